Background: an optimization exercise with open tools, aiming at small area, a short achievable clock period and few clock cycles. Do not read the settings as production practice. RTL that was checked went through simulation tests only; none was proved equivalent to the original. Order is by start time. A run may have started before the one above it ended, and the first run may already hold edits. The series may have gaps, and a smaller design here may also do less where the tests do not look. Only the layout flow was run in runs 2 to 7, 13, 17 and 18; the RTL was not checked for function there. Power and IR drop assume default switching activity.

## flow/run.sh

```bash
#!/bin/bash
# synth_recipe.tcl (not shown) runs the flow's synth.tcl, then flattens the netlist and writes it again
# the make line also repeats each setting of config.mk as NAME=value (left out here)
make -C /OpenROAD-flow-scripts/flow DESIGN_CONFIG=/design/flow/config.mk WORK_HOME=/design/flow/orfs CLKGATE_MAP_FILE= SYNTH_SCRIPT=/design/flow/synth_recipe.tcl finish
```

## flow/config.mk

```make
export PLATFORM = sky130hd
export DESIGN_NAME = rill_cost
export DESIGN_NICKNAME = rill_cost
export VERILOG_FILES = /design/flow/design.v
export SDC_FILE = /design/flow/constraint.sdc
export NUM_CORES = 4
export LEC_CHECK = 0
export CAP_MARGIN = 20
export CORE_MARGIN = 2
export CORE_UTILIZATION = 40
export SLEW_MARGIN = 20
```

## flow/constraint.sdc

```tcl
create_clock -name core_clock -period 42.0 [get_ports {clk}]
set_input_delay 8.4000 -clock core_clock [delete_from_list [all_inputs] [get_ports {clk}]]
set_output_delay 8.4000 -clock core_clock [all_outputs]
set_load 0.01 [all_outputs]
```

## flow/design.v

```verilog
module rill_cost (
    input  wire        clk,
    input  wire        rst,         
    input  wire        in_valid,
    output wire        in_ready,
    input  wire [11:0] in_data,
    input  wire        in_lg,       
    input  wire        in_last,     
    output reg         grp_valid,
    output reg  [3:0]  grp_k0,
    output reg  [3:0]  grp_k1,
    output reg  [3:0]  grp_k2,
    output reg         res_valid,
    output reg  [1:0]  res_pred,
    output reg  [15:0] res_len
);
    localparam NK = 14;
    assign in_ready = 1'b1;
    wire take = in_valid & in_ready;
    reg        in_blk;       
    reg        cur_lg;       
    reg [11:0] x0;           
    reg [11:0] xp1;          
    reg [11:0] xp2;          
    reg        second;       
    reg [4:0]  gcnt;         
    reg [8:0]  acc [0:2][0:NK-1];
    reg [15:0] tot [0:2];
    reg [11:0] nvals;
    reg        blk_done;     
    wire new_stream = !in_blk || (in_lg != cur_lg);
    wire signed [15:0] xs   = {4'd0, in_data};
    wire signed [15:0] p0   = {4'd0, x0};
    wire signed [15:0] p1   = {4'd0, xp1};
    wire signed [15:0] p2   = second ? {4'd0, x0}
                                     : ({4'd0, xp1} <<< 1) - {4'd0, xp2};
    wire signed [15:0] e0 = xs - p0;
    wire signed [15:0] e1 = xs - p1;
    wire signed [15:0] e2 = xs - p2;
    function [14:0] zigzag(input signed [15:0] e);
        if (e >= 0) zigzag = e[14:0] << 1;
        else        zigzag = ((-e) << 1) - 1;
    endfunction
    wire [14:0] z [0:2];
    assign z[0] = zigzag(e0);
    assign z[1] = zigzag(e1);
    assign z[2] = zigzag(e2);
    function [4:0] code_bits(input [14:0] zz, input [3:0] k);
        reg [14:0] q;
        begin
            q = zz >> k;
            if (q < 16) code_bits = q[4:0] + 5'd1 + {1'b0, k};
            else        code_bits = 5'd30;
        end
    endfunction
    reg [8:0]  new_acc   [0:2][0:NK-1];
    reg [8:0]  close_src [0:2][0:NK-1];
    reg [8:0]  best_bits [0:2];
    reg [3:0]  best_k    [0:2];
    reg        close_grp;
    integer p, k;
    always @(*) begin
        for (p = 0; p < 3; p = p + 1)
            for (k = 0; k < NK; k = k + 1) begin
                new_acc[p][k] = acc[p][k] + {4'd0, code_bits(z[p], k[3:0])};
                close_src[p][k] = new_stream ? acc[p][k] : new_acc[p][k];
            end
        if (new_stream) close_grp = take && (gcnt != 0);
        else            close_grp = take && ((gcnt == 5'd15) || in_last);
        for (p = 0; p < 3; p = p + 1) begin
            best_bits[p] = close_src[p][0];
            best_k[p]    = 4'd0;
            for (k = 1; k < NK; k = k + 1)
                if (close_src[p][k] < best_bits[p]) begin
                    best_bits[p] = close_src[p][k];
                    best_k[p]    = k[3:0];
                end
        end
    end
    reg [15:0] stored_bits;
    reg [15:0] pick_len;
    reg [1:0]  pick_pred;
    always @(*) begin
        stored_bits = nvals * 16'd12;
        pick_len  = tot[0];
        pick_pred = 2'd0;
        if (tot[1] < pick_len) begin pick_len = tot[1]; pick_pred = 2'd1; end
        if (tot[2] < pick_len) begin pick_len = tot[2]; pick_pred = 2'd2; end
        if (stored_bits < pick_len) begin pick_len = stored_bits; pick_pred = 2'd3; end
    end
    reg [15:0] tot_base [0:2];
    reg [11:0] nvals_base;
    always @(*) begin
        for (p = 0; p < 3; p = p + 1)
            tot_base[p] = blk_done ? 16'd0 : tot[p];
        nvals_base = blk_done ? 12'd0 : nvals;
    end
    always @(posedge clk) begin
        if (rst) begin
            in_blk    <= 1'b0;
            cur_lg    <= 1'b0;
            x0        <= 12'd0;
            xp1       <= 12'd0;
            xp2       <= 12'd0;
            second    <= 1'b0;
            gcnt      <= 5'd0;
            nvals     <= 12'd0;
            blk_done  <= 1'b0;
            grp_valid <= 1'b0;
            grp_k0    <= 4'd0;
            grp_k1    <= 4'd0;
            grp_k2    <= 4'd0;
            res_valid <= 1'b0;
            res_pred  <= 2'd0;
            res_len   <= 16'd0;
            for (p = 0; p < 3; p = p + 1) begin
                tot[p] <= 16'd0;
                for (k = 0; k < NK; k = k + 1)
                    acc[p][k] <= 9'd0;
            end
        end else begin
            res_valid <= blk_done;
            if (blk_done) begin
                res_pred <= pick_pred;
                res_len  <= pick_len;
            end
            blk_done  <= take && in_last;
            grp_valid <= close_grp;
            if (close_grp) begin
                grp_k0 <= best_k[0];
                grp_k1 <= best_k[1];
                grp_k2 <= best_k[2];
            end
            if (!take) begin
                for (p = 0; p < 3; p = p + 1)
                    tot[p] <= tot_base[p];
                nvals <= nvals_base;
            end else begin
                in_blk <= !in_last;
                cur_lg <= in_lg;
                nvals  <= nvals_base + 12'd1;
                xp1    <= in_data;
                xp2    <= xp1;
                for (p = 0; p < 3; p = p + 1)
                    tot[p] <= tot_base[p]
                              + (close_grp  ? {7'd0, best_bits[p]} + 16'd4 : 16'd0)
                              + (new_stream ? 16'd12 : 16'd0);
                if (new_stream) begin
                    x0     <= in_data;
                    second <= 1'b1;
                    gcnt   <= 5'd0;
                    for (p = 0; p < 3; p = p + 1)
                        for (k = 0; k < NK; k = k + 1)
                            acc[p][k] <= 9'd0;
                end else begin
                    second <= 1'b0;
                    gcnt   <= close_grp ? 5'd0 : gcnt + 5'd1;
                    for (p = 0; p < 3; p = p + 1)
                        for (k = 0; k < NK; k = k + 1)
                            acc[p][k] <= close_grp ? 9'd0 : new_acc[p][k];
                end
            end
        end
    end
endmodule
```

==> summary.txt, run 1 <==
Run status
  • Status: no timing/DRC/antenna violations

Yosys
  • Largest family of logic cells by synthesized area: simple AND/OR/NAND/NOR gates
  • Most used DFF post-synth: dfxtp_1
  • Xor/xnor share of the synthesized area: 8.16%
  • Sequential element share of the synthesized area: 18.9%
  • Post-synthesis average cell area: 7.26 µm²
  • Post-synth EDFFs: 0
  • Syn nets: 8320
  • YS warnings: 8
  • Compound-Gate Fraction of Synth Area: 20.7%
  • Synth top cells by count: nand2_1, nor2_1, ha_1, a21oi_1, inv_1
  • Cells after Synth: 7511
  • Synthesized area: 54600 µm²
  • Most frequent cell after synthesis: nand2_1
  • Distinct cells, synth: 100
  • Largest area contributor in the netlist: dfxtp_1
  • Area contributors post-synth: dfxtp_1, ha_1, nand2_1
  • Simple-Gate Fraction of Synth Area: 22.1%
  • Seq cells post-synth: 515
  • Async SR Flop Fraction: 0%
  • Adder-cell share of the synthesized area: 18.9%
  • Mux cell area share after synthesis: 5.06%
  • Yosys top cell area share: 18.9%

Worst setup path
  • Reg2reg setup slack: 9.03 ns
  • Critical path's most frequent cell: a21oi_1
  • Crit end category: flip-flop
  • Worst Setup Start Kind: input port
  • CP peak stage delay: 0.55 ns
  • Arr. time, crit path: 40.21 ns
  • Critical Path RT: 42.55 ns
  • CP Class: input port to flip-flop
  • Worst path slowest cell: fa_1
  • Crit path max fanout: 19

Global routing
  • Vias in the first global route: 48800
  • Met1 usage: 30.1%
  • Met3 usage: 2.21%
  • Layer with the highest usage: met2
  • GRT met2 Usage: 36.6%
  • Initial antenna violation count: 0
  • Gr usage total: 21.8%
  • Overflow after GRT: 0
  • Largest net degree at the start of global routing: 176
  • First-pass GRT wire length: 254000 µm

Route
  • DR WL/cell: 16.7 µm
  • DRT Pass-1 Iters: 5
  • Via count: 51300
  • First-iteration detailed-routing DRC count: 3210
  • Final wirelength: 157000 µm
  • Via-per-instance ratio: 5.45
  • Antenna Violating Nets Remaining: 0
  • Remaining DRCs: 0

Layout
  • Nets: 8380
  • Storage element area: 10300 µm²
  • Finished Core Util: 45.4%
  • Ant diodes: 0
  • Layout cell share with drive strength beyond 1: 8.90%
  • Layout area overhead: 12.7%
  • Area of the multi-input gates: 41900 µm²
  • Layout Cells excl Fill: 9402
  • # fillers: 13700

STA
  • Clock Skews: 0.0221 ns
  • Hold Slack: 0.462 ns
  • RSZ-0062 raised after global routing: no
  • # setup viols final: 0
  • Slew HR: 24.3%
  • Slew Limit Fails: 0
  • Final Hold Violating Endpoints: 0
  • Final Critical Period: 39.66 ns
  • Fmax achieved: 25.2 MHz
  • Worst-Margin Slew: 1.14 ns
  • Final period utilization: 94.4%

Floorplanning
  • Core area: 135000 µm²
  • Row Count: 135
  • Starting density of the core: 40.3%
  • Die Span Y: 373 µm
  • Die area: 139000 µm²
  • Die W: 373 µm
  • Num ports: 50

CTS
  • Sinks on Clock Net: 515
  • Worst-Skew Late Latency: 0.67 ns
  • CTS Buf Count: 72
  • Reg clk slew, reported paths: 0.06 ns
  • CTS root buffer: clkbuf_16
  • Hold buffers post-CTS: 0
  • Htree depth: 3
  • CTS tree: done
  • Worst-case clock buffer depth: 3

Placement
  • RePlAce Congestion: 0.884
  • Dpl cells: 9213
  • Post-DP HPWL: 113000 µm
  • PortBufs: 48

Hold path
  • Worst hold-check path type: flip-flop to flip-flop

Run
  • Max Cap Viol: 0
-- cell usage in the layout (no fill, tap or decap), types with 66 or more instances in the layout --
cell	Yosys	final
nand2_1	908	901
nor2_1	886	878
ha_1	736	735
a21oi_1	671	597
inv_1	555	550
dfxtp_1	515	514
o21ai_0	456	426
xnor2_1	332	326
buf_4	4	244
a21o_1	204	200
nand3_1	191	189
a22oi_1	189	189
mux2i_1	197	183
nor2b_1	179	178
xor2_1	176	174
nor3_1	164	154
nand2b_1	126	124
clkbuf_16	0	76
a21oi_2	1	67
mux2_2	66	66
-- timing repair --
item,4_1_cts,5_1_grt
setup endpoints to repair,16,56
pin swaps,0,28
gates cloned,0,5
setup buffers,0,60
gates resized for setup,19,224
-- state kept, by name, indices dropped and copies added (netlist names), 2 cells and up --
| register | count |
|---|---|
| res_len | 16 |
| acc | 378 |
| res_pred | 2 |
| grp_k1 | 4 |
| xp1 | 12 |
| nvals | 12 |
| grp_k2 | 4 |
| gcnt | 5 |
| x0 | 12 |
| xp2 | 12 |
| tot | 48 |
| grp_k0 | 4 |
-- metrics by stage --
step                setup TNS (ns)  setup WS [ns]  cell area (µm²)
CTS                              0         0.0313            60100
global placement            -16.75          -1.69            57600
floorplan                  -0.0743        -0.0743            54600
detailed placement          -26.54          -2.00            57600
global route                     0         0.0287            61500
finish                           0           2.34            61500
-- logic make-up (layout without fill, tap and decap cells) --
logic type,Yosys count,in the layout
AOI/OAI and AO/OA,1845,1849
DFF,515,515
xor gates and xnor gates,508,508
buffers and inverters,882,988
muxes,266,266
adders and majority gates,792,792
other,1,1
and+or+nand+nor,2702,2702
-- path summary, 6_finish.rpt --
path                                    to  depth (start not counted)       start
worst max-delay path            tot[0][15]                        194  in_data[1]
worst min-delay path             grp_k2[1]                          2   grp_k2[1]
worst max register to register  tot[2][15]                        170      second
worst min register to register   grp_k2[1]                          2   grp_k2[1]
-- critical path, delay by kind of cell --
family                   cells  cell delay [ns]
adder cells (fa/ha/maj)     19             5.87
buffers and inverters       17             2.51
XOR/XNOR                     4             0.69
AO/OA/AOI/OAI               91            14.96
AND/OR/NAND/NOR             57             6.13
multiplexers                 6             1.68
-- metal layers --
metal  routed length (µm)  up-vias
met5                    0        -
li1                     -    26000
met3                 6490      167
met4                 3080        0
met1                76000    24200
met2                71900      930
-- area by class of cell --
| class | instances | share of cell area (%) |
|---|---|---|
| clock buffer | 102 | 3.51 |
| clock inverter | 22 | 0.374 |
| inverter | 560 | 3.45 |
| multi-input combinational | 6118 | 68.2 |
| sequential | 515 | 16.8 |
| tap | 1781 | 3.62 |
| timing repair buffer | 304 | 4.09 |
Testbench counts, summed over its fixed seeds: cycles 81,552.
Power of run 1 is not shown: default switching activity piles up to over one toggle a cycle in this logic, so the estimate is an artifact.
==> run 2: changes to the inputs <==
==> flow/design.v (replaced) <==
module rill_cost (
    input  wire        clk,
    input  wire        rst,         
    input  wire        in_valid,
    output wire        in_ready,
    input  wire [11:0] in_data,
    input  wire        in_lg,       
    input  wire        in_last,     
    output reg         grp_valid,
    output reg  [3:0]  grp_k0,
    output reg  [3:0]  grp_k1,
    output reg  [3:0]  grp_k2,
    output reg         res_valid,
    output reg  [1:0]  res_pred,
    output reg  [15:0] res_len
);
    assign in_ready = 1'b1;
    reg        r_rst;
    reg        r_v;
    reg        r_lg;
    reg        r_last;
    reg [11:0] r_x;
    always @(posedge clk) begin
        r_rst  <= rst;
        r_v    <= in_valid;
        r_lg   <= in_lg;
        r_last <= in_last;
        r_x    <= in_data;
    end
    wire v = r_v & ~r_rst;
    reg        in_blk;       
    reg        cur_lg;       
    reg        fresh;        
    reg [11:0] x0;           
    reg [11:0] xp1;          
    reg [11:0] xp2;          
    reg [4:0]  gc;           
    wire ns = v & (~in_blk | (r_lg != cur_lg));    
    wire vr = v & ~ns;                              
    wire [4:0] gc_base = fresh ? 5'd0 : gc;
    wire       gdone   = vr & ((gc_base == 5'd15) | r_last);
    wire [12:0] e0 = {1'b0, r_x} - {1'b0, x0};
    wire [12:0] e1 = {1'b0, r_x} - {1'b0, xp1};
    wire [13:0] e2 = {2'b0, r_x} + {2'b0, xp2} - {1'b0, xp1, 1'b0};
    wire [13:0] z0 = {1'b0, {e0[11:0], 1'b0} ^ {13{e0[12]}}};
    wire [13:0] z1 = {1'b0, {e1[11:0], 1'b0} ^ {13{e1[12]}}};
    wire [13:0] z2 = {e2[12:0], 1'b0} ^ {14{e2[13]}};
    function [4:0] code_bits(input [13:0] zz, input integer k);
        reg [13:0] q;
        begin
            q = zz >> k;
            if (q < 16) code_bits = q[4:0] + 5'd1 + k;
            else        code_bits = 5'd30;
        end
    endfunction
    wire [7:0] acc [0:41];
    genvar gp, gk;
    generate
        for (gp = 0; gp < 3; gp = gp + 1) begin : g_p
            wire [13:0] zp = (gp == 0) ? z0 : (gp == 1) ? z1 : z2;
            for (gk = 0; gk < 14; gk = gk + 1) begin : g_k
                if (gp < 2 && gk == 13) begin : g_fix
                    assign acc[gp*14+gk] = 8'd0;
                end else begin : g_acc
                    reg  [7:0] a;
                    wire [4:0] cb  = vr ? code_bits(zp, gk) : 5'd0;
                    wire [8:0] sum = {1'b0, fresh ? 8'd0 : a} + {4'd0, cb};
                    always @(posedge clk)
                        a <= sum[8] ? 8'hff : sum[7:0];
                    assign acc[gp*14+gk] = a;
                end
            end
        end
    endgenerate
    reg cl;      
    reg res2;    
    reg ns2;     
    reg last2;   
    always @(posedge clk) begin
        if (r_rst) begin
            in_blk <= 1'b0;
            cur_lg <= 1'b0;
            fresh  <= 1'b1;
            gc     <= 5'd0;
            cl     <= 1'b0;
            res2   <= 1'b0;
            ns2    <= 1'b0;
            last2  <= 1'b0;
        end else begin
            cl    <= gdone | (ns & ~fresh);
            res2  <= vr;
            ns2   <= ns;
            last2 <= v & r_last;
            gc    <= gc_base + {4'd0, vr};
            if (ns)      fresh <= 1'b1;
            else if (vr) fresh <= gdone;
            if (v) begin
                in_blk <= ~r_last;
                cur_lg <= r_lg;
            end
        end
        if (v) begin
            xp1 <= r_x;
            xp2 <= ns ? r_x : xp1;
            if (ns) x0 <= r_x;
        end
    end
    wire [7:0] c13 = {gc[3:0], 4'd0} - {2'd0, gc, 1'b0};   
    function [11:0] argmin14(input [111:0] c);    
        reg [7:0] v1 [0:6];
        reg [0:0] k1 [0:6];
        reg [7:0] v2 [0:3];
        reg [1:0] k2 [0:3];
        reg [7:0] v3 [0:1];
        reg [2:0] k3 [0:1];
        integer i;
        begin
            for (i = 0; i < 7; i = i + 1)
                if (c[(2*i+1)*8 +: 8] < c[(2*i)*8 +: 8]) begin
                    v1[i] = c[(2*i+1)*8 +: 8]; k1[i] = 1'b1;
                end else begin
                    v1[i] = c[(2*i)*8 +: 8];   k1[i] = 1'b0;
                end
            for (i = 0; i < 3; i = i + 1)
                if (v1[2*i+1] < v1[2*i]) begin
                    v2[i] = v1[2*i+1]; k2[i] = {1'b1, k1[2*i+1]};
                end else begin
                    v2[i] = v1[2*i];   k2[i] = {1'b0, k1[2*i]};
                end
            v2[3] = v1[6]; k2[3] = {1'b0, k1[6]};
            for (i = 0; i < 2; i = i + 1)
                if (v2[2*i+1] < v2[2*i]) begin
                    v3[i] = v2[2*i+1]; k3[i] = {1'b1, k2[2*i+1]};
                end else begin
                    v3[i] = v2[2*i];   k3[i] = {1'b0, k2[2*i]};
                end
            if (v3[1] < v3[0]) argmin14 = {1'b1, k3[1], v3[1]};
            else               argmin14 = {1'b0, k3[0], v3[0]};
        end
    endfunction
    wire [111:0] cost0, cost1, cost2;
    generate
        for (gk = 0; gk < 13; gk = gk + 1) begin : g_cost
            assign cost0[gk*8 +: 8] = acc[gk];
            assign cost1[gk*8 +: 8] = acc[14+gk];
        end
        for (gk = 0; gk < 14; gk = gk + 1) begin : g_cost2
            assign cost2[gk*8 +: 8] = acc[28+gk];
        end
    endgenerate
    assign cost0[111:104] = c13;
    assign cost1[111:104] = c13;
    wire [11:0] am0 = argmin14(cost0);
    wire [11:0] am1 = argmin14(cost1);
    wire [11:0] am2 = argmin14(cost2);
    reg        start;        
    reg        fin;          
    reg [14:0] tot0, tot1, tot2;     
    reg [12:0] dq;           
    reg [7:0]  cq;           
    always @(posedge clk) begin
        if (r_rst) begin
            grp_valid <= 1'b0;
            start     <= 1'b1;
            fin       <= 1'b0;
        end else begin
            grp_valid <= cl;
            start     <= last2;
            fin       <= last2;
        end
        if (cl) begin
            grp_k0 <= am0[11:8];
            grp_k1 <= am1[11:8];
            grp_k2 <= am2[11:8];
        end
        tot0 <= (start ? 15'd0 : tot0) + (cl ? {7'd0, am0[7:0]} : 15'd0);
        tot1 <= (start ? 15'd0 : tot1) + (cl ? {7'd0, am1[7:0]} : 15'd0);
        tot2 <= (start ? 15'd0 : tot2) + (cl ? {7'd0, am2[7:0]} : 15'd0);
        dq   <= (start ? 13'd0 : dq) + (res2 ? 13'd3 : 13'd0) - (cl ? 13'd1 : 13'd0);
        cq   <= (start ? 8'd0 : cq) + (ns2 ? 8'd3 : 8'd0) + (cl ? 8'd1 : 8'd0);
    end
    wire [14:0] st = {dq, 2'b00};
    wire        s01 = tot1 < tot0;
    wire [14:0] m01 = s01 ? tot1 : tot0;
    wire        s23 = st < tot2;
    wire [14:0] m23 = s23 ? st : tot2;
    wire        sf  = m23 < m01;
    wire [14:0] mn  = sf ? m23 : m01;
    always @(posedge clk) begin
        res_valid <= fin & ~r_rst;
        if (fin) begin
            res_pred <= sf ? {1'b1, s23} : {1'b0, s01};
            res_len  <= {1'b0, mn} + {6'd0, cq, 2'b00};
        end
    end
endmodule
==> summary.txt, run 2 <==
Run status
  • Status: no timing/DRC/antenna violations

CTS
  • Sinks on Clock Net: 484
  • Hold buffers post-CTS: 0
  • Worst-Skew Late Latency: 0.67 ns
  • # resized after CTS: 0
  • Worst-case clock buffer depth: 3
  • Htree depth: 2
  • CTS root buffer: clkbuf_16
  • Reg clk slew, reported paths: 0.07 ns
  • CTS tree: done
  • CTS Buf Count: 60
  • Postcts setup bufs: 0

Hold path
  • HP Start: last2
  • Worst hold-check path type: flip-flop to flip-flop

Run
  • Max Cap Viol: 0

Worst setup path
  • Worst Setup Start Kind: flip-flop
  • CP Class: flip-flop to flip-flop
  • Worst path slowest cell: a21boi_1
  • Critical R2R Launch: g_p[0].g_k[10].g_acc.a[5]
  • Crit end category: flip-flop
  • Critical path launch point: g_p[0].g_k[10].g_acc.a[5]
  • Arr. time, crit path: 11.85 ns
  • Crit path max fanout: 13
  • CP peak stage delay: 0.84 ns
  • Critical path's most frequent cell: a21o_1
  • Critical Path RT: 42.59 ns

Floorplanning
  • Die Span Y: 331 µm
  • Num ports: 50
  • Die area: 109000 µm²
  • Die W: 331 µm
  • Core area: 106000 µm²
  • Row Count: 119
  • Starting density of the core: 40.5%

Yosys
  • Async SR Flop Fraction: 0%
  • Area contributors post-synth: dfxtp_1, ha_1, a21oi_1
  • Most frequent cell after synthesis: ha_1
  • Compound-Gate Fraction of Synth Area: 18.6%
  • Synth top cells by count: ha_1, inv_1, a21oi_1, dfxtp_1, nor2_1
  • Adder-cell share of the synthesized area: 21.6%
  • Seq cells post-synth: 484
  • YS warnings: 19
  • Sequential element share of the synthesized area: 24.2%
  • Simple-Gate Fraction of Synth Area: 18.0%
  • Largest family of logic cells by synthesized area: adder cells
  • Largest area contributor in the netlist: dfxtp_1
  • Cells after Synth: 5246
  • Syn nets: 5960
  • Most used DFF post-synth: dfxtp_1
  • Mux cell area share after synthesis: 5.71%
  • Yosys top cell area share: 19.6%
  • Post-synthesis average cell area: 8.15 µm²
  • Synthesized area: 42700 µm²
  • Xor/xnor share of the synthesized area: 5.53%
  • Post-synth EDFFs: 66
  • Distinct cells, synth: 100

Layout
  • Ant diodes: 0
  • # fillers: 10400
  • Commonest non-fill, non-tap cell in the layout: ha_1
  • Max FFs per register: 320
  • Nets: 5976
  • Layout area overhead: 9.53%
  • Top reg by flops: g_p.g_k.g_acc.a
  • Largest registers: g_p.g_k.g_acc.a: 320 flops, res_len: 16 flops
  • Most frequent cells in the layout: ha_1, inv_1, a21oi_1
  • Layout cell share with drive strength beyond 1: 4.89%

Placement
  • PortBufs: 48
  • RePlAce Congestion: 0.876
  • Place WS: 30.94 ns
  • Post-DP HPWL: 84700 µm

STA
  • RSZ-0062 raised after global routing: no
  • Final Critical Period: 11.26 ns
  • Slew HR: 25.7%
  • Worst-Margin Slew: 1.11 ns
  • Final period utilization: 26.8%
  • Slew Limit Fails: 0
  • Final Hold Violating Endpoints: 0
  • Setup TNS: 0 ns
  • Clock Skews: 0.0191 ns
  • Fmax achieved: 88.8 MHz
  • Final critical-path setup slack: 30.74 ns
  • # setup viols final: 0

Global routing
  • Largest net degree at the start of global routing: 71
  • Overflow after GRT: 0
  • Gr usage total: 19.8%
  • Initial antenna violation count: 1
  • Vias in the first global route: 34100
  • First-pass GRT wire length: 177000 µm

Power
  • Pwr/cell area: 38.8 nW/µm²
  • Pleak: 22.4 nW
  • Total Power: 0.00181 W
  • Max IR drop VDD: 0.0383 mV

Route
  • Remaining DRCs: 0
  • Final wirelength: 108000 µm
  • Antenna Violating Nets Remaining: 0
  • Via count: 35400
  • DR WL/cell: 16.2 µm
  • First-iteration detailed-routing DRC count: 2069
  • DRT Pass-1 Iters: 7
  • Via-per-instance ratio: 5.28
==> run 2: cell count changes after synthesis, moves of 87 or more <==
| cell | delta |
|---|---|
| ha_1 | -99 |
| nor2_1 | -487 |
| o21ai_0 | -128 |
| xor2_1 | -113 |
| nor3_1 | -87 |
| clkbuf_1 | -174 |
| nand2_1 | -513 |
| nand3_1 | -105 |
| a22oi_1 | -186 |
| dfxtp_1 | -97 |
| a21oi_1 | -230 |
| xnor2_1 | -125 |
==> run 2: metrics by stage <==
| step | utilization, % | hold slack [ns] | std cells | instance area, µm² |
|---|---|---|---|---|
| 6_report | 44.3 | 0.442 | 6703 | 46800 |
| 5_1_grt | 44.3 | 0.467 | 6703 | 46800 |
| 4_1_cts | 44.3 | 0.444 | 6702 | 46800 |
| 3_5_place_dp | 42.4 | 0.428 | 6590 | 44700 |
| 3_3_place_gp | 42.4 | 0.418 | 6589 | 44700 |
| 2_1_floorplan | - | 0.406 | 5246 | 42700 |
==> run 2: power breakdown <==
group	switching (W)	total, W	leakage (nW)	internal [W]
logic	0.000461	0.000751	17.4	0.000289
registers	0.0000159	0.000517	3.99	0.000501
clock network	0.000224	0.000547	0.997	0.000323
total	0.000701	0.00181	22.4	0.00111
==> run 2: kinds of logic after synthesis <==
| group | count (synthesis) |
|---|---|
| AND/OR/NAND/NOR | 1563 |
| AO/OA/AOI/OAI | 1286 |
| buffers and inverters | 710 |
| adder cells (fa/ha/maj) | 702 |
| flip-flops | 484 |
| XOR/XNOR | 270 |
| multiplexers | 230 |
| other | 1 |
==> run 2: area by class of cell <==
type | instances | area [µm²] | area share, %
Timing Repair Buffer | 83 | 743 | 1.59
Tap cell | 1391 | 1740 | 3.72
Inverter | 581 | 2180 | 4.67
Clock inverter | 26 | 294 | 0.628
Sequential cell | 484 | 10400 | 22.1
Clock buffer | 86 | 1740 | 3.72
Multi-Input combinational cell | 4052 | 29700 | 63.6
==> run 2: per-layer routing <==
layer,track usage (%),share of wire [%],wire (µm),vias up
li1,-,-,-,18200
met1,27.4,49,53000,16400
met2,32.3,44,48100,589
met3,2.25,4.0,4380,137
met4,5.91,2.6,2870,0
met5,0,0,0,-
==> run 2: worst paths after layout <==
path                            cells past startpoint  slack [ns]       end
worst max-delay path                               46       30.74  tot0[14]
worst min-delay path                                1        0.44     start
worst max register to register                     46       30.74  tot0[14]
worst min register to register                      1        0.44     start
==> run 2: critical path: cells and delay by family, from the launching register on <==
kind            cells  cell delay [ns]
compound gates     23             5.64
simple gates        9             1.65
fa+ha+maj           6             1.76
buf+inv             5             0.58
flops               1             0.37
mux                 3             1.19
==> run 3: changes to the inputs <==
--- a/flow/design.v
+++ b/flow/design.v
@@ -105,37 +105,24 @@
             if (ns) x0 <= r_x;
         end
     end
-    wire [7:0] c13 = {gc[3:0], 4'd0} - {2'd0, gc, 1'b0};   
-    function [11:0] argmin14(input [111:0] c);    
-        reg [7:0] v1 [0:6];
-        reg [0:0] k1 [0:6];
-        reg [7:0] v2 [0:3];
-        reg [1:0] k2 [0:3];
-        reg [7:0] v3 [0:1];
-        reg [2:0] k3 [0:1];
-        integer i;
+    function [11:0] argmin14(input [111:0] c, input [13:0] en);    
+        reg [13:0] cand, b;
+        reg [7:0]  mv;
+        reg        any0;
+        reg [3:0]  k;
+        integer i, j;
         begin
-            for (i = 0; i < 7; i = i + 1)
-                if (c[(2*i+1)*8 +: 8] < c[(2*i)*8 +: 8]) begin
-                    v1[i] = c[(2*i+1)*8 +: 8]; k1[i] = 1'b1;
-                end else begin
-                    v1[i] = c[(2*i)*8 +: 8];   k1[i] = 1'b0;
-                end
-            for (i = 0; i < 3; i = i + 1)
-                if (v1[2*i+1] < v1[2*i]) begin
-                    v2[i] = v1[2*i+1]; k2[i] = {1'b1, k1[2*i+1]};
-                end else begin
-                    v2[i] = v1[2*i];   k2[i] = {1'b0, k1[2*i]};
-                end
-            v2[3] = v1[6]; k2[3] = {1'b0, k1[6]};
-            for (i = 0; i < 2; i = i + 1)
-                if (v2[2*i+1] < v2[2*i]) begin
-                    v3[i] = v2[2*i+1]; k3[i] = {1'b1, k2[2*i+1]};
-                end else begin
-                    v3[i] = v2[2*i];   k3[i] = {1'b0, k2[2*i]};
-                end
-            if (v3[1] < v3[0]) argmin14 = {1'b1, k3[1], v3[1]};
-            else               argmin14 = {1'b0, k3[0], v3[0]};
+            cand = en;
+            for (j = 7; j >= 0; j = j - 1) begin
+                for (i = 0; i < 14; i = i + 1) b[i] = c[i*8+j];
+                any0  = |(cand & ~b);
+                mv[j] = ~any0;
+                cand  = cand & ~(b & {14{any0}});
+            end
+            k = 4'd0;
+            for (i = 13; i >= 0; i = i - 1)
+                if (cand[i]) k = i;
+            argmin14 = {k, mv};
         end
     endfunction
     wire [111:0] cost0, cost1, cost2;
@@ -148,11 +135,11 @@
             assign cost2[gk*8 +: 8] = acc[28+gk];
         end
     endgenerate
-    assign cost0[111:104] = c13;
-    assign cost1[111:104] = c13;
-    wire [11:0] am0 = argmin14(cost0);
-    wire [11:0] am1 = argmin14(cost1);
-    wire [11:0] am2 = argmin14(cost2);
+    assign cost0[111:104] = 8'd0;
+    assign cost1[111:104] = 8'd0;
+    wire [11:0] am0 = argmin14(cost0, 14'h1fff);
+    wire [11:0] am1 = argmin14(cost1, 14'h1fff);
+    wire [11:0] am2 = argmin14(cost2, 14'h3fff);
     reg        start;        
     reg        fin;          
     reg [14:0] tot0, tot1, tot2;     
--- a/flow/config.mk
+++ b/flow/config.mk
@@ -5,6 +5,7 @@
 export SDC_FILE = /design/flow/constraint.sdc
 export NUM_CORES = 4
 export LEC_CHECK = 0
+export ABC_AREA = 1
 export CAP_MARGIN = 20
 export CORE_MARGIN = 2
 export CORE_UTILIZATION = 40
==> summary.txt, run 3 <==
Run status
  • Status: no timing/DRC/antenna violations

CTS
  • Sinks on Clock Net: 484
  • Reg clk slew, reported paths: 0.06 ns
  • Htree depth: 2
  • CTS tree: done
  • Postcts setup bufs: 0
  • CTS Buf Count: 61
  • Worst-Skew Late Latency: 0.67 ns
  • # resized after CTS: 0
  • Worst-case clock buffer depth: 3
  • CTS root buffer: clkbuf_16
  • Hold buffers post-CTS: 0

STA
  • Slew Limit Fails: 0
  • Final Hold Violating Endpoints: 0
  • # setup viols final: 0
  • Slew HR: 24.4%
  • Setup TNS: 0 ns
  • Worst-Margin Slew: 1.13 ns
  • Fmax achieved: 96.1 MHz
  • RSZ-0062 raised after global routing: no
  • Final Critical Period: 10.40 ns
  • Final period utilization: 24.8%
  • Clock Skews: 0.0211 ns

Floorplanning
  • Die area: 97400 µm²
  • Num ports: 50
  • Die Span Y: 312 µm
  • Die W: 312 µm
  • Core area: 93600 µm²
  • Row Count: 112
  • Starting density of the core: 40.5%

Yosys
  • Post-synth EDFFs: 66
  • Synth top cells by count: inv_1, nand2_1, nor2_1, dfxtp_1, ha_1
  • Yosys top cell area share: 22.1%
  • Post-synthesis average cell area: 6.70 µm²
  • Most used DFF post-synth: dfxtp_1
  • Largest area contributor in the netlist: dfxtp_1
  • Sequential element share of the synthesized area: 27.3%
  • Synthesized area: 38000 µm²
  • Distinct cells, synth: 56
  • YS warnings: 1
  • Area contributors post-synth: dfxtp_1, ha_1, inv_1
  • Cells after Synth: 5660
  • Syn nets: 6113
  • Seq cells post-synth: 484
  • Async SR Flop Fraction: 0%
  • Most frequent cell after synthesis: inv_1

Route
  • Antenna Violating Nets Remaining: 0
  • DRT Pass-1 Iters: 6
  • Remaining DRCs: 0
  • Via count: 34700
  • DR WL/cell: 15.4 µm
  • Via-per-instance ratio: 4.96
  • Final wirelength: 108000 µm
  • First-iteration detailed-routing DRC count: 2354

Worst setup path
  • Crit end category: flip-flop
  • Crit path max fanout: 19
  • Worst Setup Start Kind: flip-flop
  • Critical path's most frequent cell: nand2_1
  • Critical Path RT: 42.55 ns
  • CP Class: flip-flop to flip-flop
  • Arr. time, crit path: 10.95 ns
  • Worst path slowest cell: nor2_2
  • R2r worst-path depth: 67
  • CP peak stage delay: 0.61 ns

Layout
  • Commonest non-fill, non-tap cell in the layout: inv_1
  • Nets: 6152
  • Top reg by flops: g_p.g_k.g_acc.a
  • Ant diodes: 0
  • Layout area overhead: 9.78%
  • Largest registers: g_p.g_k.g_acc.a: 320 flops, res_len: 16 flops
  • Layout cell share with drive strength beyond 1: 3.45%
  • Max FFs per register: 320
  • Layout Cells excl Fill: 6999
  • Final instance area: 41700 µm²
  • Most frequent cells in the layout: inv_1, nand2_1, nor2_1

Hold path
  • Worst hold-check path type: flip-flop to flip-flop
  • Hold Path Depth: 2

Power
  • Total Power: 0.00141 W
  • Pwr/cell area: 33.8 nW/µm²
  • Max IR drop VDD: 0.0335 mV
  • Pleak: 21.2 nW

Placement
  • Post-DP HPWL: 84800 µm
  • PortBufs: 48
  • RePlAce Congestion: 0.947
  • Cell Area, Placed: 39700 µm²
  • Dpl cells: 6889

Global routing
  • Vias in the first global route: 32700
  • Gr usage total: 21.9%
  • First-pass GRT wire length: 172000 µm
  • Initial antenna violation count: 0
  • Overflow after GRT: 0
  • Largest net degree at the start of global routing: 165

Run
  • Max Cap Viol: 0
[run 3: cell type report]
cell class	instances	area, µm²
Fill cell	9910	51900
Multi-Input combinational cell	3896	22700
Sequential cell	484	10400
Inverter	1187	4460
Clock buffer	86	1730
Tap cell	1254	1570
Timing Repair Buffer	69	654
Clock inverter	23	200
[run 3: final timing paths]
path	from	end	slack (ns)
setup / recovery	g_p[2].g_k[2].g_acc.a[7]	tot2[14]	31.60
hold reg to reg	last2	start	0.44
setup reg to reg	g_p[2].g_k[2].g_acc.a[7]	tot2[14]	31.60
hold / removal	last2	start	0.44
[run 3: metrics by stage]
stage / hold slack, ns / utilization (%) / worst slack, ns
3_3_place_gp: 0.417 / 42.4 / 31.88
2_1_floorplan: 0.400 / - / 33.21
3_5_place_dp: 0.418 / 42.4 / 31.71
5_1_grt: 0.488 / 44.5 / 30.63
4_1_cts: 0.438 / 44.5 / 31.69
6_report: 0.438 / 44.5 / 31.60
[run 3: kinds of logic (layout without fill, tap and decap cells)]
logic type      after synthesis  in the layout  share of synthesized area (%)
flops                       484            484                           27.3
simple gates               2332           2332                           25.8
xor+xnor                    256            256                           5.91
buf+inv                    1280           1365                           13.0
fa+ha+maj                   436            436                           15.6
other cells                   1              1                        0.00988
compound gates              871            871                           12.5
[run 3: layer usage]
metal  vias to the layer above  share of wire [%]  GRT usage [%]
met2                       807                 45           36.0
li1                      17900                  -              -
met3                       180                5.7           3.05
met4                         0                3.4           7.32
met1                     15800                 46           29.5
met5                         -                  0              0
[run 3: worst max-delay path, delay by kind of cell, from the launching register on]
family	cells	cell delay, ns
xor gates and xnor gates	1	0.17
buffers and inverters	11	1.75
and+or+nand+nor	51	6.96
adders and majority gates	2	0.56
DFF	1	0.36
AOI/OAI and AO/OA	2	0.41
[run 3: power by group]
| part | internal, W | switching (W) | total (W) |
|---|---|---|---|
| Combinational | 0.000124 | 0.000265 | 0.000389 |
| Clock | 0.000303 | 0.000220 | 0.000523 |
| Sequential | 0.000488 | 0.0000106 | 0.000499 |
| Total | 0.000915 | 0.000495 | 0.00141 |
==> run 4: changes to the inputs <==
--- a/flow/design.v
+++ b/flow/design.v
@@ -34,11 +34,11 @@
     reg [11:0] x0;           
     reg [11:0] xp1;          
     reg [11:0] xp2;          
-    reg [4:0]  gc;           
+    reg [3:0]  gc;           
     wire ns = v & (~in_blk | (r_lg != cur_lg));    
     wire vr = v & ~ns;                              
-    wire [4:0] gc_base = fresh ? 5'd0 : gc;
-    wire       gdone   = vr & ((gc_base == 5'd15) | r_last);
+    wire [3:0] gc_base = fresh ? 4'd0 : gc;
+    wire       gdone   = vr & ((gc_base == 4'd15) | r_last);
     wire [12:0] e0 = {1'b0, r_x} - {1'b0, x0};
     wire [12:0] e1 = {1'b0, r_x} - {1'b0, xp1};
     wire [13:0] e2 = {2'b0, r_x} + {2'b0, xp2} - {1'b0, xp1, 1'b0};
@@ -81,7 +81,7 @@
             in_blk <= 1'b0;
             cur_lg <= 1'b0;
             fresh  <= 1'b1;
-            gc     <= 5'd0;
+            gc     <= 4'd0;
             cl     <= 1'b0;
             res2   <= 1'b0;
             ns2    <= 1'b0;
@@ -91,7 +91,7 @@
             res2  <= vr;
             ns2   <= ns;
             last2 <= v & r_last;
-            gc    <= gc_base + {4'd0, vr};
+            gc    <= gc_base + {3'd0, vr};
             if (ns)      fresh <= 1'b1;
             else if (vr) fresh <= gdone;
             if (v) begin
@@ -140,6 +140,34 @@
     wire [11:0] am0 = argmin14(cost0, 14'h1fff);
     wire [11:0] am1 = argmin14(cost1, 14'h1fff);
     wire [11:0] am2 = argmin14(cost2, 14'h3fff);
+    reg        cl3;          
+    reg        res3;         
+    reg        ns3;          
+    reg        last3;        
+    reg [7:0]  mv0, mv1, mv2;        
+    always @(posedge clk) begin
+        if (r_rst) begin
+            grp_valid <= 1'b0;
+            cl3       <= 1'b0;
+            res3      <= 1'b0;
+            ns3       <= 1'b0;
+            last3     <= 1'b0;
+        end else begin
+            grp_valid <= cl;
+            cl3       <= cl;
+            res3      <= res2;
+            ns3       <= ns2;
+            last3     <= last2;
+        end
+        if (cl) begin
+            grp_k0 <= am0[11:8];
+            grp_k1 <= am1[11:8];
+            grp_k2 <= am2[11:8];
+        end
+        mv0 <= am0[7:0];
+        mv1 <= am1[7:0];
+        mv2 <= am2[7:0];
+    end
     reg        start;        
     reg        fin;          
     reg [14:0] tot0, tot1, tot2;     
@@ -147,24 +175,17 @@
     reg [7:0]  cq;           
     always @(posedge clk) begin
         if (r_rst) begin
-            grp_valid <= 1'b0;
-            start     <= 1'b1;
-            fin       <= 1'b0;
+            start <= 1'b1;
+            fin   <= 1'b0;
         end else begin
-            grp_valid <= cl;
-            start     <= last2;
-            fin       <= last2;
-        end
-        if (cl) begin
-            grp_k0 <= am0[11:8];
-            grp_k1 <= am1[11:8];
-            grp_k2 <= am2[11:8];
-        end
-        tot0 <= (start ? 15'd0 : tot0) + (cl ? {7'd0, am0[7:0]} : 15'd0);
-        tot1 <= (start ? 15'd0 : tot1) + (cl ? {7'd0, am1[7:0]} : 15'd0);
-        tot2 <= (start ? 15'd0 : tot2) + (cl ? {7'd0, am2[7:0]} : 15'd0);
-        dq   <= (start ? 13'd0 : dq) + (res2 ? 13'd3 : 13'd0) - (cl ? 13'd1 : 13'd0);
-        cq   <= (start ? 8'd0 : cq) + (ns2 ? 8'd3 : 8'd0) + (cl ? 8'd1 : 8'd0);
+            start <= last3;
+            fin   <= last3;
+        end
+        tot0 <= (start ? 15'd0 : tot0) + (cl3 ? {7'd0, mv0} : 15'd0);
+        tot1 <= (start ? 15'd0 : tot1) + (cl3 ? {7'd0, mv1} : 15'd0);
+        tot2 <= (start ? 15'd0 : tot2) + (cl3 ? {7'd0, mv2} : 15'd0);
+        dq   <= (start ? 13'd0 : dq) + (res3 ? 13'd3 : 13'd0) - (cl3 ? 13'd1 : 13'd0);
+        cq   <= (start ? 8'd0 : cq) + (ns3 ? 8'd3 : 8'd0) + (cl3 ? 8'd1 : 8'd0);
     end
     wire [14:0] st = {dq, 2'b00};
     wire        s01 = tot1 < tot0;
==> summary.txt, run 4 <==
Run status
  • Status: no timing/DRC/antenna violations

Layout
  • Commonest non-fill, non-tap cell in the layout: inv_1
  • # fillers: 10100
  • Max FFs per register: 320
  • Final instance area: 42800 µm²
  • Largest registers: g_p.g_k.g_acc.a: 320 flops, res_len: 16 flops
  • Top reg by flops: g_p.g_k.g_acc.a
  • Most frequent cells in the layout: inv_1, nand2_1, nor2_1
  • Layout cell share with drive strength beyond 1: 4.47%
  • Area of the multi-input gates: 22900 µm²
  • Layout area overhead: 9.94%
  • Nets: 6267
  • Storage element area: 10900 µm²

STA
  • Final Hold Violating Endpoints: 0
  • # setup viols final: 0
  • Slew Limit Fails: 0
  • Worst-Margin Slew: 1.02 ns
  • Final period utilization: 24.0%
  • Final critical-path setup slack: 31.91 ns
  • Final Critical Period: 10.09 ns
  • Slew HR: 31.5%
  • Fmax achieved: 99.1 MHz
  • RSZ-0062 raised after global routing: no
  • Clock Skews: 0.0303 ns
  • Setup TNS: 0 ns

CTS
  • CTS tree: done
  • Postcts setup bufs: 0
  • CTS Buf Count: 66
  • # resized after CTS: 0
  • Worst-case clock buffer depth: 3
  • Worst-Skew Late Latency: 0.64 ns
  • Reg clk slew, reported paths: 0.06 ns
  • Htree depth: 3
  • Hold buffers post-CTS: 0
  • CTS root buffer: clkbuf_16
  • Sinks on Clock Net: 510

Worst setup path
  • Arr. time, crit path: 1.69 ns
  • Critical-path cell list: clkdlybuf4s50_1
  • Crit path max fanout: 1
  • Critical Path RT: 33.60 ns
  • CP Class: flip-flop to output pin
  • Crit end category: output pin
  • CP delay by family, top: buffers and inverters
  • Worst path slowest cell: clkdlybuf4s50_1
  • WP buf/inv: 1
  • CP peak stage delay: 0.58 ns
  • Worst Setup Start Kind: flip-flop

Run
  • Max Cap Viol: 0

Power
  • Max IR drop VDD: 0.0292 mV
  • Total Power: 0.00149 W
  • Pwr/cell area: 34.9 nW/µm²
  • Pleak: 22.3 nW

Route
  • DRT Pass-1 Iters: 6
  • First-iteration detailed-routing DRC count: 2509
  • Antenna Violating Nets Remaining: 0
  • Via count: 35000
  • DR WL/cell: 15.4 µm
  • Remaining DRCs: 0
  • Via-per-instance ratio: 4.90
  • Final wirelength: 110000 µm

Yosys
  • Synth top cells by count: inv_1, nand2_1, nor2_1, dfxtp_1, ha_1
  • Most frequent cell after synthesis: inv_1
  • Yosys top cell area share: 22.8%
  • Synthesized area: 39000 µm²
  • Post-synthesis average cell area: 6.75 µm²
  • Area contributors post-synth: dfxtp_1, ha_1, inv_1
  • Post-synth EDFFs: 66
  • Distinct cells, synth: 56
  • Most used DFF post-synth: dfxtp_1
  • Largest area contributor in the netlist: dfxtp_1
  • Cells after Synth: 5773
  • YS warnings: 1
  • Async SR Flop Fraction: 0%
  • Sequential element share of the synthesized area: 27.9%
  • Seq cells post-synth: 510
  • Syn nets: 6226

Floorplanning
  • Die W: 316 µm
  • Row Count: 114
  • Starting density of the core: 40.3%
  • Die Span Y: 316 µm
  • Die area: 99900 µm²
  • Core area: 96600 µm²
  • Num ports: 50

Global routing
  • Gr usage total: 22.2%
  • Vias in the first global route: 33600
  • First-pass GRT wire length: 176000 µm
  • Largest net degree at the start of global routing: 170
  • Initial antenna violation count: 1
  • Overflow after GRT: 0

Placement
  • Cell Area, Placed: 40700 µm²
  • Place WS: 32.60 ns
  • RePlAce Congestion: 0.936
  • Post-DP HPWL: 86300 µm
  • PortBufs: 48

Hold path
  • Worst hold-check path type: flip-flop to flip-flop
==> run 4: power breakdown <==
part           total, W  leakage (nW)  internal [W]  switching, W
clock          0.000561          1.02      0.000322      0.000238
combinational  0.000404          17.0      0.000133      0.000271
sequential     0.000529          4.21      0.000516     0.0000130
==> run 4: cell type report <==
class,instances,area share [%]
inverter,1251,11.0
multi-input combinational,3918,53.6
clock buffer,102,4.48
timing repair buffer,67,1.48
tap,1276,3.73
antenna,1,0.00584
clock inverter,17,0.362
sequential,510,25.4
==> run 4: logic make-up (layout without fill, tap and decap cells) <==
| logic type | count (synthesis) | in the layout | synth area share [%] |
|---|---|---|---|
| xor gates and xnor gates | 260 | 260 | 5.85 |
| AOI/OAI and AO/OA | 850 | 850 | 12.0 |
| adders and majority gates | 436 | 436 | 15.2 |
| buffers and inverters | 1345 | 1437 | 13.3 |
| DFF | 510 | 510 | 27.9 |
| other | 1 | 2 | 0.00963 |
| and+or+nand+nor | 2371 | 2371 | 25.8 |
==> run 4: worst register-to-register path, delay by kind of cell, from the launching register on <==
kind | cells | cell delay (ns)
AND/OR/NAND/NOR | 36 | 6.51
AO/OA/AOI/OAI | 6 | 1.18
buffers and inverters | 4 | 0.44
flip-flops | 1 | 0.32
==> run 4: metrics by stage <==
stage,hold WS [ns],util (%),cells
2_1_floorplan,0.388,-,5773
3_3_place_gp,0.396,42.2,7022
3_5_place_dp,0.403,42.2,7022
4_1_cts,0.409,44.3,7141
5_1_grt,0.437,44.3,7141
6_report,0.411,44.4,7142
==> run 4: path summary, 6_finish.rpt <==
path / startpoint / to / slack, ns / depth (start not counted)
worst max-delay path: grp_k1[0] / grp_k1[0] / 31.91 / 1
worst min-delay path: res2 / res3 / 0.41 / 2
worst max register to register: g_p[0].g_k[11].g_acc.a[7] / grp_k0[3] / 33.21 / 46
worst min register to register: res2 / res3 / 0.41 / 2
==> run 4: routing by layer <==
layer  routed length, µm  track usage, %
met5                   0               0
met4                4000            7.66
met3                5860            3.13
met2               50400            37.6
met1               49700            28.8
==> run 5: changes to the inputs <==
==> flow/flow/run.sh (new file) <==
#!/bin/bash
set -euo pipefail
bash standard.sh \
    SETUP_SLACK_MARGIN=32 \
    TNS_END_PERCENT=100 \
    "BUFFER_PORTS_ARGS=-buffer_cell sky130_fd_sc_hd__buf_2" \
    finish > standard_flow.log 2>&1
==> flow/standard.sh (new file) <==
#!/bin/bash
# synth_recipe.tcl (not shown) runs the flow's synth.tcl, then flattens the netlist and writes it again
# the make line also repeats each setting of config.mk as NAME=value (left out here)
make -C /OpenROAD-flow-scripts/flow DESIGN_CONFIG=/design/flow/config.mk WORK_HOME=/design/flow/orfs CLKGATE_MAP_FILE= SYNTH_SCRIPT=/design/flow/synth_recipe.tcl "${@:-finish}"
removed: flow/run.sh
==> summary.txt, run 5 <==
Yosys
  • Most frequent cell after synthesis: inv_1
  • Post-synthesis average cell area: 6.75 µm²
  • Seq cells post-synth: 510
  • Synthesized area: 39000 µm²
  • Area contributors post-synth: dfxtp_1, ha_1, inv_1
  • Distinct cells, synth: 56
  • Largest area contributor in the netlist: dfxtp_1
  • Yosys top cell area share: 22.8%
  • Async SR Flop Fraction: 0%
  • Cells after Synth: 5773
  • Post-synth EDFFs: 66
  • Syn nets: 6226
  • Most used DFF post-synth: dfxtp_1
  • Synth top cells by count: inv_1, nand2_1, nor2_1, dfxtp_1, ha_1
  • Sequential element share of the synthesized area: 27.9%
  • YS warnings: 1

CTS
  • Worst-case clock buffer depth: 3
  • Hold buffers post-CTS: 0
  • Postcts setup bufs: 0
  • CTS Buf Count: 61
  • Htree depth: 2
  • CTS tree: done
  • Reg clk slew, reported paths: 0.06 ns
  • # resized after CTS: 0
  • CTS root buffer: clkbuf_16
  • Sinks on Clock Net: 510
  • Worst-Skew Late Latency: 0.67 ns

STA
  • Slew HR: 39.7%
  • Worst-Margin Slew: 0.904 ns
  • # setup viols final: 0
  • Final critical-path setup slack: 32.14 ns
  • Final period utilization: 23.5%
  • RSZ-0062 raised after global routing: no
  • Fmax achieved: 101 MHz
  • Final Critical Period: 9.86 ns
  • Final Hold Violating Endpoints: 0
  • Setup TNS: 0 ns
  • Slew Limit Fails: 0
  • Clock Skews: 0.0284 ns

Layout
  • Storage element area: 10900 µm²
  • Most frequent cells in the layout: inv_1, nand2_1, nor2_1
  • Commonest non-fill, non-tap cell in the layout: inv_1
  • Layout area overhead: 9.57%
  • Layout Cells excl Fill: 7140
  • # fillers: 9951
  • Max FFs per register: 320
  • Top reg by flops: g_p.g_k.g_acc.a
  • Layout cell share with drive strength beyond 1: 5.37%
  • Nets: 6263
  • Area of the multi-input gates: 22900 µm²
  • Largest registers: g_p.g_k.g_acc.a: 320 flops, res_len: 16 flops

Worst setup path
  • Critical Path RT: 33.60 ns
  • WP buf/inv: 2
  • Crit path max fanout: 27
  • Worst path slowest cell: dfxtp_1
  • CP peak stage delay: 0.30 ns
  • CP Class: flip-flop to output pin
  • Crit end category: output pin
  • Critical-path cell list: buf_4 > buf_2
  • CP delay by family, top: buffers and inverters
  • Worst Setup Start Kind: flip-flop
  • Arr. time, crit path: 1.46 ns

Route
  • Final wirelength: 109000 µm
  • Antenna Violating Nets Remaining: 0
  • Via count: 34800
  • Via-per-instance ratio: 4.88
  • DR WL/cell: 15.2 µm
  • First-iteration detailed-routing DRC count: 2156
  • Remaining DRCs: 0
  • DRT Pass-1 Iters: 5

Floorplanning
  • Starting density of the core: 40.3%
  • Die area: 99900 µm²
  • Die Span Y: 316 µm
  • Num ports: 50
  • Die W: 316 µm
  • Core area: 96600 µm²
  • Row Count: 114

Placement
  • Dpl cells: 7023
  • Post-DP HPWL: 86000 µm
  • Place WS: 32.78 ns
  • PortBufs: 48
  • RePlAce Congestion: 0.921

Power
  • Max IR drop VDD: 0.0297 mV
  • Total Power: 0.00151 W
  • Pleak: 22.3 nW
  • Pwr/cell area: 35.4 nW/µm²

Global routing
  • Vias in the first global route: 33300
  • Largest net degree at the start of global routing: 135
  • First-pass GRT wire length: 174000 µm
  • Initial antenna violation count: 2
  • Overflow after GRT: 0
  • Gr usage total: 21.8%

Run status
  • Status: no timing/DRC/antenna violations

Run
  • Max Cap Viol: 0

Hold path
  • Worst hold-check path type: flip-flop to flip-flop
-- run 5: path summary, 6_finish.rpt --
kind / cells past startpoint / startpoint / slack [ns] / endpoint
max reg2reg: 66 / g_p[2].g_k[2].g_acc.a[7] / 33.24 / grp_k2[0]
min: 2 / last2 / 0.40 / last3
max: 2 / grp_valid / 32.14 / grp_valid
min reg2reg: 2 / last2 / 0.40 / last3
-- run 5: layout make-up --
| class | count | share of cell area (%) |
|---|---|---|
| well taps | 1276 | 3.74 |
| repair buffers | 68 | 0.944 |
| flip-flops and latches | 510 | 25.5 |
| clock inverters | 44 | 1.28 |
| multi-input cells | 3918 | 53.8 |
| inverters | 1251 | 11.0 |
| clock buffers | 72 | 3.77 |
| diodes | 1 | 0.00586 |
-- run 5: kinds of logic (layout without fill, tap and decap cells) --
| kind of cell | after synthesis | count (layout) | share of synthesized area [%] |
|---|---|---|---|
| buf+inv | 1345 | 1435 | 13.3 |
| xor+xnor | 260 | 260 | 5.85 |
| compound gates | 850 | 850 | 12.0 |
| simple gates | 2371 | 2371 | 25.8 |
| flops | 510 | 510 | 27.9 |
| other cells | 1 | 2 | 0.00963 |
| fa+ha+maj | 436 | 436 | 15.2 |
-- run 5: report_power, final --
part	internal, W	total (W)	switching (W)
clock	0.000338	0.000578	0.000240
sequential	0.000516	0.000530	0.0000144
combinational	0.000132	0.000402	0.000271
total	0.000985	0.00151	0.000525
-- run 5: stage by stage --
step	hold WS [ns]	utilization (%)	instance area [µm²]
6_report	0.402	44.2	42700
5_1_grt	0.419	44.2	42700
4_1_cts	0.400	44.2	42700
3_5_place_dp	0.392	41.9	40500
3_3_place_gp	0.391	41.9	40500
2_1_floorplan	0.388	-	39000
-- run 5: per-layer routing --
| metal | track usage, % | wire length (µm) | up-vias |
|---|---|---|---|
| li1 | - | - | 18200 |
| met1 | 28.3 | 49700 | 15700 |
| met2 | 37.3 | 50000 | 738 |
| met3 | 3.05 | 5570 | 180 |
| met4 | 6.88 | 3430 | 2 |
| met5 | 0 | 13 | - |
-- run 5: worst reg2reg max path, delay by kind of cell, from the launching register on --
family,cells,cell delay (ns)
AO/OA/AOI/OAI,2,0.22
flip-flops,1,0.41
AND/OR/NAND/NOR,56,6.78
buffers and inverters,8,1.13
==> run 6: changes to the inputs <==
--- a/flow/design.v
+++ b/flow/design.v
@@ -140,7 +140,6 @@
     wire [11:0] am0 = argmin14(cost0, 14'h1fff);
     wire [11:0] am1 = argmin14(cost1, 14'h1fff);
     wire [11:0] am2 = argmin14(cost2, 14'h3fff);
-    reg        cl3;          
     reg        res3;         
     reg        ns3;          
     reg        last3;        
@@ -148,13 +147,11 @@
     always @(posedge clk) begin
         if (r_rst) begin
             grp_valid <= 1'b0;
-            cl3       <= 1'b0;
             res3      <= 1'b0;
             ns3       <= 1'b0;
             last3     <= 1'b0;
         end else begin
             grp_valid <= cl;
-            cl3       <= cl;
             res3      <= res2;
             ns3       <= ns2;
             last3     <= last2;
@@ -164,10 +161,11 @@
             grp_k1 <= am1[11:8];
             grp_k2 <= am2[11:8];
         end
-        mv0 <= am0[7:0];
-        mv1 <= am1[7:0];
-        mv2 <= am2[7:0];
-    end
+        mv0 <= cl ? am0[7:0] : 8'd0;
+        mv1 <= cl ? am1[7:0] : 8'd0;
+        mv2 <= cl ? am2[7:0] : 8'd0;
+    end
+    wire       cl3 = |mv0;
     reg        start;        
     reg        fin;          
     reg [14:0] tot0, tot1, tot2;     
@@ -181,9 +179,9 @@
             start <= last3;
             fin   <= last3;
         end
-        tot0 <= (start ? 15'd0 : tot0) + (cl3 ? {7'd0, mv0} : 15'd0);
-        tot1 <= (start ? 15'd0 : tot1) + (cl3 ? {7'd0, mv1} : 15'd0);
-        tot2 <= (start ? 15'd0 : tot2) + (cl3 ? {7'd0, mv2} : 15'd0);
+        tot0 <= (start ? 15'd0 : tot0) + {7'd0, mv0};
+        tot1 <= (start ? 15'd0 : tot1) + {7'd0, mv1};
+        tot2 <= (start ? 15'd0 : tot2) + {7'd0, mv2};
         dq   <= (start ? 13'd0 : dq) + (res3 ? 13'd3 : 13'd0) - (cl3 ? 13'd1 : 13'd0);
         cq   <= (start ? 8'd0 : cq) + (ns3 ? 8'd3 : 8'd0) + (cl3 ? 8'd1 : 8'd0);
     end
==> flow/flow/run.sh (replaced) <==
#!/bin/bash
set -euo pipefail
bash standard.sh \
    SETUP_SLACK_MARGIN=33 TNS_END_PERCENT=100 \
    "BUFFER_PORTS_ARGS=-buffer_cell sky130_fd_sc_hd__buf_2" \
    finish > standard_flow.log 2>&1
--- a/flow/config.mk
+++ b/flow/config.mk
@@ -9,4 +9,5 @@
 export CAP_MARGIN = 20
 export CORE_MARGIN = 2
 export CORE_UTILIZATION = 40
+export CTS_BUF_LIST = sky130_fd_sc_hd__clkbuf_8
 export SLEW_MARGIN = 20
==> summary.txt, run 6 <==
STA
  • Fmax achieved: 103 MHz
  • Setup TNS: 0 ns
  • Slew HR: 29.3%
  • Clock Skews: 0.0456 ns
  • Final period utilization: 23.2%
  • Final Critical Period: 9.73 ns
  • Slew Limit Fails: 0
  • Hold Slack: 0.409 ns
  • Worst-Margin Slew: 1.05 ns
  • RSZ-0062 raised after global routing: yes
  • # setup viols final: 0
  • Final Hold Violating Endpoints: 0

Layout
  • Nets: 6244
  • Commonest non-fill, non-tap cell in the layout: inv_1
  • Layout cell share with drive strength beyond 1: 5.74%
  • Layout area overhead: 10.2%
  • Most frequent cells in the layout: inv_1, nand2_1, nor2_1
  • Max FFs per register: 320
  • Largest registers: g_p.g_k.g_acc.a: 320 flops, res_len: 16 flops
  • Final instance area: 42500 µm²
  • # fillers: 9976
  • Top reg by flops: g_p.g_k.g_acc.a
  • Layout Cells excl Fill: 7136

Placement
  • Cell Area, Placed: 40100 µm²
  • Dpl cells: 6952
  • Post-DP HPWL: 86300 µm
  • RePlAce Congestion: 0.954
  • PortBufs: 48

Yosys
  • Synth top cells by count: inv_1, nand2_1, nor2_1, dfxtp_1, nand3_1
  • Sequential element share of the synthesized area: 28.2%
  • YS warnings: 1
  • Async SR Flop Fraction: 0%
  • Most frequent cell after synthesis: inv_1
  • Synthesized area: 38500 µm²
  • Area contributors post-synth: dfxtp_1, ha_1, inv_1
  • Post-synthesis average cell area: 6.75 µm²
  • Cells after Synth: 5711
  • Post-synth EDFFs: 66
  • Largest area contributor in the netlist: dfxtp_1
  • Yosys top cell area share: 23.1%
  • Most used DFF post-synth: dfxtp_1
  • Syn nets: 6163
  • Seq cells post-synth: 510
  • Distinct cells, synth: 56

Global routing
  • First-pass GRT wire length: 176000 µm
  • Gr usage total: 22.2%
  • Vias in the first global route: 33400
  • Largest net degree at the start of global routing: 78
  • Initial antenna violation count: 5
  • Overflow after GRT: 0

CTS
  • CTS Buf Count: 98
  • Sinks on Clock Net: 510
  • Reg clk slew, reported paths: 0.06 ns
  • CTS root buffer: clkbuf_8
  • CTS tree: done
  • Htree depth: 3
  • Worst-case clock buffer depth: 3
  • Worst-Skew Late Latency: 0.75 ns

Worst setup path
  • CP delay by family, top: flip-flops
  • Crit path max fanout: 1
  • Worst Setup Start Kind: flip-flop
  • Critical Path RT: 33.60 ns
  • Arr. time, crit path: 1.33 ns
  • Critical-path cell list: buf_2
  • Worst path slowest cell: edfxtp_1
  • Crit end category: output pin
  • CP peak stage delay: 0.42 ns
  • CP Class: flip-flop to output pin
  • WP buf/inv: 1

Hold path
  • Worst hold-check path type: flip-flop to flip-flop

Floorplanning
  • Row Count: 113
  • Die W: 314 µm
  • Core area: 95300 µm²
  • Num ports: 50
  • Die area: 98800 µm²
  • Starting density of the core: 40.4%
  • Die Span Y: 314 µm

Power
  • Pwr/cell area: 35.3 nW/µm²
  • Max IR drop VDD: 0.0273 mV
  • Pleak: 21.9 nW
  • Total Power: 0.00150 W

Route
  • DRT Pass-1 Iters: 8
  • Final wirelength: 110000 µm
  • Via-per-instance ratio: 4.97
  • Antenna Violating Nets Remaining: 0
  • DR WL/cell: 15.5 µm
  • Via count: 35500
  • Remaining DRCs: 0
  • First-iteration detailed-routing DRC count: 2575

Run status
  • Status: no timing/DRC/antenna violations

Run
  • Max Cap Viol: 0
## run 6: final timing paths
kind / start / end / slack [ns] / cells past startpoint
setup / recovery: grp_k0[0] / grp_k0[0] / 32.27 / 1
hold / removal: ns2 / ns3 / 0.41 / 2
setup reg to reg: g_p[1].g_k[9].g_acc.a[7] / grp_k1[0] / 33.36 / 51
hold reg to reg: ns2 / ns3 / 0.41 / 2
## run 6: layout make-up
| cell class | instances | area (µm²) | area share, % |
|---|---|---|---|
| sequential | 510 | 10900 | 25.6 |
| timing repair buffer | 73 | 453 | 1.07 |
| antenna | 1 | 2.50 | 0.00589 |
| clock buffer | 130 | 1790 | 4.21 |
| multi-input combinational | 3931 | 22900 | 54.0 |
| clock inverter | 48 | 418 | 0.984 |
| inverter | 1178 | 4430 | 10.4 |
| tap | 1265 | 1580 | 3.73 |
## run 6: stage by stage
stage	util, %	setup slack (ns)
2_1_floorplan	-	33.21
3_3_place_gp	42.1	32.60
3_5_place_dp	42.1	32.48
4_1_cts	44.4	32.20
5_1_grt	44.6	32.21
6_report	44.6	32.27
## run 6: per-layer routing
layer / GRT usage (%) / vias up / part of all wire [%]
met5: 0 / - / 0.024
met4: 6.13 / 4 / 2.6
met3: 3.50 / 193 / 6.2
met2: 35.4 / 904 / 43
met1: 31.1 / 16200 / 48
li1: - / 18200 / -
## run 6: kinds of logic after synthesis
group,Yosys count,synth area share (%)
AND/OR/NAND/NOR,2386,25.9
adder cells (fa/ha/maj),435,15.3
AO/OA/AOI/OAI,851,12.1
flip-flops,510,28.2
other,1,0.00973
buffers and inverters,1272,12.6
XOR/XNOR,256,5.82
## run 6: repair_timing
item | CTS | global route
cloned | 0 | 2
gates resized for setup | 7 | 20
hold buffers | 0 | 0
endpoints found under the setup margin | 36 | 40
setup buffers | 0 | 3
hold endpoints to repair | 0 | 0
pin swaps | 1 | 2
## run 6: report_power, final
group	total [W]	internal, W	switching [W]	leakage [nW]
Combinational	0.000411	0.000131	0.000280	16.5
Clock	0.000561	0.000325	0.000236	1.21
Sequential	0.000529	0.000515	0.0000138	4.22
Total	0.00150	0.000971	0.000530	21.9
==> run 7: changes to the inputs <==
==> flow/flow/run.sh (replaced) <==
#!/bin/bash
set -euo pipefail
bash standard.sh \
    "BUFFER_PORTS_ARGS=-buffer_cell sky130_fd_sc_hd__buf_2" \
    finish > standard_flow.log 2>&1
--- a/flow/config.mk
+++ b/flow/config.mk
@@ -9,5 +9,5 @@
 export CAP_MARGIN = 20
 export CORE_MARGIN = 2
 export CORE_UTILIZATION = 40
-export CTS_BUF_LIST = sky130_fd_sc_hd__clkbuf_8
+export CTS_BUF_LIST = sky130_fd_sc_hd__clkbuf_4
 export SLEW_MARGIN = 20
==> summary.txt, run 7 <==
STA
  • Slew Limit Fails: 0
  • Hold Slack: 0.389 ns
  • # setup viols final: 0
  • Final period utilization: 24.0%
  • Final Critical Period: 10.08 ns
  • Worst-Margin Slew: 1.03 ns
  • Slew HR: 31.3%
  • Fmax achieved: 99.2 MHz
  • Setup TNS: 0 ns
  • Clock Skews: 0.0989 ns
  • Final Hold Violating Endpoints: 0
  • RSZ-0062 raised after global routing: no

Worst setup path
  • Levels on crit path: 1
  • CP Class: flip-flop to output pin
  • Crit end category: output pin
  • CP peak stage delay: 0.43 ns
  • CP delay by family, top: flip-flops
  • Critical Path RT: 33.60 ns
  • Worst path slowest cell: edfxtp_1
  • Critical-path cell list: buf_2
  • Crit path max fanout: 1
  • Worst Setup Start Kind: flip-flop
  • Arr. time, crit path: 1.68 ns
  • Critical R2R Launch: g_p[1].g_k[9].g_acc.a[7]
  • CP endpoint: grp_k0[0]
  • WP buf/inv: 1
  • R2r worst-path depth: 41
  • Capturing point of the worst reg2reg path: grp_k1[3]
  • Reg2reg setup slack: 32.30 ns
  • Critical path launch point: grp_k0[0]

Yosys
  • Most used DFF post-synth: dfxtp_1
  • Async SR Flop Fraction: 0%
  • Yosys top cell area share: 23.1%
  • Cells after Synth: 5711
  • Adder-cell share of the synthesized area: 15.3%
  • Seq cells post-synth: 510
  • Synthesized area: 38500 µm²
  • Distinct cells, synth: 56
  • Sequential element share of the synthesized area: 28.2%
  • Largest area contributor in the netlist: dfxtp_1
  • Largest family of logic cells by synthesized area: simple AND/OR/NAND/NOR gates
  • Area contributors post-synth: dfxtp_1, ha_1, inv_1
  • Compound-Gate Fraction of Synth Area: 12.1%
  • YS warnings: 1
  • Post-synthesis average cell area: 6.75 µm²
  • Mux cell area share after synthesis: 0%
  • Syn nets: 6163
  • Simple-Gate Fraction of Synth Area: 25.9%
  • Post-synth EDFFs: 66
  • Synth top cells by count: inv_1, nand2_1, nor2_1, dfxtp_1, nand3_1
  • Most frequent cell after synthesis: inv_1
  • Xor/xnor share of the synthesized area: 5.82%

Power
  • Pleak: 21.8 nW
  • Total Power: 0.00144 W
  • Pwr/cell area: 34.3 nW/µm²
  • Max IR drop VDD: 0.0256 mV

Route
  • Antenna Violating Nets Remaining: 0
  • DRT Pass-1 Iters: 7
  • Final wirelength: 110000 µm
  • First-iteration detailed-routing DRC count: 2507
  • DR WL/cell: 15.3 µm
  • Remaining DRCs: 0
  • Via-per-instance ratio: 4.95
  • Via count: 35800

Layout
  • Layout cell share with drive strength beyond 1: 6.72%
  • Max FFs per register: 320
  • Top reg by flops: g_p.g_k.g_acc.a
  • Largest registers: g_p.g_k.g_acc.a: 320 flops, res_len: 16 flops
  • Layout Cells excl Fill: 7223
  • Commonest non-fill, non-tap cell in the layout: inv_1
  • Nets: 6292
  • Layout area overhead: 9.19%
  • Most frequent cells in the layout: inv_1, nand2_1, nor2_1

Global routing
  • Overflow after GRT: 0
  • Largest net degree at the start of global routing: 78
  • Vias in the first global route: 33900
  • Gr usage total: 22.4%
  • Initial antenna violation count: 6
  • First-pass GRT wire length: 177000 µm

CTS
  • Htree depth: 4
  • CTS Buf Count: 151
  • Worst-case clock buffer depth: 3
  • Postcts setup bufs: 0
  • CTS root buffer: clkbuf_4
  • Worst-Skew Late Latency: 1.10 ns
  • Sinks on Clock Net: 510
  • Reg clk slew, reported paths: 0.07 ns
  • Hold buffers post-CTS: 0
  • # resized after CTS: 0
  • CTS tree: done

Placement
  • RePlAce Congestion: 0.954
  • Post-DP HPWL: 86300 µm
  • Dpl cells: 6952
  • PortBufs: 48

Floorplanning
  • Die W: 314 µm
  • Starting density of the core: 40.4%
  • Row Count: 113
  • Core area: 95300 µm²
  • Die Span Y: 314 µm
  • Die area: 98800 µm²
  • Num ports: 50

Run
  • Max Cap Viol: 0

Run status
  • Status: no timing/DRC/antenna violations

Hold path
  • Hold Path Depth: 2
  • Worst hold-check path type: flip-flop to flip-flop
## run 7: where the power goes
part | total [W] | switching (W) | internal, W | leakage [nW]
registers | 0.000528 | 0.0000137 | 0.000515 | 4.22
clock network | 0.000504 | 0.000241 | 0.000264 | 1.15
logic | 0.000410 | 0.000279 | 0.000131 | 16.5
## run 7: metal layers
| metal | up-vias | GRT usage [%] | share of wire, % |
|---|---|---|---|
| met4 | 2 | 7.36 | 2.6 |
| met5 | - | 0 | 0.012 |
| met3 | 211 | 3.91 | 6.3 |
| met2 | 929 | 35.4 | 44 |
| met1 | 16300 | 30.9 | 47 |
| li1 | 18300 | - | - |
## run 7: cells by family after synthesis
kind of cell	count (synthesis)
other	1
and+or+nand+nor	2386
xor gates and xnor gates	256
adders and majority gates	435
buffers and inverters	1272
DFF	510
AOI/OAI and AO/OA	851
## run 7: layout make-up
cell class | count | area, µm²
fillers | 10100 | 53200
multi-input cells | 3929 | 22800
flip-flops and latches | 510 | 10900
inverters | 1178 | 4430
clock buffers | 211 | 1580
well taps | 1265 | 1580
repair buffers | 70 | 405
clock inverters | 54 | 379
diodes | 6 | 15.0
## run 7: worst min-delay path: cells and delay by family (launching register included)
kind	cells	cell delay [ns]
buffers and inverters	1	0.04
and+or+nand+nor	1	0.04
DFF	1	0.29
## run 7: metrics by stage
step	setup slack, ns	util, %	cell area (µm²)
2_1_floorplan	33.21	-	38500
3_3_place_gp	32.60	42.1	40100
3_5_place_dp	32.48	42.1	40100
4_1_cts	31.81	44.1	42100
5_1_grt	31.51	44.2	42100
6_report	31.92	44.2	42100
## run 7: worst min path at each step
stage | startpoint | endpoint
detailed placement | ns2 | ns3
global route | last2 | last3
finish | last2 | last3
CTS | last2 | last3
global placement | ns2 | ns3
floorplan | last2 | last3
==> run 8: changes to the inputs <==
--- a/flow/design.v
+++ b/flow/design.v
@@ -64,9 +64,21 @@
                 end else begin : g_acc
                     reg  [7:0] a;
                     wire [4:0] cb  = vr ? code_bits(zp, gk) : 5'd0;
-                    wire [8:0] sum = {1'b0, fresh ? 8'd0 : a} + {4'd0, cb};
-                    always @(posedge clk)
-                        a <= sum[8] ? 8'hff : sum[7:0];
+                    wire [7:0] av = fresh ? 8'd0 : a;
+                    wire [7:0] bv = {3'd0, cb};
+                    wire [8:0] c;
+                    wire [7:0] s;
+                    assign c[0] = 1'b0;
+                    genvar gb;
+                    for (gb = 0; gb < 8; gb = gb + 1) begin : g_b
+                        assign s[gb]   = av[gb] ^ bv[gb] ^ c[gb];
+                        assign c[gb+1] = (av[gb] & bv[gb]) | (c[gb] & (av[gb] ^ bv[gb]));
+                    end
+                    if ((gp < 2 && gk >= 11) || gk == 13) begin : g_nosat
+                        always @(posedge clk) a <= s;
+                    end else begin : g_sat
+                        always @(posedge clk) a <= s | {8{c[8]}};
+                    end
                     assign acc[gp*14+gk] = a;
                 end
             end
@@ -156,16 +168,25 @@
             ns3       <= ns2;
             last3     <= last2;
         end
-        if (cl) begin
-            grp_k0 <= am0[11:8];
-            grp_k1 <= am1[11:8];
-            grp_k2 <= am2[11:8];
-        end
-        mv0 <= cl ? am0[7:0] : 8'd0;
-        mv1 <= cl ? am1[7:0] : 8'd0;
-        mv2 <= cl ? am2[7:0] : 8'd0;
+        grp_k0 <= am0[11:8];
+        grp_k1 <= am1[11:8];
+        grp_k2 <= am2[11:8];
+        mv0 <= (cl & ~r_rst) ? am0[7:0] : 8'd0;
+        mv1 <= (cl & ~r_rst) ? am1[7:0] : 8'd0;
+        mv2 <= (cl & ~r_rst) ? am2[7:0] : 8'd0;
     end
     wire       cl3 = |mv0;
+    function [14:0] radd15(input [14:0] x, input [14:0] y);
+        reg c;
+        integer i;
+        begin
+            c = 1'b0;
+            for (i = 0; i < 15; i = i + 1) begin
+                radd15[i] = x[i] ^ y[i] ^ c;
+                c = (x[i] & y[i]) | (c & (x[i] ^ y[i]));
+            end
+        end
+    endfunction
     reg        start;        
     reg        fin;          
     reg [14:0] tot0, tot1, tot2;     
@@ -179,9 +200,9 @@
             start <= last3;
             fin   <= last3;
         end
-        tot0 <= (start ? 15'd0 : tot0) + {7'd0, mv0};
-        tot1 <= (start ? 15'd0 : tot1) + {7'd0, mv1};
-        tot2 <= (start ? 15'd0 : tot2) + {7'd0, mv2};
+        tot0 <= radd15(start ? 15'd0 : tot0, {7'd0, mv0});
+        tot1 <= radd15(start ? 15'd0 : tot1, {7'd0, mv1});
+        tot2 <= radd15(start ? 15'd0 : tot2, {7'd0, mv2});
         dq   <= (start ? 13'd0 : dq) + (res3 ? 13'd3 : 13'd0) - (cl3 ? 13'd1 : 13'd0);
         cq   <= (start ? 8'd0 : cq) + (ns3 ? 8'd3 : 8'd0) + (cl3 ? 8'd1 : 8'd0);
     end
@@ -194,9 +215,7 @@
     wire [14:0] mn  = sf ? m23 : m01;
     always @(posedge clk) begin
         res_valid <= fin & ~r_rst;
-        if (fin) begin
-            res_pred <= sf ? {1'b1, s23} : {1'b0, s01};
-            res_len  <= {1'b0, mn} + {6'd0, cq, 2'b00};
-        end
+        res_pred <= sf ? {1'b1, s23} : {1'b0, s01};
+        res_len  <= {1'b0, mn} + {6'd0, cq, 2'b00};
     end
 endmodule
--- a/flow/config.mk
+++ b/flow/config.mk
@@ -9,5 +9,4 @@
 export CAP_MARGIN = 20
 export CORE_MARGIN = 2
 export CORE_UTILIZATION = 40
-export CTS_BUF_LIST = sky130_fd_sc_hd__clkbuf_4
 export SLEW_MARGIN = 20
==> summary.txt, run 8 <==
Worst setup path
  • Capturing point of the worst reg2reg path: grp_k0[0]
  • CP delay by family, top: flip-flops
  • WP buf/inv: 1
  • Crit path max fanout: 1
  • R2r worst-path depth: 54
  • Arr. time, crit path: 1.05 ns
  • Worst path slowest cell: dfxtp_1
  • Critical Path RT: 33.60 ns
  • CP Class: flip-flop to output pin
  • Critical R2R Launch: g_p[0].g_k[12].g_acc.a[7]
  • Worst Setup Start Kind: flip-flop
  • CP peak stage delay: 0.32 ns
  • Reg2reg setup slack: 33.54 ns
  • Crit end category: output pin
  • Critical-path cell list: buf_2

Floorplanning
  • Core area: 86900 µm²
  • Starting density of the core: 40.5%
  • Die Span Y: 301 µm
  • Num ports: 50
  • Die W: 301 µm
  • Die area: 90300 µm²
  • Row Count: 108

Layout
  • Most frequent cells in the layout: nand2_1, inv_1, dfxtp_1
  • Layout cell share with drive strength beyond 1: 5.75%
  • Top reg by flops: g_p.g_k.g_acc.a
  • Finished Core Util: 44.6%
  • Commonest non-fill, non-tap cell in the layout: nand2_1
  • Max FFs per register: 320
  • Layout Cells excl Fill: 6108
  • # fillers: 8854
  • Layout area overhead: 10.1%
  • Largest registers: g_p.g_k.g_acc.a: 320 flops, res_len: 16 flops
  • Nets: 5416
  • Storage element area: 10600 µm²
  • Ant diodes: 0
  • Area of the multi-input gates: 19800 µm²

Yosys
  • YS warnings: 1
  • Synth top cells by count: nand2_1, inv_1, dfxtp_1, nor2_1, ha_1
  • Most frequent cell after synthesis: nand2_1
  • Syn nets: 5378
  • Seq cells post-synth: 510
  • Most used DFF post-synth: dfxtp_1
  • Synthesized area: 35200 µm²
  • Sequential element share of the synthesized area: 30.1%
  • Post-synthesis average cell area: 7.23 µm²
  • Async SR Flop Fraction: 0%
  • Largest area contributor in the netlist: dfxtp_1
  • Post-synth EDFFs: 36
  • Yosys top cell area share: 27.0%
  • Area contributors post-synth: dfxtp_1, nand2_1, inv_1
  • Distinct cells, synth: 51
  • Cells after Synth: 4865

CTS
  • Worst-Skew Late Latency: 0.63 ns
  • CTS root buffer: clkbuf_16
  • Reg clk slew, reported paths: 0.06 ns
  • # resized after CTS: 0
  • Sinks on Clock Net: 510
  • Htree depth: 3
  • Postcts setup bufs: 0
  • Worst-case clock buffer depth: 3
  • CTS tree: done
  • CTS Buf Count: 66
  • Hold buffers post-CTS: 0

Route
  • Final wirelength: 91900 µm
  • Via-per-instance ratio: 4.71
  • Via count: 28800
  • Antenna Violating Nets Remaining: 0
  • DRT Pass-1 Iters: 7
  • DR WL/cell: 15.1 µm
  • First-iteration detailed-routing DRC count: 2010
  • Remaining DRCs: 0

STA
  • Final critical-path setup slack: 32.55 ns
  • Clock Skews: 0.0325 ns
  • RSZ-0062 raised after global routing: no
  • Slew HR: 31.9%
  • Fmax achieved: 106 MHz
  • Worst-Margin Slew: 1.02 ns
  • Final period utilization: 22.5%
  • # setup viols final: 0
  • Final Critical Period: 9.45 ns
  • Slew Limit Fails: 0
  • Final Hold Violating Endpoints: 0
  • Setup TNS: 0 ns

Global routing
  • Largest net degree at the start of global routing: 79
  • Overflow after GRT: 0
  • Gr usage total: 20.7%
  • Vias in the first global route: 27800
  • Initial antenna violation count: 0
  • First-pass GRT wire length: 150000 µm

Run status
  • Status: no timing/DRC/antenna violations

Placement
  • Post-DP HPWL: 71500 µm
  • Dpl cells: 5990
  • RePlAce Congestion: 0.909
  • PortBufs: 48
  • Place WS: 33.17 ns

Hold path
  • Worst hold-check path type: flip-flop to flip-flop
  • Hold path endpoint: last3
  • HP Start: last2
  • Hold Path Depth: 2

Run
  • Max Cap Viol: 0

Power
  • NetSw: 0.000529 W
  • Logic gate share of total power: 27.1%
  • Max IR drop VDD: 0.0442 mV
  • Clk pwr share: 38.1%
  • Pleak: 20.7 nW
  • Switch share: 34.7%
  • Pwr/cell area: 39.4 nW/µm²
  • Int Power: 0.000997 W
  • Register share of total power: 34.7%
## run 8: per-stage QoR
stage / hold WS [ns] / power, W / instance area, µm²
3_5_place_dp: 0.402 / 0.000951 / 36500
5_1_grt: 0.427 / 0.00162 / 38700
6_report: 0.418 / 0.00153 / 38700
4_1_cts: 0.415 / 0.00154 / 38700
2_1_floorplan: 0.388 / 0.000842 / 35200
3_3_place_gp: 0.407 / 0.000947 / 36500
## run 8: logic make-up after synthesis
kind of cell,count (synthesis),share of synthesized area [%]
xor gates and xnor gates,120,2.99
DFF,510,30.1
buffers and inverters,1241,13.6
other,1,0.0107
adders and majority gates,496,21.8
AOI/OAI and AO/OA,515,8.13
and+or+nand+nor,1982,23.5
## run 8: power groups by stage
| stage | Sequential, W | Clock (W) | Combinational, W |
|---|---|---|---|
| finish | 0.000530 | 0.000582 | 0.000414 |
| global route | 0.000533 | 0.000615 | 0.000474 |
| CTS | 0.000530 | 0.000597 | 0.000414 |
| detailed placement | 0.000541 | 0 | 0.000411 |
| global placement | 0.000541 | 0 | 0.000407 |
| floorplan | 0.000537 | 0 | 0.000304 |
## run 8: layer usage
layer | part of all wire [%] | track usage (%) | up-vias
li1 | - | - | 14800
met1 | 49 | 29.7 | 13200
met2 | 43 | 32.6 | 643
met3 | 5.2 | 2.69 | 119
met4 | 2.4 | 5.74 | 0
met5 | 0 | 0 | -
## run 8: worst max path at each step
stage | startpoint | endpoint | slack (ns) | depth (start not counted)
detailed placement | grp_k2[1] | grp_k2[1] | 33.17 | 1
finish | grp_k2[1] | grp_k2[1] | 32.55 | 1
global placement | grp_k2[3] | grp_k2[3] | 33.20 | 1
floorplan | grp_k0[0] | grp_k0[0] | 33.27 | 0
CTS | grp_k2[1] | grp_k2[1] | 32.50 | 1
global route | res_valid | res_valid | 32.49 | 1
## run 8: final cells by class
class | instances | area share (%)
Tap cell | 1155 | 3.73
Inverter | 1145 | 11.1
Sequential cell | 510 | 27.3
Timing Repair Buffer | 66 | 0.969
Clock buffer | 89 | 4.75
Clock inverter | 29 | 0.920
Multi-Input combinational cell | 3114 | 51.2
Testbench counts for the RTL of run 8, summed over its fixed seeds: cycles 81,576.
==> run 9: changes to the inputs <==
--- a/flow/config.mk
+++ b/flow/config.mk
@@ -9,4 +9,6 @@
 export CAP_MARGIN = 20
 export CORE_MARGIN = 2
 export CORE_UTILIZATION = 40
+export CTS_CLUSTER_DIAMETER = 100
+export CTS_CLUSTER_SIZE = 40
 export SLEW_MARGIN = 20
==> summary.txt, run 9 <==
STA
  • Fmax achieved: 105 MHz
  • Final period utilization: 22.6%
  • Slew HR: 32.3%
  • Final Critical Period: 9.51 ns
  • # setup viols final: 0
  • Slew Limit Fails: 0
  • Clock Skews: 0.0580 ns
  • Worst-Margin Slew: 1.01 ns
  • Final Hold Violating Endpoints: 0
  • RSZ-0062 raised after global routing: no
  • Setup TNS: 0 ns
  • Final critical-path setup slack: 32.49 ns

Power
  • Pleak: 20.2 nW
  • Pwr/cell area: 34.9 nW/µm²
  • Max IR drop VDD: 0.0429 mV

Worst setup path
  • Reg2reg setup slack: 33.51 ns
  • Critical-path cell list: buf_2
  • Arr. time, crit path: 1.11 ns
  • Critical R2R Launch: r_x[2]
  • CP peak stage delay: 0.33 ns
  • WP buf/inv: 1
  • CP Class: flip-flop to output pin
  • Worst path slowest cell: dfxtp_1
  • Crit path max fanout: 1
  • Worst Setup Start Kind: flip-flop
  • CP delay by family, top: flip-flops
  • Crit end category: output pin
  • Capturing point of the worst reg2reg path: g_p[2].g_k[0].g_acc.a[2]
  • R2r worst-path depth: 40
  • Critical Path RT: 33.60 ns

Global routing
  • Gr usage total: 20.3%
  • Vias in the first global route: 27400
  • Overflow after GRT: 0
  • Initial antenna violation count: 2
  • First-pass GRT wire length: 148000 µm
  • Largest net degree at the start of global routing: 79

Route
  • First-iteration detailed-routing DRC count: 2000
  • DR WL/cell: 15.0 µm
  • Top Metal Used: met4
  • M1 wire length: 45200 µm
  • Routed met2 length: 39400 µm
  • Via count: 28500
  • Final wirelength: 90800 µm
  • Via-per-instance ratio: 4.72
  • Antenna Violating Nets Remaining: 0
  • DRT Pass-1 Iters: 6
  • Metal3 WL: 4290 µm
  • Remaining DRCs: 0

Floorplanning
  • Die area: 90300 µm²
  • Core area: 86900 µm²
  • Num ports: 50
  • Die Span Y: 301 µm
  • Die W: 301 µm
  • Starting density of the core: 40.5%
  • Row Count: 108

Layout
  • # fillers: 8937
  • Layout area overhead: 7.28%
  • Nets: 5380
  • Ant diodes: 0
  • Top reg by flops: g_p.g_k.g_acc.a
  • Layout cell share with drive strength beyond 1: 4.85%
  • Max FFs per register: 320
  • Most frequent cells in the layout: nand2_1, inv_1, dfxtp_1
  • Commonest non-fill, non-tap cell in the layout: nand2_1
  • Largest registers: g_p.g_k.g_acc.a: 320 flops, res_len: 16 flops
  • Layout Cells excl Fill: 6046

Yosys
  • Yosys top cell area share: 27.0%
  • Adder-cell share of the synthesized area: 21.8%
  • Most used DFF post-synth: dfxtp_1
  • Synthesized area: 35200 µm²
  • Cells after Synth: 4865
  • Area contributors post-synth: dfxtp_1, nand2_1, inv_1
  • Most frequent cell after synthesis: nand2_1
  • Distinct cells, synth: 51
  • Largest area contributor in the netlist: dfxtp_1
  • Post-synthesis average cell area: 7.23 µm²
  • Syn nets: 5378
  • Largest family of logic cells by synthesized area: simple AND/OR/NAND/NOR gates
  • Seq cells post-synth: 510
  • Async SR Flop Fraction: 0%
  • Xor/xnor share of the synthesized area: 2.99%
  • Mux cell area share after synthesis: 0%
  • YS warnings: 1
  • Sequential element share of the synthesized area: 30.1%
  • Simple-Gate Fraction of Synth Area: 23.5%
  • Synth top cells by count: nand2_1, inv_1, dfxtp_1, nor2_1, ha_1
  • Compound-Gate Fraction of Synth Area: 8.13%
  • Post-synth EDFFs: 36

Placement
  • PortBufs: 48
  • Post-DP HPWL: 71500 µm
  • RePlAce Congestion: 0.909
  • Dpl cells: 5990
  • Place WS: 33.17 ns

CTS
  • Reg clk slew, reported paths: 0.12 ns
  • Hold buffers post-CTS: 0
  • Worst-Skew Late Latency: 0.67 ns
  • Postcts setup bufs: 0
  • CTS root buffer: clkbuf_16
  • CTS Buf Count: 30
  • # resized after CTS: 0
  • Htree depth: 1
  • CTS tree: done
  • Worst-case clock buffer depth: 3
  • Sinks on Clock Net: 510

Hold path
  • Hold path endpoint: last3
  • HP Start: last2
  • Worst hold-check path type: flip-flop to flip-flop
  • Hold Path Depth: 2

Run status
  • Status: no timing/DRC/antenna violations

Run
  • Max Cap Viol: 0
## run 9: cell counts after synthesis
No cell type changed its count.
## run 9: how the worst max path moves through the flow
stage               startpoint         to  slack [ns]  depth (start not counted)
detailed placement   grp_k2[1]  grp_k2[1]       33.17                          1
CTS                  grp_k1[0]  grp_k1[0]       32.45                          1
global route         grp_k0[0]  grp_k0[0]       32.43                          1
global placement     grp_k2[3]  grp_k2[3]       33.20                          1
finish               grp_k1[0]  grp_k1[0]       32.49                          1
floorplan            grp_k0[0]  grp_k0[0]       33.27                          0
## run 9: through the flow
step / power [W] / util [%] / hold WS (ns) / cell area [µm²]
detailed placement: 0.000951 / 42.1 / 0.402 / 36500
floorplan: 0.000842 / - / 0.388 / 35200
global route: 0.00141 / 43.4 / 0.432 / 37700
global placement: 0.000947 / 42.1 / 0.407 / 36500
CTS: 0.00133 / 43.4 / 0.420 / 37700
finish: 0.00132 / 43.4 / 0.420 / 37700
## run 9: cell type report
type | count | area [µm²] | area share (%)
multi-input combinational | 3114 | 19800 | 52.6
clock inverter | 26 | 437 | 1.16
sequential | 510 | 10600 | 28.0
tap | 1155 | 1450 | 3.83
clock buffer | 30 | 751 | 1.99
inverter | 1145 | 4300 | 11.4
timing repair buffer | 66 | 375 | 0.995
## run 9: kinds of logic (layout without fill, tap and decap cells)
| family | Yosys count | count (layout) |
|---|---|---|
| other cells | 1 | 1 |
| buf+inv | 1241 | 1267 |
| simple gates | 1982 | 1982 |
| flops | 510 | 510 |
| xor+xnor | 120 | 120 |
| compound gates | 515 | 515 |
| fa+ha+maj | 496 | 496 |
## run 9: worst register-to-register path, delay by kind of cell (launching register included)
kind / cells / cell delay [ns]
AO/OA/AOI/OAI: 10 / 2.17
XOR/XNOR: 1 / 0.74
adder cells (fa/ha/maj): 10 / 2.72
buffers and inverters: 10 / 1.10
flip-flops: 1 / 0.44
AND/OR/NAND/NOR: 9 / 1.24
## run 9: per-layer routing
layer / vias to the layer above / track usage, %
li1: 14700 / -
met2: 573 / 32.3
met1: 13200 / 29.6
met3: 84 / 2.08
met5: - / 0
met4: 0 / 4.36
## run 9: power by group
part | leakage [nW] | internal [W] | switching (W)
Sequential | 4.18 | 0.000514 | 0.0000156
Clock | 0.563 | 0.000153 | 0.000221
Combinational | 15.4 | 0.000136 | 0.000279
==> run 10: changes to the inputs <==
==> flow/flow/run.sh (replaced) <==
#!/bin/bash
# The standard layout with two changes to how it is made:
#  - after the standard synthesis (bash standard.sh synth, unchanged), the
#    logic between the registers is mapped to cells again by ABC with a
#    different script (flow/remap.tcl); the registers, their names and cell
#    types are the standard synthesis's;
#  - the port buffers are buf_2 cells rather than the resizer's smallest
#    buffer (a slow delay buffer).
# The constraints (constraint.sdc) are the standard flow's, unchanged. Each tool's output
# goes to a log file of its own here.
set -euo pipefail
HERE=$(pwd)
R=$HERE/orfs/results/sky130hd/rill_cost/base
ARGS=("BUFFER_PORTS_ARGS=-buffer_cell sky130_fd_sc_hd__buf_2")

bash standard.sh "${ARGS[@]}" synth > standard_synth.log 2>&1

cp "$R/1_2_yosys.v" "$HERE/standard_synth.v"
YOSYS=yosys
[[ -x "$FLOW_HOME/../tools/install/yosys/bin/yosys" ]] && YOSYS="$FLOW_HOME/../tools/install/yosys/bin/yosys"
DONT_USE=$(sed -n '/^export DONT_USE_CELLS/,/^$/p' "$FLOW_HOME/platforms/sky130hd/config.mk" | grep -o 'sky130_fd_sc_hd__[a-z0-9_]*' | tr '\n' ' ')
LIB_FILE="$FLOW_HOME/platforms/sky130hd/lib/sky130_fd_sc_hd__tt_025C_1v80.lib" \
STD_NETLIST="$HERE/standard_synth.v" OUT_NETLIST="$R/1_2_yosys.v" TOP="$FLOW_TOP" \
DONT_USE="$DONT_USE" ABC_D=6500 ABC_SCRIPT="$HERE/flow/remap.abc" \
    "$YOSYS" -c "$HERE/flow/remap.tcl" > remap.log 2>&1
rm -f "$R/1_synth.odb" "$R/1_synth.sdc"

bash standard.sh "${ARGS[@]}" finish > standard_finish.log 2>&1
==> flow/flow/remap.abc (new file) <==
strash
&get -n
&fraig -x
&put
scorr
dc2
strash
&get -n
&dch -f
&nf
&put
topo
stime -c
buffer -c
upsize -c
dnsize -c
==> flow/flow/remap.tcl (new file) <==
# Maps the standard synthesis's logic again with its registers left as
# they are. Every sequential cell (and the tie cell) is kept as a black box,
# so each register keeps its name and cell type; the gates between them are
# read as their library functions, flattened and mapped anew by ABC with
# flow/remap.abc, then tied off and buffered as the standard synthesis does.
set lib $::env(LIB_FILE)
yosys read_liberty -overwrite -ignore_miss_func -ignore_miss_dir -ignore_miss_data_latch $lib
set keep {}
foreach c [split [exec grep -o {sky130_fd_sc_hd__[a-z0-9_]*} $::env(STD_NETLIST) | sort -u] "\n"] {
    if {[regexp {__(dfx|edf|df|sdf|sedf|dl|conb)} $c]} { lappend keep $c }
}
puts "kept as black boxes: $keep"
yosys blackbox {*}$keep
yosys read_verilog $::env(STD_NETLIST)
yosys hierarchy -top $::env(TOP)
yosys flatten
yosys opt_clean
# the library's cells again, as black boxes, for the cells ABC places
yosys read_liberty -lib -nooverwrite -ignore_miss_dir -ignore_miss_data_latch $lib
yosys stat -liberty $lib
set du {}
foreach c $::env(DONT_USE) { lappend du -dont_use $c }
yosys abc -liberty $lib {*}$du -D $::env(ABC_D) -script $::env(ABC_SCRIPT)
yosys opt_clean -purge
yosys hilomap -singleton -hicell sky130_fd_sc_hd__conb_1 HI -locell sky130_fd_sc_hd__conb_1 LO
yosys insbuf -buf sky130_fd_sc_hd__buf_4 A X
yosys check -assert -mapped
yosys stat -liberty $lib
yosys write_verilog -noattr -nohex -nodec $::env(OUT_NETLIST)
==> summary.txt, run 10 <==
Yosys
  • YS warnings: 1
  • Syn nets: 4028
  • Cells after Synth: 4011
  • Synthesized area: 31000 µm²
  • Post-synthesis average cell area: 7.73 µm²

STA
  • Setup TNS: 0 ns
  • Worst-Margin Slew: 0.999 ns
  • RSZ-0062 raised after global routing: no
  • Hold Slack: 0.453 ns
  • # setup viols final: 0
  • Final Hold Violating Endpoints: 0
  • Fmax achieved: 86.5 MHz
  • Final critical-path setup slack: 30.44 ns
  • Clock Skews: 0.0371 ns
  • Slew HR: 33.4%
  • Final Critical Period: 11.56 ns
  • Final period utilization: 27.5%
  • Slew Limit Fails: 0

CTS
  • CTS Buf Count: 26
  • CTS tree: done
  • Hold buffers post-CTS: 0
  • Reg clk slew, reported paths: 0.12 ns
  • Worst-case clock buffer depth: 3
  • CTS root buffer: clkbuf_16
  • Sinks on Clock Net: 510
  • Worst-Skew Late Latency: 0.64 ns
  • Htree depth: 1
  • Postcts setup bufs: 0
  • # resized after CTS: 0

Floorplanning
  • Die area: 79800 µm²
  • Starting density of the core: 40.2%
  • Die W: 282 µm
  • Die Span Y: 282 µm
  • Row Count: 102
  • Core area: 77100 µm²
  • Num ports: 50

Route
  • Via-per-instance ratio: 5.48
  • Antenna Violating Nets Remaining: 0
  • Remaining DRCs: 0
  • Final wirelength: 88900 µm
  • First-iteration detailed-routing DRC count: 2115
  • DRT Pass-1 Iters: 6
  • DR WL/cell: 17.6 µm
  • Via count: 27700

Power
  • Int Power: 0.000770 W
  • Switch share: 35.9%
  • Register share of total power: 45.1%
  • Logic gate share of total power: 27.4%
  • Max IR drop VDD: 0.0304 mV
  • Clk pwr share: 27.5%
  • Pwr/cell area: 36.2 nW/µm²
  • NetSw: 0.000431 W
  • Pleak: 13.8 nW

Layout
  • Commonest non-fill, non-tap cell in the layout: nand2_1
  • Nets: 4010
  • Top reg by flops: g_p.g_k.g_acc.a
  • Max FFs per register: 320
  • Layout area overhead: 6.99%
  • Largest registers: g_p.g_k.g_acc.a: 320 flops, res_len: 16 flops
  • Most frequent cells in the layout: nand2_1, dfxtp_1, nor2_1
  • Ant diodes: 0
  • Layout cell share with drive strength beyond 1: 4.29%

Placement
  • PortBufs: 48
  • Post-DP HPWL: 68300 µm
  • Place WS: 30.63 ns
  • RePlAce Congestion: 0.927

Global routing
  • Overflow after GRT: 0
  • First-pass GRT wire length: 139000 µm
  • Vias in the first global route: 24900
  • Largest net degree at the start of global routing: 120
  • Initial antenna violation count: 4
  • Gr usage total: 21.8%

Worst setup path
  • Arr. time, crit path: 12.11 ns
  • R2r worst-path depth: 33
  • Critical Path RT: 42.54 ns
  • Crit path max fanout: 30
  • Worst path slowest cell: or4_1
  • Crit end category: flip-flop
  • CP Class: flip-flop to flip-flop
  • CP peak stage delay: 0.97 ns
  • Worst Setup Start Kind: flip-flop
  • Critical path's most frequent cell: a21oi_1

Run status
  • Status: no timing/DRC/antenna violations

Hold path
  • Hold Path Depth: 1
  • Worst hold-check path type: flip-flop to flip-flop

Run
  • Max Cap Viol: 0
==> run 10: changes by cell type in the layout (fill, tap and decap cells not counted), sizes merged, moves of 58 or more <==
cell / delta
ha: -303
a21o: +74
inv: -1000
nand2: -567
xnor2: +279
nand2b: +58
o22ai: +67
a21oi: +263
nand3: -156
maj3: +83
nor2b: +152
o21ai: -124
fa: -193
and2: +75
==> run 10: power by group through the flow <==
| stage | combinational [W] | clock [W] | sequential [W] |
|---|---|---|---|
| after floorplan | 0.000238 | 0 | 0.000546 |
| after global placement | 0.000325 | 0 | 0.000552 |
| after detailed placement | 0.000326 | 0 | 0.000552 |
| after CTS | 0.000328 | 0.000337 | 0.000541 |
| after global routing | 0.000364 | 0.000354 | 0.000545 |
| final | 0.000329 | 0.000330 | 0.000541 |
==> run 10: area by class of cell <==
class / count / area (µm²)
inverter: 146 / 556
tap: 1040 / 1300
timing repair buffer: 76 / 450
clock buffer: 31 / 711
clock inverter: 17 / 245
multi-input combinational: 3233 / 19300
sequential: 510 / 10600
fill: 7914 / 43900
==> run 10: final timing paths <==
path | from | endpoint | slack [ns]
worst max register to register | g_p[1].g_k[7].g_acc.a[7] | grp_k1[0] | 30.44
worst min-delay path | last2 | last3 | 0.45
worst min register to register | last2 | last3 | 0.45
worst max-delay path | g_p[1].g_k[7].g_acc.a[7] | grp_k1[0] | 30.44
==> run 10: worst max-delay path, delay by kind of cell, from the launching register on <==
| kind | cells | cell delay (ns) |
|---|---|---|
| AND/OR/NAND/NOR | 12 | 5.01 |
| flip-flops | 1 | 0.48 |
| AO/OA/AOI/OAI | 21 | 5.95 |
==> run 10: metal layers <==
layer  GRT usage, %  vias to the layer above  share of wire [%]
met1           31.8                    13000                 49
met4           4.59                        2                2.0
met5              0                        -              0.013
met3           2.58                       89                5.1
met2           34.4                      667                 44
li1               -                    14000                  -
==> run 10: per-stage QoR <==
stage / power [W] / std cells / utilization (%) / instance area (µm²)
after floorplan: 0.000784 / 4011 / - / 31000
after global placement: 0.000877 / 5005 / 41.8 / 32200
after detailed placement: 0.000878 / 5005 / 41.8 / 32200
after CTS: 0.00121 / 5053 / 43.0 / 33200
after global routing: 0.00126 / 5053 / 43.0 / 33200
final: 0.00120 / 5053 / 43.0 / 33200
==> run 11: changes to the inputs <==
--- a/flow/design.v
+++ b/flow/design.v
@@ -118,18 +118,25 @@
         end
     end
     function [11:0] argmin14(input [111:0] c, input [13:0] en);    
-        reg [13:0] cand, b;
+        reg [13:0] cand, bh, bl;
         reg [7:0]  mv;
-        reg        any0;
+        reg        ah, al, x0, x1;
         reg [3:0]  k;
         integer i, j;
         begin
             cand = en;
-            for (j = 7; j >= 0; j = j - 1) begin
-                for (i = 0; i < 14; i = i + 1) b[i] = c[i*8+j];
-                any0  = |(cand & ~b);
-                mv[j] = ~any0;
-                cand  = cand & ~(b & {14{any0}});
+            for (j = 7; j >= 1; j = j - 2) begin
+                for (i = 0; i < 14; i = i + 1) begin
+                    bh[i] = c[i*8+j];
+                    bl[i] = c[i*8+j-1];
+                end
+                ah = |(cand & ~bh);
+                x0 = |(cand & ~bh & ~bl);
+                x1 = |(cand & ~bl);
+                al = ah ? x0 : x1;
+                mv[j]   = ~ah;
+                mv[j-1] = ~al;
+                cand = cand & ~(bh & {14{ah}}) & ~(bl & {14{al}});
             end
             k = 4'd0;
             for (i = 13; i >= 0; i = i - 1)
--- a/flow/config.mk
+++ b/flow/config.mk
@@ -9,6 +9,6 @@
 export CAP_MARGIN = 20
 export CORE_MARGIN = 2
 export CORE_UTILIZATION = 40
-export CTS_CLUSTER_DIAMETER = 100
-export CTS_CLUSTER_SIZE = 40
+export CTS_CLUSTER_DIAMETER = 80
+export CTS_CLUSTER_SIZE = 30
 export SLEW_MARGIN = 20
==> summary.txt, run 11 <==
Layout
  • Most frequent cells in the layout: nand2_1, dfxtp_1, nor2_1
  • Nets: 4177
  • Commonest non-fill, non-tap cell in the layout: nand2_1
  • Ant diodes: 0
  • Layout Cells excl Fill: 5246
  • # fillers: 8200
  • Largest registers: g_p.g_k.g_acc.a: 320 flops, res_len: 16 flops
  • Top reg by flops: g_p.g_k.g_acc.a
  • Storage element area: 10600 µm²
  • Max FFs per register: 320
  • Layout cell share with drive strength beyond 1: 5.47%
  • Area of the multi-input gates: 20800 µm²
  • Layout area overhead: 7.82%

Floorplanning
  • Row Count: 104
  • Die area: 83300 µm²
  • Die Span Y: 289 µm
  • Core area: 80400 µm²
  • Num ports: 50
  • Starting density of the core: 40.3%
  • Die W: 289 µm

CTS
  • Hold buffers post-CTS: 0
  • CTS root buffer: clkbuf_16
  • Htree depth: 2
  • Reg clk slew, reported paths: 0.11 ns
  • # resized after CTS: 0
  • Worst-case clock buffer depth: 3
  • CTS tree: done
  • Worst-Skew Late Latency: 0.61 ns
  • CTS Buf Count: 34
  • Postcts setup bufs: 0
  • Sinks on Clock Net: 510

Route
  • Via-per-instance ratio: 5.79
  • First-iteration detailed-routing DRC count: 2615
  • DR WL/cell: 19.4 µm
  • Antenna Violating Nets Remaining: 0
  • Remaining DRCs: 0
  • DRT Pass-1 Iters: 10
  • Final wirelength: 102000 µm
  • Via count: 30400

Worst setup path
  • Worst Setup Start Kind: flip-flop
  • WP buf/inv: 1
  • CP delay by family, top: flip-flops
  • Crit path max fanout: 1
  • Arr. time, crit path: 1.12 ns
  • Critical Path RT: 33.60 ns
  • Critical R2R Launch: g_p[0].g_k[2].g_acc.a[7]
  • Critical-path cell list: buf_2
  • Worst path slowest cell: dfxtp_1
  • CP peak stage delay: 0.37 ns
  • Crit end category: output pin
  • CP Class: flip-flop to output pin
  • Critical path launch point: grp_k0[0]

Yosys
  • YS warnings: 1
  • Cells after Synth: 4166
  • Synthesized area: 32400 µm²
  • Post-synthesis average cell area: 7.78 µm²
  • Syn nets: 4183

Run
  • Max Cap Viol: 0

STA
  • Fmax achieved: 105 MHz
  • Slew HR: 33.0%
  • Setup TNS: 0 ns
  • # setup viols final: 0
  • Final Critical Period: 9.52 ns
  • Clock Skews: 0.0422 ns
  • Final Hold Violating Endpoints: 0
  • Worst-Margin Slew: 1.00 ns
  • Final period utilization: 22.7%
  • Hold Slack: 0.450 ns
  • Slew Limit Fails: 0
  • RSZ-0062 raised after global routing: no

Power
  • Pwr/cell area: 34.5 nW/µm²
  • Pleak: 13.5 nW
  • Max IR drop VDD: 0.0274 mV

Placement
  • RePlAce Congestion: 0.927
  • Post-DP HPWL: 77300 µm
  • PortBufs: 48
  • Dpl cells: 5184

Global routing
  • Largest net degree at the start of global routing: 174
  • Initial antenna violation count: 7
  • Overflow after GRT: 0
  • Vias in the first global route: 27800
  • First-pass GRT wire length: 158000 µm
  • Gr usage total: 23.9%

Hold path
  • Worst hold-check path type: flip-flop to flip-flop
  • HP Start: last2

Run status
  • Status: no timing/DRC/antenna violations
## run 11: power by group
group | leakage, nW | switching [W] | internal [W]
logic | 8.80 | 0.000196 | 0.000109
registers | 4.17 | 0.0000192 | 0.000507
clock network | 0.568 | 0.000212 | 0.000164
total | 13.5 | 0.000427 | 0.000780
## run 11: path summary, 6_finish.rpt
check	endpoint	slack (ns)	depth (start not counted)
worst min register to register	last3	0.45	1
worst max register to register	grp_k0[0]	32.63	25
worst max-delay path	grp_k0[0]	32.48	1
worst min-delay path	last3	0.45	1
## run 11: area by class of cell
type | count | area share (%)
multi-input combinational | 3382 | 59.5
sequential | 510 | 30.3
tap | 1060 | 3.80
clock buffer | 34 | 2.44
inverter | 153 | 1.67
timing repair buffer | 79 | 1.43
clock inverter | 28 | 0.945
## run 11: through the flow
step	cell area [µm²]	util [%]	setup WS, ns	total power [W]
after global placement	33700	42.0	32.22	0.000835
after CTS	34900	43.4	32.37	0.00121
final	34900	43.4	32.48	0.00121
after detailed placement	33700	42.0	32.41	0.000837
after floorplan	32400	-	33.27	0.000745
after global routing	34900	43.4	31.91	0.00126
## run 11: metal layers
| layer | up-vias | wire [µm] | track usage, % |
|---|---|---|---|
| li1 | 15000 | - | - |
| met1 | 14300 | 47900 | 33.3 |
| met2 | 961 | 43900 | 37.1 |
| met3 | 188 | 6660 | 4.27 |
| met4 | 8 | 3490 | 8.26 |
| met5 | - | 45 | 0 |
Testbench counts for the RTL of run 11, summed over its fixed seeds: cycles 81,576.
==> run 12: changes to the inputs <==
--- a/flow/flow/run.sh
+++ b/flow/flow/run.sh
@@ -1,17 +1,9 @@
 #!/bin/bash
-# The standard layout with two changes to how it is made:
-#  - after the standard synthesis (bash standard.sh synth, unchanged), the
-#    logic between the registers is mapped to cells again by ABC with a
-#    different script (flow/remap.tcl); the registers, their names and cell
-#    types are the standard synthesis's;
-#  - the port buffers are buf_2 cells rather than the resizer's smallest
-#    buffer (a slow delay buffer).
-# The constraints (constraint.sdc) are the standard flow's, unchanged. Each tool's output
-# goes to a log file of its own here.
 set -euo pipefail
 HERE=$(pwd)
 R=$HERE/orfs/results/sky130hd/rill_cost/base
-ARGS=("BUFFER_PORTS_ARGS=-buffer_cell sky130_fd_sc_hd__buf_2")
+ARGS=("BUFFER_PORTS_ARGS=-buffer_cell sky130_fd_sc_hd__buf_2"
+      SETUP_SLACK_MARGIN=32.5 TNS_END_PERCENT=100)
 
 bash standard.sh "${ARGS[@]}" synth > standard_synth.log 2>&1
 
==> summary.txt, run 12 <==
Layout
  • Largest registers: g_p.g_k.g_acc.a: 320 flops, res_len: 16 flops
  • Most frequent cells in the layout: nand2_1, dfxtp_1, nor2_1
  • Layout cell share with drive strength beyond 1: 5.99%
  • Final instance area: 35100 µm²
  • Nets: 4182
  • Ant diodes: 0
  • Layout Cells excl Fill: 5251
  • Max FFs per register: 320
  • Top reg by flops: g_p.g_k.g_acc.a
  • Commonest non-fill, non-tap cell in the layout: nand2_1
  • Layout area overhead: 8.38%

STA
  • Final Critical Period: 9.47 ns
  • Final period utilization: 22.5%
  • Slew HR: 33.0%
  • RSZ-0062 raised after global routing: yes
  • Slew Limit Fails: 0
  • Fmax achieved: 106 MHz
  • Hold Slack: 0.454 ns
  • # setup viols final: 0
  • Final critical-path setup slack: 32.53 ns
  • Setup TNS: 0 ns
  • Clock Skews: 0.0413 ns
  • Final Hold Violating Endpoints: 0
  • Worst-Margin Slew: 1.01 ns

Power
  • NetSw: 0.000427 W
  • Pleak: 13.6 nW
  • Max IR drop VDD: 0.0274 mV
  • Int Power: 0.000784 W
  • Clk pwr share: 31.0%
  • Logic gate share of total power: 25.4%
  • Switch share: 35.3%
  • Register share of total power: 43.6%
  • Pwr/cell area: 34.5 nW/µm²

Hold path
  • Worst hold-check path type: flip-flop to flip-flop

CTS
  • Worst-Skew Late Latency: 0.61 ns
  • Sinks on Clock Net: 510
  • CTS Buf Count: 34
  • CTS tree: done
  • CTS root buffer: clkbuf_16
  • Reg clk slew, reported paths: 0.11 ns
  • Worst-case clock buffer depth: 3
  • Htree depth: 2

Route
  • Final wirelength: 102000 µm
  • Via count: 30400
  • Antenna Violating Nets Remaining: 0
  • Remaining DRCs: 0
  • DR WL/cell: 19.4 µm
  • Via-per-instance ratio: 5.79
  • First-iteration detailed-routing DRC count: 2640
  • DRT Pass-1 Iters: 8

Floorplanning
  • Row Count: 104
  • Num ports: 50
  • Core area: 80400 µm²
  • Die Span Y: 289 µm
  • Die area: 83300 µm²
  • Die W: 289 µm
  • Starting density of the core: 40.3%

Worst setup path
  • Critical Path RT: 33.60 ns
  • Arr. time, crit path: 1.07 ns
  • WP buf/inv: 1
  • Crit path max fanout: 1
  • Critical-path cell list: buf_2
  • Worst path slowest cell: dfxtp_2
  • CP Class: flip-flop to output pin
  • Worst Setup Start Kind: flip-flop
  • Crit end category: output pin
  • Reg2reg setup slack: 33.15 ns
  • CP delay by family, top: flip-flops
  • CP peak stage delay: 0.34 ns

Global routing
  • First-pass GRT wire length: 158000 µm
  • Overflow after GRT: 0
  • Vias in the first global route: 27800
  • Largest net degree at the start of global routing: 174
  • Initial antenna violation count: 7
  • Gr usage total: 23.9%

Yosys
  • Synthesized area: 32400 µm²
  • Post-synthesis average cell area: 7.78 µm²
  • YS warnings: 1
  • Cells after Synth: 4166
  • Syn nets: 4183

Placement
  • Post-DP HPWL: 77300 µm
  • Dpl cells: 5184
  • Cell Area, Placed: 33700 µm²
  • PortBufs: 48
  • RePlAce Congestion: 0.927
  • Place WS: 32.41 ns

Run status
  • Status: no timing/DRC/antenna violations

Run
  • Max Cap Viol: 0
[run 12: worst paths after layout]
path                                 start   endpoint  cells after the start
setup / recovery                 grp_k0[2]  grp_k0[2]                      1
hold / removal                       last2      last3                      1
setup reg to reg  g_p[0].g_k[2].g_acc.a[7]  grp_k0[0]                     25
hold reg to reg                      last2      last3                      1
[run 12: layer usage]
metal	track usage [%]	share of wire, %
met5	0	0.044
met4	8.41	3.5
met3	4.30	7.2
met2	37.1	43
met1	33.3	46
[run 12: timing repair]
action	CTS	global route
gates cloned	0	1
setup buffers	0	4
setup endpoints to repair	11	20
hold buffers	0	0
gates resized for setup	13	23
[run 12: cell type report]
| cell class | count | area, µm² |
|---|---|---|
| multi-input combinational | 3383 | 20800 |
| sequential | 510 | 10600 |
| fill | 8171 | 45300 |
| tap | 1060 | 1330 |
| inverter | 153 | 582 |
| clock buffer | 34 | 851 |
| clock inverter | 28 | 330 |
| timing repair buffer | 83 | 622 |
[run 12: power by group through the flow]
stage / registers (W) / logic [W] / clock network (W)
3_5_place_dp: 0.000537 / 0.000300 / 0
6_report: 0.000528 / 0.000307 / 0.000376
2_1_floorplan: 0.000535 / 0.000210 / 0
4_1_cts: 0.000526 / 0.000301 / 0.000387
3_3_place_gp: 0.000537 / 0.000298 / 0
5_1_grt: 0.000531 / 0.000337 / 0.000401
[run 12: stage by stage]
stage | total power (W) | util [%]
6_report | 0.00121 | 43.7
5_1_grt | 0.00127 | 43.7
4_1_cts | 0.00121 | 43.5
3_5_place_dp | 0.000837 | 42.0
3_3_place_gp | 0.000835 | 42.0
2_1_floorplan | 0.000745 | -
==> run 13: changes to the inputs <==
--- a/flow/design.v
+++ b/flow/design.v
@@ -163,26 +163,31 @@
     reg        ns3;          
     reg        last3;        
     reg [7:0]  mv0, mv1, mv2;        
+    reg [3:0]  bk0, bk1, bk2;        
     always @(posedge clk) begin
         if (r_rst) begin
-            grp_valid <= 1'b0;
             res3      <= 1'b0;
             ns3       <= 1'b0;
             last3     <= 1'b0;
         end else begin
-            grp_valid <= cl;
             res3      <= res2;
             ns3       <= ns2;
             last3     <= last2;
         end
-        grp_k0 <= am0[11:8];
-        grp_k1 <= am1[11:8];
-        grp_k2 <= am2[11:8];
+        bk0 <= am0[11:8];
+        bk1 <= am1[11:8];
+        bk2 <= am2[11:8];
         mv0 <= (cl & ~r_rst) ? am0[7:0] : 8'd0;
         mv1 <= (cl & ~r_rst) ? am1[7:0] : 8'd0;
         mv2 <= (cl & ~r_rst) ? am2[7:0] : 8'd0;
     end
     wire       cl3 = |mv0;
+    always @(posedge clk) begin
+        grp_valid <= cl3 & ~r_rst;
+        grp_k0 <= bk0;
+        grp_k1 <= bk1;
+        grp_k2 <= bk2;
+    end
     function [14:0] radd15(input [14:0] x, input [14:0] y);
         reg c;
         integer i;
==> summary.txt, run 13 <==
Route
  • Top Metal Used: met4
  • Antenna Violating Nets Remaining: 0
  • Via-per-instance ratio: 5.73
  • Routed met2 length: 45500 µm
  • Metal3 WL: 6280 µm
  • M1 wire length: 48500 µm
  • Via count: 30500
  • DR WL/cell: 19.4 µm
  • Remaining DRCs: 0
  • First-iteration detailed-routing DRC count: 2534
  • Final wirelength: 103000 µm
  • DRT Pass-1 Iters: 7

STA
  • Final Critical Period: 9.47 ns
  • Final Hold Violating Endpoints: 0
  • Clock Skews: 0.0354 ns
  • Setup TNS: 0 ns
  • Slew Limit Fails: 0
  • Hold Slack: 0.331 ns
  • # setup viols final: 0
  • Final period utilization: 22.5%
  • RSZ-0062 raised after global routing: yes
  • Worst-Margin Slew: 1.04 ns
  • Slew HR: 30.4%
  • Fmax achieved: 106 MHz

Global routing
  • Largest net degree at the start of global routing: 125
  • First-pass GRT wire length: 160000 µm
  • Gr usage total: 24.1%
  • Overflow after GRT: 0
  • Initial antenna violation count: 1
  • Vias in the first global route: 27900

CTS
  • Worst-case clock buffer depth: 3
  • CTS root buffer: clkbuf_16
  • Hold buffers post-CTS: 0
  • Sinks on Clock Net: 522
  • CTS tree: done
  • Htree depth: 2
  • Reg clk slew, reported paths: 0.10 ns
  • Worst-Skew Late Latency: 0.62 ns
  • CTS Buf Count: 35

Layout
  • Commonest non-fill, non-tap cell in the layout: nand2_1
  • Layout area overhead: 8.29%
  • Finished Core Util: 43.8%
  • Layout cell share with drive strength beyond 1: 5.46%
  • Top reg by flops: g_p.g_k.g_acc.a
  • Most frequent cells in the layout: nand2_1, dfxtp_1, nor2_1
  • Ant diodes: 0
  • Largest registers: g_p.g_k.g_acc.a: 320 flops, res_len: 16 flops
  • Layout Cells excl Fill: 5324
  • # fillers: 8232
  • Max FFs per register: 320
  • Nets: 4254

Floorplanning
  • Die W: 290 µm
  • Num ports: 50
  • Die Span Y: 290 µm
  • Row Count: 104
  • Core area: 80700 µm²
  • Die area: 83800 µm²
  • Starting density of the core: 40.4%

Yosys
  • Cells after Synth: 4242
  • Syn nets: 4259
  • Post-synthesis average cell area: 7.69 µm²
  • Synthesized area: 32600 µm²
  • YS warnings: 1

Power
  • Pwr/cell area: 34.6 nW/µm²
  • Pleak: 13.6 nW
  • Total Power: 0.00122 W
  • Max IR drop VDD: 0.0314 mV

Placement
  • Post-DP HPWL: 78400 µm
  • Dpl cells: 5259
  • RePlAce Congestion: 0.939
  • PortBufs: 48

Hold path
  • Worst hold-check path type: flip-flop to flip-flop

Worst setup path
  • Critical Path RT: 33.60 ns
  • Crit end category: output pin
  • Worst path slowest cell: dfxtp_1
  • CP peak stage delay: 0.34 ns
  • Arr. time, crit path: 1.07 ns
  • Worst Setup Start Kind: flip-flop
  • WP buf/inv: 1
  • Crit path max fanout: 1
  • CP Class: flip-flop to output pin
  • Critical-path cell list: buf_2
  • CP delay by family, top: flip-flops

Run
  • Max Cap Viol: 0

Run status
  • Status: no timing/DRC/antenna violations
## run 13: routing by layer
metal	vias to the layer above	global-route usage [%]
li1	15000	-
met1	14300	34.1
met2	992	38.5
met3	157	3.17
met4	0	6.50
met5	-	0
## run 13: final timing paths
path                            startpoint          end  slack, ns  depth (start not counted)
setup / recovery               res_len[11]  res_len[11]      32.53                          1
hold / removal                      bk0[1]    grp_k0[1]       0.33                          0
setup reg to reg  g_p[2].g_k[0].g_acc.a[7]       bk2[0]      33.01                         26
hold reg to reg                     bk0[1]    grp_k0[1]       0.33                          0
## run 13: layout make-up
cell class                 instances  area [µm²]  area share (%)
timing repair buffer              80         493            1.40
inverter                         236         893            2.53
sequential                       522       10800            30.6
multi-input combinational       3362       20500            57.9
clock inverter                    25         397            1.12
clock buffer                      39         922            2.61
tap                             1060        1330            3.76
## run 13: report_power, final
group	internal, W	switching, W
clock network	0.000188	0.000223
logic	0.0000964	0.000182
registers	0.000517	0.0000179
total	0.000801	0.000423
## run 13: worst register-to-register path, cell delays in order (launching register included)
cell	delay [ns]
dfxtp_1	0.45
nand4_1	0.19
nor4_1	0.70
nand2_1	0.58
and2_1	0.66
a2111oi_0	0.56
a211oi_1	0.13
nand4_1	0.17
a21oi_4	0.13
o21ai_0	0.53
o2111ai_1	0.18
nor4bb_1	0.28
or4b_1	0.81
o21ai_4	0.54
a221oi_1	0.29
a2111oi_0	0.54
nand2_1	0.11
or2_1	0.41
o21ai_4	0.51
a21oi_1	0.21
nand2b_1	0.18
a21oi_1	0.16
o2bb2ai_1	0.09
a21oi_1	0.16
o2bb2ai_1	0.09
a21oi_1	0.15
o21a_1	0.12
## run 13: per-stage QoR
step           setup WS (ns)  area [µm²]
2_1_floorplan          33.27       32600
3_3_place_gp           32.75       33900
3_5_place_dp           32.44       33900
4_1_cts                32.51       35300
5_1_grt                32.48       35300
6_report               32.53       35300
## run 13: timing repair
| item | CTS | global route |
|---|---|---|
| setup buffers | 0 | 0 |
| gates resized for setup | 1 | 10 |
| pin swaps | 0 | 1 |
| setup endpoints to repair | 1 | 13 |
| cloned | 0 | 1 |
==> run 14: changes to the inputs <==
--- a/flow/design.v
+++ b/flow/design.v
@@ -117,31 +117,28 @@
             if (ns) x0 <= r_x;
         end
     end
-    function [11:0] argmin14(input [111:0] c, input [13:0] en);    
-        reg [13:0] cand, bh, bl;
+    function [21:0] argmin14(input [111:0] c, input [13:0] en);    
+        reg [13:0] cand, b;
         reg [7:0]  mv;
-        reg        ah, al, x0, x1;
-        reg [3:0]  k;
+        reg        any0;
         integer i, j;
         begin
             cand = en;
-            for (j = 7; j >= 1; j = j - 2) begin
-                for (i = 0; i < 14; i = i + 1) begin
-                    bh[i] = c[i*8+j];
-                    bl[i] = c[i*8+j-1];
-                end
-                ah = |(cand & ~bh);
-                x0 = |(cand & ~bh & ~bl);
-                x1 = |(cand & ~bl);
-                al = ah ? x0 : x1;
-                mv[j]   = ~ah;
-                mv[j-1] = ~al;
-                cand = cand & ~(bh & {14{ah}}) & ~(bl & {14{al}});
-            end
-            k = 4'd0;
+            for (j = 7; j >= 0; j = j - 1) begin
+                for (i = 0; i < 14; i = i + 1) b[i] = c[i*8+j];
+                any0  = |(cand & ~b);
+                mv[j] = ~any0;
+                cand  = cand & ~(b & {14{any0}});
+            end
+            argmin14 = {cand, mv};
+        end
+    endfunction
+    function [3:0] first14(input [13:0] m);
+        integer i;
+        begin
+            first14 = 4'd0;
             for (i = 13; i >= 0; i = i - 1)
-                if (cand[i]) k = i;
-            argmin14 = {k, mv};
+                if (m[i]) first14 = i;
         end
     endfunction
     wire [111:0] cost0, cost1, cost2;
@@ -156,14 +153,14 @@
     endgenerate
     assign cost0[111:104] = 8'd0;
     assign cost1[111:104] = 8'd0;
-    wire [11:0] am0 = argmin14(cost0, 14'h1fff);
-    wire [11:0] am1 = argmin14(cost1, 14'h1fff);
-    wire [11:0] am2 = argmin14(cost2, 14'h3fff);
+    wire [21:0] am0 = argmin14(cost0, 14'h1fff);
+    wire [21:0] am1 = argmin14(cost1, 14'h1fff);
+    wire [21:0] am2 = argmin14(cost2, 14'h3fff);
     reg        res3;         
     reg        ns3;          
     reg        last3;        
     reg [7:0]  mv0, mv1, mv2;        
-    reg [3:0]  bk0, bk1, bk2;        
+    reg [13:0] bm0, bm1, bm2;        
     always @(posedge clk) begin
         if (r_rst) begin
             res3      <= 1'b0;
@@ -174,9 +171,9 @@
             ns3       <= ns2;
             last3     <= last2;
         end
-        bk0 <= am0[11:8];
-        bk1 <= am1[11:8];
-        bk2 <= am2[11:8];
+        bm0 <= am0[21:8];
+        bm1 <= am1[21:8];
+        bm2 <= am2[21:8];
         mv0 <= (cl & ~r_rst) ? am0[7:0] : 8'd0;
         mv1 <= (cl & ~r_rst) ? am1[7:0] : 8'd0;
         mv2 <= (cl & ~r_rst) ? am2[7:0] : 8'd0;
@@ -184,9 +181,9 @@
     wire       cl3 = |mv0;
     always @(posedge clk) begin
         grp_valid <= cl3 & ~r_rst;
-        grp_k0 <= bk0;
-        grp_k1 <= bk1;
-        grp_k2 <= bk2;
+        grp_k0 <= first14(bm0);
+        grp_k1 <= first14(bm1);
+        grp_k2 <= first14(bm2);
     end
     function [14:0] radd15(input [14:0] x, input [14:0] y);
         reg c;
==> summary.txt, run 14 <==
Run
  • Max Cap Viol: 0

CTS
  • Worst-case clock buffer depth: 3
  • Sinks on Clock Net: 550
  • Reg clk slew, reported paths: 0.10 ns
  • Postcts setup bufs: 0
  • Hold buffers post-CTS: 0
  • CTS tree: done
  • CTS Buf Count: 38
  • CTS root buffer: clkbuf_16
  • Htree depth: 2
  • Worst-Skew Late Latency: 0.62 ns

Yosys
  • Syn nets: 4073
  • Synthesized area: 31900 µm²
  • YS warnings: 1
  • Cells after Synth: 4056
  • Post-synthesis average cell area: 7.87 µm²

Layout
  • # fillers: 8000
  • Commonest non-fill, non-tap cell in the layout: nand2_1
  • Ant diodes: 0
  • Most frequent cells in the layout: nand2_1, dfxtp_1, nor2_1
  • Layout cell share with drive strength beyond 1: 5.67%
  • Layout area overhead: 8.57%
  • Finished Core Util: 43.9%
  • Area of the multi-input gates: 19500 µm²
  • Final instance area: 34600 µm²
  • Max FFs per register: 320
  • Largest registers: g_p.g_k.g_acc.a: 320 flops, res_len: 16 flops
  • Top reg by flops: g_p.g_k.g_acc.a
  • Storage element area: 11400 µm²
  • Nets: 4060

Worst setup path
  • WP buf/inv: 1
  • CP peak stage delay: 0.37 ns
  • Worst path slowest cell: dfxtp_4
  • Critical Path RT: 33.60 ns
  • Critical-path cell list: buf_6
  • Crit path max fanout: 1
  • Worst Setup Start Kind: flip-flop
  • Crit end category: output pin
  • CP delay by family, top: flip-flops
  • CP Class: flip-flop to output pin
  • Arr. time, crit path: 1.09 ns

STA
  • Worst-Margin Slew: 1.07 ns
  • Final Critical Period: 9.49 ns
  • # setup viols final: 0
  • Slew Limit Fails: 0
  • RSZ-0062 raised after global routing: yes
  • Fmax achieved: 105 MHz
  • Clock Skews: 0.0432 ns
  • Final critical-path setup slack: 32.51 ns
  • Slew HR: 28.8%
  • Final period utilization: 22.6%
  • Final Hold Violating Endpoints: 0
  • Setup TNS: 0 ns

Route
  • DR WL/cell: 18.1 µm
  • First-iteration detailed-routing DRC count: 2354
  • Via count: 28600
  • DRT Pass-1 Iters: 5
  • Via-per-instance ratio: 5.59
  • Remaining DRCs: 0
  • Final wirelength: 92500 µm
  • Antenna Violating Nets Remaining: 0

Hold path
  • Worst hold-check path type: flip-flop to flip-flop

Floorplanning
  • Row Count: 103
  • Core area: 79000 µm²
  • Starting density of the core: 40.4%
  • Die area: 82100 µm²
  • Die W: 286 µm
  • Die Span Y: 286 µm
  • Num ports: 50

Global routing
  • Largest net degree at the start of global routing: 200
  • Layer with the highest usage: met2
  • Overflow after GRT: 0
  • Vias in the first global route: 26200
  • GRT met2 Usage: 35.1%
  • First-pass GRT wire length: 146000 µm
  • Met3 usage: 2.46%
  • Initial antenna violation count: 1
  • Met1 usage: 32.1%
  • Gr usage total: 22.1%

Placement
  • Post-DP HPWL: 69500 µm
  • Cell Area, Placed: 33200 µm²
  • Place WS: 31.92 ns
  • RePlAce Congestion: 0.903
  • PortBufs: 48

Power
  • Total Power: 0.00138 W
  • Pwr/cell area: 39.8 nW/µm²
  • Pleak: 14.1 nW
  • Switch share: 35.0%
  • Logic gate share of total power: 26.3%
  • NetSw: 0.000483 W
  • Register share of total power: 43.0%
  • Int Power: 0.000896 W
  • Clk pwr share: 30.7%
  • Max IR drop VDD: 0.0275 mV

Run status
  • Status: no timing/DRC/antenna violations
==> run 14: layer usage <==
layer / up-vias / share of wire (%)
li1: 14200 / -
met1: 13500 / 49
met2: 786 / 44
met3: 105 / 5.5
met4: 2 / 1.9
met5: - / 0.014
==> run 14: path summary, 6_finish.rpt <==
kind	startpoint	slack, ns	depth (start not counted)	endpoint
setup / recovery	grp_valid	32.51	1	grp_valid
setup reg to reg	g_p[2].g_k[3].g_acc.a[7]	32.83	30	bm2[11]
hold / removal	res2	0.45	1	res3
hold reg to reg	res2	0.45	1	res3
==> run 14: timing repair <==
item / in CTS / in global routing
setup endpoints to repair: 35 / 50
gates cloned: 0 / 2
resized for setup: 13 / 22
pin swaps: 0 / 2
==> run 14: metrics by stage <==
stage | std cells | hold slack (ns)
floorplan | 4056 | 0.406
global placement | 5051 | 0.418
detailed placement | 5051 | 0.427
CTS | 5121 | 0.454
global route | 5123 | 0.464
finish | 5123 | 0.449
==> run 14: area by class of cell <==
type,count,area share (%)
clock inverter,23,0.813
timing repair buffer,70,1.33
tap,1050,3.79
inverter,159,1.74
sequential,550,32.9
clock buffer,47,3.09
multi-input combinational,3224,56.4
==> run 14: power by group through the flow <==
stage	logic (W)	clock network (W)	registers, W
6_report	0.000362	0.000423	0.000593
5_1_grt	0.000400	0.000453	0.000597
4_1_cts	0.000361	0.000435	0.000593
3_5_place_dp	0.000359	0	0.000604
3_3_place_gp	0.000356	0	0.000604
2_1_floorplan	0.000262	0	0.000596
Testbench counts for the RTL of run 14, summed over its fixed seeds: cycles 81,576.
==> run 15: changes to the inputs <==
==> flow/flow/remap.abc (replaced) <==
strash
&get -n
&fraig -x
&put
scorr
dc2
strash
&get -n
&st
&dch -f -C 200
&nf -R 1000 -E 100 -C 32
&put
topo
stime -c
buffer -c
upsize -c
dnsize -c
==> summary.txt, run 15 <==
CTS
  • Worst-case clock buffer depth: 3
  • CTS root buffer: clkbuf_16
  • CTS Buf Count: 35
  • Sinks on Clock Net: 550
  • Htree depth: 2
  • Reg clk slew, reported paths: 0.09 ns
  • Worst-Skew Late Latency: 0.59 ns
  • CTS tree: done

STA
  • Final critical-path setup slack: 32.57 ns
  • Slew HR: 27.8%
  • Final period utilization: 22.5%
  • RSZ-0062 raised after global routing: no
  • Slew Limit Fails: 0
  • Worst-Margin Slew: 1.07 ns
  • Clock Skews: 0.0290 ns
  • Setup TNS: 0 ns
  • Final Critical Period: 9.43 ns
  • # setup viols final: 0
  • Final Hold Violating Endpoints: 0
  • Fmax achieved: 106 MHz

Yosys
  • Synthesized area: 31300 µm²
  • Syn nets: 4068
  • Cells after Synth: 4051
  • Post-synthesis average cell area: 7.72 µm²
  • YS warnings: 1

Worst setup path
  • Critical Path RT: 33.60 ns
  • CP Class: flip-flop to output pin
  • CP peak stage delay: 0.32 ns
  • CP delay by family, top: flip-flops
  • Critical-path cell list: buf_2
  • Worst path slowest cell: dfxtp_1
  • Crit end category: output pin
  • Worst Setup Start Kind: flip-flop
  • WP buf/inv: 1
  • Arr. time, crit path: 1.03 ns
  • Crit path max fanout: 1

Global routing
  • Vias in the first global route: 25100
  • Overflow after GRT: 0
  • First-pass GRT wire length: 140000 µm
  • Largest net degree at the start of global routing: 152
  • Gr usage total: 21.4%
  • Initial antenna violation count: 3

Layout
  • Nets: 4066
  • Most frequent cells in the layout: nand2_1, dfxtp_1, a21oi_1
  • Layout cell share with drive strength beyond 1: 4.96%
  • Largest registers: g_p.g_k.g_acc.a: 320 flops, res_len: 16 flops
  • Layout area overhead: 8.49%
  • Commonest non-fill, non-tap cell in the layout: nand2_1
  • # fillers: 7910
  • Top reg by flops: g_p.g_k.g_acc.a
  • Max FFs per register: 320
  • Storage element area: 11400 µm²
  • Area of the multi-input gates: 18800 µm²

Run
  • Max Cap Viol: 0

Route
  • DR WL/cell: 17.3 µm
  • Antenna Violating Nets Remaining: 0
  • First-iteration detailed-routing DRC count: 2161
  • Remaining DRCs: 0
  • DRT Pass-1 Iters: 5
  • Final wirelength: 88500 µm
  • Via-per-instance ratio: 5.41
  • Via count: 27700

Placement
  • PortBufs: 48
  • RePlAce Congestion: 0.893
  • Place WS: 32.79 ns
  • Post-DP HPWL: 67300 µm

Power
  • Max IR drop VDD: 0.0275 mV
  • Pwr/cell area: 40.1 nW/µm²
  • Pleak: 14.1 nW

Run status
  • Status: no timing/DRC/antenna violations

Floorplanning
  • Die Span Y: 284 µm
  • Die W: 284 µm
  • Die area: 80400 µm²
  • Core area: 77500 µm²
  • Row Count: 102
  • Starting density of the core: 40.4%
  • Num ports: 50

Hold path
  • Worst hold-check path type: flip-flop to flip-flop
==> run 15: metrics by stage <==
stage | cells | hold slack [ns] | power [W] | area [µm²] | util (%)
after global routing | 5115 | 0.489 | 0.00143 | 33900 | 43.8
after global placement | 5046 | 0.417 | 0.000962 | 32600 | 42.0
final | 5116 | 0.442 | 0.00136 | 33900 | 43.8
after detailed placement | 5046 | 0.427 | 0.000963 | 32600 | 42.0
after CTS | 5109 | 0.443 | 0.00137 | 33800 | 43.7
after floorplan | 4051 | 0.406 | 0.000860 | 31300 | -
==> run 15: worst paths after layout <==
check,start,end,slack [ns],depth (start not counted)
max reg2reg,g_p[0].g_k[7].g_acc.a[7],bm0[1],33.30,33
max,grp_k1[0],grp_k1[0],32.57,1
min,bm2[0],grp_k2[0],0.44,1
min reg2reg,bm2[0],grp_k2[0],0.44,1
==> run 15: cell type report <==
type	count	area share (%)
Antenna cell	1	0.00738
Clock inverter	21	0.915
Tap cell	1040	3.84
Multi-Input combinational cell	3219	55.6
Inverter	162	1.82
Timing Repair Buffer	81	1.48
Sequential cell	550	33.5
Clock buffer	42	2.84
==> run 15: what timing repair did <==
action / CTS / global route
hold endpoints to repair: 0 / 0
hold buffers: 0 / 0
setup endpoints to repair: 0 / 49
setup buffers: 0 / 6
resized for setup: 0 / 5
==> run 15: report_power, final <==
part	leakage, nW	internal [W]	switching, W
clock	0.617	0.000186	0.000219
sequential	4.51	0.000560	0.0000302
combinational	8.98	0.000134	0.000232
==> run 15: per-layer routing <==
metal  GRT usage, %  vias to the layer above  share of wire (%)
li1               -                    14100                  -
met1           30.8                    12900                 48
met2           34.2                      617                 44
met3           2.64                       91                5.3
met4           4.64                        2                1.9
met5              0                        -              0.014
==> run 16: changes to the inputs <==
--- a/flow/config.mk
+++ b/flow/config.mk
@@ -8,7 +8,7 @@
 export ABC_AREA = 1
 export CAP_MARGIN = 20
 export CORE_MARGIN = 2
-export CORE_UTILIZATION = 40
+export CORE_UTILIZATION = 55
 export CTS_CLUSTER_DIAMETER = 80
 export CTS_CLUSTER_SIZE = 30
 export SLEW_MARGIN = 20
==> summary.txt, run 16 <==
CTS
  • CTS Buf Count: 37
  • CTS root buffer: clkbuf_16
  • Worst-Skew Late Latency: 0.60 ns
  • Reg clk slew, reported paths: 0.09 ns
  • CTS tree: done
  • Sinks on Clock Net: 550
  • Htree depth: 2
  • Worst-case clock buffer depth: 3

Worst setup path
  • CP peak stage delay: 0.33 ns
  • Critical-path cell list: buf_2
  • Critical Path RT: 33.60 ns
  • Critical path launch point: res_len[11]
  • CP delay by family, top: flip-flops
  • Arr. time, crit path: 1.03 ns
  • CP Class: flip-flop to output pin
  • Crit end category: output pin
  • Worst Setup Start Kind: flip-flop
  • WP buf/inv: 1
  • Crit path max fanout: 1
  • Worst path slowest cell: dfxtp_1
  • Critical R2R Launch: g_p[1].g_k[2].g_acc.a[7]

Run
  • Max Cap Viol: 0

Global routing
  • Initial antenna violation count: 0
  • Overflow after GRT: 0
  • Vias in the first global route: 26500
  • Largest net degree at the start of global routing: 100
  • Gr usage total: 30.1%
  • First-pass GRT wire length: 143000 µm

Layout
  • Max FFs per register: 320
  • # fillers: 5196
  • Most frequent cells in the layout: nand2_1, dfxtp_1, a21oi_1
  • Finished Core Util: 59.7%
  • Layout cell share with drive strength beyond 1: 5.13%
  • Ant diodes: 0
  • Top reg by flops: g_p.g_k.g_acc.a
  • Largest registers: g_p.g_k.g_acc.a: 320 flops, res_len: 16 flops
  • Final instance area: 33600 µm²
  • Layout area overhead: 7.41%
  • Commonest non-fill, non-tap cell in the layout: nand2_1
  • Nets: 4068

Yosys
  • Cells after Synth: 4051
  • Synthesized area: 31300 µm²
  • YS warnings: 1
  • Post-synthesis average cell area: 7.72 µm²
  • Syn nets: 4068

Floorplanning
  • Num ports: 50
  • Die area: 58800 µm²
  • Die W: 242 µm
  • Die Span Y: 242 µm
  • Core area: 56300 µm²
  • Row Count: 87
  • Starting density of the core: 55.5%

Placement
  • Post-DP HPWL: 69500 µm
  • PortBufs: 48
  • RePlAce Congestion: 0.960
  • Cell Area, Placed: 32200 µm²

STA
  • # setup viols final: 0
  • Slew HR: 32.8%
  • Final Critical Period: 9.43 ns
  • Final period utilization: 22.5%
  • Worst-Margin Slew: 1.00 ns
  • Clock Skews: 0.0200 ns
  • RSZ-0062 raised after global routing: no
  • Setup TNS: 0 ns
  • Slew Limit Fails: 0
  • Fmax achieved: 106 MHz
  • Final Hold Violating Endpoints: 0

Route
  • Final wirelength: 91200 µm
  • Remaining DRCs: 0
  • DR WL/cell: 18.9 µm
  • DRT Pass-1 Iters: 6
  • First-iteration detailed-routing DRC count: 2230
  • Via-per-instance ratio: 5.96
  • Antenna Violating Nets Remaining: 0
  • Via count: 28800

Power
  • Pwr/cell area: 40.7 nW/µm²
  • Pleak: 14.1 nW
  • Total Power: 0.00137 W
  • Max IR drop VDD: 0.0387 mV

Hold path
  • Worst hold-check path type: flip-flop to flip-flop
  • HP Start: bm1[0]

Run status
  • Status: no timing/DRC/antenna violations
==> run 16: stage by stage <==
step	worst slack, ns	instances	hold slack [ns]
after floorplan	33.27	4051	0.406
after global placement	31.37	4761	0.423
after detailed placement	31.55	4761	0.428
after CTS	32.53	4833	0.444
after global routing	32.51	4833	0.464
final	32.57	4833	0.441
==> run 16: final timing paths <==
| kind | endpoint | slack (ns) | cells after the start |
|---|---|---|---|
| setup / recovery | res_len[11] | 32.57 | 1 |
| hold / removal | grp_k1[0] | 0.44 | 1 |
| setup reg to reg | bm1[2] | 32.93 | 33 |
| hold reg to reg | grp_k1[0] | 0.44 | 1 |
==> run 16: layer usage <==
metal / part of all wire, % / global-route usage [%] / wire length, µm / up-vias
li1: - / - / - / 14000
met1: 46 / 42.3 / 41600 / 13600
met2: 45 / 48.9 / 41300 / 1026
met3: 6.9 / 3.87 / 6260 / 133
met4: 2.3 / 7.61 / 2060 / 0
met5: 0 / 0 / 0 / -
==> run 16: timing repair <==
item	CTS	global route
resized for setup	4	5
setup endpoints to repair	29	47
setup buffers	7	0
pin swaps	3	1
hold buffers	0	0
==> run 16: final cells by class <==
cell class | instances | area (µm²) | area share (%)
clock buffer | 41 | 981 | 2.92
clock inverter | 24 | 325 | 0.969
inverter | 162 | 616 | 1.83
multi-input combinational | 3219 | 18800 | 56.1
sequential | 550 | 11400 | 33.9
tap | 756 | 946 | 2.82
timing repair buffer | 81 | 488 | 1.45
==> run 16: where the power goes <==
group / internal (W) / switching [W] / total [W] / leakage, nW
Combinational: 0.000133 / 0.000228 / 0.000361 / 8.98
Sequential: 0.000560 / 0.0000331 / 0.000593 / 4.51
Clock: 0.000202 / 0.000211 / 0.000413 / 0.628
==> run 17: changes to the inputs <==
--- a/flow/design.v
+++ b/flow/design.v
@@ -76,8 +76,10 @@
                     end
                     if ((gp < 2 && gk >= 11) || gk == 13) begin : g_nosat
                         always @(posedge clk) a <= s;
-                    end else begin : g_sat
-                        always @(posedge clk) a <= s | {8{c[8]}};
+                    end else if (gp < 2) begin : g_sat01
+                        always @(posedge clk) a <= s | {{4{c[8]}}, 4'd0};
+                    end else begin : g_sat2
+                        always @(posedge clk) a <= s | {{4{c[8]}}, 3'd0, c[8]};
                     end
                     assign acc[gp*14+gk] = a;
                 end
--- a/flow/config.mk
+++ b/flow/config.mk
@@ -8,7 +8,7 @@
 export ABC_AREA = 1
 export CAP_MARGIN = 20
 export CORE_MARGIN = 2
-export CORE_UTILIZATION = 55
+export CORE_UTILIZATION = 40
 export CTS_CLUSTER_DIAMETER = 80
 export CTS_CLUSTER_SIZE = 30
 export SLEW_MARGIN = 20
==> summary.txt, run 17 <==
Run status
  • Status: no timing/DRC/antenna violations

STA
  • Setup TNS: 0 ns
  • Slew HR: 34.4%
  • Final Critical Period: 9.46 ns
  • Final Hold Violating Endpoints: 0
  • Slew Limit Fails: 0
  • Fmax achieved: 106 MHz
  • RSZ-0062 raised after global routing: no
  • Final period utilization: 22.5%
  • Worst-Margin Slew: 0.981 ns
  • # setup viols final: 0
  • Clock Skews: 0.0427 ns

Power
  • Pleak: 13.3 nW
  • Int Power: 0.000873 W
  • NetSw: 0.000468 W
  • Register share of total power: 43.3%
  • Logic gate share of total power: 24.8%
  • Max IR drop VDD: 0.0238 mV
  • Switch share: 34.9%
  • Clk pwr share: 32.0%
  • Pwr/cell area: 40.1 nW/µm²
  • Total Power: 0.00134 W

Route
  • Metal3 WL: 4430 µm
  • DRT Pass-1 Iters: 5
  • M1 wire length: 43100 µm
  • Final wirelength: 85400 µm
  • Remaining DRCs: 0
  • Routed met2 length: 35800 µm
  • Via count: 27000
  • DR WL/cell: 17.1 µm
  • First-iteration detailed-routing DRC count: 2180
  • Via-per-instance ratio: 5.40
  • Antenna Violating Nets Remaining: 0
  • Top Metal Used: met4

Layout
  • Top reg by flops: g_p.g_k.g_acc.a
  • Most frequent cells in the layout: nand2_1, dfxtp_1, a21oi_1
  • Layout area overhead: 8.64%
  • Nets: 3956
  • Commonest non-fill, non-tap cell in the layout: nand2_1
  • Layout cell share with drive strength beyond 1: 5.54%
  • Max FFs per register: 320
  • Largest registers: g_p.g_k.g_acc.a: 320 flops, res_len: 16 flops
  • # fillers: 7735
  • Ant diodes: 0
  • Layout Cells excl Fill: 4999

Yosys
  • Cells after Synth: 3939
  • Syn nets: 3956
  • Synthesized area: 30800 µm²
  • Post-synthesis average cell area: 7.82 µm²
  • YS warnings: 1

CTS
  • Sinks on Clock Net: 550
  • Worst-case clock buffer depth: 3
  • CTS Buf Count: 38
  • Htree depth: 2
  • CTS tree: done
  • Worst-Skew Late Latency: 0.62 ns
  • Reg clk slew, reported paths: 0.09 ns
  • CTS root buffer: clkbuf_16

Worst setup path
  • Crit path max fanout: 1
  • Critical-path cell list: buf_2
  • Crit end category: output pin
  • WP buf/inv: 1
  • Worst Setup Start Kind: flip-flop
  • Critical R2R Launch: g_p[2].g_k[8].g_acc.a[7]
  • Critical Path RT: 33.60 ns
  • CP Class: flip-flop to output pin
  • Critical path launch point: grp_k2[1]
  • CP delay by family, top: flip-flops
  • CP peak stage delay: 0.32 ns
  • Worst path slowest cell: dfxtp_2
  • Arr. time, crit path: 1.06 ns

Placement
  • Dpl cells: 4924
  • RePlAce Congestion: 0.879
  • Post-DP HPWL: 64700 µm
  • PortBufs: 48

Run
  • Max Cap Viol: 0

Hold path
  • Worst hold-check path type: flip-flop to flip-flop
  • HP Start: last3

Floorplanning
  • Die Span Y: 282 µm
  • Die area: 79300 µm²
  • Row Count: 101
  • Core area: 76100 µm²
  • Num ports: 50
  • Starting density of the core: 40.5%
  • Die W: 282 µm

Global routing
  • Vias in the first global route: 24500
  • First-pass GRT wire length: 135000 µm
  • Largest net degree at the start of global routing: 134
  • Overflow after GRT: 0
  • Gr usage total: 21.3%
  • Initial antenna violation count: 3
run 17: path summary, 6_finish.rpt:
check,end,slack [ns],cells after the start
worst max-delay path,grp_k2[1],32.54,1
worst min-delay path,start,0.44,1
worst max register to register,bm2[2],33.39,30
worst min register to register,start,0.44,1
run 17: stage by stage:
stage	setup WS (ns)	instance area [µm²]	hold slack, ns	utilization, %
final	32.54	33500	0.438	44.0
after global routing	32.50	33500	0.466	44.0
after CTS	32.50	33400	0.442	43.9
after detailed placement	32.74	32000	0.420	42.1
after global placement	32.79	32000	0.416	42.1
after floorplan	33.27	30800	0.406	-
run 17: routing by layer:
| layer | track usage [%] | vias to the layer above |
|---|---|---|
| li1 | - | 13700 |
| met1 | 31.5 | 12500 |
| met2 | 32.4 | 657 |
| met3 | 2.68 | 102 |
| met4 | 5.65 | 0 |
| met5 | 0 | - |
run 17: what timing repair did:
action                                  CTS  global route
endpoints found under the hold margin     0             0
gates resized for setup                   3             7
endpoints found under the setup margin    2            32
hold buffers                              0             0
setup buffers                             0             5
pin swaps                                 0             2
run 17: cell type report:
class | count | area (µm²) | area share, %
clock inverters | 28 | 413 | 1.23
multi-input cells | 3113 | 18300 | 54.6
flip-flops and latches | 550 | 11400 | 34.0
clock buffers | 42 | 997 | 2.98
well taps | 1030 | 1290 | 3.85
repair buffers | 82 | 527 | 1.57
inverters | 154 | 586 | 1.75
run 17: power by group through the flow:
stage	logic, W	registers [W]	clock network (W)
after global routing	0.000372	0.000584	0.000456
after global placement	0.000328	0.000592	0
after CTS	0.000332	0.000580	0.000441
final	0.000332	0.000580	0.000429
after floorplan	0.000246	0.000588	0
after detailed placement	0.000330	0.000591	0
run 17: worst register-to-register path, delay by kind of cell, from the launching register on:
family | cells | cell delay [ns]
simple gates | 16 | 4.62
buf+inv | 1 | 0.22
flops | 1 | 0.37
compound gates | 13 | 3.35
==> run 18: changes to the inputs <==
--- a/flow/config.mk
+++ b/flow/config.mk
@@ -9,6 +9,7 @@
 export CAP_MARGIN = 20
 export CORE_MARGIN = 2
 export CORE_UTILIZATION = 40
+export CTS_BUF_LIST = sky130_fd_sc_hd__clkbuf_8 sky130_fd_sc_hd__clkbuf_16
 export CTS_CLUSTER_DIAMETER = 80
 export CTS_CLUSTER_SIZE = 30
 export SLEW_MARGIN = 20
==> summary.txt, run 18 <==
Run status
  • Status: no timing/DRC/antenna violations

Floorplanning
  • Row Count: 101
  • Die area: 79300 µm²
  • Die W: 282 µm
  • Starting density of the core: 40.5%
  • Die Span Y: 282 µm
  • Num ports: 50
  • Core area: 76100 µm²

Worst setup path
  • Critical-path cell list: buf_2
  • Crit path max fanout: 1
  • Arr. time, crit path: 1.06 ns
  • CP Class: flip-flop to output pin
  • CP peak stage delay: 0.32 ns
  • Reg2reg setup slack: 33.39 ns
  • WP buf/inv: 1
  • Worst path slowest cell: dfxtp_2
  • Crit end category: output pin
  • CP delay by family, top: flip-flops
  • Critical Path RT: 33.60 ns
  • Worst Setup Start Kind: flip-flop

STA
  • Clock Skews: 0.0412 ns
  • Final period utilization: 22.5%
  • RSZ-0062 raised after global routing: no
  • Hold Slack: 0.438 ns
  • Setup TNS: 0 ns
  • Final Hold Violating Endpoints: 0
  • Slew HR: 34.3%
  • Slew Limit Fails: 0
  • Final Critical Period: 9.46 ns
  • Final critical-path setup slack: 32.54 ns
  • Worst-Margin Slew: 0.982 ns
  • # setup viols final: 0
  • Fmax achieved: 106 MHz

Route
  • Via-per-instance ratio: 5.39
  • DR WL/cell: 17.1 µm
  • Remaining DRCs: 0
  • Final wirelength: 85400 µm
  • DRT Pass-1 Iters: 6
  • Metal3 WL: 4350 µm
  • First-iteration detailed-routing DRC count: 2180
  • Top Metal Used: met4
  • Routed met2 length: 35800 µm
  • Antenna Violating Nets Remaining: 0
  • M1 wire length: 43200 µm
  • Via count: 27000

Power
  • Total Power: 0.00134 W
  • Max IR drop VDD: 0.0238 mV
  • Pwr/cell area: 40.0 nW/µm²
  • Pleak: 13.3 nW

Global routing
  • Initial antenna violation count: 3
  • Vias in the first global route: 24500
  • Gr usage total: 21.3%
  • First-pass GRT wire length: 135000 µm
  • Largest net degree at the start of global routing: 134
  • Overflow after GRT: 0

Layout
  • Most frequent cells in the layout: nand2_1, dfxtp_1, a21oi_1
  • Nets: 3956
  • Largest registers: g_p.g_k.g_acc.a: 320 flops, res_len: 16 flops
  • # fillers: 7735
  • Commonest non-fill, non-tap cell in the layout: nand2_1
  • Max FFs per register: 320
  • Layout cell share with drive strength beyond 1: 5.54%
  • Ant diodes: 0
  • Layout area overhead: 8.64%
  • Top reg by flops: g_p.g_k.g_acc.a

Placement
  • RePlAce Congestion: 0.879
  • PortBufs: 48
  • Place WS: 32.74 ns
  • Post-DP HPWL: 64700 µm

CTS
  • Worst-case clock buffer depth: 3
  • Htree depth: 2
  • Hold buffers post-CTS: 0
  • CTS root buffer: clkbuf_16
  • Worst-Skew Late Latency: 0.62 ns
  • Sinks on Clock Net: 550
  • CTS tree: done
  • Reg clk slew, reported paths: 0.09 ns
  • CTS Buf Count: 38

Hold path
  • Worst hold-check path type: flip-flop to flip-flop

Yosys
  • Synthesized area: 30800 µm²
  • Post-synthesis average cell area: 7.82 µm²
  • YS warnings: 1
  • Cells after Synth: 3939
  • Syn nets: 3956

Run
  • Max Cap Viol: 0
[run 18: path summary, 6_finish.rpt]
| check | startpoint | endpoint | cells after the start |
|---|---|---|---|
| worst min-delay path | last3 | start | 1 |
| worst max-delay path | grp_k2[1] | grp_k2[1] | 1 |
| worst min register to register | last3 | start | 1 |
| worst max register to register | g_p[2].g_k[8].g_acc.a[7] | bm2[2] | 30 |
[run 18: area by class of cell]
| type | count | area (µm²) | share of cell area, % |
|---|---|---|---|
| repair buffers | 82 | 527 | 1.57 |
| inverters | 154 | 586 | 1.75 |
| multi-input cells | 3113 | 18300 | 54.6 |
| clock buffers | 40 | 990 | 2.96 |
| clock inverters | 30 | 420 | 1.26 |
| flip-flops and latches | 550 | 11400 | 34.0 |
| well taps | 1030 | 1290 | 3.85 |
[run 18: power breakdown]
part           switching [W]  total, W  leakage (nW)  internal (W)
Clock               0.000232  0.000428         0.687      0.000196
Combinational       0.000212  0.000332          8.15      0.000120
Sequential         0.0000242  0.000580          4.51      0.000556
Total               0.000468   0.00134          13.3      0.000872
[run 18: timing repair]
item,in CTS,in global routing
gates cloned,0,0
gates resized for setup,3,7
endpoints found under the hold margin,0,0
setup endpoints to repair,2,32
setup buffers,0,5
pin swaps,0,2
[run 18: routing by layer]
layer / vias to the layer above / global-route usage (%)
met1: 12500 / 31.5
met5: - / 0
li1: 13700 / -
met3: 102 / 2.68
met2: 661 / 32.4
met4: 0 / 5.65
[run 18: through the flow]
stage	std cells	utilization, %	area, µm²
2_1_floorplan	3939	-	30800
6_report	4999	44.0	33500
3_3_place_gp	4924	42.1	32000
3_5_place_dp	4924	42.1	32000
4_1_cts	4994	43.9	33400
5_1_grt	4999	44.0	33500
==> run 19: changes to the inputs <==
--- a/flow/design.v
+++ b/flow/design.v
@@ -162,7 +162,7 @@
     reg        ns3;          
     reg        last3;        
     reg [7:0]  mv0, mv1, mv2;        
-    reg [13:0] bm0, bm1, bm2;        
+    reg [3:0]  bk0, bk1, bk2;        
     always @(posedge clk) begin
         if (r_rst) begin
             res3      <= 1'b0;
@@ -173,9 +173,9 @@
             ns3       <= ns2;
             last3     <= last2;
         end
-        bm0 <= am0[21:8];
-        bm1 <= am1[21:8];
-        bm2 <= am2[21:8];
+        bk0 <= first14(am0[21:8]);
+        bk1 <= first14(am1[21:8]);
+        bk2 <= first14(am2[21:8]);
         mv0 <= (cl & ~r_rst) ? am0[7:0] : 8'd0;
         mv1 <= (cl & ~r_rst) ? am1[7:0] : 8'd0;
         mv2 <= (cl & ~r_rst) ? am2[7:0] : 8'd0;
@@ -183,9 +183,9 @@
     wire       cl3 = |mv0;
     always @(posedge clk) begin
         grp_valid <= cl3 & ~r_rst;
-        grp_k0 <= first14(bm0);
-        grp_k1 <= first14(bm1);
-        grp_k2 <= first14(bm2);
+        grp_k0 <= bk0;
+        grp_k1 <= bk1;
+        grp_k2 <= bk2;
     end
     function [14:0] radd15(input [14:0] x, input [14:0] y);
         reg c;
--- a/flow/flow/run.sh
+++ b/flow/flow/run.sh
@@ -3,7 +3,7 @@
 HERE=$(pwd)
 R=$HERE/orfs/results/sky130hd/rill_cost/base
 ARGS=("BUFFER_PORTS_ARGS=-buffer_cell sky130_fd_sc_hd__buf_2"
-      SETUP_SLACK_MARGIN=32.5 TNS_END_PERCENT=100)
+      SETUP_SLACK_MARGIN=32.8 TNS_END_PERCENT=100)
 
 bash standard.sh "${ARGS[@]}" synth > standard_synth.log 2>&1
 
--- a/flow/config.mk
+++ b/flow/config.mk
@@ -9,7 +9,6 @@
 export CAP_MARGIN = 20
 export CORE_MARGIN = 2
 export CORE_UTILIZATION = 40
-export CTS_BUF_LIST = sky130_fd_sc_hd__clkbuf_8 sky130_fd_sc_hd__clkbuf_16
 export CTS_CLUSTER_DIAMETER = 80
 export CTS_CLUSTER_SIZE = 30
 export SLEW_MARGIN = 20
==> summary.txt, run 19 <==
STA
  • RSZ-0062 raised after global routing: yes
  • # setup viols final: 0
  • Setup TNS: 0 ns
  • Slew Limit Fails: 0
  • Final Hold Violating Endpoints: 0
  • Fmax achieved: 106 MHz
  • Clock Skews: 0.0412 ns
  • Final period utilization: 22.5%
  • Final Critical Period: 9.47 ns
  • Slew HR: 36.8%
  • Final critical-path setup slack: 32.53 ns
  • Worst-Margin Slew: 0.941 ns

Placement
  • Place WS: 31.77 ns
  • Cell Area, Placed: 31300 µm²
  • RePlAce Congestion: 0.903
  • PortBufs: 48
  • Post-DP HPWL: 65200 µm

Layout
  • Area of the multi-input gates: 18400 µm²
  • Storage element area: 10800 µm²
  • Max FFs per register: 320
  • Most frequent cells in the layout: nand2_1, dfxtp_1, nor2_1
  • Final instance area: 32900 µm²
  • Top reg by flops: g_p.g_k.g_acc.a
  • Ant diodes: 0
  • Nets: 3927
  • Layout area overhead: 9.06%
  • # fillers: 7486
  • Layout cell share with drive strength beyond 1: 6.00%
  • Commonest non-fill, non-tap cell in the layout: nand2_1
  • Largest registers: g_p.g_k.g_acc.a: 320 flops, res_len: 16 flops

CTS
  • CTS root buffer: clkbuf_16
  • Sinks on Clock Net: 522
  • Reg clk slew, reported paths: 0.11 ns
  • CTS Buf Count: 34
  • Htree depth: 2
  • Worst-Skew Late Latency: 0.60 ns
  • CTS tree: done
  • Hold buffers post-CTS: 0
  • Worst-case clock buffer depth: 3

Worst setup path
  • CP peak stage delay: 0.37 ns
  • Worst path slowest cell: dfxtp_2
  • WP buf/inv: 1
  • Reg2reg setup slack: 33.41 ns
  • Worst Setup Start Kind: flip-flop
  • Crit path max fanout: 1
  • Critical-path cell list: buf_6
  • CP delay by family, top: flip-flops
  • Crit end category: output pin
  • Arr. time, crit path: 1.07 ns
  • Critical Path RT: 33.60 ns
  • CP Class: flip-flop to output pin

Route
  • Final wirelength: 85900 µm
  • DRT Pass-1 Iters: 6
  • Via-per-instance ratio: 5.45
  • First-iteration detailed-routing DRC count: 2196
  • Antenna Violating Nets Remaining: 0
  • Via count: 26700
  • DR WL/cell: 17.5 µm
  • Remaining DRCs: 0

Power
  • Max IR drop VDD: 0.0337 mV
  • Pwr/cell area: 36.7 nW/µm²
  • Int Power: 0.000790 W
  • Switch share: 34.4%
  • Pleak: 13.4 nW
  • Register share of total power: 45.1%
  • Total Power: 0.00120 W
  • NetSw: 0.000415 W
  • Logic gate share of total power: 22.9%
  • Clk pwr share: 32.0%

Yosys
  • Post-synthesis average cell area: 7.75 µm²
  • Cells after Synth: 3890
  • Syn nets: 3907
  • Synthesized area: 30100 µm²
  • YS warnings: 1

Global routing
  • Met1 usage: 32.2%
  • Largest net degree at the start of global routing: 94
  • Layer with the highest usage: met2
  • GRT met2 Usage: 33.2%
  • Gr usage total: 21.5%
  • Initial antenna violation count: 4
  • Overflow after GRT: 0
  • First-pass GRT wire length: 135000 µm
  • Met3 usage: 2.52%
  • Vias in the first global route: 24100

Run
  • Max Cap Viol: 0

Hold path
  • Worst hold-check path type: flip-flop to flip-flop

Floorplanning
  • Num ports: 50
  • Core area: 74400 µm²
  • Die area: 77500 µm²
  • Die W: 278 µm
  • Die Span Y: 278 µm
  • Row Count: 100
  • Starting density of the core: 40.5%

Run status
  • Status: no timing/DRC/antenna violations
==> run 19: cell type report <==
cell class              count  share of cell area, %
repair buffers             95                   2.05
flip-flops and latches    522                   33.0
clock inverters            25                   1.02
multi-input cells        3123                   56.0
inverters                 134                   1.55
clock buffers              36                   2.74
well taps                 969                   3.69
==> run 19: worst paths after layout <==
check             depth (start not counted)        end                     start
setup reg to reg                         39     bk1[2]  g_p[1].g_k[2].g_acc.a[7]
hold reg to reg                           0  grp_k1[2]                    bk1[2]
setup / recovery                          1  grp_valid                 grp_valid
hold / removal                            0  grp_k1[2]                    bk1[2]
==> run 19: metrics by stage <==
stage | std cells | hold slack, ns | util (%)
2_1_floorplan | 3890 | 0.310 | -
3_3_place_gp | 4817 | 0.310 | 42.0
3_5_place_dp | 4817 | 0.314 | 42.0
4_1_cts | 4883 | 0.334 | 43.8
5_1_grt | 4904 | 0.342 | 44.1
6_report | 4904 | 0.330 | 44.1
==> run 19: power by group through the flow <==
stage               clock [W]  combinational (W)  sequential, W
CTS                  0.000396           0.000274       0.000543
finish               0.000385           0.000276       0.000543
global route         0.000414           0.000306       0.000547
floorplan                   0           0.000204       0.000547
detailed placement          0           0.000272       0.000554
global placement            0           0.000270       0.000554
==> run 19: repair_timing <==
item / CTS / global route
endpoints found under the hold margin: 0 / 0
cloned: 0 / 2
pin swaps: 2 / 8
gates resized for setup: 21 / 20
setup buffers: 5 / 19
endpoints found under the setup margin: 41 / 49
==> run 19: routing by layer <==
metal	wire, µm	vias to the layer above
met2	36800	597
met4	1260	0
met3	4210	69
met1	43700	12500
met5	0	-
li1	-	13600
Testbench counts for the RTL of run 19, summed over its fixed seeds: cycles 81,576.
==> run 20: changes to the inputs <==
--- a/flow/flow/run.sh
+++ b/flow/flow/run.sh
@@ -3,7 +3,7 @@
 HERE=$(pwd)
 R=$HERE/orfs/results/sky130hd/rill_cost/base
 ARGS=("BUFFER_PORTS_ARGS=-buffer_cell sky130_fd_sc_hd__buf_2"
-      SETUP_SLACK_MARGIN=32.8 TNS_END_PERCENT=100)
+      SETUP_SLACK_MARGIN=32.5 TNS_END_PERCENT=100)
 
 bash standard.sh "${ARGS[@]}" synth > standard_synth.log 2>&1
 
==> summary.txt, run 20 <==
Run status
  • Status: no timing/DRC/antenna violations

Yosys
  • Cells after Synth: 3890
  • Post-synthesis average cell area: 7.75 µm²
  • YS warnings: 1
  • Synthesized area: 30100 µm²
  • Syn nets: 3907

Route
  • Antenna Violating Nets Remaining: 0
  • DRT Pass-1 Iters: 7
  • Remaining DRCs: 0
  • Final wirelength: 85400 µm
  • Via count: 26700
  • Via-per-instance ratio: 5.46
  • First-iteration detailed-routing DRC count: 1928
  • DR WL/cell: 17.5 µm

Worst setup path
  • Crit path max fanout: 1
  • Critical-path cell list: buf_6
  • Critical Path RT: 33.60 ns
  • Worst path slowest cell: dfxtp_2
  • Crit end category: output pin
  • CP delay by family, top: flip-flops
  • WP buf/inv: 1
  • Worst Setup Start Kind: flip-flop
  • CP peak stage delay: 0.37 ns
  • CP Class: flip-flop to output pin
  • Arr. time, crit path: 1.07 ns

STA
  • Final Critical Period: 9.47 ns
  • Final Hold Violating Endpoints: 0
  • Clock Skews: 0.0399 ns
  • Fmax achieved: 106 MHz
  • # setup viols final: 0
  • Slew Limit Fails: 0
  • Setup TNS: 0 ns
  • Final period utilization: 22.5%
  • Slew HR: 38.3%
  • Worst-Margin Slew: 0.918 ns
  • RSZ-0062 raised after global routing: yes

Floorplanning
  • Row Count: 100
  • Die Span Y: 278 µm
  • Die W: 278 µm
  • Die area: 77500 µm²
  • Num ports: 50
  • Starting density of the core: 40.5%
  • Core area: 74400 µm²

Global routing
  • First-pass GRT wire length: 135000 µm
  • Layer with the highest usage: met2
  • Largest net degree at the start of global routing: 94
  • Met3 usage: 2.51%
  • Initial antenna violation count: 4
  • GRT met2 Usage: 33.2%
  • Met1 usage: 32.2%
  • Gr usage total: 21.5%
  • Overflow after GRT: 0
  • Vias in the first global route: 24000

Layout
  • Max FFs per register: 320
  • # fillers: 7505
  • Most frequent cells in the layout: nand2_1, dfxtp_1, nor2_1
  • Layout cell share with drive strength beyond 1: 5.38%
  • Layout area overhead: 8.51%
  • Top reg by flops: g_p.g_k.g_acc.a
  • Largest registers: g_p.g_k.g_acc.a: 320 flops, res_len: 16 flops
  • Ant diodes: 0
  • Commonest non-fill, non-tap cell in the layout: nand2_1
  • Storage element area: 10800 µm²
  • Nets: 3916
  • Area of the multi-input gates: 18400 µm²

CTS
  • CTS root buffer: clkbuf_16
  • CTS Buf Count: 34
  • Reg clk slew, reported paths: 0.11 ns
  • Htree depth: 2
  • Worst-Skew Late Latency: 0.60 ns
  • Worst-case clock buffer depth: 3
  • CTS tree: done
  • Hold buffers post-CTS: 0
  • Sinks on Clock Net: 522

Run
  • Max Cap Viol: 0

Power
  • Pleak: 13.3 nW
  • Total Power: 0.00120 W
  • Max IR drop VDD: 0.0335 mV
  • Pwr/cell area: 36.8 nW/µm²

Placement
  • PortBufs: 48
  • RePlAce Congestion: 0.903
  • Post-DP HPWL: 65200 µm

Hold path
  • Worst hold-check path type: flip-flop to flip-flop
==> run 20: through the flow <==
step | instance area [µm²] | hold WS [ns] | utilization, % | setup slack, ns | std cells
2_1_floorplan | 30100 | 0.310 | - | 33.27 | 3890
4_1_cts | 32500 | 0.336 | 43.7 | 32.37 | 4878
6_report | 32700 | 0.332 | 43.9 | 32.53 | 4893
5_1_grt | 32700 | 0.342 | 43.9 | 32.27 | 4893
3_5_place_dp | 31300 | 0.314 | 42.0 | 31.77 | 4817
3_3_place_gp | 31300 | 0.310 | 42.0 | 31.86 | 4817
==> run 20: path summary, 6_finish.rpt <==
kind / end / slack [ns] / cells after the start / start
max: grp_valid / 32.53 / 1 / grp_valid
min: grp_k1[2] / 0.33 / 0 / bk1[2]
max reg2reg: bk2[0] / 32.96 / 39 / g_p[2].g_k[12].g_acc.a[7]
min reg2reg: grp_k1[2] / 0.33 / 0 / bk1[2]
==> run 20: report_power, final <==
group / switching, W / internal [W]
Sequential: 0.0000231 / 0.000520
Combinational: 0.000178 / 0.0000970
Clock: 0.000213 / 0.000172
Total: 0.000414 / 0.000789
==> run 20: area by class of cell <==
type / instances / share of cell area, %
Inverter: 134 / 1.56
Clock buffer: 36 / 2.76
Clock inverter: 25 / 1.03
Multi-Input combinational cell: 3121 / 56.2
Sequential cell: 522 / 33.1
Timing Repair Buffer: 86 / 1.70
Tap cell: 969 / 3.71
==> run 20: timing repair <==
action,4_1_cts,5_1_grt
setup endpoints to repair,10,15
gates resized for setup,10,8
setup buffers,0,15
pin swaps,0,5
==> run 20: routing by layer <==
| layer | routed length, µm | share of wire [%] |
|---|---|---|
| met5 | 0 | 0 |
| met4 | 1280 | 1.5 |
| met2 | 36600 | 43 |
| met1 | 43500 | 51 |
| met3 | 4040 | 4.7 |
==> run 21: changes to the inputs <==
--- a/flow/config.mk
+++ b/flow/config.mk
@@ -9,6 +9,6 @@
 export CAP_MARGIN = 20
 export CORE_MARGIN = 2
 export CORE_UTILIZATION = 40
-export CTS_CLUSTER_DIAMETER = 80
-export CTS_CLUSTER_SIZE = 30
+export CTS_CLUSTER_DIAMETER = 60
+export CTS_CLUSTER_SIZE = 50
 export SLEW_MARGIN = 20
==> summary.txt, run 21 <==
Run status
  • Status: no timing/DRC/antenna violations

Power
  • Pleak: 13.7 nW
  • Max IR drop VDD: 0.0297 mV
  • Pwr/cell area: 40.1 nW/µm²

Yosys
  • YS warnings: 1
  • Synthesized area: 30100 µm²
  • Cells after Synth: 3890
  • Syn nets: 3907
  • Post-synthesis average cell area: 7.75 µm²

Global routing
  • Largest net degree at the start of global routing: 94
  • Vias in the first global route: 24300
  • Initial antenna violation count: 3
  • Overflow after GRT: 0
  • First-pass GRT wire length: 135000 µm
  • Gr usage total: 21.6%

STA
  • Slew HR: 39.1%
  • Clock Skews: 0.0293 ns
  • Final Critical Period: 9.48 ns
  • RSZ-0062 raised after global routing: yes
  • Final Hold Violating Endpoints: 0
  • # setup viols final: 0
  • Setup TNS: 0 ns
  • Worst-Margin Slew: 0.907 ns
  • Fmax achieved: 106 MHz
  • Slew Limit Fails: 0
  • Final period utilization: 22.6%

Route
  • DRT Pass-1 Iters: 5
  • Antenna Violating Nets Remaining: 0
  • Via-per-instance ratio: 5.45
  • Remaining DRCs: 0
  • Via count: 26900
  • First-iteration detailed-routing DRC count: 2009
  • DR WL/cell: 17.5 µm
  • Final wirelength: 86100 µm

Worst setup path
  • Critical Path RT: 33.60 ns
  • Crit end category: output pin
  • CP delay by family, top: flip-flops
  • Crit path max fanout: 1
  • Worst Setup Start Kind: flip-flop
  • CP peak stage delay: 0.34 ns
  • Arr. time, crit path: 1.08 ns
  • Worst path slowest cell: dfxtp_2
  • WP buf/inv: 1
  • CP Class: flip-flop to output pin
  • Critical-path cell list: buf_6

Placement
  • PortBufs: 48
  • Post-DP HPWL: 65200 µm
  • RePlAce Congestion: 0.903

Floorplanning
  • Core area: 74400 µm²
  • Num ports: 50
  • Die W: 278 µm
  • Die Span Y: 278 µm
  • Row Count: 100
  • Starting density of the core: 40.5%
  • Die area: 77500 µm²

CTS
  • Htree depth: 2
  • CTS Buf Count: 53
  • Worst-Skew Late Latency: 0.62 ns
  • Reg clk slew, reported paths: 0.08 ns
  • Worst-case clock buffer depth: 3
  • Hold buffers post-CTS: 0
  • Sinks on Clock Net: 522
  • CTS root buffer: clkbuf_16
  • CTS tree: done

Layout
  • Top reg by flops: g_p.g_k.g_acc.a
  • Nets: 3935
  • Commonest non-fill, non-tap cell in the layout: nand2_1
  • Largest registers: g_p.g_k.g_acc.a: 320 flops, res_len: 16 flops
  • Most frequent cells in the layout: nand2_1, dfxtp_1, nor2_1
  • Layout area overhead: 10.8%
  • Layout cell share with drive strength beyond 1: 6.31%
  • Max FFs per register: 320
  • Finished Core Util: 44.9%

Run
  • Max Cap Viol: 0

Hold path
  • Worst hold-check path type: flip-flop to flip-flop
run 21: changes by cell type in the layout (fill, tap and decap cells not counted), moves of 3 or more:
| cell | before | now |
|---|---|---|
| clkinvlp_4 | 2 | 5 |
| clkbuf_16 | 36 | 55 |
| dfxtp_1 | 481 | 477 |
| buf_2 | 45 | 41 |
| buf_6 | 3 | 7 |
| inv_8 | 2 | 7 |
| inv_6 | 5 | 10 |
| dfxtp_2 | 4 | 8 |
| bufinv_16 | 0 | 4 |
run 21: repair_timing:
| action | CTS | global route |
|---|---|---|
| pin swaps | 0 | 5 |
| setup buffers | 0 | 15 |
| gates resized for setup | 15 | 11 |
| setup endpoints to repair | 13 | 20 |
run 21: metrics by stage:
stage               setup WS [ns]  cells  hold WS, ns  area (µm²)  power, W
global route                32.27   4932        0.332       33400   0.00140
global placement            31.86   4817        0.310       31300  0.000825
detailed placement          31.77   4817        0.314       31300  0.000826
finish                      32.52   4933        0.319       33400   0.00134
CTS                         32.37   4917        0.321       33200   0.00135
floorplan                   33.27   3890        0.310       30100  0.000751
run 21: path summary, 6_finish.rpt:
path	start	cells past startpoint	to	slack, ns
max	res_len[0]	1	res_len[0]	32.52
min	bk1[2]	0	grp_k1[2]	0.32
max reg2reg	g_p[2].g_k[12].g_acc.a[7]	39	bk2[0]	32.98
min reg2reg	bk1[2]	0	grp_k1[2]	0.32
run 21: final cells by class:
class,count,area [µm²]
repair buffers,86,582
fillers,7434,41100
flip-flops and latches,522,10800
well taps,969,1210
multi-input cells,3121,18400
clock buffers,57,1380
diodes,1,2.50
inverters,134,510
clock inverters,43,524
run 21: routing by layer:
metal,GRT usage [%],up-vias,wire [µm]
met2,33.3,592,36900
met4,4.91,0,1540
met1,32.1,12500,43800
li1,-,13700,-
met5,0,-,0
met3,2.43,102,3910
run 21: report_power, final:
part | switching, W | internal (W)
Sequential | 0.0000232 | 0.000520
Clock | 0.000241 | 0.000278
Combinational | 0.000179 | 0.0000970
Total | 0.000443 | 0.000895
==> run 22: changes to the inputs <==
--- a/flow/config.mk
+++ b/flow/config.mk
@@ -9,6 +9,6 @@
 export CAP_MARGIN = 20
 export CORE_MARGIN = 2
 export CORE_UTILIZATION = 40
-export CTS_CLUSTER_DIAMETER = 60
-export CTS_CLUSTER_SIZE = 50
+export CTS_CLUSTER_DIAMETER = 50
+export CTS_CLUSTER_SIZE = 80
 export SLEW_MARGIN = 20
==> summary.txt, run 22 <==
Run status
  • Status: no timing/DRC/antenna violations

Worst setup path
  • Worst path slowest cell: dfxtp_2
  • Critical-path cell list: buf_6
  • CP Class: flip-flop to output pin
  • Arr. time, crit path: 1.07 ns
  • CP delay by family, top: flip-flops
  • CP peak stage delay: 0.33 ns
  • Levels on crit path: 1
  • WP buf/inv: 1
  • Crit path max fanout: 1
  • Worst Setup Start Kind: flip-flop
  • R2r worst-path depth: 39
  • Critical Path RT: 33.60 ns
  • Crit end category: output pin

CTS
  • Reg clk slew, reported paths: 0.06 ns
  • Htree depth: 3
  • CTS tree: done
  • Hold buffers post-CTS: 0
  • CTS Buf Count: 75
  • Worst-Skew Late Latency: 0.63 ns
  • CTS root buffer: clkbuf_16
  • Sinks on Clock Net: 522
  • Worst-case clock buffer depth: 3

STA
  • Final critical-path setup slack: 32.53 ns
  • Fmax achieved: 106 MHz
  • Slew Limit Fails: 0
  • Final Critical Period: 9.47 ns
  • Slew HR: 36.2%
  • Final period utilization: 22.5%
  • RSZ-0062 raised after global routing: yes
  • # setup viols final: 0
  • Worst-Margin Slew: 0.950 ns
  • Clock Skews: 0.0340 ns
  • Final Hold Violating Endpoints: 0
  • Setup TNS: 0 ns

Route
  • DR WL/cell: 17.5 µm
  • Remaining DRCs: 0
  • Antenna Violating Nets Remaining: 0
  • First-iteration detailed-routing DRC count: 2157
  • Via count: 27100
  • Via-per-instance ratio: 5.45
  • Final wirelength: 86900 µm
  • DRT Pass-1 Iters: 6

Layout
  • Max FFs per register: 320
  • Ant diodes: 0
  • Most frequent cells in the layout: nand2_1, dfxtp_1, nor2_1
  • Layout area overhead: 13.4%
  • Commonest non-fill, non-tap cell in the layout: nand2_1
  • Largest registers: g_p.g_k.g_acc.a: 320 flops, res_len: 16 flops
  • # fillers: 7371
  • Top reg by flops: g_p.g_k.g_acc.a
  • Nets: 3957
  • Final instance area: 34200 µm²
  • Finished Core Util: 45.9%
  • Layout cell share with drive strength beyond 1: 7.27%

Floorplanning
  • Num ports: 50
  • Die Span Y: 278 µm
  • Die area: 77500 µm²
  • Core area: 74400 µm²
  • Row Count: 100
  • Die W: 278 µm
  • Starting density of the core: 40.5%

Placement
  • PortBufs: 48
  • Cell Area, Placed: 31300 µm²
  • Place WS: 31.77 ns
  • RePlAce Congestion: 0.903
  • Post-DP HPWL: 65200 µm

Global routing
  • Initial antenna violation count: 3
  • Largest net degree at the start of global routing: 94
  • Vias in the first global route: 24500
  • Overflow after GRT: 0
  • First-pass GRT wire length: 136000 µm
  • Gr usage total: 21.9%

Hold path
  • Hold Path Depth: 0
  • Worst hold-check path type: flip-flop to flip-flop

Power
  • Pwr/cell area: 43.6 nW/µm²
  • Pleak: 14.0 nW
  • Total Power: 0.00149 W
  • Max IR drop VDD: 0.0260 mV

Run
  • Max Cap Viol: 0

Yosys
  • Post-synthesis average cell area: 7.75 µm²
  • YS warnings: 1
  • Cells after Synth: 3890
  • Syn nets: 3907
  • Synthesized area: 30100 µm²
-- run 22: metal layers --
layer / wire, µm / up-vias / part of all wire, % / track usage, %
met5: 0 / - / 0 / 0
met4: 1830 / 0 / 2.1 / 5.71
met3: 4450 / 115 / 5.1 / 2.83
met2: 37000 / 682 / 43 / 33.4
met1: 43600 / 12600 / 50 / 32.4
li1: - / 13700 / - / -
-- run 22: worst paths after layout --
check                            start   endpoint  slack [ns]
max                          grp_k1[0]  grp_k1[0]       32.53
min                             bk1[2]  grp_k1[2]        0.33
max reg2reg  g_p[2].g_k[12].g_acc.a[7]     bk2[0]       33.07
min reg2reg                     bk1[2]  grp_k1[2]        0.33
-- run 22: layout make-up --
| cell class | count | area, µm² | share of cell area [%] |
|---|---|---|---|
| repair buffers | 86 | 588 | 1.72 |
| flip-flops and latches | 522 | 10800 | 31.7 |
| clock buffers | 83 | 1960 | 5.74 |
| multi-input cells | 3121 | 18400 | 53.7 |
| well taps | 969 | 1210 | 3.55 |
| clock inverters | 57 | 704 | 2.06 |
| inverters | 134 | 510 | 1.49 |
-- run 22: power breakdown --
| group | total [W] | internal [W] | leakage (nW) | switching (W) |
|---|---|---|---|---|
| Combinational | 0.000276 | 0.0000973 | 8.47 | 0.000179 |
| Clock | 0.000668 | 0.000391 | 1.30 | 0.000277 |
| Sequential | 0.000544 | 0.000521 | 4.28 | 0.0000232 |
| Total | 0.00149 | 0.00101 | 14.0 | 0.000479 |
-- run 22: timing repair --
item	in CTS	in global routing
cloned	0	0
setup buffers	0	15
endpoints found under the setup margin	17	21
pin swaps	0	5
gates resized for setup	18	11
-- run 22: per-stage QoR --
stage	std cells	hold slack [ns]
finish	4972	0.326
global route	4972	0.332
CTS	4957	0.328
detailed placement	4817	0.314
global placement	4817	0.310
floorplan	3890	0.310
==> run 23: changes to the inputs <==
--- a/flow/flow/remap.abc
+++ b/flow/flow/remap.abc
@@ -13,5 +13,5 @@
 topo
 stime -c
 buffer -c
-upsize -c
-dnsize -c
+upsize -c -D 7000
+dnsize -c -D 7000
--- a/flow/config.mk
+++ b/flow/config.mk
@@ -9,6 +9,6 @@
 export CAP_MARGIN = 20
 export CORE_MARGIN = 2
 export CORE_UTILIZATION = 40
-export CTS_CLUSTER_DIAMETER = 50
-export CTS_CLUSTER_SIZE = 80
+export CTS_CLUSTER_DIAMETER = 80
+export CTS_CLUSTER_SIZE = 30
 export SLEW_MARGIN = 20
==> summary.txt, run 23 <==
CTS
  • Sinks on Clock Net: 522
  • Htree depth: 2
  • Worst-case clock buffer depth: 3
  • Worst-Skew Late Latency: 0.61 ns
  • Reg clk slew, reported paths: 0.09 ns
  • CTS Buf Count: 35
  • CTS tree: done
  • CTS root buffer: clkbuf_16

STA
  • Final Critical Period: 9.45 ns
  • Slew HR: 39.4%
  • Final Hold Violating Endpoints: 0
  • # setup viols final: 0
  • Setup TNS: 0 ns
  • Fmax achieved: 106 MHz
  • RSZ-0062 raised after global routing: no
  • Slew Limit Fails: 0
  • Worst-Margin Slew: 0.906 ns
  • Hold Slack: 0.339 ns
  • Final period utilization: 22.5%
  • Clock Skews: 0.0448 ns

Worst setup path
  • Arr. time, crit path: 1.05 ns
  • CP peak stage delay: 0.32 ns
  • WP buf/inv: 1
  • Critical-path cell list: buf_2
  • Crit end category: output pin
  • Critical Path RT: 33.60 ns
  • R2r worst-path depth: 35
  • Worst path slowest cell: dfxtp_2
  • CP Class: flip-flop to output pin
  • Worst Setup Start Kind: flip-flop
  • Crit path max fanout: 1
  • CP delay by family, top: flip-flops
  • Levels on crit path: 1

Route
  • Via-per-instance ratio: 5.45
  • Remaining DRCs: 0
  • DRT Pass-1 Iters: 5
  • Antenna Violating Nets Remaining: 0
  • DR WL/cell: 17.5 µm
  • First-iteration detailed-routing DRC count: 2159
  • Final wirelength: 85800 µm
  • Via count: 26700

Power
  • Switch share: 34.3%
  • Clk pwr share: 31.6%
  • Int Power: 0.000784 W
  • Register share of total power: 45.5%
  • Total Power: 0.00119 W
  • NetSw: 0.000410 W
  • Logic gate share of total power: 22.9%
  • Max IR drop VDD: 0.0271 mV
  • Pwr/cell area: 36.6 nW/µm²
  • Pleak: 13.3 nW

Placement
  • RePlAce Congestion: 0.898
  • Post-DP HPWL: 65600 µm
  • PortBufs: 48
  • Cell Area, Placed: 31200 µm²

Floorplanning
  • Num ports: 50
  • Starting density of the core: 40.4%
  • Row Count: 100
  • Die W: 278 µm
  • Die area: 77300 µm²
  • Die Span Y: 278 µm
  • Core area: 74300 µm²

Layout
  • # fillers: 7554
  • Max FFs per register: 320
  • Area of the multi-input gates: 18300 µm²
  • Storage element area: 10800 µm²
  • Ant diodes: 0
  • Top reg by flops: g_p.g_k.g_acc.a
  • Finished Core Util: 44.0%
  • Largest registers: g_p.g_k.g_acc.a: 320 flops, res_len: 16 flops
  • Commonest non-fill, non-tap cell in the layout: nand2_1
  • Nets: 3922
  • Final instance area: 32700 µm²
  • Most frequent cells in the layout: nand2_1, dfxtp_1, nor2_1
  • Layout area overhead: 8.82%
  • Layout cell share with drive strength beyond 1: 5.37%

Yosys
  • YS warnings: 1
  • Post-synthesis average cell area: 7.72 µm²
  • Cells after Synth: 3890
  • Syn nets: 3907
  • Synthesized area: 30000 µm²

Global routing
  • Gr usage total: 21.7%
  • Vias in the first global route: 24600
  • First-pass GRT wire length: 135000 µm
  • Overflow after GRT: 0
  • Initial antenna violation count: 0
  • Largest net degree at the start of global routing: 127

Run
  • Max Cap Viol: 0

Hold path
  • Hold Path Depth: 0
  • Worst hold-check path type: flip-flop to flip-flop

Run status
  • Status: no timing/DRC/antenna violations
[run 23: area by class of cell]
| type | count | area share, % |
|---|---|---|
| Clock inverter | 26 | 0.919 |
| Tap cell | 969 | 3.71 |
| Multi-Input combinational cell | 3121 | 56.1 |
| Timing Repair Buffer | 91 | 1.82 |
| Inverter | 134 | 1.56 |
| Sequential cell | 522 | 33.1 |
| Clock buffer | 37 | 2.73 |
[run 23: final timing paths]
path / from / to / slack [ns]
worst min-delay path: bk1[3] / grp_k1[3] / 0.34
worst min register to register: bk1[3] / grp_k1[3] / 0.34
worst max register to register: xp1[0] / g_p[2].g_k[0].g_acc.a[5] / 33.28
worst max-delay path: grp_k0[3] / grp_k0[3] / 32.55
[run 23: power groups by stage]
stage	sequential (W)	combinational, W	clock (W)
2_1_floorplan	0.000547	0.000203	0
3_3_place_gp	0.000555	0.000269	0
3_5_place_dp	0.000555	0.000270	0
4_1_cts	0.000543	0.000272	0.000388
5_1_grt	0.000546	0.000302	0.000404
6_report	0.000543	0.000274	0.000377
[run 23: stage by stage]
stage,std cells,setup slack (ns)
after global routing,4900,32.50
final,4900,32.55
after CTS,4884,32.50
after detailed placement,4816,31.69
after floorplan,3890,33.27
after global placement,4816,31.66
[run 23: layer usage]
metal  up-vias  part of all wire (%)  global-route usage (%)
met5         -                     0                       0
met4         0                   2.1                    5.02
met3        94                   4.8                    2.23
met2       616                    43                    34.4
met1     12400                    50                    31.7
li1      13600                     -                       -
[run 23: repair_timing]
item / in CTS / in global routing
setup buffers: 5 / 16
cloned: 0 / 0
hold buffers: 0 / 0
setup endpoints to repair: 9 / 20
gates resized for setup: 5 / 20
pin swaps: 2 / 7
==> run 24: changes to the inputs <==
==> flow/flow/remap.abc (replaced) <==
strash
&get -n
&fraig -x
&put
scorr
dc2
strash
&get -n
&st
&dch -f -C 200
&nf -R 1000 -E 100 -C 32
&put
topo
stime -c
buffer -c
dnsize -c
==> summary.txt, run 24 <==
Run status
  • Status: no timing/DRC/antenna violations

Power
  • Pleak: 13.3 nW
  • Max IR drop VDD: 0.0279 mV
  • Pwr/cell area: 37.1 nW/µm²

Placement
  • Place WS: 31.69 ns
  • PortBufs: 48
  • RePlAce Congestion: 0.896
  • Post-DP HPWL: 65000 µm

Worst setup path
  • Critical Path RT: 33.60 ns
  • Critical-path cell list: buf_2
  • Arr. time, crit path: 1.03 ns
  • CP Class: flip-flop to output pin
  • Critical R2R Launch: g_p[2].g_k[12].g_acc.a[7]
  • CP delay by family, top: flip-flops
  • Crit path max fanout: 1
  • Crit end category: output pin
  • Worst Setup Start Kind: flip-flop
  • R2r worst-path depth: 40
  • Reg2reg setup slack: 33.15 ns
  • Capturing point of the worst reg2reg path: bk2[0]
  • WP buf/inv: 1
  • CP peak stage delay: 0.33 ns
  • Worst path slowest cell: dfxtp_1

Floorplanning
  • Starting density of the core: 40.3%
  • Row Count: 100
  • Core area: 74200 µm²
  • Num ports: 50
  • Die W: 278 µm
  • Die Span Y: 278 µm
  • Die area: 77000 µm²

Layout
  • Layout area overhead: 8.78%
  • Top reg by flops: g_p.g_k.g_acc.a
  • Layout cell share with drive strength beyond 1: 4.84%
  • Max FFs per register: 320
  • Commonest non-fill, non-tap cell in the layout: nand2_1
  • Largest registers: g_p.g_k.g_acc.a: 320 flops, res_len: 16 flops
  • Nets: 3914
  • Most frequent cells in the layout: nand2_1, dfxtp_1, nor2_1

Route
  • M1 wire length: 42800 µm
  • Metal3 WL: 4130 µm
  • Via count: 26800
  • Antenna Violating Nets Remaining: 0
  • Remaining DRCs: 0
  • Routed met2 length: 36600 µm
  • DR WL/cell: 17.5 µm
  • DRT Pass-1 Iters: 5
  • First-iteration detailed-routing DRC count: 2281
  • Via-per-instance ratio: 5.47
  • Final wirelength: 85400 µm
  • Top Metal Used: met4

Hold path
  • HP Start: bk2[3]
  • Worst hold-check path type: flip-flop to flip-flop
  • Hold path endpoint: grp_k2[3]
  • Hold Path Depth: 0

Global routing
  • Largest net degree at the start of global routing: 116
  • Vias in the first global route: 24200
  • First-pass GRT wire length: 134000 µm
  • Initial antenna violation count: 0
  • Overflow after GRT: 0
  • Gr usage total: 21.5%

Yosys
  • Cells after Synth: 3890
  • Post-synthesis average cell area: 7.69 µm²
  • Synthesized area: 29900 µm²
  • Syn nets: 3907
  • YS warnings: 1

STA
  • Final critical-path setup slack: 32.57 ns
  • Slew Limit Fails: 0
  • Final period utilization: 22.5%
  • Setup TNS: 0 ns
  • # setup viols final: 0
  • Final Hold Violating Endpoints: 0
  • RSZ-0062 raised after global routing: yes
  • Final Critical Period: 9.43 ns
  • Clock Skews: 0.0265 ns
  • Worst-Margin Slew: 0.911 ns
  • Slew HR: 38.8%
  • Fmax achieved: 106 MHz

CTS
  • Worst-case clock buffer depth: 3
  • CTS root buffer: clkbuf_16
  • CTS tree: done
  • Sinks on Clock Net: 522
  • CTS Buf Count: 34
  • Hold buffers post-CTS: 0
  • Worst-Skew Late Latency: 0.59 ns
  • Htree depth: 2
  • Reg clk slew, reported paths: 0.09 ns

Run
  • Max Cap Viol: 0
run 24: cell count changes in the layout (fill, tap and decap cells not counted), sizes merged:
cell and delta:
buf -7, bufinv +2, clkbuf +1, clkinv -5, diode +1
run 24: layout make-up:
class	instances	area [µm²]
Antenna cell	1	2.50
Clock buffer	38	897
Clock inverter	23	338
Fill cell	7450	41600
Inverter	134	510
Multi-Input combinational cell	3121	18300
Sequential cell	522	10800
Tap cell	969	1210
Timing Repair Buffer	84	523
run 24: worst max-delay path by stage:
stage	end	cells past startpoint	startpoint	slack, ns
after global routing	bk2[0]	39	g_p[2].g_k[12].g_acc.a[7]	32.36
final	grp_k0[0]	1	grp_k0[0]	32.57
after global placement	bk2[0]	38	g_p[2].g_k[12].g_acc.a[7]	31.51
after CTS	bk2[0]	39	g_p[2].g_k[12].g_acc.a[7]	32.30
after floorplan	grp_k0[0]	0	grp_k0[0]	33.27
after detailed placement	bk2[0]	38	g_p[2].g_k[12].g_acc.a[7]	31.69
run 24: report_power, final:
part	leakage [nW]	switching [W]	internal, W
sequential	4.27	0.0000227	0.000520
combinational	8.39	0.000179	0.0000977
clock	0.595	0.000209	0.000180
total	13.3	0.000411	0.000798
run 24: what timing repair did:
action,in CTS,in global routing
setup endpoints to repair,7,19
setup buffers,0,10
pin swaps,0,4
cloned,0,0
resized for setup,3,11
run 24: worst reg2reg max path, delay by kind of cell (launching register included):
| kind | cells | cell delay [ns] |
|---|---|---|
| simple gates | 18 | 4.51 |
| compound gates | 20 | 3.49 |
| flops | 1 | 0.48 |
| buf+inv | 2 | 0.26 |
run 24: per-stage QoR:
stage	total power (W)	instances	instance area (µm²)	util (%)	hold WS [ns]
3_3_place_gp	0.000825	4820	31200	42.0	0.312
5_1_grt	0.00127	4891	32600	43.9	0.339
2_1_floorplan	0.000750	3890	29900	-	0.310
3_5_place_dp	0.000827	4820	31200	42.0	0.312
6_report	0.00121	4892	32600	43.9	0.333
4_1_cts	0.00122	4881	32400	43.7	0.332
run 24: layer usage:
metal | up-vias | track usage, %
li1 | 13600 | -
met2 | 593 | 33.3
met4 | 0 | 5.32
met3 | 93 | 2.58
met5 | - | 0
met1 | 12500 | 31.6
==> run 25: changes to the inputs <==
--- a/flow/flow/run.sh
+++ b/flow/flow/run.sh
@@ -3,7 +3,8 @@
 HERE=$(pwd)
 R=$HERE/orfs/results/sky130hd/rill_cost/base
 ARGS=("BUFFER_PORTS_ARGS=-buffer_cell sky130_fd_sc_hd__buf_2"
-      SETUP_SLACK_MARGIN=32.5 TNS_END_PERCENT=100)
+      SETUP_SLACK_MARGIN=32.5 TNS_END_PERCENT=100
+      "CTS_ARGS=-sink_clustering_enable -repair_clock_nets -sink_clustering_size 30 -sink_clustering_max_diameter 80 -dont_use_dummy_load")
 
 bash standard.sh "${ARGS[@]}" synth > standard_synth.log 2>&1
 
==> summary.txt, run 25 <==
Layout
  • Most frequent cells in the layout: nand2_1, dfxtp_1, nor2_1
  • Layout area overhead: 7.52%
  • Largest registers: g_p.g_k.g_acc.a: 320 flops, res_len: 16 flops
  • Ant diodes: 0
  • Nets: 3915
  • Commonest non-fill, non-tap cell in the layout: nand2_1
  • # fillers: 7501
  • Layout cell share with drive strength beyond 1: 4.29%
  • Final instance area: 32200 µm²
  • Max FFs per register: 320
  • Top reg by flops: g_p.g_k.g_acc.a
  • Layout Cells excl Fill: 4865

Global routing
  • Overflow after GRT: 0
  • Initial antenna violation count: 0
  • First-pass GRT wire length: 134000 µm
  • Vias in the first global route: 24100
  • Largest net degree at the start of global routing: 116
  • Gr usage total: 21.4%

Worst setup path
  • Worst Setup Start Kind: flip-flop
  • CP Class: flip-flop to output pin
  • R2r worst-path depth: 40
  • CP peak stage delay: 0.33 ns
  • Capturing point of the worst reg2reg path: bk2[0]
  • Critical R2R Launch: g_p[2].g_k[12].g_acc.a[7]
  • Arr. time, crit path: 1.03 ns
  • Crit end category: output pin
  • Worst path slowest cell: dfxtp_1
  • Critical-path cell list: buf_2
  • Crit path max fanout: 1
  • WP buf/inv: 1
  • Levels on crit path: 1
  • Reg2reg setup slack: 33.12 ns
  • Critical Path RT: 33.60 ns
  • CP delay by family, top: flip-flops

Floorplanning
  • Starting density of the core: 40.3%
  • Core area: 74200 µm²
  • Die area: 77000 µm²
  • Row Count: 100
  • Num ports: 50
  • Die Span Y: 278 µm
  • Die W: 278 µm

Power
  • Register share of total power: 47.7%
  • Switch share: 33.0%
  • Pwr/cell area: 35.4 nW/µm²
  • Pleak: 13.1 nW
  • Clk pwr share: 28.0%
  • Int Power: 0.000762 W
  • Logic gate share of total power: 24.3%
  • Max IR drop VDD: 0.0242 mV
  • NetSw: 0.000376 W

Route
  • Via count: 26700
  • Antenna Violating Nets Remaining: 0
  • Via-per-instance ratio: 5.48
  • First-iteration detailed-routing DRC count: 2194
  • Final wirelength: 85200 µm
  • DRT Pass-1 Iters: 6
  • Remaining DRCs: 0
  • DR WL/cell: 17.5 µm

Placement
  • PortBufs: 48
  • Dpl cells: 4820
  • Place WS: 31.69 ns
  • Cell Area, Placed: 31200 µm²
  • RePlAce Congestion: 0.896
  • Post-DP HPWL: 65000 µm

Hold path
  • Worst hold-check path type: flip-flop to flip-flop
  • HP Start: bk1[2]
  • Hold Path Depth: 0
  • Hold path endpoint: grp_k1[2]

STA
  • Final period utilization: 22.4%
  • Final critical-path setup slack: 32.57 ns
  • # setup viols final: 0
  • Final Hold Violating Endpoints: 0
  • Clock Skews: 0.0633 ns
  • RSZ-0062 raised after global routing: yes
  • Fmax achieved: 106 MHz
  • Setup TNS: 0 ns
  • Final Critical Period: 9.43 ns
  • Slew Limit Fails: 0
  • Slew HR: 36.9%
  • Worst-Margin Slew: 0.939 ns

Yosys
  • Cells after Synth: 3890
  • Syn nets: 3907
  • YS warnings: 1
  • Synthesized area: 29900 µm²
  • Post-synthesis average cell area: 7.69 µm²

CTS
  • Htree depth: 2
  • CTS Buf Count: 34
  • Worst-case clock buffer depth: 3
  • Worst-Skew Late Latency: 0.59 ns
  • CTS tree: done
  • CTS root buffer: clkbuf_16
  • Sinks on Clock Net: 522
  • Reg clk slew, reported paths: 0.09 ns

Run
  • Max Cap Viol: 0

Run status
  • Status: no timing/DRC/antenna violations
run 25: metal layers:
metal,global-route usage [%],vias up,wire length [µm]
met4,5.10,0,1750
met3,2.34,90,4320
met2,33.2,631,36400
met1,31.6,12400,42700
li1,-,13600,-
met5,0,-,0
run 25: metrics by stage:
step	util (%)	power, W	hold slack, ns
2_1_floorplan	-	0.000750	0.310
3_3_place_gp	42.0	0.000825	0.312
3_5_place_dp	42.0	0.000827	0.312
4_1_cts	43.2	0.00114	0.332
5_1_grt	43.4	0.00119	0.335
6_report	43.4	0.00114	0.330
run 25: how the worst max path moves through the flow:
stage                                    startpoint         to  slack (ns)
final                                     grp_k0[0]  grp_k0[0]       32.57
after global routing      g_p[2].g_k[12].g_acc.a[7]     bk2[0]       32.37
after CTS                 g_p[2].g_k[11].g_acc.a[7]     bk2[0]       32.30
after detailed placement  g_p[2].g_k[12].g_acc.a[7]     bk2[0]       31.69
after global placement    g_p[2].g_k[12].g_acc.a[7]     bk2[0]       31.51
after floorplan                           grp_k0[0]  grp_k0[0]       33.27
run 25: layout make-up:
cell class	count	area, µm²	share of cell area (%)
multi-input cells	3121	18300	56.7
flip-flops and latches	522	10800	33.6
well taps	969	1210	3.77
clock buffers	34	851	2.64
repair buffers	85	531	1.65
inverters	134	510	1.59
run 25: timing repair:
action	4_1_cts	5_1_grt
resized for setup	3	12
hold buffers	0	0
setup endpoints to repair	7	19
setup buffers	0	11
pin swaps	0	4
run 25: power groups by stage:
| stage | Clock, W | Sequential (W) | Combinational, W |
|---|---|---|---|
| final | 0.000318 | 0.000543 | 0.000277 |
| after global routing | 0.000342 | 0.000546 | 0.000305 |
| after CTS | 0.000328 | 0.000543 | 0.000274 |
| after detailed placement | 0 | 0.000554 | 0.000273 |
| after global placement | 0 | 0.000554 | 0.000272 |
| after floorplan | 0 | 0.000547 | 0.000203 |
==> run 26: changes to the inputs <==
--- a/flow/flow/run.sh
+++ b/flow/flow/run.sh
@@ -4,7 +4,7 @@
 R=$HERE/orfs/results/sky130hd/rill_cost/base
 ARGS=("BUFFER_PORTS_ARGS=-buffer_cell sky130_fd_sc_hd__buf_2"
       SETUP_SLACK_MARGIN=32.5 TNS_END_PERCENT=100
-      "CTS_ARGS=-sink_clustering_enable -repair_clock_nets -sink_clustering_size 30 -sink_clustering_max_diameter 80 -dont_use_dummy_load")
+      "CTS_ARGS=-repair_clock_nets -dont_use_dummy_load")
 
 bash standard.sh "${ARGS[@]}" synth > standard_synth.log 2>&1
 
==> summary.txt, run 26 <==
Run status
  • Status: no timing/DRC/antenna violations

Worst setup path
  • Crit path max fanout: 1
  • Arr. time, crit path: 1.10 ns
  • CP peak stage delay: 0.31 ns
  • Critical-path cell list: buf_2
  • CP delay by family, top: flip-flops
  • Crit end category: output pin
  • Worst path slowest cell: dfxtp_1
  • Worst Setup Start Kind: flip-flop
  • Critical Path RT: 33.60 ns
  • WP buf/inv: 1
  • CP Class: flip-flop to output pin

Route
  • Remaining DRCs: 0
  • Via count: 27000
  • Routed met2 length: 37200 µm
  • First-iteration detailed-routing DRC count: 2176
  • M1 wire length: 43100 µm
  • Antenna Violating Nets Remaining: 0
  • Top Metal Used: met4
  • Final wirelength: 86400 µm
  • Metal3 WL: 4520 µm
  • Via-per-instance ratio: 5.49
  • DRT Pass-1 Iters: 6
  • DR WL/cell: 17.6 µm

STA
  • Final Hold Violating Endpoints: 0
  • Fmax achieved: 105 MHz
  • Slew HR: 38.3%
  • Final Critical Period: 9.50 ns
  • Hold Slack: 0.328 ns
  • Slew Limit Fails: 0
  • Setup TNS: 0 ns
  • Worst-Margin Slew: 0.919 ns
  • Final period utilization: 22.6%
  • # setup viols final: 0
  • RSZ-0062 raised after global routing: yes
  • Clock Skews: 0.0343 ns

Yosys
  • YS warnings: 1
  • Cells after Synth: 3890
  • Post-synthesis average cell area: 7.69 µm²
  • Synthesized area: 29900 µm²
  • Syn nets: 3907

Layout
  • Layout cell share with drive strength beyond 1: 5.58%
  • Most frequent cells in the layout: nand2_1, dfxtp_1, nor2_1
  • Largest registers: g_p.g_k.g_acc.a: 320 flops, res_len: 16 flops
  • Commonest non-fill, non-tap cell in the layout: nand2_1
  • Ant diodes: 0
  • Top reg by flops: g_p.g_k.g_acc.a
  • Max FFs per register: 320
  • Nets: 3960
  • Final instance area: 33400 µm²
  • Layout area overhead: 11.7%
  • Layout Cells excl Fill: 4910

Floorplanning
  • Die area: 77000 µm²
  • Core area: 74200 µm²
  • Die W: 278 µm
  • Row Count: 100
  • Die Span Y: 278 µm
  • Starting density of the core: 40.3%
  • Num ports: 50

CTS
  • Hold buffers post-CTS: 0
  • Worst-case clock buffer depth: 3
  • CTS Buf Count: 81
  • CTS root buffer: clkbuf_16
  • Worst-Skew Late Latency: 0.66 ns
  • CTS tree: done
  • Htree depth: 6
  • Reg clk slew, reported paths: 0.06 ns
  • Sinks on Clock Net: 522

Global routing
  • Gr usage total: 22.0%
  • First-pass GRT wire length: 135000 µm
  • Initial antenna violation count: 1
  • Overflow after GRT: 0
  • Vias in the first global route: 24600
  • Largest net degree at the start of global routing: 116

Power
  • Max IR drop VDD: 0.0299 mV
  • Total Power: 0.00137 W
  • Pleak: 13.7 nW
  • Pwr/cell area: 41.1 nW/µm²

Placement
  • PortBufs: 48
  • RePlAce Congestion: 0.896
  • Post-DP HPWL: 65000 µm
  • Cell Area, Placed: 31200 µm²
  • Dpl cells: 4820

Run
  • Max Cap Viol: 0

Hold path
  • Worst hold-check path type: flip-flop to flip-flop
[run 26: layer usage]
layer / vias to the layer above / track usage, %
met3: 93 / 3.25
met2: 699 / 33.6
met1: 12500 / 32.0
met5: - / 0
met4: 0 / 6.07
li1: 13700 / -
[run 26: final cells by class]
| type | instances | area, µm² |
|---|---|---|
| Inverter | 134 | 510 |
| Clock buffer | 81 | 2030 |
| Fill cell | 7393 | 40800 |
| Sequential cell | 522 | 10800 |
| Tap cell | 969 | 1210 |
| Timing Repair Buffer | 83 | 578 |
| Multi-Input combinational cell | 3121 | 18300 |
[run 26: path summary, 6_finish.rpt]
kind / start / endpoint / slack, ns / depth (start not counted)
hold / removal: bk2[3] / grp_k2[3] / 0.33 / 0
setup / recovery: grp_k1[0] / grp_k1[0] / 32.50 / 1
setup reg to reg: g_p[2].g_k[12].g_acc.a[7] / bk2[0] / 33.13 / 40
hold reg to reg: bk2[3] / grp_k2[3] / 0.33 / 0
[run 26: timing repair]
| item | CTS | global route |
|---|---|---|
| setup buffers | 0 | 9 |
| endpoints found under the setup margin | 32 | 41 |
| gates resized for setup | 9 | 22 |
| pin swaps | 0 | 4 |
[run 26: metrics by stage]
stage	utilization (%)	setup slack (ns)
2_1_floorplan	-	33.27
3_3_place_gp	42.0	31.51
5_1_grt	45.0	32.37
4_1_cts	44.8	32.34
3_5_place_dp	42.0	31.69
6_report	45.0	32.50
[run 26: where the power goes]
group / switching, W / total [W] / internal, W
sequential: 0.0000227 / 0.000544 / 0.000522
clock: 0.000216 / 0.000551 / 0.000336
combinational: 0.000179 / 0.000277 / 0.0000979
==> run 27: changes to the inputs <==
--- a/flow/flow/run.sh
+++ b/flow/flow/run.sh
@@ -4,7 +4,7 @@
 R=$HERE/orfs/results/sky130hd/rill_cost/base
 ARGS=("BUFFER_PORTS_ARGS=-buffer_cell sky130_fd_sc_hd__buf_2"
       SETUP_SLACK_MARGIN=32.5 TNS_END_PERCENT=100
-      "CTS_ARGS=-repair_clock_nets -dont_use_dummy_load")
+      "CTS_ARGS=-sink_clustering_enable -repair_clock_nets -sink_clustering_size 30 -sink_clustering_max_diameter 80 -dont_use_dummy_load -distance_between_buffers 300 -branching_point_buffers_distance 300")
 
 bash standard.sh "${ARGS[@]}" synth > standard_synth.log 2>&1
 
==> summary.txt, run 27 <==
CTS
  • Worst-Skew Late Latency: 0.59 ns
  • Htree depth: 2
  • Hold buffers post-CTS: 0
  • CTS Buf Count: 34
  • Worst-case clock buffer depth: 3
  • CTS tree: done
  • Sinks on Clock Net: 522
  • Reg clk slew, reported paths: 0.09 ns
  • CTS root buffer: clkbuf_16

Route
  • Final wirelength: 85200 µm
  • First-iteration detailed-routing DRC count: 2194
  • DR WL/cell: 17.5 µm
  • Via-per-instance ratio: 5.48
  • Via count: 26700
  • Remaining DRCs: 0
  • Antenna Violating Nets Remaining: 0
  • DRT Pass-1 Iters: 6

Floorplanning
  • Core area: 74200 µm²
  • Row Count: 100
  • Starting density of the core: 40.3%
  • Die area: 77000 µm²
  • Num ports: 50
  • Die Span Y: 278 µm
  • Die W: 278 µm

Layout
  • Commonest non-fill, non-tap cell in the layout: nand2_1
  • Layout cell share with drive strength beyond 1: 4.29%
  • Nets: 3915
  • Most frequent cells in the layout: nand2_1, dfxtp_1, nor2_1
  • Final instance area: 32200 µm²
  • Largest registers: g_p.g_k.g_acc.a: 320 flops, res_len: 16 flops
  • Ant diodes: 0
  • Top reg by flops: g_p.g_k.g_acc.a
  • Finished Core Util: 43.4%
  • Layout area overhead: 7.52%
  • Max FFs per register: 320

Run
  • Max Cap Viol: 0

Yosys
  • Synthesized area: 29900 µm²
  • Syn nets: 3907
  • Cells after Synth: 3890
  • Post-synthesis average cell area: 7.69 µm²
  • YS warnings: 1

Placement
  • PortBufs: 48
  • Post-DP HPWL: 65000 µm
  • Cell Area, Placed: 31200 µm²
  • RePlAce Congestion: 0.896

STA
  • Final Hold Violating Endpoints: 0
  • Final period utilization: 22.4%
  • Hold Slack: 0.330 ns
  • Slew HR: 36.9%
  • Fmax achieved: 106 MHz
  • Setup TNS: 0 ns
  • # setup viols final: 0
  • Final Critical Period: 9.43 ns
  • RSZ-0062 raised after global routing: yes
  • Worst-Margin Slew: 0.939 ns
  • Clock Skews: 0.0633 ns
  • Slew Limit Fails: 0

Worst setup path
  • CP delay by family, top: flip-flops
  • Worst Setup Start Kind: flip-flop
  • Critical Path RT: 33.60 ns
  • Arr. time, crit path: 1.03 ns
  • CP peak stage delay: 0.33 ns
  • Crit path max fanout: 1
  • WP buf/inv: 1
  • Worst path slowest cell: dfxtp_1
  • Crit end category: output pin
  • Reg2reg setup slack: 33.12 ns
  • Critical-path cell list: buf_2
  • Critical R2R Launch: g_p[2].g_k[12].g_acc.a[7]
  • CP Class: flip-flop to output pin
  • Critical path launch point: grp_k0[0]

Power
  • Pwr/cell area: 35.4 nW/µm²
  • Pleak: 13.1 nW
  • Max IR drop VDD: 0.0242 mV

Global routing
  • Met1 usage: 31.6%
  • Largest net degree at the start of global routing: 116
  • Gr usage total: 21.4%
  • Vias in the first global route: 24100
  • First-pass GRT wire length: 134000 µm
  • Initial antenna violation count: 0
  • Layer with the highest usage: met2
  • Overflow after GRT: 0
  • Met3 usage: 2.34%
  • GRT met2 Usage: 33.2%

Run status
  • Status: no timing/DRC/antenna violations

Hold path
  • Worst hold-check path type: flip-flop to flip-flop
  • HP Start: bk1[2]
-- run 27: layout make-up --
class	instances	area, µm²
Multi-Input combinational cell	3121	18300
Sequential cell	522	10800
Timing Repair Buffer	85	531
Inverter	134	510
Tap cell	969	1210
Clock buffer	34	851
Fill cell	7501	42000
-- run 27: power breakdown --
| group | leakage [nW] | switching, W | internal [W] |
|---|---|---|---|
| registers | 4.27 | 0.0000228 | 0.000520 |
| clock network | 0.419 | 0.000174 | 0.000145 |
| logic | 8.40 | 0.000179 | 0.0000977 |
-- run 27: final timing paths --
path	endpoint	cells past startpoint
max	grp_k0[0]	1
min	grp_k1[2]	0
max reg2reg	bk2[0]	40
min reg2reg	grp_k1[2]	0
-- run 27: through the flow --
| stage | std cells | setup slack, ns | power [W] |
|---|---|---|---|
| global placement | 4820 | 31.51 | 0.000825 |
| CTS | 4854 | 32.30 | 0.00114 |
| floorplan | 3890 | 33.27 | 0.000750 |
| global route | 4865 | 32.37 | 0.00119 |
| detailed placement | 4820 | 31.69 | 0.000827 |
| finish | 4865 | 32.57 | 0.00114 |
-- run 27: repair_timing --
| action | 4_1_cts | 5_1_grt |
|---|---|---|
| pin swaps | 0 | 4 |
| gates resized for setup | 3 | 12 |
| setup endpoints to repair | 7 | 19 |
| setup buffers | 0 | 11 |
-- run 27: per-layer routing --
metal / routed length (µm) / share of wire, %
met3: 4320 / 5.1
met5: 0 / 0
met1: 42700 / 50
met4: 1750 / 2.1
met2: 36400 / 43

==> what the ideal ports hide <==
The flow's constraints put no driver on any port. The routed layouts listed below were extracted and timed again, unchanged, in two steps.
Step 1 (the two cells are an assumption about what drives the block):
set clk [get_ports {clk}]
set_driving_cell -lib_cell sky130_fd_sc_hd__clkbuf_16 $clk
set_driving_cell -lib_cell sky130_fd_sc_hd__buf_2 [delete_from_list [all_inputs] $clk]
Step 2, shift: input delay + t, output delay - t, t = (earliest + latest rising clock arrival at the registers) / 2. This alone moves slack from input paths to output paths.
Three values: ideal, step 1, step 2; two values: the first two.
run | t (ns) | setup slack, ns | worst hold slack (ns) | latest minus earliest clock arrival (ns) | worst slew at a driven data input, ns
run 1 | 0.740 | 2.341 / 2.381 / 1.641 | 0.462 / 0.462 / 0.462 | 0.023 / 0.022 | 0.06
run 2 | 0.724 | 30.740 / 30.740 / 30.740 | 0.442 / 0.442 / 0.442 | 0.020 / 0.019 | 0.04
run 3 | 0.718 | 31.598 / 31.598 / 31.598 | 0.438 / 0.438 / 0.438 | 0.026 / 0.025 | 0.05
run 4 | 0.691 | 31.914 / 31.849 / 32.540 | 0.411 / 0.411 / 0.411 | 0.030 / 0.031 | 0.04
run 5 | 0.719 | 32.141 / 32.076 / 32.795 | 0.402 / 0.402 / 0.402 | 0.030 / 0.030 | 0.03
run 6 | 0.791 | 32.265 / 32.201 / 32.992 | 0.409 / 0.409 / 0.409 | 0.046 / 0.046 | 0.03
run 7 | 1.115 | 31.923 / 31.861 / 32.300 | 0.389 / 0.389 / 0.389 | 0.100 / 0.099 | 0.03
run 8 | 0.677 | 32.551 / 32.484 / 33.162 | 0.418 / 0.418 / 0.418 | 0.037 / 0.037 | 0.03
run 9 | 0.701 | 32.491 / 32.427 / 33.128 | 0.420 / 0.420 / 0.420 | 0.058 / 0.058 | 0.03
run 10 | 0.682 | 30.436 / 30.436 / 30.436 | 0.453 / 0.453 / 0.453 | 0.044 / 0.044 | 0.05
run 11 | 0.652 | 32.482 / 32.420 / 32.627 | 0.450 / 0.450 / 0.450 | 0.042 / 0.042 | 0.03
run 12 | 0.652 | 32.529 / 32.466 / 33.118 | 0.454 / 0.454 / 0.454 | 0.043 / 0.042 | 0.03
run 13 | 0.671 | 32.534 / 32.464 / 33.008 | 0.331 / 0.331 / 0.331 | 0.036 / 0.036 | 0.03
run 14 | 0.659 | 32.513 / 32.450 / 32.833 | 0.449 / 0.449 / 0.449 | 0.045 / 0.045 | 0.05
run 15 | 0.645 | 32.565 / 32.499 / 33.144 | 0.442 / 0.442 / 0.442 | 0.032 / 0.032 | 0.03
run 16 | 0.647 | 32.568 / 32.505 / 32.931 | 0.441 / 0.441 / 0.441 | 0.022 / 0.022 | 0.03
run 17 | 0.661 | 32.540 / 32.479 / 33.139 | 0.438 / 0.438 / 0.438 | 0.047 / 0.047 | 0.03
run 18 | 0.659 | 32.541 / 32.479 / 33.138 | 0.438 / 0.438 / 0.438 | 0.045 / 0.045 | 0.03
run 19 | 0.649 | 32.531 / 32.465 / 33.114 | 0.330 / 0.330 / 0.330 | 0.042 / 0.042 | 0.04
run 20 | 0.652 | 32.533 / 32.466 / 32.963 | 0.332 / 0.332 / 0.332 | 0.040 / 0.040 | 0.04
run 21 | 0.679 | 32.523 / 32.456 / 32.976 | 0.319 / 0.319 / 0.319 | 0.035 / 0.034 | 0.04
run 22 | 0.687 | 32.530 / 32.460 / 33.075 | 0.326 / 0.326 / 0.326 | 0.034 / 0.034 | 0.04
run 23 | 0.653 | 32.548 / 32.480 / 33.134 | 0.339 / 0.339 / 0.339 | 0.047 / 0.047 | 0.03
run 24 | 0.645 | 32.569 / 32.505 / 33.146 | 0.333 / 0.333 / 0.333 | 0.031 / 0.030 | 0.04
run 25 | 0.625 | 32.573 / 32.508 / 33.118 | 0.330 / 0.330 / 0.330 | 0.064 / 0.064 | 0.04
run 26 | 0.713 | 32.505 / 32.438 / 33.135 | 0.328 / 0.328 / 0.328 | 0.036 / 0.036 | 0.04
run 27 | 0.625 | 32.573 / 32.508 / 33.118 | 0.330 / 0.330 / 0.330 | 0.064 / 0.064 | 0.04
After both steps setup and hold are still met in every run listed. The setup slack of run 1, which loses most, moves by +0.040 ns with the drivers and by -0.700 ns with both steps.
